This is an optimization exercise on Yosys and OpenROAD, whose aim is small area and a short achievable clock period, not a production implementation.
RTL that was checked went through simulation tests only; none was proved equivalent to the original.
Order is by start time. A run may have started before the one above it ended, and the first run may already hold edits.
Some runs may be left out. An edit can pass the tests and still lose a function that they never use.
For runs 3, 4, 6, 7 and 14, only the layout was checked, not whether the RTL still works.

<file path="flow/config.mk">
export PLATFORM = sky130hd
export DESIGN_NAME = ck_crc_bank
export DESIGN_NICKNAME = ck_crc_bank
export VERILOG_FILES = /design/flow/design.v
export SDC_FILE = /design/flow/constraint.sdc
export NUM_CORES = 4
export LEC_CHECK = 0
export CAP_MARGIN = 20
export CORE_MARGIN = 2
export CORE_UTILIZATION = 25
export SETUP_SLACK_MARGIN = 3
export SLEW_MARGIN = 20
</file>
<file path="flow/constraint.sdc">
create_clock -name core_clock -period 30.0 [get_ports {clk}]
set_input_delay 6.0000 -clock core_clock [delete_from_list [all_inputs] [get_ports {clk}]]
set_output_delay 6.0000 -clock core_clock [all_outputs]
set_load 0.01 [all_outputs]
</file>
<file path="flow/design.v">
module ck_crc_byte (
    input  wire [31:0] crc_in,
    input  wire [7:0]  data,
    input  wire [31:0] poly,      
    input  wire [31:0] poly_r,    
    input  wire [1:0]  width,     
    input  wire        reflect,
    output reg  [31:0] crc_out
);
    integer i;
    reg        fb;
    reg [31:0] c;
    reg [31:0] mask;
    always @* begin
        case (width)
            2'd1:    mask = 32'h0000_FFFF;
            2'd2:    mask = 32'h0000_00FF;
            default: mask = 32'hFFFF_FFFF;
        endcase
        c = crc_in & mask;
        for (i = 0; i < 8; i = i + 1) begin
            if (reflect) begin
                fb = c[0] ^ data[i];
                c  = c >> 1;
                if (fb)
                    c = c ^ poly_r;
            end else begin
                case (width)
                    2'd1:    fb = c[15] ^ data[7-i];
                    2'd2:    fb = c[7]  ^ data[7-i];
                    default: fb = c[31] ^ data[7-i];
                endcase
                c = (c << 1) & mask;
                if (fb)
                    c = c ^ poly;
            end
        end
        crc_out = c;
    end
endmodule
module ck_crc_fold (
    input  wire [31:0] crc_in,
    input  wire [31:0] wdata,
    input  wire [2:0]  poly_sel,
    input  wire        reflect,
    input  wire [2:0]  reg_sel,   
    output reg  [31:0] crc_out
);
    reg [31:0] poly, poly_r;
    reg [1:0]  width;
    always @* begin
        case (poly_sel)
            3'b000:  begin poly = 32'h1EDC_6F41; poly_r = 32'h82F6_3B78; width = 2'd0; end  
            3'b001:  begin poly = 32'h741B_8CD7; poly_r = 32'hEB31_D82E; width = 2'd0; end  
            3'b010:  begin poly = 32'h04C1_1DB7; poly_r = 32'hEDB8_8320; width = 2'd0; end  
            3'b011:  begin poly = 32'h0000_1021; poly_r = 32'h0000_8408; width = 2'd1; end  
            default: begin poly = 32'h0000_002F; poly_r = 32'h0000_00F4; width = 2'd2; end  
        endcase
    end
    wire        seed = (reg_sel == 3'd3);
    wire [7:0]  b0 = seed ? wdata[31:24] : wdata[7:0];
    wire [7:0]  b1 = seed ? wdata[23:16] : wdata[15:8];
    wire [7:0]  b2 = seed ? wdata[15:8]  : wdata[23:16];
    wire [7:0]  b3 = seed ? wdata[7:0]   : wdata[31:24];
    wire [31:0] c1, c2, c3, c4;
    ck_crc_byte u_b0 (.crc_in(crc_in), .data(b0), .poly(poly), .poly_r(poly_r), .width(width), .reflect(reflect), .crc_out(c1));
    ck_crc_byte u_b1 (.crc_in(c1),     .data(b1), .poly(poly), .poly_r(poly_r), .width(width), .reflect(reflect), .crc_out(c2));
    ck_crc_byte u_b2 (.crc_in(c2),     .data(b2), .poly(poly), .poly_r(poly_r), .width(width), .reflect(reflect), .crc_out(c3));
    ck_crc_byte u_b3 (.crc_in(c3),     .data(b3), .poly(poly), .poly_r(poly_r), .width(width), .reflect(reflect), .crc_out(c4));
    always @* begin
        case (reg_sel)
            3'd5:    crc_out = c2;    
            3'd6:    crc_out = c1;    
            default: crc_out = c4;    
        endcase
    end
endmodule
module ck_crc_bank (
    input  wire        clk,
    input  wire        rst_n,      
    input  wire        req,        
    input  wire        we,         
    input  wire [7:0]  addr,       
    input  wire [31:0] wdata,
    input  wire [3:0]  wstrb,      
    output reg         rvalid,     
    output reg  [31:0] rdata
);
    localparam R_CFG = 3'd0, R_VAL = 3'd1, R_RESULT = 3'd2, R_SEED = 3'd3,
               R_DATA32 = 3'd4, R_DATA16 = 3'd5, R_DATA8 = 3'd6;
    reg [2:0]  cfg_poly [0:7];
    reg        cfg_finv [0:7];
    reg        cfg_refl [0:7];
    reg [31:0] val      [0:7];
    wire [2:0] unit = addr[7:5];
    wire [2:0] rsel = addr[4:2];
    wire [2:0]  u_poly = cfg_poly[unit];
    wire        u_finv = cfg_finv[unit];
    wire        u_refl = cfg_refl[unit];
    wire [31:0] u_val  = val[unit];
    function [31:0] width_mask;
        input [2:0] p;
        case (p)
            3'b011:  width_mask = 32'h0000_FFFF;
            3'b100:  width_mask = 32'h0000_00FF;
            default: width_mask = 32'hFFFF_FFFF;
        endcase
    endfunction
    wire [31:0] u_mask = width_mask(u_poly);
    wire [31:0] fold_out;
    ck_crc_fold u_fold (
        .crc_in  (u_val),
        .wdata   (wdata),
        .poly_sel(u_poly),
        .reflect (u_refl),
        .reg_sel (rsel),
        .crc_out (fold_out)
    );
    wire wr = req && we && (wstrb == 4'hF);
    wire rd = req && !we;
    integer k;
    always @(posedge clk) begin
        if (!rst_n) begin
            for (k = 0; k < 8; k = k + 1) begin
                cfg_poly[k] <= 3'b000;
                cfg_finv[k] <= 1'b1;
                cfg_refl[k] <= 1'b1;
                val[k]      <= 32'hFFFF_FFFF;
            end
        end else if (wr) begin
            case (rsel)
                R_CFG: begin
                    if (wdata[4:2] <= 3'b100) begin
                        cfg_poly[unit] <= wdata[4:2];
                        cfg_finv[unit] <= wdata[1];
                        cfg_refl[unit] <= wdata[0];
                        val[unit]      <= u_val & width_mask(wdata[4:2]);
                    end
                end
                R_VAL:
                    val[unit] <= wdata & u_mask;
                R_SEED, R_DATA32, R_DATA16, R_DATA8:
                    val[unit] <= fold_out;
                default: ;
            endcase
        end
    end
    always @(posedge clk) begin
        if (!rst_n) begin
            rvalid <= 1'b0;
            rdata  <= 32'h0;
        end else begin
            rvalid <= rd;
            if (rd) begin
                case (rsel)
                    R_CFG:    rdata <= {27'b0, u_poly, u_finv, u_refl};
                    R_VAL:    rdata <= u_val;
                    R_RESULT: rdata <= u_val ^ (u_finv ? u_mask : 32'h0);
                    default:  rdata <= 32'h0;
                endcase
            end
        end
    end
endmodule
</file>
<file path="flow/run.sh">
#!/bin/bash
# synth_recipe.tcl (not shown) runs the flow's synth.tcl, then flattens the netlist and writes it again
# the make line also repeats each setting of config.mk as NAME=value (left out here)
make -C /OpenROAD-flow-scripts/flow DESIGN_CONFIG=/design/flow/config.mk WORK_HOME=/design/flow/orfs CLKGATE_MAP_FILE= SYNTH_SCRIPT=/design/flow/synth_recipe.tcl finish
</file>
==> out/summary.txt, run 1 <==
========================================================================================
Vert. Die Dim                                                                     463 um
Slew @ Worst Pin                                                                 1.29 ns
Syn_nets                                                                           7,169
Worst rel slew slack                                                               0.143
Dominant cell by count in the synthesized netlist                                nand2_1
Clock tree from TritonCTS                                                           done
Total routing resource utilization after global routing                            0.295
Drt total wl                                                                  335,000 um
Antenna viol nets, final                                                               0
Worst min-delay path class                                                       reg2reg
Routability Congestion                                                              1.07
R2R depth                                                                             74
Number of synthesized register bits                                                  329
Post-route DRC                                                                         0
I/O pins                                                                              81
Yosys top cell by area                                                           xnor2_1
Mean cell area of the mapped netlist                                            7.41 um2
Endpoints failing setup                                                                0
Setup tns final                                                                     0 ns
Dominant delay contributor by cell family on the critical path              compound AO/OA/AOI/OAI gates
Final critical path time including I/O delays and setup                         26.83 ns
Number of warnings printed during yosys synthesis                                      3
Final hold slack                                                                0.513 ns
Yosys top cell area share                                                          0.174
Critical Path Max Stage Delay                                                    1.02 ns
Number of unique standard cell types used by synthesis                               133
Hold Crit Depth                                                                        2
Buffer and inverter count on the worst path                                           16
Post-synthesis cell area                                                      0.0528 mm2
Clock transition at path regs                                                    0.06 ns
Antenna violations before repair                                                      28
Leading post-synthesis cells by instance count                              nand2_1, xnor2_1, nor2_1
Final Hold Violating Endpoints                                                         0
Share of flip-flops with an asynchronous set or reset                                  0
Crit. path cell count                                                                 75
Largest net degree at the start of global routing                                     63
Post-placement worst setup slack                                                0.700 ns
Rows                                                                                 168
Type of the setup path with the least slack                                       in2reg
Root buffer cell                                                               clkbuf_16
Fin Clk Skew                                                                   0.0299 ns
Number of fillers in the final layout                                             22,800
Maximum clock path buffer count                                                        3
Post-DR vias/cell                                                                   6.06
Area used by multi-input combinational logic                                  0.0423 mm2
Run status                                                      timing/DRC/antenna clean
DRC violation total after the first TritonRoute iteration                          9,821
Crit path setup slack, layout                                                    3.17 ns
RSZ-0062 raised after global routing                                               false
Sequential cell area                                                         0.00955 mm2
Num Clock Sinks                                                                      329
Internal reg-to-reg setup slack                                                  8.61 ns
Via count of the first global-routing pass                                        56,600
Slowest library cell on the worst path                                            nor2_1
Max-cap violation count                                                                0
Global-route wire length before repair                                        456,000 um
Number of nets in the layout                                                       7,468
Relative area change from synthesis to final layout                                20.0%
CP Data Required Time                                                           30.28 ns
Timing-limited maximum frequency                                                37.3 MHz
Starting utilization of the core area                                              0.252
Share of final-layout standard cells stronger than drive strength 1                0.168
Cell count after synthesis                                                         7,121
Ranking of synthesized cells by area                                        xnor2_1, edfxtp_1, nand2_1
Total congestion overflow after global routing                                         0
Share of the core filled with cells in the final layout                            0.302
Data arrival at the endpoint of the critical path                               27.11 ns
Slew Viols, Final                                                                      0
Maximum net fanout on the critical path                                               36
Number of detailed-route iterations in the first pass                                 11
Clock latency on the worst-skew pair                                             0.55 ns
Worst Setup End Kind                                                                flop
Full die area                                                                  0.215 mm2
Number of clock buffers inserted by TritonCTS                                         35
Number of synthesized flops with an enable pin                                       296
Post-synth top flop                                                             edfxtp_1
Part of the Yosys area used for sequential elements                                0.181
Die width                                                                         463 um
Area inside the core boundary                                                  0.210 mm2
Most frequent cell on the critical path                                            buf_4
Total half-perimeter wirelength after legalization and detailed placement     248,000 um
Vias                                                                              62,200
Ratio of final minimum period to clock period                                      0.894
Drt wl/cell                                                                      32.7 um
Number of I/O port buffers                                                            78
Number of levels the H-tree was split into                                             2
Category of the worst setup path launch point                                  input pin
========================================================================================
## flip-flops by register name (all words and copies together), names as in the netlist
name      cells
cfg_finv      8
cfg_poly     24
cfg_refl      8
rdata        32
rvalid        1
val         256
## metal layers
layer	part of all wire	vias to the layer above	GRT usage
li1	-	26000	-
met1	0.38	29900	0.383
met2	0.40	4918	0.427
met3	0.13	1229	0.0770
met4	0.084	30	0.198
met5	0.00064	-	0
## path summary, 6_finish.rpt
| check | start | end |
|---|---|---|
| setup reg to reg | cfg_poly[5][0]$_SDFFCE_PN0P_ | val[4][0]$_SDFFCE_PN1P_ |
| setup / recovery | addr[5] | val[4][0]$_SDFFCE_PN1P_ |
| hold / removal | rdata[18]$_SDFFE_PN0P_ | rdata[18]$_SDFFE_PN0P_ |
| hold reg to reg | rdata[18]$_SDFFE_PN0P_ | rdata[18]$_SDFFE_PN0P_ |
## logic make-up after synthesis
logic type,Yosys count,synth area share
flip-flops,329,0.181
buffers and inverters,569,0.0441
multiplexers,298,0.0635
AO/OA/AOI/OAI,1664,0.219
XOR/XNOR,1376,0.243
AND/OR/NAND/NOR,2885,0.248
## per-stage QoR
stage	instance area [um2]	instances
CTS	62200	10200
global route	63300	10200
global placement	60600	10100
finish	63300	10300
floorplan	52800	7121
detailed placement	60600	10100
## timing repair
action | 4_1_cts | 5_1_grt
setup buffers | 15 | 32
hold buffers | 0 | 0
pin swaps | 7 | 21
gates cloned | 1 | 1
gates resized for setup | 61 | 150
setup endpoints to repair | 256 | 256
## placed cells by master, fill, tap and decap left out, drive strengths merged, types with 82 or more instances in the layout
cell type  count
nand2       1071
xnor2       1060
nor2         871
buf          731
o21ai        389
a21oi        370
edfxtp       296
xor2         268
nor3         229
mux2i        216
nand3        205
o211ai        98
or3           82
## area by class of cell
class / count / share of cell area
multi-input combinational: 6225 / 0.668
sequential: 329 / 0.151
timing repair buffer: 807 / 0.107
tap: 2805 / 0.0554
clock buffer: 42 / 0.0144
clock inverter: 18 / 0.00285
inverter: 22 / 0.00134
antenna: 9 / 0.000356
## worst register-to-register path: cells and delay by family (launching register included)
| kind | cells | cell delay, ns |
|---|---|---|
| XOR/XNOR | 8 | 2.24 |
| multiplexers | 7 | 2.37 |
| AO/OA/AOI/OAI | 22 | 6.77 |
| buffers and inverters | 15 | 3.34 |
| flip-flops | 1 | 0.37 |
| AND/OR/NAND/NOR | 22 | 6.00 |
Power of run 1 is left out: the tool's default activity adds up to more than one toggle a clock period on the data nets, which glitch-free logic cannot reach.
==> run 2: changes to the inputs <==
==> flow/design.v (replaced) <==
module ck_crc_bank (
    input  wire        clk,
    input  wire        rst_n,      
    input  wire        req,        
    input  wire        we,         
    input  wire [7:0]  addr,       
    input  wire [31:0] wdata,
    input  wire [3:0]  wstrb,      
    output wire        rvalid,     
    output wire [31:0] rdata
);
    reg [2:0]  cfg_poly [0:7];
    reg        cfg_finv [0:7];
    reg        cfg_refl [0:7];
    reg [31:0] val      [0:7];
    reg        s_rd;               
    reg        s_rcfg, s_rval, s_rres;
    reg        s_wcfg, s_wval;     
    reg        s_f32, s_f16, s_f8, s_seed;
    reg [7:0]  s_u;                
    reg [31:0] s_w;
    wire [2:0] rsel = addr[4:2];
    wire wr = req && we && (wstrb == 4'hF);
    wire rd = req && !we;
    always @(posedge clk) begin
        s_u <= 8'b1 << addr[7:5];
        s_w <= wdata;
        if (!rst_n) begin
            s_rd <= 1'b0; s_rcfg <= 1'b0; s_rval <= 1'b0; s_rres <= 1'b0;
            s_wcfg <= 1'b0; s_wval <= 1'b0;
            s_f32 <= 1'b0; s_f16 <= 1'b0; s_f8 <= 1'b0; s_seed <= 1'b0;
        end else begin
            s_rd   <= rd;
            s_rcfg <= rd && rsel == 3'd0;
            s_rval <= rd && rsel == 3'd1;
            s_rres <= rd && rsel == 3'd2;
            s_wcfg <= wr && rsel == 3'd0 && wdata[4:2] <= 3'b100;
            s_wval <= wr && rsel == 3'd1;
            s_f32  <= wr && (rsel == 3'd3 || rsel == 3'd4);
            s_f16  <= wr && rsel == 3'd5;
            s_f8   <= wr && rsel == 3'd6;
            s_seed <= rsel == 3'd3;
        end
    end
    reg [31:0] cv;
    reg [2:0]  cp;
    reg        cf, cr;
    integer k;
    always @* begin
        cv = 32'h0; cp = 3'b0; cf = 1'b0; cr = 1'b0;
        for (k = 0; k < 8; k = k + 1) begin
            cv = cv | (val[k] & {32{s_u[k]}});
            cp = cp | (cfg_poly[k] & {3{s_u[k]}});
            cf = cf | (cfg_finv[k] & s_u[k]);
            cr = cr | (cfg_refl[k] & s_u[k]);
        end
    end
    wire w8  = cp[2];
    wire w16 = cp[1] & cp[0];
    wire w32 = !w8 && !w16;
    wire [31:0] cmask = w8 ? 32'h0000_00FF : (w16 ? 32'h0000_FFFF : 32'hFFFF_FFFF);
    assign rvalid = s_rd;
    assign rdata  = ({32{s_rcfg}} & {27'b0, cp, cf, cr})
                  | ({32{s_rval | s_rres}} & (cv ^ ({32{s_rres & cf}} & cmask)));
    function [31:0] rev32;
        input [31:0] x;
        integer i;
        for (i = 0; i < 32; i = i + 1) rev32[i] = x[31-i];
    endfunction
    wire [31:0] cin = cr ? rev32(cv) : (w8 ? {cv[7:0], 24'b0} : (w16 ? {cv[15:0], 16'b0} : cv));
    wire [31:0] w_bs  = {s_w[7:0], s_w[15:8], s_w[23:16], s_w[31:24]};
    wire [31:0] dord  = s_seed ? s_w : w_bs;
    wire [31:0] drev  = rev32({dord[7:0], dord[15:8], dord[23:16], dord[31:24]});
    wire [31:0] dfull = cr ? drev : dord;
    wire [31:0] dmask = s_f8 ? 32'hFF00_0000 : (s_f16 ? 32'hFFFF_0000 : 32'hFFFF_FFFF);
    wire [31:0] t = cin ^ (dfull & dmask);
    wire [31:0] u = s_f8 ? {24'b0, t[31:24]} : (s_f16 ? {16'b0, t[31:16]} : t);
    wire [31:0] lower = s_f8 ? {t[23:0], 8'b0} : (s_f16 ? {t[15:0], 16'b0} : 32'b0);
    wire ps0 = ((cp[1:0]==2'd0));
    wire ps1 = ((cp[1:0]==2'd1));
    wire ps2 = ((cp[1:0]==2'd0) | (cp[1:0]==2'd1));
    wire ps3 = ((cp[1:0]==2'd2));
    wire ps4 = ((cp[1:0]==2'd0) | (cp[1:0]==2'd2));
    wire ps5 = ((cp[1:0]==2'd1) | (cp[1:0]==2'd2));
    wire ps6 = ((cp[1:0]==2'd0) | (cp[1:0]==2'd1) | (cp[1:0]==2'd2));
    wire ps7 = ((cp[1:0]==2'd3));
    wire ps8 = ((cp[1:0]==2'd0) | (cp[1:0]==2'd3));
    wire ps9 = ((cp[1:0]==2'd1) | (cp[1:0]==2'd3));
    wire ps10 = ((cp[1:0]==2'd0) | (cp[1:0]==2'd1) | (cp[1:0]==2'd3));
    wire ps11 = ((cp[1:0]==2'd2) | (cp[1:0]==2'd3));
    wire ps12 = ((cp[1:0]==2'd0) | (cp[1:0]==2'd2) | (cp[1:0]==2'd3));
    wire ps13 = ((cp[1:0]==2'd1) | (cp[1:0]==2'd2) | (cp[1:0]==2'd3));
    wire ps14 = ((cp==3'd0));
    wire ps15 = ((cp==3'd0) | (cp==3'd1));
    wire ps16 = ((cp==3'd0) | (cp==3'd2));
    wire ps17 = ((cp==3'd1) | (cp==3'd2));
    wire ps18 = ((cp==3'd0) | (cp==3'd1) | (cp==3'd2));
    wire ps19 = ((cp==3'd0) | (cp==3'd3));
    wire ps20 = ((cp==3'd0) | (cp==3'd1) | (cp==3'd3));
    wire ps21 = ((cp==3'd0) | (cp==3'd2) | (cp==3'd3));
    wire ps22 = ((cp==3'd1) | (cp==3'd2) | (cp==3'd3));
    wire ps23 = ((cp==3'd0) | (cp==3'd1) | (cp==3'd2) | (cp==3'd3));
    wire ps24 = ((cp==3'd4));
    wire ps25 = ((cp==3'd1) | (cp==3'd4));
    wire ps26 = ((cp==3'd1) | (cp==3'd2) | (cp==3'd4));
    wire ps27 = ((cp==3'd0) | (cp==3'd1) | (cp==3'd2) | (cp==3'd4));
    wire ps28 = ((cp==3'd3) | (cp==3'd4));
    wire ps29 = ((cp==3'd0) | (cp==3'd3) | (cp==3'd4));
    wire ps30 = ((cp==3'd1) | (cp==3'd3) | (cp==3'd4));
    wire ps31 = ((cp==3'd1) | (cp==3'd2) | (cp==3'd3) | (cp==3'd4));
    wire ps32 = ((cp==3'd3));
    wire ps33 = ((cp==3'd0) | (cp==3'd4));
    wire ps34 = ((cp==3'd0) | (cp==3'd1) | (cp==3'd4));
    wire ps35 = ((cp==3'd0) | (cp==3'd2) | (cp==3'd4));
    wire ps36 = ((cp==3'd0) | (cp==3'd1) | (cp==3'd3) | (cp==3'd4));
    wire ps37 = ((cp==3'd0) | (cp==3'd2) | (cp==3'd3) | (cp==3'd4));
    wire ps38 = ((cp==3'd2));
    wire ps39 = ((cp==3'd1) | (cp==3'd3));
    wire ps40 = ((cp==3'd2) | (cp==3'd3));
    wire ps41 = ((cp==3'd2) | (cp==3'd4));
    wire ps42 = ((cp==3'd2) | (cp==3'd3) | (cp==3'd4));
    wire ps43 = ((cp==3'd1));
    wire [31:0] r;
    assign r[0] = lower[0] ^ (ps0 & (u[4] ^ u[5] ^ u[8] ^ u[18] ^ u[21] ^ u[27])) ^ (ps1 & (u[2] ^ u[3] ^ u[13] ^ u[20] ^ u[22])) ^ (ps2 & (u[7] ^ u[17] ^ u[23])) ^ (ps3 & (u[10] ^ u[29])) ^ (ps4 & (u[16] ^ u[30] ^ u[31])) ^ (ps5 & (u[24])) ^ (u[0] ^ u[6] ^ u[9] ^ u[12] ^ u[25] ^ u[26] ^ u[28]);
    assign r[1] = lower[1] ^ (ps0 & (u[5] ^ u[19] ^ u[26] ^ u[31])) ^ (ps1 & (u[2] ^ u[4] ^ u[14] ^ u[20] ^ u[21])) ^ (ps2 & (u[8] ^ u[10] ^ u[18] ^ u[22] ^ u[29])) ^ (ps3 & (u[11] ^ u[16])) ^ (ps4 & (u[7] ^ u[13] ^ u[24])) ^ (ps5 & (u[0] ^ u[12])) ^ (u[1] ^ u[6] ^ u[9] ^ u[17] ^ u[27] ^ u[28]);
    assign r[2] = lower[2] ^ (ps0 & (u[23] ^ u[27] ^ u[28])) ^ (ps1 & (u[5] ^ u[12] ^ u[15] ^ u[21])) ^ (ps2 & (u[10] ^ u[11] ^ u[19] ^ u[20] ^ u[25] ^ u[29])) ^ (ps3 & (u[13] ^ u[16] ^ u[31])) ^ (ps4 & (u[2] ^ u[7] ^ u[8] ^ u[9] ^ u[14])) ^ (ps5 & (u[0] ^ u[1] ^ u[17] ^ u[24] ^ u[26])) ^ (u[6] ^ u[18] ^ u[30]);
    assign r[3] = lower[3] ^ (ps0 & (u[24] ^ u[28] ^ u[29])) ^ (ps1 & (u[6] ^ u[13] ^ u[16] ^ u[22])) ^ (ps2 & (u[11] ^ u[12] ^ u[20] ^ u[21] ^ u[26] ^ u[30])) ^ (ps3 & (u[14] ^ u[17])) ^ (ps4 & (u[3] ^ u[8] ^ u[9] ^ u[10] ^ u[15])) ^ (ps5 & (u[1] ^ u[2] ^ u[18] ^ u[25] ^ u[27])) ^ (u[7] ^ u[19] ^ u[31]);
    assign r[4] = lower[4] ^ (ps0 & (u[10] ^ u[13] ^ u[16] ^ u[22])) ^ (ps1 & (u[14])) ^ (ps2 & (u[9] ^ u[21] ^ u[27])) ^ (ps3 & (u[2] ^ u[3] ^ u[15] ^ u[18])) ^ (ps4 & (u[4] ^ u[11] ^ u[12] ^ u[20] ^ u[29] ^ u[30])) ^ (ps5 & (u[0] ^ u[6] ^ u[19] ^ u[24])) ^ (u[8] ^ u[25] ^ u[31]);
    assign r[5] = lower[5] ^ (ps0 & (u[11] ^ u[12] ^ u[14] ^ u[17] ^ u[23] ^ u[30] ^ u[31])) ^ (ps1 & (u[15] ^ u[25])) ^ (ps2 & (u[9] ^ u[22] ^ u[26])) ^ (ps3 & (u[0] ^ u[3] ^ u[4] ^ u[6] ^ u[19] ^ u[24] ^ u[29])) ^ (ps4 & (u[5] ^ u[13] ^ u[21])) ^ (ps5 & (u[1] ^ u[7] ^ u[20])) ^ (u[10] ^ u[28]);
    assign r[6] = lower[6] ^ (ps0 & (u[15] ^ u[26])) ^ (ps1 & (u[3] ^ u[12] ^ u[27])) ^ (ps2 & (u[0] ^ u[9] ^ u[10] ^ u[13] ^ u[16] ^ u[17] ^ u[24] ^ u[28])) ^ (ps3 & (u[1] ^ u[2])) ^ (ps4 & (u[4] ^ u[5] ^ u[14] ^ u[30])) ^ (ps5 & (u[6] ^ u[20])) ^ (u[7] ^ u[8] ^ u[11] ^ u[21] ^ u[22] ^ u[25] ^ u[29]);
    assign r[7] = lower[7] ^ (ps0 & (u[9] ^ u[12] ^ u[17] ^ u[26] ^ u[27] ^ u[31])) ^ (ps1 & (u[4] ^ u[20])) ^ (ps2 & (u[1] ^ u[6] ^ u[11] ^ u[14] ^ u[18] ^ u[30])) ^ (ps3 & (u[7] ^ u[28])) ^ (ps4 & (u[5] ^ u[15] ^ u[16] ^ u[22] ^ u[23] ^ u[25])) ^ (ps5 & (u[0] ^ u[2] ^ u[3] ^ u[21] ^ u[24])) ^ (u[8] ^ u[10] ^ u[29]);
    assign r[8] = lower[8] ^ (ps0 & (u[13] ^ u[24])) ^ (ps1 & (u[7] ^ u[9] ^ u[30])) ^ (ps2 & (u[2] ^ u[5] ^ u[15] ^ u[19] ^ u[21] ^ u[25])) ^ (ps3 & (u[17] ^ u[23] ^ u[28])) ^ (ps4 & (u[0] ^ u[8] ^ u[10])) ^ (ps5 & (u[1] ^ u[3] ^ u[12] ^ u[22] ^ u[31])) ^ (u[4] ^ u[11]);
    assign r[9] = lower[9] ^ (ps0 & (u[0] ^ u[7] ^ u[14] ^ u[17] ^ u[21] ^ u[27] ^ u[28] ^ u[30])) ^ (ps1 & (u[6] ^ u[10] ^ u[16] ^ u[26])) ^ (ps2 & (u[3] ^ u[8] ^ u[20] ^ u[22] ^ u[31])) ^ (ps3 & (u[9] ^ u[24] ^ u[29])) ^ (ps4 & (u[1] ^ u[11] ^ u[18])) ^ (ps5 & (u[2] ^ u[5] ^ u[12] ^ u[13])) ^ (u[4] ^ u[23]);
    assign r[10] = lower[10] ^ (ps0 & (u[1] ^ u[6] ^ u[7] ^ u[15] ^ u[17] ^ u[24] ^ u[30])) ^ (ps1 & (u[4] ^ u[11] ^ u[12] ^ u[20] ^ u[21])) ^ (ps2 & (u[22] ^ u[25] ^ u[27])) ^ (ps3 & (u[3] ^ u[9] ^ u[13] ^ u[31])) ^ (ps4 & (u[16] ^ u[19] ^ u[29])) ^ (ps5 & (u[5] ^ u[14] ^ u[28])) ^ (u[0] ^ u[2] ^ u[26]);
    assign r[11] = lower[11] ^ (ps0 & (u[6])) ^ (ps1 & (u[7] ^ u[29])) ^ (ps2 & (u[2] ^ u[5] ^ u[21])) ^ (ps3 & (u[14] ^ u[16] ^ u[26] ^ u[28] ^ u[31])) ^ (ps4 & (u[3] ^ u[4] ^ u[12])) ^ (ps5 & (u[15] ^ u[17] ^ u[24] ^ u[25] ^ u[27])) ^ (u[0] ^ u[1] ^ u[9] ^ u[20]);
    assign r[12] = lower[12] ^ (ps0 & (u[7])) ^ (ps1 & (u[8] ^ u[16] ^ u[25] ^ u[26] ^ u[28])) ^ (ps2 & (u[3] ^ u[10] ^ u[22])) ^ (ps3 & (u[0] ^ u[9] ^ u[12] ^ u[15] ^ u[17] ^ u[24] ^ u[27] ^ u[31])) ^ (ps4 & (u[4] ^ u[5] ^ u[13])) ^ (ps5 & (u[18] ^ u[30])) ^ (u[1] ^ u[2] ^ u[6] ^ u[21]);
    assign r[13] = lower[13] ^ (ps0 & (u[0] ^ u[12] ^ u[21] ^ u[30])) ^ (ps1 & (u[4] ^ u[23] ^ u[29])) ^ (ps2 & (u[9] ^ u[11] ^ u[17] ^ u[26] ^ u[27])) ^ (ps3 & (u[1] ^ u[5] ^ u[6] ^ u[10] ^ u[13])) ^ (ps4 & (u[14] ^ u[16] ^ u[18] ^ u[25] ^ u[28])) ^ (ps5 & (u[7] ^ u[19])) ^ (u[2] ^ u[3] ^ u[22] ^ u[31]);
    assign r[14] = lower[14] ^ (ps0 & (u[0] ^ u[1] ^ u[9] ^ u[13] ^ u[16] ^ u[21] ^ u[22] ^ u[25])) ^ (ps1 & (u[12] ^ u[18] ^ u[24] ^ u[27] ^ u[28])) ^ (ps2 & (u[5] ^ u[10] ^ u[30])) ^ (ps3 & (u[2] ^ u[11] ^ u[14] ^ u[17] ^ u[26])) ^ (ps4 & (u[6] ^ u[7] ^ u[15] ^ u[19] ^ u[29])) ^ (ps5 & (u[4] ^ u[20] ^ u[23])) ^ (u[3] ^ u[8]);
    assign r[15] = lower[15] ^ (ps0 & (u[1] ^ u[6] ^ u[10] ^ u[14])) ^ (ps1 & (u[0] ^ u[19] ^ u[29])) ^ (ps2 & (u[2] ^ u[11] ^ u[17] ^ u[22] ^ u[23] ^ u[26] ^ u[31])) ^ (ps3 & (u[15] ^ u[18] ^ u[24] ^ u[27])) ^ (ps4 & (u[8] ^ u[9] ^ u[16] ^ u[30])) ^ (ps5 & (u[3] ^ u[5] ^ u[12] ^ u[21])) ^ (u[4] ^ u[7] ^ u[20]);
    assign r[16] = lower[16] ^ (ps0 & (u[3] ^ u[10] ^ u[15] ^ u[23] ^ u[31])) ^ (ps1 & (u[1] ^ u[25])) ^ (ps2 & (u[2] ^ u[7] ^ u[9] ^ u[18])) ^ (ps3 & (u[13] ^ u[29])) ^ (ps4 & (u[24])) ^ (ps5 & (u[30])) ^ (ps6 & (u[5] ^ u[17] ^ u[21])) ^ (ps7 & (u[20])) ^ (ps8 & (u[11])) ^ (ps9 & (u[28])) ^ (ps10 & (u[27])) ^ (ps11 & (u[19] ^ u[22])) ^ (ps12 & (u[12])) ^ (ps13 & (u[0] ^ u[4] ^ u[26])) ^ (u[8]);
    assign r[17] = lower[17] ^ (ps0 & (u[3] ^ u[4] ^ u[11] ^ u[16])) ^ (ps1 & (u[0] ^ u[7] ^ u[17])) ^ (ps2 & (u[8] ^ u[10] ^ u[19] ^ u[24])) ^ (ps3 & (u[14] ^ u[30])) ^ (ps4 & (u[6] ^ u[22])) ^ (ps5 & (u[31])) ^ (ps6 & (u[18] ^ u[25])) ^ (ps7 & (u[21])) ^ (ps8 & (u[28])) ^ (ps9 & (u[29])) ^ (ps10 & (u[12])) ^ (ps12 & (u[9])) ^ (ps13 & (u[1] ^ u[5] ^ u[20] ^ u[23] ^ u[27])) ^ (u[13]);
    assign r[18] = lower[18] ^ (ps0 & (u[0] ^ u[16] ^ u[27])) ^ (ps1 & (u[1] ^ u[9] ^ u[25])) ^ (ps2 & (u[8] ^ u[11] ^ u[18] ^ u[20])) ^ (ps3 & (u[7] ^ u[15] ^ u[23])) ^ (ps4 & (u[31])) ^ (ps5 & (u[26])) ^ (ps6 & (u[19])) ^ (ps7 & (u[22])) ^ (ps8 & (u[29])) ^ (ps10 & (u[13] ^ u[30])) ^ (ps12 & (u[10])) ^ (ps13 & (u[2] ^ u[24])) ^ (u[6] ^ u[14] ^ u[21] ^ u[28]);
    assign r[19] = lower[19] ^ (ps0 & (u[1] ^ u[4] ^ u[5] ^ u[18] ^ u[26])) ^ (ps1 & (u[10] ^ u[13] ^ u[17] ^ u[21] ^ u[28])) ^ (ps2 & (u[0] ^ u[6] ^ u[19])) ^ (ps4 & (u[8] ^ u[16] ^ u[20])) ^ (ps5 & (u[24])) ^ (ps6 & (u[27])) ^ (ps7 & (u[30])) ^ (ps9 & (u[31])) ^ (ps10 & (u[14] ^ u[23])) ^ (ps11 & (u[3] ^ u[7])) ^ (ps12 & (u[11] ^ u[22] ^ u[25])) ^ (u[15] ^ u[29]);
    assign r[20] = lower[20] ^ (ps0 & (u[19] ^ u[20])) ^ (ps1 & (u[3] ^ u[6] ^ u[11] ^ u[13] ^ u[14] ^ u[29])) ^ (ps2 & (u[0] ^ u[1] ^ u[2] ^ u[18])) ^ (ps3 & (u[21] ^ u[28])) ^ (ps4 & (u[25])) ^ (ps5 & (u[9] ^ u[17])) ^ (ps8 & (u[24] ^ u[31])) ^ (ps10 & (u[15])) ^ (ps12 & (u[4] ^ u[8])) ^ (ps13 & (u[12] ^ u[16] ^ u[23] ^ u[26] ^ u[30]));
    assign r[21] = lower[21] ^ (ps0 & (u[21])) ^ (ps1 & (u[7] ^ u[14] ^ u[15] ^ u[30])) ^ (ps2 & (u[1] ^ u[2] ^ u[3])) ^ (ps3 & (u[29])) ^ (ps5 & (u[10] ^ u[18] ^ u[27])) ^ (ps7 & (u[0] ^ u[8] ^ u[11] ^ u[28])) ^ (ps8 & (u[20] ^ u[25])) ^ (ps9 & (u[4] ^ u[12])) ^ (ps10 & (u[16] ^ u[19])) ^ (ps11 & (u[22])) ^ (ps12 & (u[5] ^ u[9] ^ u[26])) ^ (ps13 & (u[13] ^ u[17] ^ u[24] ^ u[31]));
    assign r[22] = lower[22] ^ (ps0 & (u[7] ^ u[22] ^ u[30])) ^ (ps1 & (u[4] ^ u[15])) ^ (ps2 & (u[2] ^ u[3] ^ u[8] ^ u[28])) ^ (ps3 & (u[24])) ^ (ps4 & (u[0])) ^ (ps5 & (u[11] ^ u[19])) ^ (ps6 & (u[16] ^ u[31])) ^ (ps7 & (u[1] ^ u[6] ^ u[21])) ^ (ps8 & (u[10])) ^ (ps9 & (u[13] ^ u[17])) ^ (ps10 & (u[5] ^ u[20] ^ u[25])) ^ (ps11 & (u[26] ^ u[27] ^ u[29])) ^ (ps12 & (u[9] ^ u[12] ^ u[23])) ^ (ps13 & (u[14])) ^ (u[18]);
    assign r[23] = lower[23] ^ (ps0 & (u[25])) ^ (ps1 & (u[4])) ^ (ps2 & (u[3] ^ u[5] ^ u[12])) ^ (ps3 & (u[31])) ^ (ps4 & (u[0] ^ u[1])) ^ (ps5 & (u[9] ^ u[17] ^ u[20])) ^ (ps6 & (u[16] ^ u[29])) ^ (ps7 & (u[2] ^ u[22])) ^ (ps8 & (u[7] ^ u[10] ^ u[11] ^ u[24] ^ u[28] ^ u[30])) ^ (ps9 & (u[14] ^ u[21])) ^ (ps10 & (u[18])) ^ (ps12 & (u[13] ^ u[27])) ^ (ps13 & (u[6] ^ u[15] ^ u[26])) ^ (u[19]);
    assign r[24] = lower[24] ^ (ps14 & (u[26])) ^ (ps15 & (u[4] ^ u[6] ^ u[13])) ^ (ps16 & (u[1] ^ u[2])) ^ (ps17 & (u[18])) ^ (ps18 & (u[17])) ^ (ps19 & (u[29])) ^ (ps20 & (u[19])) ^ (ps21 & (u[14] ^ u[28])) ^ (ps22 & (u[16])) ^ (ps23 & (u[20])) ^ (ps24 & (u[0] ^ u[9] ^ u[24])) ^ (ps25 & (u[5])) ^ (ps26 & (u[10] ^ u[21])) ^ (ps27 & (u[30])) ^ (ps28 & (u[3] ^ u[23])) ^ (ps29 & (u[8] ^ u[11] ^ u[12] ^ u[25] ^ u[31])) ^ (ps30 & (u[15] ^ u[22])) ^ (ps31 & (u[7] ^ u[27]));
    assign r[25] = lower[25] ^ (ps14 & (u[25])) ^ (ps15 & (u[14])) ^ (ps16 & (u[2])) ^ (ps17 & (u[11] ^ u[18] ^ u[19] ^ u[22] ^ u[31])) ^ (ps32 & (u[9] ^ u[12] ^ u[24])) ^ (ps20 & (u[20] ^ u[23])) ^ (ps21 & (u[29])) ^ (ps23 & (u[8] ^ u[17])) ^ (ps24 & (u[1] ^ u[27])) ^ (ps33 & (u[0])) ^ (ps25 & (u[5] ^ u[7])) ^ (ps34 & (u[6])) ^ (ps35 & (u[3])) ^ (ps28 & (u[26] ^ u[30])) ^ (ps29 & (u[4] ^ u[13])) ^ (ps36 & (u[16])) ^ (ps37 & (u[15])) ^ (ps31 & (u[21])) ^ (u[28]);
    assign r[26] = lower[26] ^ (ps15 & (u[8])) ^ (ps38 & (u[20])) ^ (ps17 & (u[19] ^ u[26])) ^ (ps32 & (u[5])) ^ (ps19 & (u[27])) ^ (ps39 & (u[13])) ^ (ps40 & (u[22])) ^ (ps21 & (u[31])) ^ (ps22 & (u[18])) ^ (ps24 & (u[11])) ^ (ps33 & (u[1] ^ u[12])) ^ (ps25 & (u[2])) ^ (ps34 & (u[15])) ^ (ps41 & (u[4])) ^ (ps35 & (u[6] ^ u[23])) ^ (ps27 & (u[0] ^ u[3] ^ u[28])) ^ (ps28 & (u[9] ^ u[16] ^ u[17] ^ u[30])) ^ (ps29 & (u[14])) ^ (ps30 & (u[21])) ^ (ps36 & (u[29])) ^ (ps42 & (u[10])) ^ (ps37 & (u[24])) ^ (u[25]);
    assign r[27] = lower[27] ^ (ps14 & (u[12])) ^ (ps43 & (u[3])) ^ (ps38 & (u[7])) ^ (ps16 & (u[5] ^ u[24])) ^ (ps17 & (u[20])) ^ (ps32 & (u[10] ^ u[28])) ^ (ps19 & (u[6] ^ u[15] ^ u[31])) ^ (ps39 & (u[14] ^ u[22] ^ u[30])) ^ (ps40 & (u[11] ^ u[25])) ^ (ps22 & (u[19])) ^ (ps33 & (u[0] ^ u[2] ^ u[8] ^ u[13])) ^ (ps25 & (u[9] ^ u[16])) ^ (ps35 & (u[21])) ^ (ps26 & (u[4])) ^ (ps27 & (u[1] ^ u[27] ^ u[29])) ^ (ps29 & (u[17] ^ u[18])) ^ (ps37 & (u[23])) ^ (ps31 & (u[26]));
    assign r[28] = lower[28] ^ (ps15 & (u[13])) ^ (ps38 & (u[20])) ^ (ps17 & (u[6] ^ u[25])) ^ (ps18 & (u[12] ^ u[21] ^ u[26])) ^ (ps32 & (u[16] ^ u[29])) ^ (ps19 & (u[23])) ^ (ps39 & (u[7] ^ u[15])) ^ (ps20 & (u[0] ^ u[4] ^ u[31])) ^ (ps21 & (u[8])) ^ (ps33 & (u[1] ^ u[14] ^ u[17] ^ u[19])) ^ (ps25 & (u[9] ^ u[10])) ^ (ps34 & (u[3])) ^ (ps35 & (u[2])) ^ (ps26 & (u[30])) ^ (ps27 & (u[5] ^ u[27])) ^ (ps28 & (u[18])) ^ (ps42 & (u[28])) ^ (u[22] ^ u[24]);
    assign r[29] = lower[29] ^ (ps14 & (u[15])) ^ (ps43 & (u[10] ^ u[11])) ^ (ps15 & (u[14])) ^ (ps38 & (u[26])) ^ (ps16 & (u[13])) ^ (ps17 & (u[31])) ^ (ps18 & (u[3])) ^ (ps39 & (u[16] ^ u[17])) ^ (ps20 & (u[1])) ^ (ps21 & (u[23] ^ u[25])) ^ (ps33 & (u[18])) ^ (ps25 & (u[0] ^ u[12])) ^ (ps34 & (u[2] ^ u[4] ^ u[20])) ^ (ps41 & (u[7] ^ u[21])) ^ (ps35 & (u[6] ^ u[22] ^ u[28])) ^ (ps27 & (u[27])) ^ (ps28 & (u[19] ^ u[30])) ^ (ps30 & (u[8])) ^ (ps36 & (u[5] ^ u[24])) ^ (ps42 & (u[29])) ^ (u[9]);
    assign r[30] = lower[30] ^ (ps14 & (u[16])) ^ (ps43 & (u[0] ^ u[11])) ^ (ps15 & (u[15])) ^ (ps38 & (u[27])) ^ (ps16 & (u[14])) ^ (ps18 & (u[4])) ^ (ps32 & (u[17])) ^ (ps19 & (u[2])) ^ (ps39 & (u[18])) ^ (ps23 & (u[24] ^ u[26])) ^ (ps24 & (u[13])) ^ (ps33 & (u[3] ^ u[19])) ^ (ps25 & (u[1])) ^ (ps34 & (u[5] ^ u[21])) ^ (ps41 & (u[8])) ^ (ps35 & (u[28] ^ u[29])) ^ (ps26 & (u[22])) ^ (ps27 & (u[7] ^ u[23])) ^ (ps28 & (u[9] ^ u[31])) ^ (ps29 & (u[6] ^ u[25])) ^ (ps30 & (u[20])) ^ (ps42 & (u[30])) ^ (u[10]);
    assign r[31] = lower[31] ^ (ps14 & (u[17])) ^ (ps43 & (u[1] ^ u[12])) ^ (ps15 & (u[16])) ^ (ps38 & (u[28])) ^ (ps16 & (u[15])) ^ (ps18 & (u[5])) ^ (ps32 & (u[18])) ^ (ps19 & (u[3])) ^ (ps39 & (u[19])) ^ (ps23 & (u[25] ^ u[27])) ^ (ps24 & (u[14])) ^ (ps33 & (u[4] ^ u[20])) ^ (ps25 & (u[2])) ^ (ps34 & (u[6] ^ u[22])) ^ (ps41 & (u[9])) ^ (ps35 & (u[29] ^ u[30])) ^ (ps26 & (u[23])) ^ (ps27 & (u[8] ^ u[24])) ^ (ps28 & (u[10])) ^ (ps29 & (u[7] ^ u[26])) ^ (ps30 & (u[21])) ^ (ps42 & (u[31])) ^ (u[11]);
    wire [31:0] rr = rev32(r);
    wire [31:0] fold = cr ? (rr & cmask) : (w8 ? {24'b0, r[31:24]} : (w16 ? {16'b0, r[31:16]} : r));
    wire [31:0] vmask_new = (s_w[4:2] == 3'b100) ? 32'h0000_00FF :
                            (s_w[4:2] == 3'b011) ? 32'h0000_FFFF : 32'hFFFF_FFFF;
    wire [31:0] nval = s_wcfg ? (cv & vmask_new) :
                       s_wval ? (s_w & cmask) : fold;
    wire        any_w = s_wcfg | s_wval | s_f32 | s_f16 | s_f8;
    wire [31:0] vbus = nval | {32{!rst_n}};
    wire [4:0]  cbus = rst_n ? s_w[4:0] : 5'b000_11;
    always @(posedge clk) begin
        for (k = 0; k < 8; k = k + 1) begin
            if (!rst_n || (any_w && s_u[k]))
                val[k] <= vbus;
            if (!rst_n || (s_wcfg && s_u[k])) begin
                cfg_poly[k] <= cbus[4:2];
                cfg_finv[k] <= cbus[1];
                cfg_refl[k] <= cbus[0];
            end
        end
    end
endmodule
==> run 2 against run 1 <==
Via count fell by 64%; die area is 51% lower; non-clock buffer count is 635 lower; critical path type is now reg2out.
==> out/summary.txt, run 2 <==
=================================================================================================================
Most common cell after layout, fill and taps aside                                                        xnor2_1
Post-synthesis xor/xnor area fraction                                                                       0.261
Rows                                                                                                          117
Root buffer cell                                                                                        clkbuf_16
Number of warnings printed during yosys synthesis                                                               5
Most frequent cell on the critical path                                                                     buf_4
Drt wl/cell                                                                                               26.0 um
Final Hold Violating Endpoints                                                                                  0
Dominant cell by count in the synthesized netlist                                                         xnor2_1
Post-synthesis cell area                                                                               0.0257 mm2
Total routing resource utilization after global routing                                                     0.191
Number of I/O port buffers                                                                                     78
Clock latency on the worst-skew pair                                                                      0.56 ns
Part of the Yosys area used for sequential elements                                                         0.385
Post-route DRC                                                                                                  0
Relative area change from synthesis to final layout                                                         14.9%
Post-synth top flop                                                                                      edfxtp_1
Slew @ Worst Pin                                                                                          1.23 ns
Final critical path time including I/O delays and setup                                                   9.91 ns
Ant diodes                                                                                                      0
Number of unique standard cell types used by synthesis                                                         88
Highest-utilization routing layer at the global route stage                                                  met2
Number of synthesized flops with an enable pin                                                                296
Buffer and inverter count on the worst path                                                                     4
Mux share of post-synthesis cell area                                                                      0.0338
Largest net degree at the start of global routing                                                              73
Vias                                                                                                       22,100
Worst reg2reg path startpoint                                                                        s_u[2]$_SDFF_PP0_
Critical path origin                                                                                 s_u[2]$_SDFF_PP0_
Dominant delay contributor by cell family on the critical path                                       buffers and inverters
Yosys top cell by area                                                                                   edfxtp_1
Number of hold-repair buffers added at the cts stage                                                            0
CP Data Required Time                                                                                    24.00 ns
Total of cells resized after clock tree synthesis                                                               0
Leading cell types in the layout, fill and taps excluded                                             xnor2_1, edfxtp_1, nand2_1
I/O pins                                                                                                       81
Met2 Track Usage GR                                                                                         0.277
Setup tns final                                                                                              0 ns
Largest family of logic cells by synthesized area                                                    XOR/XNOR gates
Routability Congestion                                                                                       1.01
Fin Clk Skew                                                                                            0.0245 ns
Syn_nets                                                                                                    2,699
Clock transition at path regs                                                                             0.06 ns
Leading post-synthesis cells by instance count                                                       xnor2_1, nand2_1, edfxtp_1
Total half-perimeter wirelength after legalization and detailed placement                               71,900 um
Series of cell instances along the critical path                                                     buf_4, a22oi_1, nand4_1, ha_1, buf_4, nor3_2, buf_4, xnor2_1, nor2_1, clkdlybuf4s50_1
Met1 Usage GRT                                                                                              0.259
Timing-limited maximum frequency                                                                          101 MHz
Global-route wire length before repair                                                                 150,000 um
Max-cap violation count                                                                                         0
Share of final-layout standard cells stronger than drive strength 1                                        0.0921
Largest regs                                                                                         val x256, s_w x32, cfg_poly x24
Antenna violations before repair                                                                                3
RSZ-0062 raised after global routing                                                                        false
Slowest library cell on the worst path                                                               clkdlybuf4s50_1
Worst Setup End Kind                                                                                  output port
DRC violation total after the first TritonRoute iteration                                                   3,505
Flip-flop count of the largest register, all copies and words added                                           256
Antenna viol nets, final                                                                                        0
Data arrival at the endpoint of the critical path                                                         3.91 ns
Number of nets in the layout                                                                                2,722
Category of the worst setup path launch point                                                                flop
Number of levels the H-tree was split into                                                                      2
Run status                                                                               timing/DRC/antenna clean
Vert. Die Dim                                                                                              325 um
Total congestion overflow after global routing                                                                  0
Share of flip-flops with an asynchronous set or reset                                                           0
Cell count after synthesis                                                                                  2,644
Ranking of synthesized cells by area                                                                 edfxtp_1, xnor2_1, xor2_1
Number of clock buffers inserted by TritonCTS                                                                  36
Area inside the core boundary                                                                           0.102 mm2
Die width                                                                                                  325 um
Compound-Gate Fraction of Synth Area                                                                        0.142
Starting utilization of the core area                                                                       0.252
Critical Path Max Stage Delay                                                                             0.54 ns
Fraction of met3 tracks used by global routing                                                             0.0508
Endpoints failing setup                                                                                         0
Post-DR vias/cell                                                                                            5.44
Number of synthesized register bits                                                                           346
Maximum net fanout on the critical path                                                                        39
Mean cell area of the mapped netlist                                                                     9.71 um2
Number of detailed-route iterations in the first pass                                                           6
Full die area                                                                                           0.105 mm2
Ratio of final minimum period to clock period                                                               0.330
Worst rel slew slack                                                                                        0.176
Register with the most flip-flops                                                                             val
Type of the setup path with the least slack                                                               reg2out
Start point of the worst hold path                                                                   s_w[12]$_DFF_P_
Slew Viols, Final                                                                                               0
Yosys top cell area share                                                                                   0.346
Post-CTS setup buffer count                                                                                     0
Via count of the first global-routing pass                                                                 20,500
Maximum clock path buffer count                                                                                 3
Drt total wl                                                                                           105,000 um
Simple-gate share of the synthesized area                                                                   0.137
Num Clock Sinks                                                                                               346
Worst min-delay path class                                                                                reg2reg
Arithmetic-cell share of the synthesized area counting full adders, half adders and majority gates        0.00341
Clock tree from TritonCTS                                                                                    done
=================================================================================================================
-- run 2: changes by cell type in the layout (fill, tap and decap cells not counted), moves of 153 or more --
cell	change
nand2_1	-756
buf_4	-590
nor2_1	-586
xnor2_1	-516
a21oi_1	-266
o21ai_0	-200
nand3_1	-164
nor3_1	-153
-- run 2: metal layers --
metal / vias to the layer above / part of all wire
met1: 10700 / 0.40
li1: 9451 / -
met4: 4 / 0.061
met3: 346 / 0.13
met5: - / 0.00024
met2: 1561 / 0.42
-- run 2: kinds of logic after synthesis --
group | Yosys count
AO/OA/AOI/OAI | 514
XOR/XNOR | 707
adder cells (fa/ha/maj) | 7
buffers and inverters | 220
flip-flops | 346
multiplexers | 74
AND/OR/NAND/NOR | 776
-- run 2: final cells by class --
| type | count | area, um2 |
|---|---|---|
| Clock buffer | 53 | 1100 |
| Sequential cell | 346 | 9900 |
| Timing Repair Buffer | 172 | 1490 |
| Multi-Input combinational cell | 2078 | 15000 |
| Clock inverter | 12 | 179 |
| Inverter | 33 | 124 |
| Tap cell | 1368 | 1710 |
| Fill cell | 10800 | 72400 |
-- run 2: path summary, 6_finish.rpt --
check,endpoint,depth (start not counted),slack [ns]
worst min register to register,val[4][12]$_DFFE_PP_,2,0.83
worst max-delay path,rdata[30],10,20.09
worst min-delay path,val[4][12]$_DFFE_PP_,2,0.83
worst max register to register,val[1][11]$_DFFE_PP_,20,21.98
-- run 2: worst min-delay path, stage by stage, from the launching register on --
cell      delay [ns]
dfxtp_1         0.37
a21oi_1         0.08
o221ai_1        0.21
-- run 2: stage by stage --
step	setup WS, ns	hold slack, ns	instance area [um2]	std cells	utilization
after detailed placement	20.66	0.792	28200	3996	0.277
final	20.09	0.827	29500	4062	0.290
after floorplan	19.62	0.660	25700	2644	-
after global placement	20.70	0.792	28200	3996	0.277
after CTS	20.05	0.811	29500	4061	0.289
after global routing	19.91	0.866	29500	4062	0.290
Power of run 2 is left out for the same reason.
==> run 3: changes to the inputs <==
--- a/flow/design.v
+++ b/flow/design.v
@@ -14,25 +14,61 @@
     reg        cfg_refl [0:7];
     reg [31:0] val      [0:7];
-    reg        s_rd;               
-    reg        s_rcfg, s_rval, s_rres;
-    reg        s_wcfg, s_wval;     
+    reg        s_rd;                   
+    reg        s_inv0, s_inv1, s_inv2;  
+    reg        s_wcfg, s_wval;         
     reg        s_f32, s_f16, s_f8, s_seed;
-    reg [7:0]  s_u;                
-    reg [31:0] s_w;
+    reg [2:0]  s_u;                    
+    reg [31:0] s_w;                    
+    reg [31:0] s_cv;                   
+    reg [2:0]  s_cp;                   
+    reg        s_cf, s_cr;
+    wire [2:0] unit = addr[7:5];
     wire [2:0] rsel = addr[4:2];
     wire wr = req && we && (wstrb == 4'hF);
     wire rd = req && !we;
+    integer k;
+    wire        any_w = s_wcfg | s_wval | s_f32 | s_f16 | s_f8;
+    wire [31:0] nval;                  
+    wire        hit   = (unit == s_u);
+    wire        use_v = we || rsel == 3'd1 || rsel == 3'd2;
+    wire        use_c = !we && rsel == 3'd0;
+    reg  [31:0] a_v;
+    reg  [2:0]  a_p;
+    reg         a_f, a_r;
+    always @* begin
+        a_v = (hit && any_w) ? nval : 32'h0;
+        a_p = (hit && s_wcfg) ? s_w[4:2] : 3'b0;
+        a_f = hit && s_wcfg && s_w[1];
+        a_r = hit && s_wcfg && s_w[0];
+        for (k = 0; k < 8; k = k + 1) begin
+            if (unit == k && !(any_w && s_u == k))
+                a_v = a_v | val[k];
+            if (unit == k && !(s_wcfg && s_u == k)) begin
+                a_p = a_p | cfg_poly[k];
+                a_f = a_f | cfg_finv[k];
+                a_r = a_r | cfg_refl[k];
+            end
+        end
+    end
+    wire a_w8  = a_p[2];
+    wire a_w16 = a_p[1] & a_p[0];
+    wire a_inv = rd && rsel == 3'd2 && a_f;
     always @(posedge clk) begin
-        s_u <= 8'b1 << addr[7:5];
-        s_w <= wdata;
+        s_u  <= unit;
+        s_w  <= wdata;
+        s_cv <= use_c ? {27'b0, a_p, a_f, a_r} : (use_v ? a_v : 32'h0);
+        s_cp <= a_p;
+        s_cf <= a_f;
+        s_cr <= a_r;
         if (!rst_n) begin
-            s_rd <= 1'b0; s_rcfg <= 1'b0; s_rval <= 1'b0; s_rres <= 1'b0;
+            s_rd <= 1'b0;
+            s_inv0 <= 1'b0; s_inv1 <= 1'b0; s_inv2 <= 1'b0;
             s_wcfg <= 1'b0; s_wval <= 1'b0;
             s_f32 <= 1'b0; s_f16 <= 1'b0; s_f8 <= 1'b0; s_seed <= 1'b0;
         end else begin
             s_rd   <= rd;
-            s_rcfg <= rd && rsel == 3'd0;
-            s_rval <= rd && rsel == 3'd1;
-            s_rres <= rd && rsel == 3'd2;
+            s_inv0 <= a_inv;
+            s_inv1 <= a_inv && !a_w8;
+            s_inv2 <= a_inv && !a_w8 && !a_w16;
             s_wcfg <= wr && rsel == 3'd0 && wdata[4:2] <= 3'b100;
             s_wval <= wr && rsel == 3'd1;
@@ -43,24 +79,6 @@
         end
     end
-    reg [31:0] cv;
-    reg [2:0]  cp;
-    reg        cf, cr;
-    integer k;
-    always @* begin
-        cv = 32'h0; cp = 3'b0; cf = 1'b0; cr = 1'b0;
-        for (k = 0; k < 8; k = k + 1) begin
-            cv = cv | (val[k] & {32{s_u[k]}});
-            cp = cp | (cfg_poly[k] & {3{s_u[k]}});
-            cf = cf | (cfg_finv[k] & s_u[k]);
-            cr = cr | (cfg_refl[k] & s_u[k]);
-        end
-    end
-    wire w8  = cp[2];
-    wire w16 = cp[1] & cp[0];
-    wire w32 = !w8 && !w16;
-    wire [31:0] cmask = w8 ? 32'h0000_00FF : (w16 ? 32'h0000_FFFF : 32'hFFFF_FFFF);
     assign rvalid = s_rd;
-    assign rdata  = ({32{s_rcfg}} & {27'b0, cp, cf, cr})
-                  | ({32{s_rval | s_rres}} & (cv ^ ({32{s_rres & cf}} & cmask)));
+    assign rdata  = s_cv ^ {{16{s_inv2}}, {8{s_inv1}}, {8{s_inv0}}};
     function [31:0] rev32;
         input [31:0] x;
@@ -68,4 +86,10 @@
         for (i = 0; i < 32; i = i + 1) rev32[i] = x[31-i];
     endfunction
+    wire [31:0] cv = s_cv;
+    wire [2:0]  cp = s_cp;
+    wire        cr = s_cr;
+    wire w8  = cp[2];
+    wire w16 = cp[1] & cp[0];
+    wire [31:0] cmask = w8 ? 32'h0000_00FF : (w16 ? 32'h0000_FFFF : 32'hFFFF_FFFF);
     wire [31:0] cin = cr ? rev32(cv) : (w8 ? {cv[7:0], 24'b0} : (w16 ? {cv[15:0], 16'b0} : cv));
     wire [31:0] w_bs  = {s_w[7:0], s_w[15:8], s_w[23:16], s_w[31:24]};
@@ -158,14 +182,13 @@
     wire [31:0] vmask_new = (s_w[4:2] == 3'b100) ? 32'h0000_00FF :
                             (s_w[4:2] == 3'b011) ? 32'h0000_FFFF : 32'hFFFF_FFFF;
-    wire [31:0] nval = s_wcfg ? (cv & vmask_new) :
-                       s_wval ? (s_w & cmask) : fold;
-    wire        any_w = s_wcfg | s_wval | s_f32 | s_f16 | s_f8;
+    assign nval = s_wcfg ? (cv & vmask_new) :
+                  s_wval ? (s_w & cmask) : fold;
     wire [31:0] vbus = nval | {32{!rst_n}};
     wire [4:0]  cbus = rst_n ? s_w[4:0] : 5'b000_11;
     always @(posedge clk) begin
         for (k = 0; k < 8; k = k + 1) begin
-            if (!rst_n || (any_w && s_u[k]))
+            if (!rst_n || (any_w && s_u == k))
                 val[k] <= vbus;
-            if (!rst_n || (s_wcfg && s_u[k])) begin
+            if (!rst_n || (s_wcfg && s_u == k)) begin
                 cfg_poly[k] <= cbus[4:2];
                 cfg_finv[k] <= cbus[1];
==> run 3 against run 2 <==
Core utilization increased by 0.099 points; synthesized cell count increased by 5.9%; register-to-register slack improved by 0.46 ns; routed wire length increased by 17%; non-clock buffer count increased by 19; critical path depth decreased by 4.
==> out/summary.txt, run 3 <==
========================================================================================
Dominant cell by count in the synthesized netlist                                xnor2_1
Crit path setup slack, layout                                                   21.26 ns
Post-synth top flop                                                             edfxtp_1
Number of levels the H-tree was split into                                             2
Total congestion overflow after global routing                                         0
Total of cells resized after clock tree synthesis                                      0
Ranking of synthesized cells by area                                        edfxtp_1, xnor2_1, dfxtp_1
Root buffer cell                                                               clkbuf_16
Slew Viols, Final                                                                      0
Worst Setup End Kind                                                                flop
Full die area                                                                  0.112 mm2
Clock tree from TritonCTS                                                           done
Max-cap violation count                                                                0
Slew @ Worst Pin                                                                 1.23 ns
Register with the most flip-flops                                                    val
Ratio of final minimum period to clock period                                      0.291
Final hold slack                                                                0.538 ns
Worst rel slew slack                                                               0.175
Num Clock Sinks                                                                      377
Yosys top cell by area                                                          edfxtp_1
Syn_nets                                                                           2,852
Largest regs                                                                val x256, s_cv x32, s_w x32
Share of flip-flops with an asynchronous set or reset                                  0
Part of the Yosys area used for sequential elements                                0.383
Ant diodes                                                                             0
Antenna viol nets, final                                                               0
RSZ-0062 raised after global routing                                               false
Run status                                                      timing/DRC/antenna clean
Leading cell types in the layout, fill and taps excluded                    xnor2_1, edfxtp_1, nand2_1
CP Data Required Time                                                           30.46 ns
Clock latency on the worst-skew pair                                             0.55 ns
Category of the worst setup path launch point                                  input pin
Post-placement worst setup slack                                                20.69 ns
Die width                                                                         335 um
Number of clock buffers inserted by TritonCTS                                         40
Worst min-delay path class                                                       reg2reg
Vert. Die Dim                                                                     335 um
Most common cell after layout, fill and taps aside                               xnor2_1
Final Hold Violating Endpoints                                                         0
Post-route DRC                                                                         0
Maximum clock path buffer count                                                        3
Setup tns final                                                                     0 ns
Post-synthesis cell area                                                      0.0275 mm2
Drt wl/cell                                                                      28.7 um
Rows                                                                                 121
Post-CTS setup buffer count                                                            0
Total routing resource utilization after global routing                            0.210
Number of unique standard cell types used by synthesis                                90
DRC violation total after the first TritonRoute iteration                          3,704
Total half-perimeter wirelength after legalization and detailed placement      85,000 um
Number of hold-repair buffers added at the cts stage                                   0
Drt total wl                                                                  123,000 um
Mean cell area of the mapped netlist                                            9.80 um2
Type of the setup path with the least slack                                       in2reg
Final critical path time including I/O delays and setup                          8.74 ns
Flip-flop count of the largest register, all copies and words added                  256
Data arrival at the endpoint of the critical path                                9.20 ns
Routability Congestion                                                              1.06
Leading post-synthesis cells by instance count                              xnor2_1, edfxtp_1, nand2_1
Clock transition at path regs                                                    0.06 ns
Number of synthesized flops with an enable pin                                       296
Endpoints failing setup                                                                0
Post-DR vias/cell                                                                   5.70
Maximum net fanout on the critical path                                               14
Fin Clk Skew                                                                   0.0202 ns
I/O pins                                                                              81
Area inside the core boundary                                                  0.109 mm2
Number of detailed-route iterations in the first pass                                  8
Global-route wire length before repair                                        171,000 um
Share of final-layout standard cells stronger than drive strength 1               0.0977
Antenna violations before repair                                                       2
Largest net degree at the start of global routing                                     76
Number of warnings printed during yosys synthesis                                      5
Cell count after synthesis                                                         2,800
Number of synthesized register bits                                                  377
R2R depth                                                                             15
Number of I/O port buffers                                                            78
Starting utilization of the core area                                              0.252
Yosys top cell area share                                                          0.324
Number of nets in the layout                                                       2,885
Via count of the first global-routing pass                                        22,300
Vias                                                                              24,400
Timing-limited maximum frequency                                                 114 MHz
Relative area change from synthesis to final layout                                15.3%
Hold Crit Depth                                                                        2
========================================================================================
run 3: changes by cell type in the layout (fill, tap and decap cells not counted), moves of 20 or more:
cell      previous run  this run
xnor3_1             32        68
a222oi_1             6        31
buf_4               93       113
a22oi_1            150        72
xnor2_1            511       414
dfxtp_1             40        76
xor2_1             150       130
a31oi_1             13        36
mux2i_1             49        78
a22o_1               6        40
nand4_1             34         8
nand3_1             36        64
a221oi_1             9        50
a21oi_1             81       131
run 3: final timing paths:
path | start | end | slack (ns)
min | val[5][24]$_DFFE_PP_ | s_cv[24]$_SDFF_PP0_ | 0.54
max | addr[7] | s_cv[0]$_DFF_P_ | 21.26
max reg2reg | s_cr$_DFF_P_ | val[7][4]$_DFFE_PP_ | 22.44
min reg2reg | val[5][24]$_DFFE_PP_ | s_cv[24]$_SDFF_PP0_ | 0.54
run 3: worst max-delay path: stages:
cell and delay (ns):
clkdlybuf4s50_1 0.63, xor2_1 0.27, nor3_1 0.56, and2_1 0.81, o21ai_1 0.59, o221ai_1 0.35
run 3: area by class of cell:
cell class,count,area (um2)
Clock buffer,58,1150
Clock inverter,16,201
Fill cell,11300,77200
Inverter,29,109
Multi-Input combinational cell,2194,16300
Sequential cell,377,10500
Tap cell,1414,1770
Timing Repair Buffer,191,1620
run 3: per-stage QoR:
stage               instances  area [um2]   util
detailed placement       4205       30300  0.278
CTS                      4279       31600  0.291
global route             4279       31600  0.291
floorplan                2800       27500      -
finish                   4279       31600  0.291
global placement         4205       30300  0.278
run 3: routing by layer:
| metal | wire length, um | global-route usage | vias up |
|---|---|---|---|
| li1 | - | - | 10300 |
| met1 | 48400 | 0.285 | 11800 |
| met2 | 50000 | 0.300 | 1880 |
| met4 | 8520 | 0.121 | 4 |
| met3 | 16000 | 0.0554 | 429 |
| met5 | 29 | 0 | - |
run 3: cell families after synthesis:
group / synth area share
flops: 0.383
buf+inv: 0.0340
compound gates: 0.169
fa+ha+maj: 0.00182
mux: 0.0458
xor+xnor: 0.235
simple gates: 0.131
Power of run 3 is not shown: the default activity estimate is doubtful for this run.
==> run 4: changes to the inputs <==
==> flow/flow/run.sh (new file) <==
#!/bin/bash
# Layout: the standard flow (standard synthesis included), with the
# resizer asked for extra setup margin so that it sizes the netlist for a
# shorter achieved period. Clock, constraints and scripts are unchanged.
set -euo pipefail
MARGIN=$(cat flow/margin.txt)
bash standard.sh SETUP_SLACK_MARGIN=$MARGIN finish > flow_make.log 2>&1
==> flow/flow/margin.txt (new file) <==
22
==> flow/standard.sh (new file) <==
#!/bin/bash
# synth_recipe.tcl (not shown) runs the flow's synth.tcl, then flattens the netlist and writes it again
# the make line also repeats each setting of config.mk as NAME=value (left out here)
make -C /OpenROAD-flow-scripts/flow DESIGN_CONFIG=/design/flow/config.mk WORK_HOME=/design/flow/orfs CLKGATE_MAP_FILE= SYNTH_SCRIPT=/design/flow/synth_recipe.tcl "${@:-finish}"
--- a/flow/config.mk
+++ b/flow/config.mk
@@ -8,5 +8,4 @@
 export CAP_MARGIN = 20
 export CORE_MARGIN = 2
-export CORE_UTILIZATION = 25
-export SETUP_SLACK_MARGIN = 3
+export CORE_UTILIZATION = 40
 export SLEW_MARGIN = 20
removed: flow/run.sh
==> run 4 against run 3 <==
Largest cell class unchanged; non-clock buffer count did not move; sequential share of layout area rose by 0.89 points; worst hold slack got worse by 0.014 ns; final cell count fell by 13%; maximum frequency rose by 9.1%; clock skew fell by 0.0012 ns; setup slack improved by 0.73 ns; global-route usage rose by 15 points; die area fell by 37%; highest routed layer is now met4.
==> out/summary.txt, run 4 <==
========================================================================================
Yosys top cell area share                                                          0.324
Number of synthesized register bits                                                  377
Relative area change from synthesis to final layout                                12.4%
Mean cell area of the mapped netlist                                            9.80 um2
Drt wl/cell                                                                      34.4 um
Crit. path cell count                                                                  2
DRC violation total after the first TritonRoute iteration                          3,444
Critical Path Max Stage Delay                                                    0.63 ns
Run status                                                      timing/DRC/antenna clean
Num Clock Sinks                                                                      377
Ant diodes                                                                             0
Buffer and inverter count on the worst path                                            1
Number of unique standard cell types used by synthesis                                90
Share of final-layout standard cells stronger than drive strength 1                0.103
Number of I/O port buffers                                                            78
Yosys top cell by area                                                          edfxtp_1
Part of the Yosys area used for sequential elements                                0.383
CP Data Required Time                                                           24.00 ns
Vias                                                                              24,300
Clock tree from TritonCTS                                                           done
Routability Congestion                                                              1.06
Post-synth top flop                                                             edfxtp_1
Total routing resource utilization after global routing                            0.356
Number of nets in the layout                                                       2,879
Final Hold Violating Endpoints                                                         0
Number of detailed-route iterations in the first pass                                  9
Clock transition at path regs                                                    0.06 ns
Number of clock buffers inserted by TritonCTS                                         34
Final critical path time including I/O delays and setup                          8.01 ns
Type of the setup path with the least slack                                      reg2out
I/O pins                                                                              81
Clock latency on the worst-skew pair                                             0.53 ns
Leading cell types in the layout, fill and taps excluded                    xnor2_1, edfxtp_1, nand2_1
Timing-limited maximum frequency                                                 125 MHz
Series of cell instances along the critical path                            xor2_1, clkdlybuf4s50_1
Category of the worst setup path launch point                                       flop
Flip-flop count of the largest register, all copies and words added                  256
Maximum net fanout on the critical path                                                5
Cell count after synthesis                                                         2,800
Most common cell after layout, fill and taps aside                               xnor2_1
Slowest library cell on the worst path                                           dfxtp_1
Number of levels the H-tree was split into                                             2
Via count of the first global-routing pass                                        23,100
Vert. Die Dim                                                                     266 um
Worst min-delay path class                                                       reg2reg
Post-route DRC                                                                         0
Post-synthesis cell area                                                      0.0275 mm2
Worst Setup End Kind                                                         output port
Dominant cell by count in the synthesized netlist                                xnor2_1
Number of synthesized flops with an enable pin                                       296
Slew Viols, Final                                                                      0
Area inside the core boundary                                                 0.0682 mm2
Largest regs                                                                val x256, s_cv x32, s_w x32
Full die area                                                                 0.0707 mm2
Leading post-synthesis cells by instance count                              xnor2_1, edfxtp_1, nand2_1
Share of the core filled with cells in the final layout                            0.452
Syn_nets                                                                           2,852
Total half-perimeter wirelength after legalization and detailed placement      89,400 um
Worst rel slew slack                                                               0.165
Slew @ Worst Pin                                                                 1.24 ns
Post-DR vias/cell                                                                   6.52
Number of warnings printed during yosys synthesis                                      5
Rows                                                                                  96
Antenna violations before repair                                                       1
RSZ-0062 raised after global routing                                               false
Endpoints failing setup                                                                0
Dominant delay contributor by cell family on the critical path                flip-flops
Max-cap violation count                                                                0
Ranking of synthesized cells by area                                        edfxtp_1, xnor2_1, dfxtp_1
Largest net degree at the start of global routing                                     62
Antenna viol nets, final                                                               0
Share of flip-flops with an asynchronous set or reset                                  0
Global-route wire length before repair                                        179,000 um
Post-CTS setup buffer count                                                            0
Ratio of final minimum period to clock period                                      0.267
Register with the most flip-flops                                                    val
Drt total wl                                                                  128,000 um
Maximum clock path buffer count                                                        3
Root buffer cell                                                               clkbuf_16
Fin Clk Skew                                                                   0.0190 ns
Hold Crit Depth                                                                        2
Starting utilization of the core area                                              0.402
R2R depth                                                                             15
Die width                                                                         266 um
Total congestion overflow after global routing                                         0
Setup tns final                                                                     0 ns
Data arrival at the endpoint of the critical path                                2.01 ns
========================================================================================
## run 4: cell count changes in the layout (fill, tap and decap cells not counted), sizes merged
cell,change
dlygate4sd2,+3
clkbuf,-16
inv,-2
clkinvlp,+1
bufinv,-2
clkdlybuf4s50,-3
clkinv,+6
## run 4: metal layers
metal / GRT usage / share of wire / vias up
li1: - / - / 10300
met1: 0.451 / 0.37 / 11900
met2: 0.550 / 0.44 / 1685
met3: 0.0677 / 0.10 / 467
met4: 0.245 / 0.085 / 0
met5: 0 / 0 / -
## run 4: worst reg2reg max path: stages, from the launching register on
cell	delay, ns
dfxtp_1	0.30
buf_4	0.25
ha_2	0.22
buf_4	0.65
mux2i_1	0.19
a222oi_1	0.87
xor2_1	0.14
buf_4	0.30
nor2_2	0.89
xnor2_1	0.31
xor2_1	0.52
nor2_1	0.12
xnor2_1	0.18
xnor3_1	0.70
o311ai_0	1.12
nand3_1	0.52
## run 4: through the flow
stage | instances | hold WS, ns | area (um2) | worst slack, ns
finish | 3734 | 0.524 | 30800 | 21.99
global placement | 3672 | 0.507 | 29700 | 20.61
CTS | 3733 | 0.531 | 30800 | 22.00
detailed placement | 3672 | 0.519 | 29700 | 20.58
global route | 3734 | 0.578 | 30800 | 22.01
floorplan | 2800 | 0.480 | 27500 | 21.84
## run 4: area by class of cell
| class | instances | area (um2) |
|---|---|---|
| fill | 6517 | 37400 |
| multi-input combinational | 2194 | 16400 |
| sequential | 377 | 10500 |
| timing repair buffer | 191 | 1640 |
| tap | 882 | 1100 |
| clock buffer | 42 | 912 |
| clock inverter | 19 | 161 |
| inverter | 29 | 109 |
## run 4: what timing repair did
item | in CTS | in global routing
hold buffers | 0 | 0
hold endpoints to repair | 0 | 0
endpoints found under the setup margin | 50 | 2
gates resized for setup | 22 | 3
pin swaps | 0 | 0
## run 4: final timing paths
path	start	to	slack [ns]
max	s_cv[22]$_SDFF_PP0_	rdata[22]	21.99
min	val[5][31]$_DFFE_PP_	s_cv[31]$_SDFF_PP0_	0.52
max reg2reg	s_cp[1]$_DFF_P_	val[5][0]$_DFFE_PP_	22.31
min reg2reg	val[5][31]$_DFFE_PP_	s_cv[31]$_SDFF_PP0_	0.52
## run 4: kinds of logic after synthesis
kind of cell | share of synthesized area
mux | 0.0458
xor+xnor | 0.235
fa+ha+maj | 0.00182
flops | 0.383
compound gates | 0.169
buf+inv | 0.0340
simple gates | 0.131
Power of run 4 is not shown: the default activity estimate is doubtful for this run.
==> run 5: changes to the inputs <==
--- a/flow/design.v
+++ b/flow/design.v
@@ -18,5 +18,5 @@
     reg        s_wcfg, s_wval;         
     reg        s_f32, s_f16, s_f8, s_seed;
-    reg [2:0]  s_u;                    
+    reg [7:0]  s_u;                    
     reg [31:0] s_w;                    
     reg [31:0] s_cv;                   
@@ -30,5 +30,7 @@
     wire        any_w = s_wcfg | s_wval | s_f32 | s_f16 | s_f8;
     wire [31:0] nval;                  
-    wire        hit   = (unit == s_u);
+    wire [7:0]  dec   = 8'b1 << unit;
+    wire [7:0]  vstal = s_u & {8{any_w}};
+    wire [7:0]  cstal = s_u & {8{s_wcfg}};
     wire        use_v = we || rsel == 3'd1 || rsel == 3'd2;
     wire        use_c = !we && rsel == 3'd0;
@@ -37,12 +39,12 @@
     reg         a_f, a_r;
     always @* begin
-        a_v = (hit && any_w) ? nval : 32'h0;
-        a_p = (hit && s_wcfg) ? s_w[4:2] : 3'b0;
-        a_f = hit && s_wcfg && s_w[1];
-        a_r = hit && s_wcfg && s_w[0];
+        a_v = (|(dec & vstal)) ? nval : 32'h0;
+        a_p = (|(dec & cstal)) ? s_w[4:2] : 3'b0;
+        a_f = (|(dec & cstal)) && s_w[1];
+        a_r = (|(dec & cstal)) && s_w[0];
         for (k = 0; k < 8; k = k + 1) begin
-            if (unit == k && !(any_w && s_u == k))
+            if (dec[k] && !vstal[k])
                 a_v = a_v | val[k];
-            if (unit == k && !(s_wcfg && s_u == k)) begin
+            if (dec[k] && !cstal[k]) begin
                 a_p = a_p | cfg_poly[k];
                 a_f = a_f | cfg_finv[k];
@@ -55,5 +57,5 @@
     wire a_inv = rd && rsel == 3'd2 && a_f;
     always @(posedge clk) begin
-        s_u  <= unit;
+        s_u  <= dec;
         s_w  <= wdata;
         s_cv <= use_c ? {27'b0, a_p, a_f, a_r} : (use_v ? a_v : 32'h0);
@@ -188,7 +190,7 @@
     always @(posedge clk) begin
         for (k = 0; k < 8; k = k + 1) begin
-            if (!rst_n || (any_w && s_u == k))
+            if (!rst_n || (any_w && s_u[k]))
                 val[k] <= vbus;
-            if (!rst_n || (s_wcfg && s_u == k)) begin
+            if (!rst_n || (s_wcfg && s_u[k])) begin
                 cfg_poly[k] <= cbus[4:2];
                 cfg_finv[k] <= cbus[1];
==> run 5 against run 4 <==
Flip-flop and latch count grew 5; highest routed layer is now met5; register-to-register slack lost 0.22 ns; synthesized cell count shrank 3.7%; final cell count shrank 2.5%; via count shrank 2.3%; setup slack lost 0.023 ns; critical path depth is the same; cell area shrank 0.16%; clock skew grew 0.015 ns; largest cell class unchanged; worst hold slack gained 0.012 ns; global-route usage shrank 0.65 points.
==> out/summary.txt, run 5 <==
=================================================================================================================
Run status                                                                               timing/DRC/antenna clean
Root buffer cell                                                                                        clkbuf_16
Number of clock buffers inserted by TritonCTS                                                                  36
Clock latency on the worst-skew pair                                                                      0.54 ns
Part of the Yosys area used for sequential elements                                                         0.387
Number of nets in the layout                                                                                2,793
Register with the most flip-flops                                                                             val
Most common cell after layout, fill and taps aside                                                        xnor2_1
Setup tns final                                                                                              0 ns
Ant diodes                                                                                                      0
Vert. Die Dim                                                                                              266 um
Worst rel slew slack                                                                                        0.184
Type of the setup path with the least slack                                                               reg2out
Timing-limited maximum frequency                                                                          125 MHz
Global-route wire length before repair                                                                 175,000 um
Number of detailed-route iterations in the first pass                                                           6
Category of the worst setup path launch point                                                                flop
Post-DR vias/cell                                                                                            6.53
Number of synthesized flops with an enable pin                                                                296
Dominant cell by count in the synthesized netlist                                                         xnor2_1
Number of I/O port buffers                                                                                     78
Post-synth top flop                                                                                      edfxtp_1
Start point of the worst hold path                                                                   val[4][10]$_DFFE_PP_
Final critical path time including I/O delays and setup                                                   8.03 ns
Number of synthesized register bits                                                                           382
Full die area                                                                                          0.0706 mm2
Slew Viols, Final                                                                                               0
Drt total wl                                                                                           126,000 um
Largest family of logic cells by synthesized area                                                    XOR/XNOR gates
Internal reg-to-reg setup slack                                                                          22.09 ns
Yosys top cell by area                                                                                   edfxtp_1
Starting utilization of the core area                                                                       0.406
Antenna viol nets, final                                                                                        0
Worst Hold End                                                                                       s_cv[10]$_SDFF_PP0_
Leading cell types in the layout, fill and taps excluded                                             xnor2_1, edfxtp_1, nand2_1
Total routing resource utilization after global routing                                                     0.349
Hold Crit Depth                                                                                                 2
Worst Setup End Kind                                                                                  output port
Total half-perimeter wirelength after legalization and detailed placement                               87,400 um
Mux share of post-synthesis cell area                                                                      0.0474
Max-cap violation count                                                                                         0
Series of cell instances along the critical path                                                     xor2_1, clkdlybuf4s50_1
Terminus of the critical flop-to-flop path                                                           val[4][6]$_DFFE_PP_
Slowest library cell on the worst path                                                                    dfxtp_1
DRC violation total after the first TritonRoute iteration                                                   3,330
Post-synthesis cell area                                                                               0.0274 mm2
Leading post-synthesis cells by instance count                                                       xnor2_1, edfxtp_1, nand2_1
Syn_nets                                                                                                    2,748
Largest regs                                                                                         val x256, s_cv x32, s_w x32
Post-synthesis xor/xnor area fraction                                                                       0.244
R2R depth                                                                                                      17
Number of levels the H-tree was split into                                                                      2
Post-route DRC                                                                                                  0
Ratio of final minimum period to clock period                                                               0.268
Via count of the first global-routing pass                                                                 22,700
Cell count after synthesis                                                                                  2,696
Simple-gate share of the synthesized area                                                                   0.121
Share of final-layout standard cells stronger than drive strength 1                                         0.106
Dpl cell area                                                                                          0.0295 mm2
Drt wl/cell                                                                                               34.6 um
Antenna violations before repair                                                                                3
Maximum net fanout on the critical path                                                                         4
CP Data Required Time                                                                                    24.00 ns
Final Hold Violating Endpoints                                                                                  0
Final design instance area without fill                                                                0.0308 mm2
Num Clock Sinks                                                                                               382
Clock tree from TritonCTS                                                                                    done
Worst reg2reg path startpoint                                                                        s_cp[0]$_DFF_P_
Yosys top cell area share                                                                                   0.325
Rows                                                                                                           95
I/O pins                                                                                                       81
Flip-flop count of the largest register, all copies and words added                                           256
Total congestion overflow after global routing                                                                  0
Die width                                                                                                  266 um
Data arrival at the endpoint of the critical path                                                         2.03 ns
Number of hold-repair buffers added at the cts stage                                                            0
Ranking of synthesized cells by area                                                                 edfxtp_1, xnor2_1, xnor3_1
Number of warnings printed during yosys synthesis                                                               5
RSZ-0062 raised after global routing                                                                        false
Slew @ Worst Pin                                                                                          1.22 ns
Routability Congestion                                                                                       1.11
Buffer and inverter count on the worst path                                                                     1
Worst min-delay path class                                                                                reg2reg
Arithmetic-cell share of the synthesized area counting full adders, half adders and majority gates        0.00183
Endpoints failing setup                                                                                         0
Area inside the core boundary                                                                          0.0675 mm2
Fin Clk Skew                                                                                            0.0344 ns
Critical Path Max Stage Delay                                                                             0.74 ns
Mean cell area of the mapped netlist                                                                     10.2 um2
Dominant delay contributor by cell family on the critical path                                         flip-flops
Clock transition at path regs                                                                             0.07 ns
Number of fillers in the final layout                                                                       6,401
Share of flip-flops with an asynchronous set or reset                                                           0
Largest net degree at the start of global routing                                                              84
Relative area change from synthesis to final layout                                                         12.5%
Vias                                                                                                       23,800
Number of unique standard cell types used by synthesis                                                         87
Maximum clock path buffer count                                                                                 3
Compound-Gate Fraction of Synth Area                                                                        0.165
=================================================================================================================
==> run 5: changes by cell type in the layout (fill, tap and decap cells not counted), sizes merged, moves of 11 or more <==
cell,change
xnor3,+19
a31oi,-13
o21ai,-38
nor2,-11
nand3,-21
a21oi,-17
a22oi,+33
xor2,-17
a222oi,-15
o2111a,+12
==> run 5: area by class of cell <==
cell class                      instances  area (um2)  share of cell area
Sequential cell                       382       10600               0.345
Timing Repair Buffer                  189        1610              0.0524
Tap cell                              873        1090              0.0355
Clock buffer                           47         993              0.0323
Inverter                               36         135             0.00439
Multi-Input combinational cell       2096       16100               0.524
Clock inverter                         18         211             0.00687
==> run 5: repair_timing <==
action                                  4_1_cts  5_1_grt
setup buffers                                 0        3
endpoints found under the setup margin       45       20
gates resized for setup                      11        9
pin swaps                                     0        2
hold endpoints to repair                      0        0
==> run 5: kinds of logic (layout without fill, tap and decap cells) <==
| group | count (synthesis) | count (layout) |
|---|---|---|
| AO/OA/AOI/OAI | 631 | 631 |
| multiplexers | 102 | 102 |
| AND/OR/NAND/NOR | 736 | 736 |
| buffers and inverters | 218 | 290 |
| flip-flops | 382 | 382 |
| XOR/XNOR | 623 | 623 |
| adder cells (fa/ha/maj) | 4 | 4 |
==> run 5: worst max-delay path by stage <==
stage                             start                  end  slack, ns  cells past startpoint
floorplan                       addr[7]  s_cv[24]$_SDFF_PP0_      22.16                     10
global placement                addr[7]  s_cv[13]$_SDFF_PP0_      21.06                      9
detailed placement              addr[7]    s_inv2$_SDFF_PN0_      21.00                     11
CTS                             addr[7]    s_inv2$_SDFF_PN0_      22.00                     11
global route        s_cv[18]$_SDFF_PP0_            rdata[18]      22.00                      2
finish              s_cv[18]$_SDFF_PP0_            rdata[18]      21.97                      2
==> run 5: worst register-to-register path: stages, from the launching register on <==
cell and delay, ns:
dfxtp_1 0.70, ha_2 0.29, buf_4 0.47, buf_4 0.57, mux2i_1 0.21, a222oi_1 0.84, xor2_1 0.14, buf_4 0.25
nor2_2 0.92, xnor3_1 0.56, nor2_1 0.17, xnor3_1 0.51, xnor3_1 0.32, xnor3_1 0.47, nand3_1 0.13, o31ai_1 0.08
a211oi_1 0.46, o21ai_0 0.42
==> run 5: layer usage <==
metal,routed length [um],vias to the layer above,track usage,part of all wire
met3,13700,442,0.0738,0.11
met1,47500,11700,0.450,0.38
met2,54100,1701,0.524,0.43
li1,-,9950,-,-
met5,25,-,0,0.00020
met4,10500,4,0.244,0.084
==> run 5: per-stage QoR <==
| stage | setup WS [ns] | hold WS, ns | std cells | util |
|---|---|---|---|---|
| floorplan | 22.16 | 0.467 | 2696 | - |
| global placement | 21.06 | 0.506 | 3572 | 0.437 |
| detailed placement | 21.00 | 0.531 | 3572 | 0.437 |
| CTS | 22.00 | 0.540 | 3637 | 0.455 |
| global route | 22.00 | 0.581 | 3641 | 0.456 |
| finish | 21.97 | 0.537 | 3641 | 0.456 |
Power of run 5 is left out: the tool's default activity adds up to more than one toggle a clock period on the data nets, which glitch-free logic cannot reach.
==> run 6: changes to the inputs <==
--- a/flow/design.v
+++ b/flow/design.v
@@ -18,5 +18,5 @@
     reg        s_wcfg, s_wval;         
     reg        s_f32, s_f16, s_f8, s_seed;
-    reg [7:0]  s_u;                    
+    reg [2:0]  s_u;                    
     reg [31:0] s_w;                    
     reg [31:0] s_cv;                   
@@ -30,7 +30,5 @@
     wire        any_w = s_wcfg | s_wval | s_f32 | s_f16 | s_f8;
     wire [31:0] nval;                  
-    wire [7:0]  dec   = 8'b1 << unit;
-    wire [7:0]  vstal = s_u & {8{any_w}};
-    wire [7:0]  cstal = s_u & {8{s_wcfg}};
+    wire        hit   = (unit == s_u);
     wire        use_v = we || rsel == 3'd1 || rsel == 3'd2;
     wire        use_c = !we && rsel == 3'd0;
@@ -39,12 +37,12 @@
     reg         a_f, a_r;
     always @* begin
-        a_v = (|(dec & vstal)) ? nval : 32'h0;
-        a_p = (|(dec & cstal)) ? s_w[4:2] : 3'b0;
-        a_f = (|(dec & cstal)) && s_w[1];
-        a_r = (|(dec & cstal)) && s_w[0];
+        a_v = (hit && any_w) ? nval : 32'h0;
+        a_p = (hit && s_wcfg) ? s_w[4:2] : 3'b0;
+        a_f = hit && s_wcfg && s_w[1];
+        a_r = hit && s_wcfg && s_w[0];
         for (k = 0; k < 8; k = k + 1) begin
-            if (dec[k] && !vstal[k])
+            if (unit == k && !(any_w && s_u == k))
                 a_v = a_v | val[k];
-            if (dec[k] && !cstal[k]) begin
+            if (unit == k && !(s_wcfg && s_u == k)) begin
                 a_p = a_p | cfg_poly[k];
                 a_f = a_f | cfg_finv[k];
@@ -57,5 +55,5 @@
     wire a_inv = rd && rsel == 3'd2 && a_f;
     always @(posedge clk) begin
-        s_u  <= dec;
+        s_u  <= unit;
         s_w  <= wdata;
         s_cv <= use_c ? {27'b0, a_p, a_f, a_r} : (use_v ? a_v : 32'h0);
@@ -190,7 +188,7 @@
     always @(posedge clk) begin
         for (k = 0; k < 8; k = k + 1) begin
-            if (!rst_n || (any_w && s_u[k]))
+            if (!rst_n || (any_w && s_u == k))
                 val[k] <= vbus;
-            if (!rst_n || (s_wcfg && s_u[k])) begin
+            if (!rst_n || (s_wcfg && s_u == k)) begin
                 cfg_poly[k] <= cbus[4:2];
                 cfg_finv[k] <= cbus[1];
==> flow/flow/margin.txt (replaced) <==
23
==> run 6 against run 5 <==
Count of clock-buffer cells in the layout is 3 lower; synthesized area is 0.25% higher; setup slack better by 0.55 ns; die area is 0.25% higher; maximum frequency is 7.3% higher; non-clock buffer count is 124 higher; flip-flop and latch count is 5 lower.
==> out/summary.txt, run 6 <==
========================================================================================
Share of final-layout standard cells stronger than drive strength 1                0.194
I/O pins                                                                              81
Hold Crit Depth                                                                        2
Area inside the core boundary                                                 0.0682 mm2
Number of warnings printed during yosys synthesis                                      5
Final hold slack                                                                0.543 ns
Post-DR vias/cell                                                                   6.66
Post-synth top flop                                                             edfxtp_1
Dominant cell by count in the synthesized netlist                                xnor2_1
Yosys top cell area share                                                          0.324
Share of flip-flops with an asynchronous set or reset                                  0
Number of detailed-route iterations in the first pass                                  7
CP Data Required Time                                                           24.00 ns
Part of the Yosys area used for sequential elements                                0.383
Syn_nets                                                                           2,852
Post-synthesis cell area                                                      0.0275 mm2
Number of unique standard cell types used by synthesis                                90
Dpl cell area                                                                 0.0299 mm2
Data arrival at the endpoint of the critical path                                1.48 ns
R2R depth                                                                             19
Final design instance area without fill                                       0.0336 mm2
Clock latency on the worst-skew pair                                             0.55 ns
Number of synthesized flops with an enable pin                                       296
Antenna viol nets, final                                                               0
Num Clock Sinks                                                                      377
Worst Hold End                                                              s_cv[24]$_SDFF_PP0_
Worst Setup End Kind                                                         output port
Worst reg2reg path startpoint                                               s_cp[0]$_DFF_P_
Number of synthesized register bits                                                  377
Via count of the first global-routing pass                                        24,600
Die width                                                                         266 um
Most common cell after layout, fill and taps aside                               xnor2_1
Largest regs                                                                val x256, s_cv x32, s_w x32
Leading post-synthesis cells by instance count                              xnor2_1, edfxtp_1, nand2_1
Yosys top cell by area                                                          edfxtp_1
Flip-flop count of the largest register, all copies and words added                  256
Relative area change from synthesis to final layout                                22.2%
Type of the setup path with the least slack                                      reg2out
Routability Congestion                                                              1.06
Drt wl/cell                                                                      35.1 um
Slew Viols, Final                                                                      0
Starting utilization of the core area                                              0.402
Terminus of the critical flop-to-flop path                                  val[0][23]$_DFFE_PP_
Worst rel slew slack                                                               0.201
Maximum clock path buffer count                                                        3
Maximum net fanout on the critical path                                                6
Root buffer cell                                                               clkbuf_16
Number of clock buffers inserted by TritonCTS                                         35
Total half-perimeter wirelength after legalization and detailed placement      88,500 um
Timing-limited maximum frequency                                                 134 MHz
Setup tns final                                                                     0 ns
Max-cap violation count                                                                0
Category of the worst setup path launch point                                       flop
Cell count after synthesis                                                         2,800
Start point of the worst hold path                                          val[6][24]$_DFFE_PP_
Fin Clk Skew                                                                   0.0300 ns
Drt total wl                                                                  135,000 um
Ranking of synthesized cells by area                                        edfxtp_1, xnor2_1, dfxtp_1
Clock tree from TritonCTS                                                           done
Total routing resource utilization after global routing                            0.375
DRC violation total after the first TritonRoute iteration                          4,157
Worst min-delay path class                                                       reg2reg
Leading cell types in the layout, fill and taps excluded                    xnor2_1, edfxtp_1, nand2_1
Post-route DRC                                                                         0
Vias                                                                              25,700
Post-placement worst setup slack                                                20.83 ns
Final Hold Violating Endpoints                                                         0
Number of I/O port buffers                                                            78
Number of nets in the layout                                                       3,002
Register with the most flip-flops                                                    val
Run status                                                      timing/DRC/antenna clean
Crit path setup slack, layout                                                   22.52 ns
Number of hold-repair buffers added at the cts stage                                   0
Number of levels the H-tree was split into                                             2
Ratio of final minimum period to clock period                                      0.249
Clock transition at path regs                                                    0.07 ns
RSZ-0062 raised after global routing                                                true
Largest net degree at the start of global routing                                     72
Antenna violations before repair                                                       6
Vert. Die Dim                                                                     266 um
Final critical path time including I/O delays and setup                          7.48 ns
Internal reg-to-reg setup slack                                                 23.02 ns
Mean cell area of the mapped netlist                                            9.80 um2
Number of fillers in the final layout                                              6,168
Full die area                                                                 0.0707 mm2
Rows                                                                                  96
Total congestion overflow after global routing                                         0
Endpoints failing setup                                                                0
Global-route wire length before repair                                        188,000 um
Slew @ Worst Pin                                                                 1.19 ns
========================================================================================
## run 6: how the worst max path moves through the flow
stage / startpoint / end / slack (ns) / cells after the start
2_1_floorplan: addr[7] / s_cv[26]$_SDFF_PP0_ / 22.54 / 8
3_3_place_gp: addr[7] / s_cv[0]$_DFF_P_ / 20.91 / 6
3_5_place_dp: addr[7] / s_cv[0]$_DFF_P_ / 20.83 / 6
4_1_cts: s_inv2$_SDFF_PN0_ / rdata[28] / 22.51 / 4
5_1_grt: s_inv2$_SDFF_PN0_ / rdata[31] / 22.49 / 4
6_report: s_inv2$_SDFF_PN0_ / rdata[28] / 22.52 / 4
## run 6: cell type report
| cell class | instances | area [um2] | area share |
|---|---|---|---|
| Antenna cell | 2 | 5.00 | 0.000149 |
| Clock buffer | 44 | 962 | 0.0287 |
| Clock inverter | 19 | 277 | 0.00824 |
| Inverter | 29 | 109 | 0.00324 |
| Multi-Input combinational cell | 2194 | 17200 | 0.513 |
| Sequential cell | 377 | 10600 | 0.316 |
| Tap cell | 882 | 1100 | 0.0329 |
| Timing Repair Buffer | 313 | 3270 | 0.0974 |
## run 6: critical path, stage by stage, from the launching register on
cell,delay [ns]
dfxtp_4,0.40
buf_12,0.11
buf_16,0.12
xor2_1,0.15
buf_2,0.16
## run 6: cells by family (layout without fill, tap and decap cells)
| family | after synthesis | after routing | synth area share |
|---|---|---|---|
| simple gates | 793 | 793 | 0.131 |
| compound gates | 668 | 668 | 0.169 |
| xor+xnor | 625 | 625 | 0.235 |
| flops | 377 | 377 | 0.383 |
| buf+inv | 229 | 405 | 0.0340 |
| mux | 104 | 104 | 0.0458 |
| fa+ha+maj | 4 | 4 | 0.00182 |
| other cells | 0 | 2 | 0 |
## run 6: routing by layer
| layer | GRT usage | up-vias | share of wire |
|---|---|---|---|
| li1 | - | 10500 | - |
| met1 | 0.451 | 12600 | 0.35 |
| met2 | 0.566 | 1993 | 0.43 |
| met3 | 0.0931 | 616 | 0.11 |
| met4 | 0.314 | 4 | 0.10 |
| met5 | 0 | - | 0.00017 |
## run 6: per-stage QoR
step	utilization	std cells
floorplan	-	2800
global placement	0.438	3677
detailed placement	0.438	3677
CTS	0.482	3832
global route	0.492	3859
finish	0.492	3860
## run 6: timing repair
| item | 4_1_cts | 5_1_grt |
|---|---|---|
| cloned | 16 | 2 |
| gates resized for setup | 353 | 74 |
| pin swaps | 60 | 45 |
| endpoints found under the setup margin | 415 | 268 |
| setup buffers | 76 | 24 |
Power of run 6 is not shown: the default activity estimate is doubtful for this run.
==> run 7: changes to the inputs <==
--- a/flow/design.v
+++ b/flow/design.v
@@ -15,8 +15,9 @@
     reg [31:0] val      [0:7];
     reg        s_rd;                   
+    reg        s_rv, s_rc;             
     reg        s_inv0, s_inv1, s_inv2;  
     reg        s_wcfg, s_wval;         
     reg        s_f32, s_f16, s_f8, s_seed;
-    reg [2:0]  s_u;                    
+    reg [7:0]  s_u;                    
     reg [31:0] s_w;                    
     reg [31:0] s_cv;                   
@@ -30,19 +31,19 @@
     wire        any_w = s_wcfg | s_wval | s_f32 | s_f16 | s_f8;
     wire [31:0] nval;                  
-    wire        hit   = (unit == s_u);
-    wire        use_v = we || rsel == 3'd1 || rsel == 3'd2;
-    wire        use_c = !we && rsel == 3'd0;
+    wire [7:0]  dec   = 8'b1 << unit;
+    wire [7:0]  vstal = s_u & {8{any_w}};
+    wire [7:0]  cstal = s_u & {8{s_wcfg}};
     reg  [31:0] a_v;
     reg  [2:0]  a_p;
     reg         a_f, a_r;
     always @* begin
-        a_v = (hit && any_w) ? nval : 32'h0;
-        a_p = (hit && s_wcfg) ? s_w[4:2] : 3'b0;
-        a_f = hit && s_wcfg && s_w[1];
-        a_r = hit && s_wcfg && s_w[0];
+        a_v = (|(dec & vstal)) ? nval : 32'h0;
+        a_p = (|(dec & cstal)) ? s_w[4:2] : 3'b0;
+        a_f = (|(dec & cstal)) && s_w[1];
+        a_r = (|(dec & cstal)) && s_w[0];
         for (k = 0; k < 8; k = k + 1) begin
-            if (unit == k && !(any_w && s_u == k))
+            if (dec[k] && !vstal[k])
                 a_v = a_v | val[k];
-            if (unit == k && !(s_wcfg && s_u == k)) begin
+            if (dec[k] && !cstal[k]) begin
                 a_p = a_p | cfg_poly[k];
                 a_f = a_f | cfg_finv[k];
@@ -55,12 +56,12 @@
     wire a_inv = rd && rsel == 3'd2 && a_f;
     always @(posedge clk) begin
-        s_u  <= unit;
+        s_u  <= dec;
         s_w  <= wdata;
-        s_cv <= use_c ? {27'b0, a_p, a_f, a_r} : (use_v ? a_v : 32'h0);
+        s_cv <= a_v;
         s_cp <= a_p;
         s_cf <= a_f;
         s_cr <= a_r;
         if (!rst_n) begin
-            s_rd <= 1'b0;
+            s_rd <= 1'b0; s_rv <= 1'b0; s_rc <= 1'b0;
             s_inv0 <= 1'b0; s_inv1 <= 1'b0; s_inv2 <= 1'b0;
             s_wcfg <= 1'b0; s_wval <= 1'b0;
@@ -68,4 +69,6 @@
         end else begin
             s_rd   <= rd;
+            s_rv   <= rd && (rsel == 3'd1 || rsel == 3'd2);
+            s_rc   <= rd && rsel == 3'd0;
             s_inv0 <= a_inv;
             s_inv1 <= a_inv && !a_w8;
@@ -80,5 +83,6 @@
     end
     assign rvalid = s_rd;
-    assign rdata  = s_cv ^ {{16{s_inv2}}, {8{s_inv1}}, {8{s_inv0}}};
+    assign rdata  = ({32{s_rv}} & (s_cv ^ {{16{s_inv2}}, {8{s_inv1}}, {8{s_inv0}}}))
+                  | ({32{s_rc}} & {27'b0, s_cp, s_cf, s_cr});
     function [31:0] rev32;
         input [31:0] x;
@@ -188,7 +192,7 @@
     always @(posedge clk) begin
         for (k = 0; k < 8; k = k + 1) begin
-            if (!rst_n || (any_w && s_u == k))
+            if (!rst_n || (any_w && s_u[k]))
                 val[k] <= vbus;
-            if (!rst_n || (s_wcfg && s_u == k)) begin
+            if (!rst_n || (s_wcfg && s_u[k])) begin
                 cfg_poly[k] <= cbus[4:2];
                 cfg_finv[k] <= cbus[1];
==> flow/flow/run.sh (replaced) <==
#!/bin/bash
# Layout: the standard flow (standard synthesis included), run with the
# extra ORFS make variables listed in flow/make_args.txt: a setup margin for
# the resizer so that it sizes the netlist for a shorter achieved period, and
# the port buffer cell. Clock, constraints and scripts are unchanged.
set -euo pipefail
mapfile -t ARGS < <(grep -v '^#' flow/make_args.txt | grep -v '^$')
bash standard.sh "${ARGS[@]}" finish > flow_make.log 2>&1
==> flow/flow/make_args.txt (new file) <==
SETUP_SLACK_MARGIN=22
MATCH_CELL_FOOTPRINT=0
BUFFER_PORTS_ARGS=-buffer_cell sky130_fd_sc_hd__buf_2
removed: flow/flow/margin.txt
==> run 7 against run 6 <==
Still clean on timing, DRC and antenna; core utilization decreased by 4.7 points; worst hold slack got worse by 0.062 ns; count of clock-buffer cells in the layout increased by 7; synthesized area increased by 2.7%; final cell count decreased by 1.4%; synthesized cell count increased by 1.3%; sequential share of layout area increased by 2.7 points; critical endpoint is now s_inv2$_SDFF_PN0_; highest routed layer unchanged.
==> out/summary.txt, run 7 <==
========================================================================================
Leading post-synthesis cells by instance count                              xnor2_1, nand2_1, edfxtp_1
Yosys top cell area share                                                          0.315
Start point of the worst hold path                                          val[3][1]$_DFFE_PP_
Hold Crit Depth                                                                        2
Number of fillers in the final layout                                              6,773
Number of warnings printed during yosys synthesis                                      5
Post-DR vias/cell                                                                   6.39
Routability Congestion                                                              1.04
Post-route DRC                                                                         0
Maximum net fanout on the critical path                                               11
Slew @ Worst Pin                                                                 1.20 ns
Terminus of the critical flop-to-flop path                                  val[2][15]$_DFFE_PP_
Clock latency on the worst-skew pair                                             0.56 ns
Total half-perimeter wirelength after legalization and detailed placement      88,000 um
Final critical path time including I/O delays and setup                          7.90 ns
Ratio of final minimum period to clock period                                      0.263
Slew Viols, Final                                                                      0
Ranking of synthesized cells by area                                        edfxtp_1, xnor2_1, xnor3_1
Type of the setup path with the least slack                                       in2reg
Number of hold-repair buffers added at the cts stage                                   0
Leading cell types in the layout, fill and taps excluded                    xnor2_1, nand2_1, edfxtp_1
Worst rel slew slack                                                               0.195
Cell count after synthesis                                                         2,835
Most common cell after layout, fill and taps aside                               xnor2_1
Antenna violations before repair                                                       6
Rows                                                                                  97
Total congestion overflow after global routing                                         0
Clock transition at path regs                                                    0.06 ns
Fin Clk Skew                                                                   0.0380 ns
Relative area change from synthesis to final layout                                10.3%
Worst min-delay path class                                                       reg2reg
DRC violation total after the first TritonRoute iteration                          3,501
Internal reg-to-reg setup slack                                                 22.43 ns
CP Data Required Time                                                           30.42 ns
Via count of the first global-routing pass                                        23,100
Clock tree from TritonCTS                                                           done
Total of cells resized after clock tree synthesis                                      2
Number of clock buffers inserted by TritonCTS                                         38
Post-synth top flop                                                             edfxtp_1
Setup tns final                                                                     0 ns
Final Hold Violating Endpoints                                                         0
Global-route wire length before repair                                        175,000 um
Run status                                                      timing/DRC/antenna clean
Number of unique standard cell types used by synthesis                                94
Worst Setup End Kind                                                                flop
Category of the worst setup path launch point                                  input pin
Post-CTS setup buffer count                                                            0
Die width                                                                         270 um
Worst Hold End                                                              s_cv[1]$_DFF_P_
R2R depth                                                                             16
Number of synthesized register bits                                                  385
Syn_nets                                                                           2,887
Drt wl/cell                                                                      33.2 um
Register with the most flip-flops                                                    val
Vert. Die Dim                                                                     270 um
Part of the Yosys area used for sequential elements                                0.378
Root buffer cell                                                               clkbuf_16
Number of levels the H-tree was split into                                             2
Post-synthesis cell area                                                      0.0282 mm2
Flip-flop count of the largest register, all copies and words added                  256
Share of final-layout standard cells stronger than drive strength 1                0.128
Dominant cell by count in the synthesized netlist                                xnor2_1
Number of detailed-route iterations in the first pass                                  8
Share of flip-flops with an asynchronous set or reset                                  0
Data arrival at the endpoint of the critical path                                8.32 ns
Area inside the core boundary                                                 0.0699 mm2
Num Clock Sinks                                                                      385
Worst reg2reg path startpoint                                               s_cr$_DFF_P_
Number of I/O port buffers                                                            78
Yosys top cell by area                                                          edfxtp_1
Full die area                                                                 0.0727 mm2
Antenna viol nets, final                                                               0
Endpoints failing setup                                                                0
Total routing resource utilization after global routing                            0.335
Mean cell area of the mapped netlist                                            9.95 um2
Timing-limited maximum frequency                                                 127 MHz
Number of nets in the layout                                                       2,888
Maximum clock path buffer count                                                        3
Drt total wl                                                                  126,000 um
Number of synthesized flops with an enable pin                                       296
RSZ-0062 raised after global routing                                                true
Largest regs                                                                val x256, s_cv x32, s_w x32
Max-cap violation count                                                                0
Largest net degree at the start of global routing                                     92
I/O pins                                                                              81
Vias                                                                              24,300
Starting utilization of the core area                                              0.403
========================================================================================
run 7: cell count changes in the layout (fill, tap and decap cells not counted), sizes merged, moves of 14 or more:
| cell | previous run | this run |
|---|---|---|
| a21oi | 139 | 119 |
| a222oi | 31 | 15 |
| a22oi | 72 | 104 |
| a31oi | 39 | 20 |
| and2 | 26 | 50 |
| buf | 263 | 170 |
| clkdlybuf4s50 | 37 | 0 |
| nand2 | 283 | 311 |
| nor2 | 241 | 209 |
| nor4b | 4 | 19 |
| o2111ai | 4 | 20 |
| xnor3 | 68 | 82 |
| xor2 | 132 | 113 |
run 7: routing by layer:
metal | track usage | wire, um | vias up
met5 | 0 | 30 | -
met3 | 0.0638 | 12600 | 442
li1 | - | - | 10300
met1 | 0.428 | 48100 | 11900
met4 | 0.231 | 10500 | 4
met2 | 0.515 | 55200 | 1609
run 7: logic make-up after synthesis:
logic type / count (synthesis) / synth area share
xor gates and xnor gates: 620 / 0.237
buffers and inverters: 245 / 0.0370
DFF: 385 / 0.378
and+or+nand+nor: 817 / 0.133
muxes: 101 / 0.0460
AOI/OAI and AO/OA: 663 / 0.167
adders and majority gates: 4 / 0.00177
run 7: layout make-up:
class                   instances  area, um2  area share
inverters                      36        135     0.00434
repair buffers                170       1080      0.0347
well taps                     940       1180      0.0378
flip-flops and latches        385      10700       0.343
clock buffers                  51       1040      0.0334
clock inverters                17        210     0.00676
multi-input cells            2205      16800       0.539
diodes                          2       5.00    0.000161
run 7: how the worst max path moves through the flow:
stage	slack (ns)	endpoint	from
2_1_floorplan	22.03	rdata[4]	s_cp[2]$_DFF_P_
3_3_place_gp	21.17	s_inv2$_SDFF_PN0_	addr[5]
3_5_place_dp	21.13	s_inv2$_SDFF_PN0_	addr[5]
4_1_cts	22.07	s_inv2$_SDFF_PN0_	addr[5]
5_1_grt	21.99	s_inv2$_SDFF_PN0_	addr[5]
6_report	22.10	s_inv2$_SDFF_PN0_	addr[5]
run 7: worst max-delay path: stages:
cell and delay (ns):
buf_2 0.20, mux2_2 0.37, a221o_1 0.33, a21oi_2 0.29, nor2_2 0.18, a21oi_1 0.51
nor4b_4 0.12, and2_1 0.20, a21boi_0 0.11
run 7: through the flow:
step | setup slack, ns | utilization | hold slack, ns | area [um2] | cells
after floorplan | 22.03 | - | 0.444 | 28200 | 2835
after global placement | 21.17 | 0.427 | 0.459 | 29800 | 3736
after detailed placement | 21.13 | 0.427 | 0.466 | 29800 | 3736
after CTS | 22.07 | 0.445 | 0.480 | 31100 | 3804
after global routing | 21.99 | 0.445 | 0.506 | 31100 | 3805
final | 22.10 | 0.445 | 0.482 | 31100 | 3806
Power of run 7 is left out: the tool's default activity adds up to more than one toggle a clock period on the data nets, which glitch-free logic cannot reach.
==> run 8: changes to the inputs <==
--- a/flow/design.v
+++ b/flow/design.v
@@ -15,5 +15,4 @@
     reg [31:0] val      [0:7];
     reg        s_rd;                   
-    reg        s_rv, s_rc;             
     reg        s_inv0, s_inv1, s_inv2;  
     reg        s_wcfg, s_wval;         
@@ -34,4 +33,6 @@
     wire [7:0]  vstal = s_u & {8{any_w}};
     wire [7:0]  cstal = s_u & {8{s_wcfg}};
+    wire        use_v = we || rsel == 3'd1 || rsel == 3'd2;
+    wire        use_c = !we && rsel == 3'd0;
     reg  [31:0] a_v;
     reg  [2:0]  a_p;
@@ -58,10 +59,10 @@
         s_u  <= dec;
         s_w  <= wdata;
-        s_cv <= a_v;
+        s_cv <= use_c ? {27'b0, a_p, a_f, a_r} : (use_v ? a_v : 32'h0);
         s_cp <= a_p;
         s_cf <= a_f;
         s_cr <= a_r;
         if (!rst_n) begin
-            s_rd <= 1'b0; s_rv <= 1'b0; s_rc <= 1'b0;
+            s_rd <= 1'b0;
             s_inv0 <= 1'b0; s_inv1 <= 1'b0; s_inv2 <= 1'b0;
             s_wcfg <= 1'b0; s_wval <= 1'b0;
@@ -69,6 +70,4 @@
         end else begin
             s_rd   <= rd;
-            s_rv   <= rd && (rsel == 3'd1 || rsel == 3'd2);
-            s_rc   <= rd && rsel == 3'd0;
             s_inv0 <= a_inv;
             s_inv1 <= a_inv && !a_w8;
@@ -83,6 +82,5 @@
     end
     assign rvalid = s_rd;
-    assign rdata  = ({32{s_rv}} & (s_cv ^ {{16{s_inv2}}, {8{s_inv1}}, {8{s_inv0}}}))
-                  | ({32{s_rc}} & {27'b0, s_cp, s_cf, s_cr});
+    assign rdata  = s_cv ^ {{16{s_inv2}}, {8{s_inv1}}, {8{s_inv0}}};
     function [31:0] rev32;
         input [31:0] x;
==> run 8 against run 7 <==
Largest cell class unchanged; maximum frequency fell by 0.17%; first-iteration DRC count increased by 2.6%; worst hold slack improved by 0.060 ns; flip-flop and latch count down 3; global-route usage increased by 1.4 points; synthesized cell count fell by 4.9%; highest routed layer unchanged; final cell count fell by 4.0%.
==> out/summary.txt, run 8 <==
========================================================================================
Run status                                                      timing/DRC/antenna clean
Post-placement cell count                                                          3,583
Max-cap violation count                                                                0
Critical Path Max Stage Delay                                                    0.35 ns
R2R depth                                                                             16
Rows                                                                                  95
Number of fillers in the final layout                                              6,372
Starting utilization of the core area                                              0.406
RSZ-0062 raised after global routing                                               false
Dominant cell by count in the synthesized netlist                                xnor2_1
Hold Crit Depth                                                                        2
Drt total wl                                                                  126,000 um
Vias                                                                              23,800
Number of hold-repair buffers added at the cts stage                                   0
Register with the most flip-flops                                                    val
Final design instance area without fill                                       0.0304 mm2
Most common cell after layout, fill and taps aside                               xnor2_1
Data arrival at the endpoint of the critical path                                8.34 ns
Post-synth top flop                                                             edfxtp_1
Antenna violations before repair                                                       6
Full die area                                                                 0.0706 mm2
Category of the worst setup path launch point                                  input pin
Number of clock buffers inserted by TritonCTS                                         36
Share of final-layout standard cells stronger than drive strength 1                0.133
Antenna viol nets, final                                                               0
Yosys top cell area share                                                          0.325
Number of unique standard cell types used by synthesis                                87
Number of I/O port buffers                                                            78
Type of the setup path with the least slack                                       in2reg
Clock latency on the worst-skew pair                                             0.53 ns
Routability Congestion                                                              1.06
Leading cell types in the layout, fill and taps excluded                    xnor2_1, edfxtp_1, nand2_1
Largest net degree at the start of global routing                                     73
I/O pins                                                                              81
Flip-flop count of the largest register, all copies and words added                  256
Slowest library cell on the worst path                                             buf_4
Global-route wire length before repair                                        175,000 um
Cell count after synthesis                                                         2,696
Leading post-synthesis cells by instance count                              xnor2_1, edfxtp_1, nand2_1
Fin Clk Skew                                                                   0.0258 ns
Die width                                                                         266 um
Total congestion overflow after global routing                                         0
Yosys top cell by area                                                          edfxtp_1
Buffer and inverter count on the worst path                                            3
Timing-limited maximum frequency                                                 126 MHz
Crit. path cell count                                                                 10
Post-CTS setup buffer count                                                            0
Final critical path time including I/O delays and setup                          7.92 ns
Dpl cell area                                                                 0.0292 mm2
Syn_nets                                                                           2,748
Series of cell instances along the critical path                            buf_2, or3b_2, inv_1, a22o_1, a221oi_1, and3_1, nand2b_1, buf_4, o2111ai_1, a32o_1
Slew @ Worst Pin                                                                 1.26 ns
CP Data Required Time                                                           30.42 ns
Number of nets in the layout                                                       2,802
Root buffer cell                                                               clkbuf_16
Ratio of final minimum period to clock period                                      0.264
Largest regs                                                                val x256, s_cv x32, s_w x32
Number of synthesized flops with an enable pin                                       296
Number of warnings printed during yosys synthesis                                      5
Share of flip-flops with an asynchronous set or reset                                  0
Total routing resource utilization after global routing                            0.349
Number of detailed-route iterations in the first pass                                  9
Post-DR vias/cell                                                                   6.50
Vert. Die Dim                                                                     266 um
Worst rel slew slack                                                               0.156
Maximum clock path buffer count                                                        3
Post-route DRC                                                                         0
Number of levels the H-tree was split into                                             2
Final Hold Violating Endpoints                                                         0
Slew Viols, Final                                                                      0
Num Clock Sinks                                                                      382
Endpoints failing setup                                                                0
Fin cells                                                                          3,654
Maximum net fanout on the critical path                                               19
Clock transition at path regs                                                    0.06 ns
Number of synthesized register bits                                                  382
Mean cell area of the mapped netlist                                            10.2 um2
Drt wl/cell                                                                      34.4 um
Worst Setup End Kind                                                                flop
Part of the Yosys area used for sequential elements                                0.387
Post-synthesis cell area                                                      0.0274 mm2
Dominant delay contributor by cell family on the critical path              compound AO/OA/AOI/OAI gates
Worst min-delay path class                                                       reg2reg
Relative area change from synthesis to final layout                                11.2%
Ranking of synthesized cells by area                                        edfxtp_1, xnor2_1, xnor3_1
Total of cells resized after clock tree synthesis                                      0
Clock tree from TritonCTS                                                           done
Final hold slack                                                                0.542 ns
Via count of the first global-routing pass                                        22,400
Total half-perimeter wirelength after legalization and detailed placement      89,200 um
DRC violation total after the first TritonRoute iteration                          3,592
Area inside the core boundary                                                 0.0675 mm2
Setup tns final                                                                     0 ns
========================================================================================
[run 8: path summary, 6_finish.rpt]
check / start / end / slack, ns
setup / recovery: addr[7] / s_cv[0]$_DFF_P_ / 22.08
hold / removal: val[6][30]$_DFFE_PP_ / s_cv[30]$_SDFF_PP0_ / 0.54
setup reg to reg: s_cp[0]$_DFF_P_ / val[3][16]$_DFFE_PP_ / 22.21
hold reg to reg: val[6][30]$_DFFE_PP_ / s_cv[30]$_SDFF_PP0_ / 0.54
[run 8: logic make-up after synthesis]
kind of cell	count (synthesis)	share of synthesized area
muxes	102	0.0474
DFF	382	0.387
and+or+nand+nor	736	0.121
xor gates and xnor gates	623	0.244
AOI/OAI and AO/OA	631	0.165
adders and majority gates	4	0.00183
buffers and inverters	218	0.0336
[run 8: worst register-to-register path, stage by stage, from the launching register on]
cell and delay [ns]:
dfxtp_1 0.71, ha_2 0.72, buf_6 0.55, mux2i_1 0.30
a222oi_1 0.19, xnor2_2 0.94, a222oi_1 0.28, buf_4 0.31
xnor2_1 0.79, xnor2_1 0.19, xnor2_1 0.22, nor2_1 0.08
xnor3_1 0.40, xnor2_1 0.86, nor2_1 0.09, a211oi_1 0.36
nand3_1 0.39
[run 8: layout make-up]
type | count | area, um2 | area share
repair buffers | 198 | 1350 | 0.0444
clock buffers | 47 | 982 | 0.0323
multi-input cells | 2096 | 16100 | 0.529
inverters | 36 | 135 | 0.00444
flip-flops and latches | 382 | 10600 | 0.349
clock inverters | 18 | 153 | 0.00501
diodes | 4 | 10.0 | 0.000329
well taps | 873 | 1090 | 0.0359
[run 8: through the flow]
step            util  setup slack (ns)
2_1_floorplan      -             22.16
3_3_place_gp   0.432             21.58
3_5_place_dp   0.433             21.55
4_1_cts        0.450             22.01
5_1_grt        0.451             22.01
6_report       0.451             22.08
[run 8: layer usage]
metal  GRT usage  vias up  wire [um]
met5           0        -         27
met4       0.254        4      11000
met2       0.526     1631      54000
li1            -    10000          -
met3      0.0742      464      13300
met1       0.445    11700      47500
Power of run 8 is not shown: the default activity estimate is doubtful for this run.
==> run 9: changes to the inputs <==
--- a/flow/design.v
+++ b/flow/design.v
@@ -15,4 +15,5 @@
     reg [31:0] val      [0:7];
     reg        s_rd;                   
+    reg        s_rv, s_rc;             
     reg        s_inv0, s_inv1, s_inv2;  
     reg        s_wcfg, s_wval;         
@@ -23,4 +24,8 @@
     reg [2:0]  s_cp;                   
     reg        s_cf, s_cr;
+    reg        s_n32, s_n16, s_n8;
+    reg        s_r16, s_r32;
+    reg        s_w8, s_w16;
+    reg        s_fany;
     wire [2:0] unit = addr[7:5];
     wire [2:0] rsel = addr[4:2];
@@ -33,6 +38,4 @@
     wire [7:0]  vstal = s_u & {8{any_w}};
     wire [7:0]  cstal = s_u & {8{s_wcfg}};
-    wire        use_v = we || rsel == 3'd1 || rsel == 3'd2;
-    wire        use_c = !we && rsel == 3'd0;
     reg  [31:0] a_v;
     reg  [2:0]  a_p;
@@ -59,15 +62,24 @@
         s_u  <= dec;
         s_w  <= wdata;
-        s_cv <= use_c ? {27'b0, a_p, a_f, a_r} : (use_v ? a_v : 32'h0);
+        s_cv <= a_v;
         s_cp <= a_p;
         s_cf <= a_f;
         s_cr <= a_r;
+        s_n32 <= !a_r && !a_w8 && !a_w16;
+        s_n16 <= !a_r && a_w16;
+        s_n8  <= !a_r && a_w8;
+        s_r16 <= a_r && !a_w8;
+        s_r32 <= a_r && !a_w8 && !a_w16;
+        s_w8  <= a_w8;
+        s_w16 <= a_w16;
         if (!rst_n) begin
-            s_rd <= 1'b0;
+            s_rd <= 1'b0; s_rv <= 1'b0; s_rc <= 1'b0;
             s_inv0 <= 1'b0; s_inv1 <= 1'b0; s_inv2 <= 1'b0;
             s_wcfg <= 1'b0; s_wval <= 1'b0;
-            s_f32 <= 1'b0; s_f16 <= 1'b0; s_f8 <= 1'b0; s_seed <= 1'b0;
+            s_f32 <= 1'b0; s_f16 <= 1'b0; s_f8 <= 1'b0; s_seed <= 1'b0; s_fany <= 1'b0;
         end else begin
             s_rd   <= rd;
+            s_rv   <= rd && (rsel == 3'd1 || rsel == 3'd2);
+            s_rc   <= rd && rsel == 3'd0;
             s_inv0 <= a_inv;
             s_inv1 <= a_inv && !a_w8;
@@ -78,9 +90,11 @@
             s_f16  <= wr && rsel == 3'd5;
             s_f8   <= wr && rsel == 3'd6;
+            s_fany <= wr && (rsel == 3'd3 || rsel == 3'd4 || rsel == 3'd5 || rsel == 3'd6);
             s_seed <= rsel == 3'd3;
         end
     end
     assign rvalid = s_rd;
-    assign rdata  = s_cv ^ {{16{s_inv2}}, {8{s_inv1}}, {8{s_inv0}}};
+    assign rdata  = ({32{s_rv}} & (s_cv ^ {{16{s_inv2}}, {8{s_inv1}}, {8{s_inv0}}}))
+                  | ({32{s_rc}} & {27'b0, s_cp, s_cf, s_cr});
     function [31:0] rev32;
         input [31:0] x;
@@ -91,8 +105,9 @@
     wire [2:0]  cp = s_cp;
     wire        cr = s_cr;
-    wire w8  = cp[2];
-    wire w16 = cp[1] & cp[0];
+    wire w8  = s_w8;
+    wire w16 = s_w16;
     wire [31:0] cmask = w8 ? 32'h0000_00FF : (w16 ? 32'h0000_FFFF : 32'hFFFF_FFFF);
-    wire [31:0] cin = cr ? rev32(cv) : (w8 ? {cv[7:0], 24'b0} : (w16 ? {cv[15:0], 16'b0} : cv));
+    wire [31:0] cin = ({32{s_cr}} & rev32(cv)) | ({32{s_n32}} & cv)
+                    | ({32{s_n16}} & {cv[15:0], 16'b0}) | ({32{s_n8}} & {cv[7:0], 24'b0});
     wire [31:0] w_bs  = {s_w[7:0], s_w[15:8], s_w[23:16], s_w[31:24]};
     wire [31:0] dord  = s_seed ? s_w : w_bs;
@@ -181,9 +196,10 @@
     assign r[31] = lower[31] ^ (ps14 & (u[17])) ^ (ps43 & (u[1] ^ u[12])) ^ (ps15 & (u[16])) ^ (ps38 & (u[28])) ^ (ps16 & (u[15])) ^ (ps18 & (u[5])) ^ (ps32 & (u[18])) ^ (ps19 & (u[3])) ^ (ps39 & (u[19])) ^ (ps23 & (u[25] ^ u[27])) ^ (ps24 & (u[14])) ^ (ps33 & (u[4] ^ u[20])) ^ (ps25 & (u[2])) ^ (ps34 & (u[6] ^ u[22])) ^ (ps41 & (u[9])) ^ (ps35 & (u[29] ^ u[30])) ^ (ps26 & (u[23])) ^ (ps27 & (u[8] ^ u[24])) ^ (ps28 & (u[10])) ^ (ps29 & (u[7] ^ u[26])) ^ (ps30 & (u[21])) ^ (ps42 & (u[31])) ^ (u[11]);
     wire [31:0] rr = rev32(r);
-    wire [31:0] fold = cr ? (rr & cmask) : (w8 ? {24'b0, r[31:24]} : (w16 ? {16'b0, r[31:16]} : r));
+    wire [31:0] fold = ({{16{s_r32}}, {8{s_r16}}, {8{s_cr}}} & rr) | ({32{s_n32}} & r)
+                     | ({32{s_n16}} & {16'b0, r[31:16]}) | ({32{s_n8}} & {24'b0, r[31:24]});
     wire [31:0] vmask_new = (s_w[4:2] == 3'b100) ? 32'h0000_00FF :
                             (s_w[4:2] == 3'b011) ? 32'h0000_FFFF : 32'hFFFF_FFFF;
-    assign nval = s_wcfg ? (cv & vmask_new) :
-                  s_wval ? (s_w & cmask) : fold;
+    assign nval = ({32{s_wcfg}} & cv & vmask_new) | ({32{s_wval}} & s_w & cmask)
+                | ({32{s_fany}} & fold);
     wire [31:0] vbus = nval | {32{!rst_n}};
     wire [4:0]  cbus = rst_n ? s_w[4:0] : 5'b000_11;
==> run 9 against run 8 <==
Cell area fell by 1.9%; global-route usage fell by 4.1 points; via count fell by 7.7%; synthesized area fell by 1.3%; non-clock buffer count fell by 48; flip-flop and latch count rose by 10; worst hold slack got worse by 0.063 ns; routed wire length fell by 12%; maximum frequency fell by 0.13%; sequential share of layout area rose by 1.4 points; first-iteration DRC count fell by 15%.
==> out/summary.txt, run 9 <==
=================================================================================================================
Rows                                                                                                           95
Maximum clock path buffer count                                                                                 3
Number of levels the H-tree was split into                                                                      2
RSZ-0062 raised after global routing                                                                        false
Largest regs                                                                                         val x256, s_cv x32, s_w x32
Number of warnings printed during yosys synthesis                                                               5
Global-route wire length before repair                                                                 155,000 um
Post-DR vias/cell                                                                                            6.36
Yosys top cell area share                                                                                   0.329
Compound-Gate Fraction of Synth Area                                                                        0.164
Register with the most flip-flops                                                                             val
Maximum net fanout on the critical path                                                                        69
Max-cap violation count                                                                                         0
Total congestion overflow after global routing                                                                  0
Drt total wl                                                                                           110,000 um
DRC violation total after the first TritonRoute iteration                                                   3,052
Die width                                                                                                  264 um
Syn_nets                                                                                                    2,591
Mux share of post-synthesis cell area                                                                      0.0377
Routability Congestion                                                                                       1.04
Final critical path time including I/O delays and setup                                                   7.93 ns
I/O pins                                                                                                       81
Cell count after synthesis                                                                                  2,539
Flip-flop count of the largest register, all copies and words added                                           256
Endpoints failing setup                                                                                         0
Share of flip-flops with an asynchronous set or reset                                                           0
Drt wl/cell                                                                                               31.9 um
Most common cell after layout, fill and taps aside                                                        xnor2_1
Full die area                                                                                          0.0696 mm2
Run status                                                                               timing/DRC/antenna clean
Antenna viol nets, final                                                                                        0
Mean cell area of the mapped netlist                                                                     10.6 um2
Type of the setup path with the least slack                                                               reg2out
Setup tns final                                                                                              0 ns
Clock latency on the worst-skew pair                                                                      0.55 ns
Largest net degree at the start of global routing                                                              70
Total routing resource utilization after global routing                                                     0.309
Worst min-delay path class                                                                                reg2reg
Arithmetic-cell share of the synthesized area counting full adders, half adders and majority gates        0.00185
Ranking of synthesized cells by area                                                                 edfxtp_1, xnor2_1, xnor3_1
Category of the worst setup path launch point                                                                flop
Post-CTS setup buffer count                                                                                     0
Dominant cell by count in the synthesized netlist                                                         xnor2_1
Largest family of logic cells by synthesized area                                                    XOR/XNOR gates
Slew @ Worst Pin                                                                                          1.23 ns
Starting utilization of the core area                                                                       0.403
Fin Clk Skew                                                                                            0.0146 ns
Clock tree from TritonCTS                                                                                    done
Number of clock buffers inserted by TritonCTS                                                                  40
CP Data Required Time                                                                                    24.00 ns
Simple-gate share of the synthesized area                                                                   0.108
Post-route DRC                                                                                                  0
Vert. Die Dim                                                                                              264 um
Ratio of final minimum period to clock period                                                               0.264
Worst rel slew slack                                                                                        0.177
Vias                                                                                                       21,900
Data arrival at the endpoint of the critical path                                                         1.93 ns
Number of detailed-route iterations in the first pass                                                           6
Slew Viols, Final                                                                                               0
Number of synthesized register bits                                                                           392
Leading post-synthesis cells by instance count                                                       xnor2_1, edfxtp_1, nand2_1
Post-synthesis xor/xnor area fraction                                                                       0.254
Yosys top cell by area                                                                                   edfxtp_1
Relative area change from synthesis to final layout                                                         10.5%
Total half-perimeter wirelength after legalization and detailed placement                               75,700 um
Number of synthesized flops with an enable pin                                                                296
Via count of the first global-routing pass                                                                 21,100
Leading cell types in the layout, fill and taps excluded                                             xnor2_1, edfxtp_1, nand2_1
Area inside the core boundary                                                                          0.0670 mm2
Worst Setup End Kind                                                                                  output port
Part of the Yosys area used for sequential elements                                                         0.400
Post-synth top flop                                                                                      edfxtp_1
Number of nets in the layout                                                                                2,595
Final Hold Violating Endpoints                                                                                  0
Num Clock Sinks                                                                                               392
Antenna violations before repair                                                                                4
Post-synthesis cell area                                                                               0.0270 mm2
Timing-limited maximum frequency                                                                          126 MHz
Number of unique standard cell types used by synthesis                                                         90
Clock transition at path regs                                                                             0.06 ns
Root buffer cell                                                                                        clkbuf_16
Share of final-layout standard cells stronger than drive strength 1                                         0.127
Number of I/O port buffers                                                                                     78
=================================================================================================================
[run 9: cell count changes after synthesis, sizes merged, moves of 26 or more]
cell / delta
a21oi: -38
and2: +32
mux2i: -40
nor2: -44
nor3: -26
o21ai: -28
[run 9: per-stage QoR]
stage          setup WS, ns  hold WS (ns)  area (um2)  cells  utilization
6_report              22.07         0.479       29900   3447        0.445
5_1_grt               22.01         0.498       29800   3446        0.445
4_1_cts               22.06         0.482       29800   3444        0.445
3_5_place_dp          21.51         0.469       28400   3372        0.424
3_3_place_gp          21.54         0.466       28400   3371        0.424
2_1_floorplan         22.00         0.451       27100   2539            -
[run 9: layout make-up]
cell class              instances  area (um2)
fillers                      6368       37200
multi-input cells            1930       15500
flip-flops and latches        392       10800
clock buffers                  53        1100
well taps                     873        1090
repair buffers                150         941
clock inverters                19         280
inverters                      29         109
diodes                          1        2.50
[run 9: logic make-up after synthesis]
kind of cell	count (synthesis)
multiplexers	70
buffers and inverters	217
AO/OA/AOI/OAI	583
AND/OR/NAND/NOR	644
XOR/XNOR	629
adder cells (fa/ha/maj)	4
flip-flops	392
[run 9: path summary, 6_finish.rpt]
| path | depth (start not counted) | start | endpoint | slack [ns] |
|---|---|---|---|---|
| max reg2reg | 14 | s_f8$_SDFF_PN0_ | val[5][5]$_DFFE_PP_ | 22.56 |
| max | 3 | s_cr$_DFF_P_ | rdata[0] | 22.07 |
| min reg2reg | 2 | val[4][25]$_DFFE_PP_ | s_cv[25]$_DFF_P_ | 0.48 |
| min | 2 | val[4][25]$_DFFE_PP_ | s_cv[25]$_DFF_P_ | 0.48 |
[run 9: what timing repair did]
| item | 4_1_cts | 5_1_grt |
|---|---|---|
| setup endpoints to repair | 17 | 3 |
| hold buffers | 0 | 0 |
| gates resized for setup | 2 | 5 |
[run 9: per-layer routing]
layer,GRT usage,share of wire
met1,0.407,0.39
met4,0.194,0.074
met2,0.466,0.43
met3,0.0597,0.10
met5,0,0.00030
[run 9: critical path, cell delays in order (launching register included)]
cell and delay, ns:
dfxtp_2 0.31, buf_4 0.65, a22o_1 0.27, buf_2 0.14
Power of run 9 is not shown: the default activity estimate is doubtful for this run.
==> run 10: changes to the inputs <==
--- a/flow/config.mk
+++ b/flow/config.mk
@@ -9,3 +9,5 @@
 export CORE_MARGIN = 2
 export CORE_UTILIZATION = 40
+export CTS_BUF_LIST = sky130_fd_sc_hd__clkbuf_8
+export CTS_CLUSTER_SIZE = 25
 export SLEW_MARGIN = 20
==> run 10 against run 9 <==
Still clean on timing, DRC and antenna; worst hold slack worse by 0.0038 ns; via count up 0.67%; die area unchanged; maximum frequency up 0.54%; register-to-register slack better by 0.07 ns; critical path depth unchanged; setup slack improved by 0.043 ns; final cell count is 1.3% higher; first-iteration DRC count decreased by 5.8%; count of clock-buffer cells in the layout up 14; flip-flop and latch count unchanged; critical endpoint is now rdata[21]; largest cell class unchanged.
==> out/summary.txt, run 10 <==
=================================================================================================================
Run status                                                                               timing/DRC/antenna clean
Share of final-layout standard cells stronger than drive strength 1                                         0.130
Worst rel slew slack                                                                                        0.175
Drt wl/cell                                                                                               31.7 um
Slew @ Worst Pin                                                                                          1.23 ns
Number of levels the H-tree was split into                                                                      2
Post-synthesis xor/xnor area fraction                                                                       0.254
Number of warnings printed during yosys synthesis                                                               5
Rows                                                                                                           95
CP Data Required Time                                                                                    24.00 ns
Number of fillers in the final layout                                                                       6,387
Slew Viols, Final                                                                                               0
Largest family of logic cells by synthesized area                                                    XOR/XNOR gates
Ranking of synthesized cells by area                                                                 edfxtp_1, xnor2_1, xnor3_1
Final hold slack                                                                                         0.475 ns
Number of clock buffers inserted by TritonCTS                                                                  60
RSZ-0062 raised after global routing                                                                        false
Vias                                                                                                       22,100
Num Clock Sinks                                                                                               392
Antenna violations before repair                                                                                2
Post-synth top flop                                                                                      edfxtp_1
Number of detailed-route iterations in the first pass                                                           8
Number of unique standard cell types used by synthesis                                                         90
Routability Congestion                                                                                       1.04
Root buffer cell                                                                                         clkbuf_8
Total half-perimeter wirelength after legalization and detailed placement                               75,700 um
Worst Hold End                                                                                       s_cv[30]$_DFF_P_
Number of synthesized flops with an enable pin                                                                296
Die width                                                                                                  264 um
Number of nets in the layout                                                                                2,616
Worst reg2reg path startpoint                                                                        s_f8$_SDFF_PN0_
Setup tns final                                                                                              0 ns
Timing-limited maximum frequency                                                                          127 MHz
Yosys top cell by area                                                                                   edfxtp_1
Antenna viol nets, final                                                                                        0
I/O pins                                                                                                       81
Compound-Gate Fraction of Synth Area                                                                        0.164
Relative area change from synthesis to final layout                                                         9.71%
Worst Setup End Kind                                                                                  output port
R2R depth                                                                                                      14
Maximum clock path buffer count                                                                                 3
Final design instance area without fill                                                                0.0296 mm2
Largest net degree at the start of global routing                                                              70
Category of the worst setup path launch point                                                                flop
Largest regs                                                                                         val x256, s_cv x32, s_w x32
Total congestion overflow after global routing                                                                  0
Final critical path time including I/O delays and setup                                                   7.88 ns
Yosys top cell area share                                                                                   0.329
Fin Clk Skew                                                                                            0.0304 ns
Vert. Die Dim                                                                                              264 um
Endpoints failing setup                                                                                         0
Mean cell area of the mapped netlist                                                                     10.6 um2
Type of the setup path with the least slack                                                               reg2out
Start point of the worst hold path                                                                   val[3][30]$_DFFE_PP_
Data arrival at the endpoint of the critical path                                                         1.88 ns
Global-route wire length before repair                                                                 156,000 um
Dominant cell by count in the synthesized netlist                                                         xnor2_1
Simple-gate share of the synthesized area                                                                   0.108
Clock transition at path regs                                                                             0.06 ns
DRC violation total after the first TritonRoute iteration                                                   2,874
Part of the Yosys area used for sequential elements                                                         0.400
Flip-flop count of the largest register, all copies and words added                                           256
Fin cells                                                                                                   3,491
Cell count after synthesis                                                                                  2,539
Number of I/O port buffers                                                                                     78
Area inside the core boundary                                                                          0.0670 mm2
Worst min-delay path class                                                                                reg2reg
Max-cap violation count                                                                                         0
Leading cell types in the layout, fill and taps excluded                                             xnor2_1, edfxtp_1, nand2_1
Via count of the first global-routing pass                                                                 21,300
Maximum net fanout on the critical path                                                                         4
Syn_nets                                                                                                    2,591
Total routing resource utilization after global routing                                                     0.309
Clock tree from TritonCTS                                                                                    done
Most common cell after layout, fill and taps aside                                                        xnor2_1
Post-DR vias/cell                                                                                            6.33
Number of synthesized register bits                                                                           392
Final Hold Violating Endpoints                                                                                  0
Terminus of the critical flop-to-flop path                                                           val[2][5]$_DFFE_PP_
Full die area                                                                                          0.0696 mm2
Arithmetic-cell share of the synthesized area counting full adders, half adders and majority gates        0.00185
Hold Crit Depth                                                                                                 2
Ratio of final minimum period to clock period                                                               0.263
Drt total wl                                                                                           111,000 um
Post-route DRC                                                                                                  0
Share of flip-flops with an asynchronous set or reset                                                           0
Post-synthesis cell area                                                                               0.0270 mm2
Dpl cell area                                                                                          0.0284 mm2
Internal reg-to-reg setup slack                                                                          22.63 ns
Post-placement cell count                                                                                   3,372
Leading post-synthesis cells by instance count                                                       xnor2_1, edfxtp_1, nand2_1
Register with the most flip-flops                                                                             val
Clock latency on the worst-skew pair                                                                      0.65 ns
Starting utilization of the core area                                                                       0.403
Mux share of post-synthesis cell area                                                                      0.0377
=================================================================================================================
==> run 10: kinds of logic (layout without fill, tap and decap cells) <==
kind of cell | Yosys count | count (layout)
and+or+nand+nor | 644 | 644
xor gates and xnor gates | 629 | 629
AOI/OAI and AO/OA | 583 | 583
DFF | 392 | 392
buffers and inverters | 217 | 294
muxes | 70 | 70
adders and majority gates | 4 | 4
other | 0 | 2
==> run 10: per-stage QoR <==
stage          worst slack (ns)   util
2_1_floorplan             22.00      -
3_3_place_gp              21.54  0.424
3_5_place_dp              21.51  0.424
4_1_cts                   21.98  0.441
5_1_grt                   22.02  0.442
6_report                  22.12  0.442
==> run 10: area by class of cell <==
cell class	count	area [um2]	area share
Antenna cell	2	5.00	0.000169
Tap cell	873	1090	0.0369
Multi-Input combinational cell	1930	15500	0.523
Clock inverter	47	229	0.00773
Inverter	29	109	0.00367
Sequential cell	392	10800	0.365
Clock buffer	67	922	0.0311
Timing Repair Buffer	151	965	0.0325
==> run 10: worst max path at each step <==
stage                                    to              start  cells past startpoint
after floorplan           s_inv1$_SDFF_PN0_            addr[6]                     10
after global placement    s_inv2$_SDFF_PN0_            addr[5]                      9
after detailed placement  s_inv2$_SDFF_PN0_            addr[5]                      9
after CTS                         rdata[21]  s_inv2$_SDFF_PN0_                      3
after global routing      s_inv2$_SDFF_PN0_            addr[6]                     10
final                             rdata[21]   s_cv[21]$_DFF_P_                      3
==> run 10: routing by layer <==
metal | GRT usage | vias up | share of wire | wire length [um]
met5 | 0 | - | 0.00012 | 13
met4 | 0.186 | 2 | 0.071 | 7810
met3 | 0.0631 | 352 | 0.10 | 11300
met2 | 0.472 | 1448 | 0.43 | 48000
met1 | 0.405 | 10900 | 0.39 | 43400
li1 | - | 9374 | - | -
==> run 10: what timing repair did <==
| item | CTS | global route |
|---|---|---|
| setup endpoints to repair | 32 | 4 |
| hold buffers | 0 | 0 |
| setup buffers | 0 | 0 |
| resized for setup | 3 | 3 |
| hold endpoints to repair | 0 | 0 |
==> run 10: worst max-delay path, stage by stage (launching register included) <==
cell     delay [ns]
dfxtp_1        0.55
xor2_1         0.38
and2_1         0.18
buf_2          0.12
Power of run 10 is not shown: the default activity estimate is doubtful for this run.
==> run 11: changes to the inputs <==
--- a/flow/config.mk
+++ b/flow/config.mk
@@ -9,5 +9,5 @@
 export CORE_MARGIN = 2
 export CORE_UTILIZATION = 40
-export CTS_BUF_LIST = sky130_fd_sc_hd__clkbuf_8
-export CTS_CLUSTER_SIZE = 25
+export CTS_BUF_LIST = sky130_fd_sc_hd__clkbuf_4
+export CTS_CLUSTER_SIZE = 20
 export SLEW_MARGIN = 20
==> run 11 against run 10 <==
Count of clock-buffer cells in the layout increased by 78; critical path depth is the same; core utilization up 0.28 points; global-route usage up 0.17 points; critical path type unchanged; maximum frequency decreased by 1.1%.
==> out/summary.txt, run 11 <==
=================================================================================================================
Dominant cell by count in the synthesized netlist                                                         xnor2_1
Root buffer cell                                                                                         clkbuf_4
Crit path setup slack, layout                                                                            22.03 ns
CP Data Required Time                                                                                    24.00 ns
Share of flip-flops with an asynchronous set or reset                                                           0
Vias                                                                                                       22,400
Post-DR vias/cell                                                                                            6.29
Timing-limited maximum frequency                                                                          125 MHz
Category of the worst setup path launch point                                                                flop
Arithmetic-cell share of the synthesized area counting full adders, half adders and majority gates        0.00185
Type of the setup path with the least slack                                                               reg2out
Register with the most flip-flops                                                                             val
Part of the Yosys area used for sequential elements                                                         0.400
Post-CTS setup buffer count                                                                                     0
Yosys top cell by area                                                                                   edfxtp_1
Critical Path Max Stage Delay                                                                             0.58 ns
Mux share of post-synthesis cell area                                                                      0.0377
Number of unique standard cell types used by synthesis                                                         90
I/O pins                                                                                                       81
Final Hold Violating Endpoints                                                                                  0
Fin Clk Skew                                                                                            0.0837 ns
Cell count after synthesis                                                                                  2,539
Wire length on met3                                                                                     11,500 um
Total half-perimeter wirelength after legalization and detailed placement                               75,700 um
Largest regs                                                                                         val x256, s_cv x32, s_w x32
Number of detailed-route iterations in the first pass                                                          10
Worst min-delay path class                                                                                reg2reg
Maximum net fanout on the critical path                                                                         4
Total routing resource utilization after global routing                                                     0.311
Total congestion overflow after global routing                                                                  0
Leading post-synthesis cells by instance count                                                       xnor2_1, edfxtp_1, nand2_1
Global-route wire length before repair                                                                 156,000 um
Highest layer used for signal routing                                                                        met5
Drt wl/cell                                                                                               31.1 um
Relative area change from synthesis to final layout                                                         10.4%
Ranking of synthesized cells by area                                                                 edfxtp_1, xnor2_1, xnor3_1
Run status                                                                               timing/DRC/antenna clean
Max-cap violation count                                                                                         0
Number of synthesized flops with an enable pin                                                                296
Mean cell area of the mapped netlist                                                                     10.6 um2
Simple-gate share of the synthesized area                                                                   0.108
Die width                                                                                                  264 um
Largest family of logic cells by synthesized area                                                    XOR/XNOR gates
Number of levels the H-tree was split into                                                                      3
Post-synthesis xor/xnor area fraction                                                                       0.254
Full die area                                                                                          0.0696 mm2
Endpoints failing setup                                                                                         0
Rows                                                                                                           95
Clock transition at path regs                                                                             0.07 ns
Drt total wl                                                                                           110,000 um
Setup tns final                                                                                              0 ns
Flip-flop count of the largest register, all copies and words added                                           256
Vert. Die Dim                                                                                              264 um
Series of cell instances along the critical path                                                     xor2_2, and2_1, buf_2
Final critical path time including I/O delays and setup                                                   7.97 ns
Most common cell after layout, fill and taps aside                                                        xnor2_1
Syn_nets                                                                                                    2,591
Post-synth top flop                                                                                      edfxtp_1
Data arrival at the endpoint of the critical path                                                         1.97 ns
Yosys top cell area share                                                                                   0.329
Post-route DRC                                                                                                  0
Number of I/O port buffers                                                                                     78
Worst Setup End Kind                                                                                  output port
Antenna viol nets, final                                                                                        0
Compound-Gate Fraction of Synth Area                                                                        0.164
Leading cell types in the layout, fill and taps excluded                                             xnor2_1, edfxtp_1, nand2_1
Number of clock buffers inserted by TritonCTS                                                                  96
Antenna violations before repair                                                                                6
Slowest library cell on the worst path                                                                    dfxtp_1
Sum of routed wire segments on met1                                                                     43,100 um
Clock tree from TritonCTS                                                                                    done
Num Clock Sinks                                                                                               392
Via count of the first global-routing pass                                                                 21,700
Post-placement worst setup slack                                                                         21.51 ns
Largest net degree at the start of global routing                                                              70
Maximum clock path buffer count                                                                                 3
Starting utilization of the core area                                                                       0.403
Number of warnings printed during yosys synthesis                                                               5
Share of final-layout standard cells stronger than drive strength 1                                         0.161
Ratio of final minimum period to clock period                                                               0.266
Slew Viols, Final                                                                                               0
Slew @ Worst Pin                                                                                          1.25 ns
Routability Congestion                                                                                       1.04
DRC violation total after the first TritonRoute iteration                                                   2,894
Clock latency on the worst-skew pair                                                                      0.87 ns
RSZ-0062 raised after global routing                                                                        false
Area inside the core boundary                                                                          0.0670 mm2
Number of synthesized register bits                                                                           392
Worst rel slew slack                                                                                        0.166
Number of nets in the layout                                                                                2,651
Post-synthesis cell area                                                                               0.0270 mm2
Total met2 wirelength after detailed routing                                                            47,900 um
=================================================================================================================
-- run 11: cell counts after synthesis --
Identical to the previous run, type by type.
-- run 11: final cells by class --
type | instances | area, um2
flip-flops and latches | 392 | 10800
well taps | 873 | 1090
repair buffers | 150 | 953
clock buffers | 145 | 1090
multi-input cells | 1930 | 15500
fillers | 6406 | 37200
inverters | 29 | 109
clock inverters | 34 | 235
diodes | 4 | 10.0
-- run 11: cell families (layout without fill, tap and decap cells) --
kind of cell / after synthesis / in the layout
buffers and inverters: 217 / 358
and+or+nand+nor: 644 / 644
muxes: 70 / 70
DFF: 392 / 392
xor gates and xnor gates: 629 / 629
adders and majority gates: 4 / 4
AOI/OAI and AO/OA: 583 / 583
other: 0 / 4
-- run 11: per-stage QoR --
stage	util	hold WS, ns	cells	area [um2]
final	0.445	0.447	3557	29800
after global routing	0.445	0.478	3555	29800
after CTS	0.444	0.452	3551	29800
after global placement	0.424	0.466	3371	28400
after detailed placement	0.424	0.469	3372	28400
after floorplan	-	0.451	2539	27100
-- run 11: repair_timing --
item / 4_1_cts / 5_1_grt
endpoints found under the setup margin: 32 / 14
hold buffers: 0 / 0
resized for setup: 13 / 9
-- run 11: critical path: cells and delay by family, from the launching register on --
family                 cells  cell delay, ns
buffers and inverters      1            0.12
AND/OR/NAND/NOR            1            0.17
flip-flops                 1            0.58
XOR/XNOR                   1            0.30
-- run 11: routing by layer --
metal  GRT usage  vias to the layer above
li1            -                     9529
met1       0.403                    11000
met2       0.472                     1467
met3      0.0680                      379
met4       0.196                        6
met5           0                        -
-- run 11: path summary, 6_finish.rpt --
check	startpoint	end	slack, ns	depth (start not counted)
worst min register to register	val[1][24]$_DFFE_PP_	s_cv[24]$_DFF_P_	0.45	2
worst min-delay path	val[1][24]$_DFFE_PP_	s_cv[24]$_DFF_P_	0.45	2
worst max register to register	s_f8$_SDFF_PN0_	val[7][5]$_DFFE_PP_	22.51	14
worst max-delay path	s_cv[21]$_DFF_P_	rdata[21]	22.03	3
Power of run 11 is not shown: the default activity estimate is doubtful for this run.
==> run 12: changes to the inputs <==
--- a/flow/config.mk
+++ b/flow/config.mk
@@ -8,6 +8,7 @@
 export CAP_MARGIN = 20
 export CORE_MARGIN = 2
-export CORE_UTILIZATION = 40
-export CTS_BUF_LIST = sky130_fd_sc_hd__clkbuf_4
-export CTS_CLUSTER_SIZE = 20
+export CORE_UTILIZATION = 55
+export CTS_BUF_LIST = sky130_fd_sc_hd__clkbuf_8
+export CTS_CLUSTER_SIZE = 25
+export PLACE_DENSITY = 0.75
 export SLEW_MARGIN = 20
==> run 12 against run 11 <==
Synthesized area unchanged; clock skew decreased by 0.018 ns; first-iteration DRC count increased by 23%; worst hold slack improved by 0.035 ns; core utilization increased by 16 points; synthesized cell count unchanged.
==> out/summary.txt, run 12 <==
========================================================================================
Number of synthesized register bits                                                  392
Vias                                                                              22,400
Yosys top cell by area                                                          edfxtp_1
Worst min-delay path class                                                       reg2reg
Part of the Yosys area used for sequential elements                                0.400
Via count of the first global-routing pass                                        21,200
Total congestion overflow after global routing                                         0
Post-synthesis cell area                                                      0.0270 mm2
Largest net degree at the start of global routing                                     69
Antenna viol nets, final                                                               0
Post-route DRC                                                                         0
Data arrival at the endpoint of the critical path                                1.94 ns
Worst rel slew slack                                                              0.0941
Flip-flop count of the largest register, all copies and words added                  256
Number of nets in the layout                                                       2,615
Dpl cell area                                                                 0.0282 mm2
Starting utilization of the core area                                              0.554
Met2 Track Usage GR                                                                0.627
Ratio of final minimum period to clock period                                      0.265
Number of fillers in the final layout                                              4,030
Clock latency on the worst-skew pair                                             0.69 ns
Slew Viols, Final                                                                      0
Drt total wl                                                                  109,000 um
Highest-utilization routing layer at the global route stage                         met2
Routability Congestion                                                              1.04
Full die area                                                                 0.0509 mm2
Syn_nets                                                                           2,591
Leading cell types in the layout, fill and taps excluded                    xnor2_1, edfxtp_1, nand2_1
DRC violation total after the first TritonRoute iteration                          3,552
Area inside the core boundary                                                 0.0487 mm2
Ranking of synthesized cells by area                                        edfxtp_1, xnor2_1, xnor3_1
Clock transition at path regs                                                    0.07 ns
Clock tree from TritonCTS                                                           done
Cell count after synthesis                                                         2,539
Drt wl/cell                                                                      33.2 um
Share of final-layout standard cells stronger than drive strength 1                0.132
Rows                                                                                  81
Most common cell after layout, fill and taps aside                               xnor2_1
Final critical path time including I/O delays and setup                          7.94 ns
Largest regs                                                                val x256, s_cv x32, s_w x32
CP Data Required Time                                                           24.00 ns
Leading post-synthesis cells by instance count                              xnor2_1, edfxtp_1, nand2_1
Root buffer cell                                                                clkbuf_8
Number of clock buffers inserted by TritonCTS                                         60
Vert. Die Dim                                                                     226 um
Total routing resource utilization after global routing                            0.428
Run status                                                      timing/DRC/antenna clean
Type of the setup path with the least slack                                      reg2out
Terminus of the critical flop-to-flop path                                  val[3][6]$_DFFE_PP_
Maximum net fanout on the critical path                                                8
Dominant cell by count in the synthesized netlist                                xnor2_1
Endpoints failing setup                                                                0
R2R depth                                                                             14
Category of the worst setup path launch point                                       flop
Final Hold Violating Endpoints                                                         0
Mean cell area of the mapped netlist                                            10.6 um2
Relative area change from synthesis to final layout                                8.69%
Number of synthesized flops with an enable pin                                       296
Ant diodes                                                                             0
Setup tns final                                                                     0 ns
Number of warnings printed during yosys synthesis                                      5
Maximum clock path buffer count                                                        3
I/O pins                                                                              81
Max-cap violation count                                                                0
Slew @ Worst Pin                                                                 1.35 ns
Register with the most flip-flops                                                    val
Post-DR vias/cell                                                                   6.84
Fraction of met3 tracks used by global routing                                     0.102
Met1 Usage GRT                                                                     0.568
Total half-perimeter wirelength after legalization and detailed placement      76,500 um
Share of flip-flops with an asynchronous set or reset                                  0
Num Clock Sinks                                                                      392
Number of unique standard cell types used by synthesis                                90
Antenna violations before repair                                                       4
Number of levels the H-tree was split into                                             2
Worst setup path end                                                           rdata[14]
Critical path origin                                                        s_inv1$_SDFF_PN0_
Global-route wire length before repair                                        153,000 um
Number of detailed-route iterations in the first pass                                  9
Timing-limited maximum frequency                                                 126 MHz
Worst reg2reg path startpoint                                               s_cr$_DFF_P_
Worst Setup End Kind                                                         output port
Internal reg-to-reg setup slack                                                 22.98 ns
Number of I/O port buffers                                                            78
Final design instance area without fill                                       0.0294 mm2
RSZ-0062 raised after global routing                                               false
Fin Clk Skew                                                                   0.0652 ns
Die width                                                                         226 um
Yosys top cell area share                                                          0.329
Post-synth top flop                                                             edfxtp_1
========================================================================================
-- run 12: cell counts after synthesis --
Identical to the previous run, type by type.
-- run 12: worst min-delay path by stage --
stage	start	endpoint	depth (start not counted)
final	val[0][16]$_DFFE_PP_	s_cv[16]$_DFF_P_	2
after global routing	val[0][16]$_DFFE_PP_	s_cv[16]$_DFF_P_	2
after CTS	val[3][27]$_DFFE_PP_	s_cv[27]$_DFF_P_	2
after detailed placement	val[1][12]$_DFFE_PP_	s_cv[12]$_DFF_P_	2
after global placement	val[2][18]$_DFFE_PP_	s_cv[18]$_DFF_P_	2
after floorplan	val[3][30]$_DFFE_PP_	s_cv[30]$_DFF_P_	2
-- run 12: kinds of logic (layout without fill, tap and decap cells) --
logic type               Yosys count  count (layout)  synth area share
flip-flops                       392             392             0.400
AO/OA/AOI/OAI                    583             583             0.164
buffers and inverters            217             293            0.0347
AND/OR/NAND/NOR                  644             644             0.108
adder cells (fa/ha/maj)            4               4           0.00185
XOR/XNOR                         629             629             0.254
multiplexers                      70              70            0.0377
-- run 12: timing repair --
action	in CTS	in global routing
cloned	0	0
setup buffers	0	0
hold buffers	0	0
endpoints found under the setup margin	32	2
pin swaps	0	0
resized for setup	2	1
-- run 12: per-layer routing --
| metal | part of all wire | vias up |
|---|---|---|
| met5 | 0.00042 | - |
| met1 | 0.38 | 11000 |
| met4 | 0.076 | 6 |
| met2 | 0.43 | 1718 |
| li1 | - | 9369 |
| met3 | 0.12 | 367 |
-- run 12: stage by stage --
stage               cells  hold WS [ns]  setup WS, ns   util
finish               3279         0.482         22.06  0.602
detailed placement   3164         0.472         21.48  0.578
floorplan            2539         0.451         22.00      -
global placement     3164         0.460         21.58  0.578
global route         3279         0.493         22.00  0.602
CTS                  3278         0.469         22.01  0.602
-- run 12: final cells by class --
cell class / instances / area, um2 / area share
multi-input combinational: 1930 / 15500 / 0.528
sequential: 392 / 10800 / 0.368
timing repair buffer: 150 / 928 / 0.0316
clock buffer: 65 / 895 / 0.0305
tap: 664 / 831 / 0.0283
clock inverter: 49 / 279 / 0.00950
inverter: 29 / 109 / 0.00371
-- run 12: worst max-delay path, cell delays in order, from the launching register on --
cell and delay (ns):
dfxtp_1 0.59, xor2_1 0.36, and2_1 0.19, buf_2 0.13
Power of run 12 is not shown: the default activity estimate is doubtful for this run.
==> run 13: changes to the inputs <==
==> flow/flow/make_args.txt (replaced) <==
SETUP_SLACK_MARGIN=22.8
MATCH_CELL_FOOTPRINT=0
BUFFER_PORTS_ARGS=-buffer_cell sky130_fd_sc_hd__buf_2
--- a/flow/config.mk
+++ b/flow/config.mk
@@ -8,7 +8,6 @@
 export CAP_MARGIN = 20
 export CORE_MARGIN = 2
-export CORE_UTILIZATION = 55
+export CORE_UTILIZATION = 40
 export CTS_BUF_LIST = sky130_fd_sc_hd__clkbuf_8
 export CTS_CLUSTER_SIZE = 25
-export PLACE_DENSITY = 0.75
 export SLEW_MARGIN = 20
==> run 13 against run 12 <==
Still clean; cell area up 3.8%; sequential share of layout area down 1.0 points; final cell count grew 7.6%; count of clock-buffer cells in the layout is 1 higher; clock skew fell by 0.043 ns; setup slack gained 0.32 ns; routed wire length up 3.0%; via count fell by 1.2%; flip-flop and latch count is the same; global-route usage shrank 12 points; synthesized area unchanged.
==> out/summary.txt, run 13 <==
========================================================================================
Area inside the core boundary                                                 0.0670 mm2
Syn_nets                                                                           2,591
Slew @ Worst Pin                                                                 1.26 ns
Vert. Die Dim                                                                     264 um
Yosys top cell area share                                                          0.329
Number of unique standard cell types used by synthesis                                90
Routability Congestion                                                              1.04
Worst rel slew slack                                                               0.161
Die width                                                                         264 um
Relative area change from synthesis to final layout                                12.8%
Cell count after synthesis                                                         2,539
Drt wl/cell                                                                      31.7 um
Yosys top cell by area                                                          edfxtp_1
Post-synthesis cell area                                                      0.0270 mm2
Critical Path Max Stage Delay                                                    0.39 ns
Antenna violations before repair                                                       1
Leading cell types in the layout, fill and taps excluded                    xnor2_1, edfxtp_1, nand2_1
Dominant delay contributor by cell family on the critical path                flip-flops
Area used by multi-input combinational logic                                  0.0158 mm2
Final Hold Violating Endpoints                                                         0
Number of synthesized register bits                                                  392
Share of the core filled with cells in the final layout                            0.455
Leading post-synthesis cells by instance count                              xnor2_1, edfxtp_1, nand2_1
Global-route wire length before repair                                        158,000 um
Setup tns final                                                                     0 ns
Max-cap violation count                                                                0
Number of I/O port buffers                                                            78
Number of detailed-route iterations in the first pass                                  6
Number of warnings printed during yosys synthesis                                      5
Vias                                                                              22,200
CP Data Required Time                                                           24.00 ns
Type of the setup path with the least slack                                      reg2out
Starting utilization of the core area                                              0.403
Data arrival at the endpoint of the critical path                                1.62 ns
Run status                                                      timing/DRC/antenna clean
Crit path setup slack, layout                                                   22.38 ns
I/O pins                                                                              81
Register with the most flip-flops                                                    val
Category of the worst setup path launch point                                       flop
Post-synth top flop                                                             edfxtp_1
Number of nets in the layout                                                       2,656
Ratio of final minimum period to clock period                                      0.254
Full die area                                                                 0.0696 mm2
Total congestion overflow after global routing                                         0
Most common cell after layout, fill and taps aside                               xnor2_1
Clock transition at path regs                                                    0.06 ns
Share of final-layout standard cells stronger than drive strength 1                0.172
Final critical path time including I/O delays and setup                          7.62 ns
Slowest library cell on the worst path                                           dfxtp_4
Largest net degree at the start of global routing                                     67
Slew Viols, Final                                                                      0
Post-DR vias/cell                                                                   6.28
Mean cell area of the mapped netlist                                            10.6 um2
Maximum clock path buffer count                                                        3
Worst Setup End Kind                                                         output port
Rows                                                                                  95
Number of synthesized flops with an enable pin                                       296
Largest regs                                                                val x256, s_cv x32, s_w x32
Post-route DRC                                                                         0
Timing-limited maximum frequency                                                 131 MHz
Worst min-delay path class                                                       reg2reg
Number of clock buffers inserted by TritonCTS                                         59
Number of fillers in the final layout                                              6,310
Sequential cell area                                                          0.0109 mm2
Share of flip-flops with an asynchronous set or reset                                  0
Total routing resource utilization after global routing                            0.313
Maximum net fanout on the critical path                                               10
Final hold slack                                                                0.483 ns
Via count of the first global-routing pass                                        21,400
Number of hold-repair buffers added at the cts stage                                   0
Root buffer cell                                                                clkbuf_8
Number of levels the H-tree was split into                                             2
DRC violation total after the first TritonRoute iteration                          2,736
Num Clock Sinks                                                                      392
Fin Clk Skew                                                                   0.0219 ns
Drt total wl                                                                  112,000 um
Flip-flop count of the largest register, all copies and words added                  256
Post-placement worst setup slack                                                21.82 ns
Total half-perimeter wirelength after legalization and detailed placement      76,000 um
Series of cell instances along the critical path                            buf_12, xor2_1, and2_1, buf_2
Buffer and inverter count on the worst path                                            2
Antenna viol nets, final                                                               0
RSZ-0062 raised after global routing                                                true
Clock latency on the worst-skew pair                                             0.64 ns
Part of the Yosys area used for sequential elements                                0.400
Endpoints failing setup                                                                0
Ranking of synthesized cells by area                                        edfxtp_1, xnor2_1, xnor3_1
Dominant cell by count in the synthesized netlist                                xnor2_1
Clock tree from TritonCTS                                                           done
========================================================================================
==> run 13: cell count changes in the layout (fill, tap and decap cells not counted), moves of 12 or more <==
cell     before  now
a21oi_1      75   63
dfxtp_2       4   17
buf_4        71  102
dfxtp_1      91   55
dfxtp_4       1   24
==> run 13: final timing paths <==
kind                                       endpoint  slack [ns]  cells past startpoint                start
worst min register to register      s_cv[1]$_DFF_P_        0.48                      2  val[4][1]$_DFFE_PP_
worst max register to register  val[4][3]$_DFFE_PP_       22.97                     15      s_f8$_SDFF_PN0_
worst max-delay path                      rdata[28]       22.38                      4    s_inv2$_SDFF_PN0_
worst min-delay path                s_cv[1]$_DFF_P_        0.48                      2  val[4][1]$_DFFE_PP_
==> run 13: routing by layer <==
| metal | GRT usage | wire, um | vias up |
|---|---|---|---|
| li1 | - | - | 9465 |
| met1 | 0.402 | 43200 | 10900 |
| met2 | 0.466 | 48300 | 1409 |
| met3 | 0.0745 | 11700 | 357 |
| met4 | 0.216 | 8810 | 2 |
| met5 | 0 | 10 | - |
==> run 13: area by class of cell <==
type / count / share of cell area
inverters: 29 / 0.00369
clock inverters: 46 / 0.00854
diodes: 1 / 0.0000821
clock buffers: 66 / 0.0298
flip-flops and latches: 392 / 0.358
well taps: 873 / 0.0358
repair buffers: 192 / 0.0460
multi-input cells: 1930 / 0.518
==> run 13: kinds of logic after synthesis <==
| logic type | synth area share |
|---|---|
| flip-flops | 0.400 |
| buffers and inverters | 0.0347 |
| adder cells (fa/ha/maj) | 0.00185 |
| multiplexers | 0.0377 |
| AND/OR/NAND/NOR | 0.108 |
| AO/OA/AOI/OAI | 0.164 |
| XOR/XNOR | 0.254 |
==> run 13: worst reg2reg max path, delay by kind of cell, from the launching register on <==
family / cells / cell delay, ns
flops: 1 / 0.31
xor+xnor: 5 / 2.32
simple gates: 3 / 0.89
buf+inv: 2 / 1.02
compound gates: 5 / 2.16
==> run 13: per-stage QoR <==
| step | std cells | instance area [um2] |
|---|---|---|
| after global placement | 3374 | 28500 |
| after global routing | 3528 | 30500 |
| after CTS | 3520 | 30300 |
| final | 3529 | 30500 |
| after floorplan | 2539 | 27400 |
| after detailed placement | 3374 | 28500 |
==> run 13: timing repair <==
item	4_1_cts	5_1_grt
hold endpoints to repair	0	0
pin swaps	30	27
gates resized for setup	91	32
endpoints found under the setup margin	75	46
setup buffers	32	7
gates cloned	2	0
Power of run 13 is not shown: the default activity estimate is doubtful for this run.
==> run 14: changes to the inputs <==
--- a/flow/design.v
+++ b/flow/design.v
@@ -14,9 +14,9 @@
     reg        cfg_refl [0:7];
     reg [31:0] val      [0:7];
+    reg        s_rst;                  
     reg        s_rd;                   
-    reg        s_rv, s_rc;             
-    reg        s_inv0, s_inv1, s_inv2;  
+    reg        s_rv, s_rc, s_rres;     
     reg        s_wcfg, s_wval;         
-    reg        s_f32, s_f16, s_f8, s_seed;
+    reg        s_anyw, s_f16, s_f8, s_seed, s_fany;
     reg [7:0]  s_u;                    
     reg [31:0] s_w;                    
@@ -24,8 +24,5 @@
     reg [2:0]  s_cp;                   
     reg        s_cf, s_cr;
-    reg        s_n32, s_n16, s_n8;
-    reg        s_r16, s_r32;
-    reg        s_w8, s_w16;
-    reg        s_fany;
+    reg        s_w8, s_w16, s_n32, s_n16, s_n8, s_r16, s_r32, s_i1, s_i2;
     wire [2:0] unit = addr[7:5];
     wire [2:0] rsel = addr[4:2];
@@ -33,31 +30,48 @@
     wire rd = req && !we;
     integer k;
-    wire        any_w = s_wcfg | s_wval | s_f32 | s_f16 | s_f8;
+    function [8:0] cflags;
+        input [2:0] p;
+        input       f, r;
+        reg w8, w16, w32;
+        begin
+            w8  = p[2];
+            w16 = p[1] & p[0];
+            w32 = !w8 && !w16;
+            cflags = {w8, w16, !r && w32, !r && w16, !r && w8, r && !w8, r && w32, f && !w8, f && w32};
+        end
+    endfunction
+    wire        any_w = s_anyw;
     wire [31:0] nval;                  
+    wire [31:0] vbus = nval | {32{s_rst}};
+    wire [4:0]  cbus = s_rst ? 5'b000_11 : s_w[4:0];
     wire [7:0]  dec   = 8'b1 << unit;
-    wire [7:0]  vstal = s_u & {8{any_w}};
-    wire [7:0]  cstal = s_u & {8{s_wcfg}};
+    wire [7:0]  vstal = (s_u & {8{any_w}}) | {8{s_rst}};
+    wire [7:0]  cstal = (s_u & {8{s_wcfg}}) | {8{s_rst}};
+    wire        vfwd  = |(dec & vstal);
+    wire        cfwd  = |(dec & cstal);
+    wire [8:0]  fwdfl = cflags(cbus[4:2], cbus[1], cbus[0]);
     reg  [31:0] a_v;
     reg  [2:0]  a_p;
     reg         a_f, a_r;
+    reg  [8:0]  a_fl;
     always @* begin
-        a_v = (|(dec & vstal)) ? nval : 32'h0;
-        a_p = (|(dec & cstal)) ? s_w[4:2] : 3'b0;
-        a_f = (|(dec & cstal)) && s_w[1];
-        a_r = (|(dec & cstal)) && s_w[0];
+        a_v  = vfwd ? vbus : 32'h0;
+        a_p  = cfwd ? cbus[4:2] : 3'b0;
+        a_f  = cfwd && cbus[1];
+        a_r  = cfwd && cbus[0];
+        a_fl = cfwd ? fwdfl : 9'b0;
         for (k = 0; k < 8; k = k + 1) begin
             if (dec[k] && !vstal[k])
                 a_v = a_v | val[k];
             if (dec[k] && !cstal[k]) begin
-                a_p = a_p | cfg_poly[k];
-                a_f = a_f | cfg_finv[k];
-                a_r = a_r | cfg_refl[k];
+                a_p  = a_p | cfg_poly[k];
+                a_f  = a_f | cfg_finv[k];
+                a_r  = a_r | cfg_refl[k];
+                a_fl = a_fl | cflags(cfg_poly[k], cfg_finv[k], cfg_refl[k]);
             end
         end
     end
-    wire a_w8  = a_p[2];
-    wire a_w16 = a_p[1] & a_p[0];
-    wire a_inv = rd && rsel == 3'd2 && a_f;
     always @(posedge clk) begin
+        s_rst <= !rst_n;
         s_u  <= dec;
         s_w  <= wdata;
@@ -66,26 +80,18 @@
         s_cf <= a_f;
         s_cr <= a_r;
-        s_n32 <= !a_r && !a_w8 && !a_w16;
-        s_n16 <= !a_r && a_w16;
-        s_n8  <= !a_r && a_w8;
-        s_r16 <= a_r && !a_w8;
-        s_r32 <= a_r && !a_w8 && !a_w16;
-        s_w8  <= a_w8;
-        s_w16 <= a_w16;
+        {s_w8, s_w16, s_n32, s_n16, s_n8, s_r16, s_r32, s_i1, s_i2} <= a_fl;
         if (!rst_n) begin
-            s_rd <= 1'b0; s_rv <= 1'b0; s_rc <= 1'b0;
-            s_inv0 <= 1'b0; s_inv1 <= 1'b0; s_inv2 <= 1'b0;
+            s_rd <= 1'b0; s_rv <= 1'b0; s_rc <= 1'b0; s_rres <= 1'b0;
             s_wcfg <= 1'b0; s_wval <= 1'b0;
-            s_f32 <= 1'b0; s_f16 <= 1'b0; s_f8 <= 1'b0; s_seed <= 1'b0; s_fany <= 1'b0;
+            s_anyw <= 1'b0; s_f16 <= 1'b0; s_f8 <= 1'b0; s_seed <= 1'b0; s_fany <= 1'b0;
         end else begin
             s_rd   <= rd;
             s_rv   <= rd && (rsel == 3'd1 || rsel == 3'd2);
             s_rc   <= rd && rsel == 3'd0;
-            s_inv0 <= a_inv;
-            s_inv1 <= a_inv && !a_w8;
-            s_inv2 <= a_inv && !a_w8 && !a_w16;
+            s_rres <= rd && rsel == 3'd2;
             s_wcfg <= wr && rsel == 3'd0 && wdata[4:2] <= 3'b100;
             s_wval <= wr && rsel == 3'd1;
-            s_f32  <= wr && (rsel == 3'd3 || rsel == 3'd4);
+            s_anyw <= wr && ((rsel == 3'd0 && wdata[4:2] <= 3'b100) || rsel == 3'd1 ||
+                             rsel == 3'd3 || rsel == 3'd4 || rsel == 3'd5 || rsel == 3'd6);
             s_f16  <= wr && rsel == 3'd5;
             s_f8   <= wr && rsel == 3'd6;
@@ -95,5 +101,5 @@
     end
     assign rvalid = s_rd;
-    assign rdata  = ({32{s_rv}} & (s_cv ^ {{16{s_inv2}}, {8{s_inv1}}, {8{s_inv0}}}))
+    assign rdata  = (({32{s_rv}} & s_cv) ^ ({32{s_rres}} & {{16{s_i2}}, {8{s_i1}}, {8{s_cf}}}))
                   | ({32{s_rc}} & {27'b0, s_cp, s_cf, s_cr});
     function [31:0] rev32;
@@ -202,11 +208,9 @@
     assign nval = ({32{s_wcfg}} & cv & vmask_new) | ({32{s_wval}} & s_w & cmask)
                 | ({32{s_fany}} & fold);
-    wire [31:0] vbus = nval | {32{!rst_n}};
-    wire [4:0]  cbus = rst_n ? s_w[4:0] : 5'b000_11;
     always @(posedge clk) begin
         for (k = 0; k < 8; k = k + 1) begin
-            if (!rst_n || (any_w && s_u[k]))
+            if (s_rst || (any_w && s_u[k]))
                 val[k] <= vbus;
-            if (!rst_n || (s_wcfg && s_u[k])) begin
+            if (s_rst || (s_wcfg && s_u[k])) begin
                 cfg_poly[k] <= cbus[4:2];
                 cfg_finv[k] <= cbus[1];
==> flow/flow/make_args.txt (replaced) <==
SETUP_SLACK_MARGIN=22.4
MATCH_CELL_FOOTPRINT=0
BUFFER_PORTS_ARGS=-buffer_cell sky130_fd_sc_hd__buf_2
==> run 14 against run 13 <==
Core utilization down 0.28 points; flip-flop and latch count up 1; critical path depth unchanged; first-iteration DRC count up 8.9%; routed wire length up 3.6%; cell area about the same; final cell count up 3.5%; worst hold slack worse by 0.017 ns; die area up 1.2%; global-route usage up 1.0 points; register-to-register slack better by 0.18 ns; synthesized cell count up 6.1%.
==> out/summary.txt, run 14 <==
=================================================================================================================
Via count of the first global-routing pass                                                                 22,300
Number of nets in the layout                                                                                2,784
Antenna viol nets, final                                                                                        0
CP Data Required Time                                                                                    24.00 ns
Starting utilization of the core area                                                                       0.406
Total half-perimeter wirelength after legalization and detailed placement                               80,000 um
Yosys top cell area share                                                                                   0.325
Mux share of post-synthesis cell area                                                                      0.0357
Global-route wire length before repair                                                                 165,000 um
Setup tns final                                                                                              0 ns
Vert. Die Dim                                                                                              266 um
Largest net degree at the start of global routing                                                              77
Area inside the core boundary                                                                          0.0674 mm2
Flip-flop count of the largest register, all copies and words added                                           256
Critical Path Max Stage Delay                                                                             0.47 ns
Leading cell types in the layout, fill and taps excluded                                             xnor2_1, edfxtp_1, nand2_1
Syn_nets                                                                                                    2,747
Share of final-layout standard cells stronger than drive strength 1                                         0.152
Endpoints failing setup                                                                                         0
Timing-limited maximum frequency                                                                          131 MHz
Post-synthesis cell area                                                                               0.0274 mm2
Largest family of logic cells by synthesized area                                                    XOR/XNOR gates
Vias                                                                                                       23,400
Largest regs                                                                                         val x256, s_cv x32, s_w x32
Ranking of synthesized cells by area                                                                 edfxtp_1, xnor2_1, dfxtp_1
Antenna violations before repair                                                                                5
Mean cell area of the mapped netlist                                                                     10.2 um2
Register with the most flip-flops                                                                             val
Number of fillers in the final layout                                                                       6,318
Number of warnings printed during yosys synthesis                                                               5
RSZ-0062 raised after global routing                                                                         true
Total routing resource utilization after global routing                                                     0.323
Fin Clk Skew                                                                                            0.0339 ns
Data arrival at the endpoint of the critical path                                                         1.66 ns
Post-route DRC                                                                                                  0
Number of unique standard cell types used by synthesis                                                         83
Slew @ Worst Pin                                                                                          1.30 ns
Number of synthesized register bits                                                                           393
Maximum net fanout on the critical path                                                                         8
Clock tree from TritonCTS                                                                                    done
Max-cap violation count                                                                                         0
Category of the worst setup path launch point                                                                flop
Rows                                                                                                           95
Slew Viols, Final                                                                                               0
Root buffer cell                                                                                         clkbuf_8
Share of flip-flops with an asynchronous set or reset                                                           0
Post-synthesis xor/xnor area fraction                                                                       0.243
Most common cell after layout, fill and taps aside                                                        xnor2_1
Final Hold Violating Endpoints                                                                                  0
Type of the setup path with the least slack                                                               reg2out
Drt total wl                                                                                           116,000 um
Series of cell instances along the critical path                                                     nand2_8, xnor2_2, nand2_1, buf_2
Slowest library cell on the worst path                                                                    dfxtp_4
Number of clock buffers inserted by TritonCTS                                                                  54
Worst min-delay path class                                                                                reg2reg
Post-DR vias/cell                                                                                            6.40
DRC violation total after the first TritonRoute iteration                                                   2,980
Full die area                                                                                          0.0705 mm2
Compound-Gate Fraction of Synth Area                                                                        0.175
Worst Setup End Kind                                                                                  output port
Final critical path time including I/O delays and setup                                                   7.66 ns
Post-CTS setup buffer count                                                                                     0
Number of levels the H-tree was split into                                                                      2
Number of detailed-route iterations in the first pass                                                           9
Worst rel slew slack                                                                                        0.127
Maximum clock path buffer count                                                                                 3
Clock transition at path regs                                                                             0.07 ns
Number of hold-repair buffers added at the cts stage                                                            0
Cell count after synthesis                                                                                  2,695
I/O pins                                                                                                       81
Drt wl/cell                                                                                               31.8 um
Post-synth top flop                                                                                      edfxtp_1
Number of I/O port buffers                                                                                     78
Leading post-synthesis cells by instance count                                                       xnor2_1, edfxtp_1, nand2_1
Die width                                                                                                  266 um
Dominant cell by count in the synthesized netlist                                                         xnor2_1
Arithmetic-cell share of the synthesized area counting full adders, half adders and majority gates        0.00183
Yosys top cell by area                                                                                   edfxtp_1
Total congestion overflow after global routing                                                                  0
Clock latency on the worst-skew pair                                                                      0.61 ns
Routability Congestion                                                                                       1.02
Number of synthesized flops with an enable pin                                                                296
Run status                                                                               timing/DRC/antenna clean
Relative area change from synthesis to final layout                                                         11.3%
Simple-gate share of the synthesized area                                                                   0.116
Part of the Yosys area used for sequential elements                                                         0.396
Num Clock Sinks                                                                                               393
Ratio of final minimum period to clock period                                                               0.255
Share of the core filled with cells in the final layout                                                     0.452
=================================================================================================================
run 14: logic make-up after synthesis:
family	after synthesis
AND/OR/NAND/NOR	697
adder cells (fa/ha/maj)	4
multiplexers	64
buffers and inverters	225
XOR/XNOR	660
flip-flops	393
AO/OA/AOI/OAI	652
run 14: metrics by stage:
stage / std cells / setup WS, ns / cell area (um2) / hold WS [ns]
floorplan: 2695 / 22.38 / 27400 / 0.447
global placement: 3544 / 21.77 / 28900 / 0.463
detailed placement: 3544 / 21.76 / 28900 / 0.470
CTS: 3647 / 22.31 / 30200 / 0.477
global route: 3650 / 22.30 / 30500 / 0.499
finish: 3653 / 22.34 / 30500 / 0.466
run 14: final timing paths:
check                      start                    to  slack, ns  cells past startpoint
min reg2reg  val[6][9]$_DFFE_PP_       s_cv[9]$_DFF_P_       0.47                      2
min          val[6][9]$_DFFE_PP_       s_cv[9]$_DFF_P_       0.47                      2
max reg2reg         s_cr$_DFF_P_  val[0][17]$_DFFE_PP_      23.15                     14
max            s_rres$_SDFF_PN0_              rdata[2]      22.34                      4
run 14: repair_timing:
| item | CTS | global route |
|---|---|---|
| cloned | 3 | 1 |
| resized for setup | 78 | 34 |
| pin swaps | 11 | 15 |
| setup endpoints to repair | 32 | 56 |
run 14: layer usage:
metal	up-vias	routed length, um	GRT usage	share of wire
met3	404	11400	0.0705	0.098
met1	11500	44700	0.410	0.39
li1	9953	-	-	-
met2	1466	50800	0.493	0.44
met5	-	20	0	0.00017
met4	2	9200	0.220	0.079
run 14: critical path, delay by kind of cell, from the launching register on:
family | cells | cell delay [ns]
XOR/XNOR | 1 | 0.20
flip-flops | 1 | 0.47
AND/OR/NAND/NOR | 2 | 0.25
buffers and inverters | 1 | 0.14
run 14: layout make-up:
class | count | area, um2 | share of cell area
Multi-Input combinational cell | 2078 | 16100 | 0.530
Sequential cell | 393 | 10900 | 0.357
Timing Repair Buffer | 172 | 1160 | 0.0381
Tap cell | 873 | 1090 | 0.0359
Clock buffer | 61 | 840 | 0.0276
Clock inverter | 39 | 200 | 0.00657
Inverter | 33 | 124 | 0.00407
Antenna cell | 4 | 10.0 | 0.000329
Power of run 14 is not shown: the default activity estimate is doubtful for this run.
==> run 15: changes to the inputs <==
==> flow/design.v: back to that of run 9 <==
--- a/flow/config.mk
+++ b/flow/config.mk
@@ -9,5 +9,3 @@
 export CORE_MARGIN = 2
 export CORE_UTILIZATION = 40
-export CTS_BUF_LIST = sky130_fd_sc_hd__clkbuf_8
-export CTS_CLUSTER_SIZE = 25
 export SLEW_MARGIN = 20
==> run 15 against run 14 <==
Routed wire length decreased by 3.6%; register-to-register slack got worse by 0.34 ns; via count down 5.9%; count of clock-buffer cells in the layout down 12; sequential share of layout area up 0.48 points; cell area down 1.6%; first-iteration DRC count shrank 1.2%; flip-flop and latch count shrank 1; highest routed layer is now met4.
==> out/summary.txt, run 15 <==
========================================================================================
Run status                                                      timing/DRC/antenna clean
RSZ-0062 raised after global routing                                                true
DRC violation total after the first TritonRoute iteration                          2,945
Starting utilization of the core area                                              0.403
I/O pins                                                                              81
Timing-limited maximum frequency                                                 131 MHz
Setup tns final                                                                     0 ns
Slowest library cell on the worst path                                           nand2_2
Drt total wl                                                                  112,000 um
Number of unique standard cell types used by synthesis                                90
Worst min-delay path class                                                       reg2reg
Post-synthesis cell area                                                      0.0270 mm2
Clock latency on the worst-skew pair                                             0.54 ns
Antenna viol nets, final                                                               0
Mean cell area of the mapped netlist                                            10.6 um2
Post-route DRC                                                                         0
Post-synth top flop                                                             edfxtp_1
CP Data Required Time                                                           30.01 ns
Leading cell types in the layout, fill and taps excluded                    xnor2_1, edfxtp_1, nand2_1
Cell count after synthesis                                                         2,539
Post-DR vias/cell                                                                   6.37
Type of the setup path with the least slack                                       in2reg
Critical Path Max Stage Delay                                                    0.83 ns
Yosys top cell by area                                                          edfxtp_1
Data arrival at the endpoint of the critical path                                7.61 ns
Number of synthesized flops with an enable pin                                       296
Flip-flop count of the largest register, all copies and words added                  256
Rows                                                                                  95
Antenna violations before repair                                                       1
Routability Congestion                                                              1.00
Part of the Yosys area used for sequential elements                                0.400
Total congestion overflow after global routing                                         0
Drt wl/cell                                                                      32.4 um
Total routing resource utilization after global routing                            0.314
Root buffer cell                                                               clkbuf_16
Worst rel slew slack                                                               0.195
Share of final-layout standard cells stronger than drive strength 1                0.148
Syn_nets                                                                           2,591
Area inside the core boundary                                                 0.0670 mm2
Number of nets in the layout                                                       2,601
Maximum clock path buffer count                                                        3
Final critical path time including I/O delays and setup                          7.61 ns
Die width                                                                         264 um
Clock tree from TritonCTS                                                           done
Worst Setup End Kind                                                                flop
Leading post-synthesis cells by instance count                              xnor2_1, edfxtp_1, nand2_1
Dominant cell by count in the synthesized netlist                                xnor2_1
Maximum net fanout on the critical path                                               53
Total half-perimeter wirelength after legalization and detailed placement      77,200 um
Global-route wire length before repair                                        158,000 um
Number of fillers in the final layout                                              6,274
Ratio of final minimum period to clock period                                      0.254
Max-cap violation count                                                                0
Full die area                                                                 0.0696 mm2
Ant diodes                                                                             0
Ranking of synthesized cells by area                                        edfxtp_1, xnor2_1, xnor3_1
Relative area change from synthesis to final layout                                11.0%
Series of cell instances along the critical path                            buf_2, buf_4, nand2_2
Category of the worst setup path launch point                                  input pin
Number of levels the H-tree was split into                                             2
Buffer and inverter count on the worst path                                            2
Number of warnings printed during yosys synthesis                                      5
Slew Viols, Final                                                                      0
Most common cell after layout, fill and taps aside                               xnor2_1
Number of clock buffers inserted by TritonCTS                                         38
Share of flip-flops with an asynchronous set or reset                                  0
Clock transition at path regs                                                    0.06 ns
Num Clock Sinks                                                                      392
Largest net degree at the start of global routing                                     70
Number of synthesized register bits                                                  392
Via count of the first global-routing pass                                        21,100
Dominant delay contributor by cell family on the critical path              simple AND/OR/NAND/NOR gates
Fin Clk Skew                                                                   0.0228 ns
Vert. Die Dim                                                                     264 um
Slew @ Worst Pin                                                                 1.20 ns
Yosys top cell area share                                                          0.329
Number of I/O port buffers                                                            78
Final Hold Violating Endpoints                                                         0
Register with the most flip-flops                                                    val
Number of detailed-route iterations in the first pass                                 13
Endpoints failing setup                                                                0
Largest regs                                                                val x256, s_cv x32, s_w x32
Vias                                                                              22,000
========================================================================================
-- run 15: worst reg2reg max path: cells and delay by family, from the launching register on --
family,cells,cell delay (ns)
AO/OA/AOI/OAI,7,3.14
XOR/XNOR,3,1.60
flip-flops,1,0.96
multiplexers,1,0.46
AND/OR/NAND/NOR,2,0.45
buffers and inverters,1,0.25
-- run 15: routing by layer --
| layer | GRT usage | wire length (um) | vias to the layer above |
|---|---|---|---|
| met5 | 0 | 0 | - |
| met4 | 0.197 | 8430 | 0 |
| met3 | 0.0601 | 11200 | 346 |
| met2 | 0.476 | 48600 | 1411 |
| met1 | 0.412 | 43600 | 10900 |
| li1 | - | - | 9348 |
-- run 15: final cells by class --
class | count | area, um2 | area share
Multi-Input combinational cell | 1930 | 15600 | 0.522
Sequential cell | 392 | 10900 | 0.362
Clock buffer | 49 | 1100 | 0.0366
Tap cell | 873 | 1090 | 0.0364
Timing Repair Buffer | 158 | 1020 | 0.0341
Clock inverter | 21 | 163 | 0.00543
Inverter | 29 | 109 | 0.00363
-- run 15: final timing paths --
kind / startpoint / endpoint / slack (ns) / depth (start not counted)
setup / recovery: rst_n / val[4][25]$_DFFE_PP_ / 22.39 / 3
setup reg to reg: s_seed$_SDFF_PN0_ / val[2][8]$_DFFE_PP_ / 22.81 / 14
hold / removal: val[4][25]$_DFFE_PP_ / s_cv[25]$_DFF_P_ / 0.48 / 2
hold reg to reg: val[4][25]$_DFFE_PP_ / s_cv[25]$_DFF_P_ / 0.48 / 2
-- run 15: logic make-up (layout without fill, tap and decap cells) --
family,count (synthesis),in the layout,synth area share
AO/OA/AOI/OAI,583,583,0.164
multiplexers,70,70,0.0377
XOR/XNOR,629,629,0.254
AND/OR/NAND/NOR,644,644,0.108
adder cells (fa/ha/maj),4,4,0.00185
buffers and inverters,217,257,0.0347
flip-flops,392,392,0.400
-- run 15: metrics by stage --
step           instances  hold WS [ns]  utilization  instance area [um2]  worst slack [ns]
2_1_floorplan       2539         0.451            -                27200             22.29
3_3_place_gp        3374         0.460        0.425                28500             21.81
3_5_place_dp        3374         0.475        0.425                28500             21.83
4_1_cts             3447         0.485        0.446                29900             22.35
5_1_grt             3452         0.512        0.447                30000             22.30
6_report            3452         0.475        0.447                30000             22.39
-- run 15: timing repair --
item,4_1_cts,5_1_grt
setup buffers,3,5
setup endpoints to repair,34,256
gates resized for setup,24,29
pin swaps,0,3
hold buffers,0,0
Power of run 15 is not shown: the default activity estimate is doubtful for this run.
==> run 16: changes to the inputs <==
--- a/flow/design.v
+++ b/flow/design.v
@@ -14,4 +14,5 @@
     reg        cfg_refl [0:7];
     reg [31:0] val      [0:7];
+    reg        s_rst;                  
     reg        s_rd;                   
     reg        s_rv, s_rc;             
@@ -35,15 +36,17 @@
     wire        any_w = s_wcfg | s_wval | s_f32 | s_f16 | s_f8;
     wire [31:0] nval;                  
+    wire [31:0] vbus = nval | {32{s_rst}};
+    wire [4:0]  cbus = s_rst ? 5'b000_11 : s_w[4:0];
     wire [7:0]  dec   = 8'b1 << unit;
-    wire [7:0]  vstal = s_u & {8{any_w}};
-    wire [7:0]  cstal = s_u & {8{s_wcfg}};
+    wire [7:0]  vstal = (s_u & {8{any_w}}) | {8{s_rst}};
+    wire [7:0]  cstal = (s_u & {8{s_wcfg}}) | {8{s_rst}};
     reg  [31:0] a_v;
     reg  [2:0]  a_p;
     reg         a_f, a_r;
     always @* begin
-        a_v = (|(dec & vstal)) ? nval : 32'h0;
-        a_p = (|(dec & cstal)) ? s_w[4:2] : 3'b0;
-        a_f = (|(dec & cstal)) && s_w[1];
-        a_r = (|(dec & cstal)) && s_w[0];
+        a_v = (|(dec & vstal)) ? vbus : 32'h0;
+        a_p = (|(dec & cstal)) ? cbus[4:2] : 3'b0;
+        a_f = (|(dec & cstal)) && cbus[1];
+        a_r = (|(dec & cstal)) && cbus[0];
         for (k = 0; k < 8; k = k + 1) begin
             if (dec[k] && !vstal[k])
@@ -60,4 +63,5 @@
     wire a_inv = rd && rsel == 3'd2 && a_f;
     always @(posedge clk) begin
+        s_rst <= !rst_n;
         s_u  <= dec;
         s_w  <= wdata;
@@ -202,11 +206,9 @@
     assign nval = ({32{s_wcfg}} & cv & vmask_new) | ({32{s_wval}} & s_w & cmask)
                 | ({32{s_fany}} & fold);
-    wire [31:0] vbus = nval | {32{!rst_n}};
-    wire [4:0]  cbus = rst_n ? s_w[4:0] : 5'b000_11;
     always @(posedge clk) begin
         for (k = 0; k < 8; k = k + 1) begin
-            if (!rst_n || (any_w && s_u[k]))
+            if (s_rst || (any_w && s_u[k]))
                 val[k] <= vbus;
-            if (!rst_n || (s_wcfg && s_u[k])) begin
+            if (s_rst || (s_wcfg && s_u[k])) begin
                 cfg_poly[k] <= cbus[4:2];
                 cfg_finv[k] <= cbus[1];
==> flow/flow/make_args.txt (replaced) <==
SETUP_SLACK_MARGIN=22.7
MATCH_CELL_FOOTPRINT=0
BUFFER_PORTS_ARGS=-buffer_cell sky130_fd_sc_hd__buf_2
--- a/flow/config.mk
+++ b/flow/config.mk
@@ -9,3 +9,5 @@
 export CORE_MARGIN = 2
 export CORE_UTILIZATION = 40
+export CTS_BUF_LIST = sky130_fd_sc_hd__clkbuf_8
+export CTS_CLUSTER_SIZE = 25
 export SLEW_MARGIN = 20
==> run 16 against run 15 <==
Core utilization is 0.94 points higher; still clean; critical path depth is 1 higher; largest cell class unchanged; clock skew is 0.025 ns higher; critical path type is now reg2out.
==> out/summary.txt, run 16 <==
=================================================================================================================
Final hold slack                                                                                         0.491 ns
Slew @ Worst Pin                                                                                          1.27 ns
Fin Clk Skew                                                                                            0.0481 ns
Worst min-delay path class                                                                                reg2reg
Arithmetic-cell share of the synthesized area counting full adders, half adders and majority gates        0.00187
Series of cell instances along the critical path                                                     buf_12, xor2_1, and2_1, buf_2
Post-synthesis xor/xnor area fraction                                                                       0.246
Total half-perimeter wirelength after legalization and detailed placement                               73,800 um
Ranking of synthesized cells by area                                                                 edfxtp_1, xnor2_1, dfxtp_1
Area inside the core boundary                                                                          0.0660 mm2
Number of levels the H-tree was split into                                                                      2
Number of I/O port buffers                                                                                     78
Largest family of logic cells by synthesized area                                                    XOR/XNOR gates
Yosys top cell by area                                                                                   edfxtp_1
Drt total wl                                                                                           110,000 um
Die width                                                                                                  263 um
Post-placement cell count                                                                                   3,399
Mux share of post-synthesis cell area                                                                      0.0335
Rows                                                                                                           94
Starting utilization of the core area                                                                       0.406
Clock transition at path regs                                                                             0.06 ns
Data arrival at the endpoint of the critical path                                                         1.60 ns
RSZ-0062 raised after global routing                                                                         true
Vert. Die Dim                                                                                              263 um
Cell count after synthesis                                                                                  2,560
Num Clock Sinks                                                                                               393
Type of the setup path with the least slack                                                               reg2out
Leading post-synthesis cells by instance count                                                       xnor2_1, edfxtp_1, nand2_1
Via count of the first global-routing pass                                                                 21,300
Maximum clock path buffer count                                                                                 3
Number of warnings printed during yosys synthesis                                                               5
Worst Setup End Kind                                                                                  output port
Slew Viols, Final                                                                                               0
Total routing resource utilization after global routing                                                     0.310
Largest regs                                                                                         val x256, s_cv x32, s_w x32
Drt wl/cell                                                                                               31.1 um
I/O pins                                                                                                       81
Final Hold Violating Endpoints                                                                                  0
Timing-limited maximum frequency                                                                          132 MHz
Relative area change from synthesis to final layout                                                         12.6%
Register with the most flip-flops                                                                             val
Fin cells                                                                                                   3,540
Ratio of final minimum period to clock period                                                               0.253
Yosys top cell area share                                                                                   0.332
Maximum net fanout on the critical path                                                                        10
Share of flip-flops with an asynchronous set or reset                                                           0
Worst rel slew slack                                                                                        0.151
Global-route wire length before repair                                                                 155,000 um
Dominant cell by count in the synthesized netlist                                                         xnor2_1
Full die area                                                                                          0.0690 mm2
Root buffer cell                                                                                         clkbuf_8
Compound-Gate Fraction of Synth Area                                                                        0.169
Leading cell types in the layout, fill and taps excluded                                             xnor2_1, edfxtp_1, nand2_1
Post-route DRC                                                                                                  0
Number of nets in the layout                                                                                2,679
Antenna violations before repair                                                                                1
Number of synthesized register bits                                                                           393
Category of the worst setup path launch point                                                                flop
Critical Path Max Stage Delay                                                                             0.39 ns
Total congestion overflow after global routing                                                                  0
Flip-flop count of the largest register, all copies and words added                                           256
Final critical path time including I/O delays and setup                                                   7.60 ns
Setup tns final                                                                                              0 ns
Share of final-layout standard cells stronger than drive strength 1                                         0.164
Slowest library cell on the worst path                                                                    dfxtp_4
CP Data Required Time                                                                                    24.00 ns
Endpoints failing setup                                                                                         0
Post-DR vias/cell                                                                                            6.32
Part of the Yosys area used for sequential elements                                                         0.405
Max-cap violation count                                                                                         0
Number of synthesized flops with an enable pin                                                                296
Antenna viol nets, final                                                                                        0
Clock latency on the worst-skew pair                                                                      0.62 ns
Number of unique standard cell types used by synthesis                                                         94
Run status                                                                               timing/DRC/antenna clean
Routability Congestion                                                                                       1.02
Vias                                                                                                       22,400
Mean cell area of the mapped netlist                                                                     10.5 um2
Number of fillers in the final layout                                                                       6,141
Number of detailed-route iterations in the first pass                                                           6
Number of clock buffers inserted by TritonCTS                                                                  56
Simple-gate share of the synthesized area                                                                   0.111
Syn_nets                                                                                                    2,612
Post-synthesis cell area                                                                               0.0268 mm2
Post-synth top flop                                                                                      edfxtp_1
DRC violation total after the first TritonRoute iteration                                                   3,100
Most common cell after layout, fill and taps aside                                                        xnor2_1
Largest net degree at the start of global routing                                                              66
Clock tree from TritonCTS                                                                                    done
Number of hold-repair buffers added at the cts stage                                                            0
=================================================================================================================
-- run 16: changes by cell type after synthesis, sizes merged, moves of 9 or more --
cell	delta
a21o	+37
a221oi	+22
a222oi	-19
mux2	-14
nand2	-56
nand2b	-9
nand3	+25
nor2	+11
nor3	+19
o2111ai	-19
o21a	-11
xnor2	+42
xnor3	-34
xor2	+26
-- run 16: worst paths after layout --
check	startpoint	endpoint	slack, ns	depth (start not counted)
worst max-delay path	s_inv2$_SDFF_PN0_	rdata[26]	22.40	4
worst min-delay path	val[5][31]$_DFFE_PP_	s_cv[31]$_DFF_P_	0.49	2
worst max register to register	s_seed$_SDFF_PN0_	val[1][21]$_DFFE_PP_	23.45	14
worst min register to register	val[5][31]$_DFFE_PP_	s_cv[31]$_DFF_P_	0.49	2
-- run 16: metal layers --
| layer | global-route usage | part of all wire |
|---|---|---|
| met1 | 0.410 | 0.39 |
| met2 | 0.465 | 0.43 |
| met3 | 0.0603 | 0.11 |
| met4 | 0.198 | 0.071 |
| met5 | 0 | 0 |
-- run 16: metrics by stage --
stage	worst slack [ns]	instance area, um2	utilization
after global routing	22.34	30100	0.457
after global placement	21.79	28200	0.428
after detailed placement	21.83	28300	0.429
final	22.40	30100	0.457
after floorplan	22.47	26900	-
after CTS	22.36	30000	0.454
-- run 16: logic make-up after synthesis --
kind of cell	Yosys count
XOR/XNOR	656
AND/OR/NAND/NOR	638
AO/OA/AOI/OAI	602
flip-flops	393
buffers and inverters	213
multiplexers	54
adder cells (fa/ha/maj)	4
-- run 16: cell type report --
cell class | instances | area, um2 | share of cell area
diodes | 2 | 5.00 | 0.000166
clock buffers | 63 | 867 | 0.0288
clock inverters | 42 | 322 | 0.0107
inverters | 25 | 93.8 | 0.00311
multi-input cells | 1955 | 15400 | 0.510
flip-flops and latches | 393 | 10900 | 0.363
well taps | 864 | 1080 | 0.0359
repair buffers | 196 | 1460 | 0.0484
-- run 16: critical path: cells and delay by family (launching register included) --
family,cells,cell delay (ns)
DFF,1,0.39
buffers and inverters,2,0.28
xor gates and xnor gates,1,0.16
and+or+nand+nor,1,0.15
-- run 16: timing repair --
action,4_1_cts,5_1_grt
resized for setup,75,23
cloned,5,0
setup endpoints to repair,66,42
setup buffers,24,5
pin swaps,16,24
hold endpoints to repair,0,0
Power of run 16 is not shown: the default activity estimate is doubtful for this run.
==> run 17: changes to the inputs <==
==> flow/flow/make_args.txt (replaced) <==
SETUP_SLACK_MARGIN=22.4
MATCH_CELL_FOOTPRINT=0
BUFFER_PORTS_ARGS=-buffer_cell sky130_fd_sc_hd__buf_2
==> run 17 against run 16 <==
Maximum frequency shrank 0.80%; still clean; synthesized area is the same; sequential share of layout area grew 0.37 points; final cell count shrank 0.62%; synthesized cell count is the same; register-to-register slack lost 0.07 ns; flip-flop and latch count is the same; critical path depth is the same; routed wire length shrank 2.5%; die area is the same; clock skew shrank 0.0057 ns.
==> out/summary.txt, run 17 <==
=================================================================================================================
Antenna viol nets, final                                                                                        0
Slew @ Worst Pin                                                                                          1.23 ns
Dominant cell by count in the synthesized netlist                                                         xnor2_1
Part of the Yosys area used for sequential elements                                                         0.405
Total congestion overflow after global routing                                                                  0
Area inside the core boundary                                                                          0.0660 mm2
CP Data Required Time                                                                                    24.00 ns
Mux share of post-synthesis cell area                                                                      0.0335
Number of synthesized flops with an enable pin                                                                296
Setup tns final                                                                                              0 ns
Yosys top cell by area                                                                                   edfxtp_1
Most common cell after layout, fill and taps aside                                                        xnor2_1
Largest regs                                                                                         val x256, s_cv x32, s_w x32
Ranking of synthesized cells by area                                                                 edfxtp_1, xnor2_1, dfxtp_1
Number of levels the H-tree was split into                                                                      2
Total routing resource utilization after global routing                                                     0.303
DRC violation total after the first TritonRoute iteration                                                   2,955
Post-DR vias/cell                                                                                            6.29
Hold Crit Depth                                                                                                 2
Final critical path time including I/O delays and setup                                                   7.66 ns
Leading cell types in the layout, fill and taps excluded                                             xnor2_1, edfxtp_1, nand2_1
Fin Clk Skew                                                                                            0.0424 ns
Routability Congestion                                                                                       1.02
Global-route wire length before repair                                                                 152,000 um
Run status                                                                               timing/DRC/antenna clean
Worst Hold End                                                                                       s_cv[31]$_DFF_P_
Vias                                                                                                       22,100
Via count of the first global-routing pass                                                                 21,000
Yosys top cell area share                                                                                   0.332
Register with the most flip-flops                                                                             val
Antenna violations before repair                                                                                2
I/O pins                                                                                                       81
Worst min-delay path class                                                                                reg2reg
Relative area change from synthesis to final layout                                                         11.1%
Drt total wl                                                                                           107,000 um
Clock latency on the worst-skew pair                                                                      0.63 ns
Number of clock buffers inserted by TritonCTS                                                                  57
Fin cells                                                                                                   3,518
Vert. Die Dim                                                                                              263 um
Mean cell area of the mapped netlist                                                                     10.5 um2
Internal reg-to-reg setup slack                                                                          23.38 ns
Flip-flop count of the largest register, all copies and words added                                           256
Number of detailed-route iterations in the first pass                                                           8
Number of I/O port buffers                                                                                     78
Final hold slack                                                                                         0.483 ns
Num Clock Sinks                                                                                               393
Slew Viols, Final                                                                                               0
Post-synthesis xor/xnor area fraction                                                                       0.246
Worst rel slew slack                                                                                        0.173
RSZ-0062 raised after global routing                                                                         true
Maximum net fanout on the critical path                                                                         7
Terminus of the critical flop-to-flop path                                                           val[3][0]$_DFFE_PP_
Clock tree from TritonCTS                                                                                    done
Arithmetic-cell share of the synthesized area counting full adders, half adders and majority gates        0.00187
Final Hold Violating Endpoints                                                                                  0
Root buffer cell                                                                                         clkbuf_8
Largest net degree at the start of global routing                                                              66
Largest family of logic cells by synthesized area                                                    XOR/XNOR gates
Category of the worst setup path launch point                                                                flop
Type of the setup path with the least slack                                                               reg2out
Compound-Gate Fraction of Synth Area                                                                        0.169
R2R depth                                                                                                      14
Clock transition at path regs                                                                             0.07 ns
Share of final-layout standard cells stronger than drive strength 1                                         0.154
Worst reg2reg path startpoint                                                                        s_f8$_SDFF_PN0_
Leading post-synthesis cells by instance count                                                       xnor2_1, edfxtp_1, nand2_1
Post-synthesis cell area                                                                               0.0268 mm2
Syn_nets                                                                                                    2,612
Number of warnings printed during yosys synthesis                                                               5
Share of flip-flops with an asynchronous set or reset                                                           0
Maximum clock path buffer count                                                                                 3
Post-placement cell count                                                                                   3,400
Data arrival at the endpoint of the critical path                                                         1.66 ns
Post-route DRC                                                                                                  0
Worst Setup End Kind                                                                                  output port
Timing-limited maximum frequency                                                                          131 MHz
Simple-gate share of the synthesized area                                                                   0.111
Starting utilization of the core area                                                                       0.406
Start point of the worst hold path                                                                   val[5][31]$_DFFE_PP_
Die width                                                                                                  263 um
Number of synthesized register bits                                                                           393
Max-cap violation count                                                                                         0
Post-synth top flop                                                                                      edfxtp_1
Rows                                                                                                           94
Number of unique standard cell types used by synthesis                                                         94
Endpoints failing setup                                                                                         0
Number of nets in the layout                                                                                2,657
Ratio of final minimum period to clock period                                                               0.255
Cell count after synthesis                                                                                  2,560
Drt wl/cell                                                                                               30.5 um
Full die area                                                                                          0.0690 mm2
Total half-perimeter wirelength after legalization and detailed placement                               73,500 um
=================================================================================================================
[run 17: cell count changes in the layout (fill, tap and decap cells not counted), moves of 4 or more]
| cell | before | now |
|---|---|---|
| buf_4 | 106 | 87 |
| inv_1 | 39 | 35 |
| a221oi_1 | 67 | 73 |
| dfxtp_4 | 24 | 11 |
| xor2_2 | 13 | 9 |
| a221oi_2 | 8 | 3 |
| xor2_1 | 129 | 133 |
| clkinv_2 | 4 | 15 |
| dfxtp_2 | 16 | 26 |
[run 17: cell families after synthesis]
group / after synthesis
xor gates and xnor gates: 656
muxes: 54
buffers and inverters: 213
and+or+nand+nor: 638
adders and majority gates: 4
DFF: 393
AOI/OAI and AO/OA: 602
[run 17: worst max path at each step]
stage / start / endpoint / slack (ns) / depth (start not counted)
5_1_grt: s_inv2$_SDFF_PN0_ / rdata[27] / 22.29 / 4
3_5_place_dp: addr[6] / s_cv[24]$_DFF_P_ / 21.83 / 7
6_report: s_inv2$_SDFF_PN0_ / rdata[30] / 22.34 / 4
3_3_place_gp: addr[6] / s_cv[24]$_DFF_P_ / 21.84 / 7
2_1_floorplan: addr[7] / s_r32$_DFF_P_ / 22.39 / 12
4_1_cts: s_inv2$_SDFF_PN0_ / rdata[30] / 22.35 / 4
[run 17: layout make-up]
class | count | area (um2)
Clock inverter | 42 | 289
Tap cell | 864 | 1080
Fill cell | 6236 | 36300
Antenna cell | 1 | 2.50
Clock buffer | 65 | 895
Sequential cell | 393 | 10900
Multi-Input combinational cell | 1954 | 15200
Inverter | 25 | 93.8
Timing Repair Buffer | 174 | 1220
[run 17: worst max-delay path, cell delays in order, from the launching register on]
cell and delay [ns]:
dfxtp_4 0.42, buf_12 0.15, xor2_1 0.16, and2_1 0.17, buf_2 0.14
[run 17: per-layer routing]
layer | vias to the layer above | GRT usage | share of wire
met3 | 347 | 0.0490 | 0.11
met2 | 1482 | 0.458 | 0.43
li1 | 9440 | - | -
met5 | - | 0 | 0
met4 | 0 | 0.186 | 0.069
met1 | 10800 | 0.408 | 0.39
[run 17: repair_timing]
item	in CTS	in global routing
hold buffers	0	0
resized for setup	49	11
cloned	2	0
endpoints found under the setup margin	32	27
setup buffers	4	4
pin swaps	0	1
[run 17: through the flow]
stage / area, um2 / util / setup WS, ns
floorplan: 26800 / - / 22.39
global placement: 28200 / 0.428 / 21.84
detailed placement: 28200 / 0.428 / 21.83
CTS: 29700 / 0.449 / 22.35
global route: 29700 / 0.451 / 22.29
finish: 29700 / 0.451 / 22.34
Power of run 17 is not shown: the default activity estimate is doubtful for this run.
==> run 18: changes to the inputs <==
--- a/flow/design.v
+++ b/flow/design.v
@@ -14,5 +14,4 @@
     reg        cfg_refl [0:7];
     reg [31:0] val      [0:7];
-    reg        s_rst;                  
     reg        s_rd;                   
     reg        s_rv, s_rc;             
@@ -36,17 +35,15 @@
     wire        any_w = s_wcfg | s_wval | s_f32 | s_f16 | s_f8;
     wire [31:0] nval;                  
-    wire [31:0] vbus = nval | {32{s_rst}};
-    wire [4:0]  cbus = s_rst ? 5'b000_11 : s_w[4:0];
     wire [7:0]  dec   = 8'b1 << unit;
-    wire [7:0]  vstal = (s_u & {8{any_w}}) | {8{s_rst}};
-    wire [7:0]  cstal = (s_u & {8{s_wcfg}}) | {8{s_rst}};
+    wire [7:0]  vstal = s_u & {8{any_w}};
+    wire [7:0]  cstal = s_u & {8{s_wcfg}};
     reg  [31:0] a_v;
     reg  [2:0]  a_p;
     reg         a_f, a_r;
     always @* begin
-        a_v = (|(dec & vstal)) ? vbus : 32'h0;
-        a_p = (|(dec & cstal)) ? cbus[4:2] : 3'b0;
-        a_f = (|(dec & cstal)) && cbus[1];
-        a_r = (|(dec & cstal)) && cbus[0];
+        a_v = (|(dec & vstal)) ? nval : 32'h0;
+        a_p = (|(dec & cstal)) ? s_w[4:2] : 3'b0;
+        a_f = (|(dec & cstal)) && s_w[1];
+        a_r = (|(dec & cstal)) && s_w[0];
         for (k = 0; k < 8; k = k + 1) begin
             if (dec[k] && !vstal[k])
@@ -63,5 +60,4 @@
     wire a_inv = rd && rsel == 3'd2 && a_f;
     always @(posedge clk) begin
-        s_rst <= !rst_n;
         s_u  <= dec;
         s_w  <= wdata;
@@ -206,9 +202,11 @@
     assign nval = ({32{s_wcfg}} & cv & vmask_new) | ({32{s_wval}} & s_w & cmask)
                 | ({32{s_fany}} & fold);
+    wire [31:0] vbus = nval | {32{!rst_n}};
+    wire [4:0]  cbus = rst_n ? s_w[4:0] : 5'b000_11;
     always @(posedge clk) begin
         for (k = 0; k < 8; k = k + 1) begin
-            if (s_rst || (any_w && s_u[k]))
+            if (!rst_n || (any_w && s_u[k]))
                 val[k] <= vbus;
-            if (s_rst || (s_wcfg && s_u[k])) begin
+            if (!rst_n || (s_wcfg && s_u[k])) begin
                 cfg_poly[k] <= cbus[4:2];
                 cfg_finv[k] <= cbus[1];
==> run 18 against run 17 <==
Still clean on timing, DRC and antenna; sequential share of layout area shrank 0.21 points; first-iteration DRC count fell by 0.54%; routed wire length increased by 4.9%; register-to-register slack worse by 0.50 ns; worst hold slack got worse by 0.0037 ns; maximum frequency rose by 0.29%; via count is 0.43% higher; clock skew decreased by 0.014 ns; die area is 0.95% higher; count of clock-buffer cells in the layout decreased by 4; non-clock buffer count shrank 15; synthesized area increased by 0.97%; critical path type unchanged.
==> out/summary.txt, run 18 <==
========================================================================================
Run status                                                      timing/DRC/antenna clean
Root buffer cell                                                                clkbuf_8
Start point of the worst hold path                                          val[4][7]$_DFFE_PP_
Timing-limited maximum frequency                                                 131 MHz
Worst min-delay path class                                                       reg2reg
Number of synthesized register bits                                                  392
Starting utilization of the core area                                              0.403
Post-placement worst setup slack                                                21.83 ns
Max-cap violation count                                                                0
Clock transition at path regs                                                    0.07 ns
Post-synth top flop                                                             edfxtp_1
Area inside the core boundary                                                 0.0670 mm2
Category of the worst setup path launch point                                       flop
Share of flip-flops with an asynchronous set or reset                                  0
Flip-flop count of the largest register, all copies and words added                  256
Hold Crit Depth                                                                        2
Internal reg-to-reg setup slack                                                 22.88 ns
Worst rel slew slack                                                               0.205
Cell count after synthesis                                                         2,539
Number of nets in the layout                                                       2,620
Ranking of synthesized cells by area                                        edfxtp_1, xnor2_1, xnor3_1
Critical path origin                                                        s_cv[21]$_DFF_P_
Global-route wire length before repair                                        158,000 um
CP Data Required Time                                                           24.00 ns
Leading cell types in the layout, fill and taps excluded                    xnor2_1, edfxtp_1, nand2_1
Slew Viols, Final                                                                      0
Leading post-synthesis cells by instance count                              xnor2_1, edfxtp_1, nand2_1
Worst Hold End                                                              s_cv[7]$_DFF_P_
R2R depth                                                                             15
Post-synthesis cell area                                                      0.0270 mm2
DRC violation total after the first TritonRoute iteration                          2,939
Number of levels the H-tree was split into                                             2
Number of I/O port buffers                                                            78
Number of unique standard cell types used by synthesis                                90
I/O pins                                                                              81
Register with the most flip-flops                                                    val
Endpoints failing setup                                                                0
Part of the Yosys area used for sequential elements                                0.400
Final critical path time including I/O delays and setup                          7.63 ns
Total half-perimeter wirelength after legalization and detailed placement      77,200 um
Syn_nets                                                                           2,591
Maximum net fanout on the critical path                                                4
Routability Congestion                                                              1.00
Clock tree from TritonCTS                                                           done
Via count of the first global-routing pass                                        21,200
Yosys top cell area share                                                          0.329
Setup tns final                                                                     0 ns
Worst reg2reg path startpoint                                               s_f8$_SDFF_PN0_
Maximum clock path buffer count                                                        3
Total congestion overflow after global routing                                         0
Largest net degree at the start of global routing                                     66
Crit path setup slack, layout                                                   22.37 ns
Terminus of the critical flop-to-flop path                                  val[2][8]$_DFFE_PP_
Ratio of final minimum period to clock period                                      0.254
Number of synthesized flops with an enable pin                                       296
Dominant cell by count in the synthesized netlist                                xnor2_1
Type of the setup path with the least slack                                      reg2out
Antenna viol nets, final                                                               0
Relative area change from synthesis to final layout                                10.3%
Yosys top cell by area                                                          edfxtp_1
Final Hold Violating Endpoints                                                         0
Number of fillers in the final layout                                              6,320
Ant diodes                                                                             0
Mean cell area of the mapped netlist                                            10.6 um2
Total routing resource utilization after global routing                            0.315
Fin Clk Skew                                                                   0.0284 ns
Number of clock buffers inserted by TritonCTS                                         56
Number of warnings printed during yosys synthesis                                      5
Die width                                                                         264 um
Full die area                                                                 0.0696 mm2
Vias                                                                              22,200
Num Clock Sinks                                                                      392
Worst Setup End Kind                                                         output port
Share of the core filled with cells in the final layout                            0.445
Most common cell after layout, fill and taps aside                               xnor2_1
Data arrival at the endpoint of the critical path                                1.63 ns
Largest regs                                                                val x256, s_cv x32, s_w x32
Drt total wl                                                                  113,000 um
Slew @ Worst Pin                                                                 1.18 ns
Clock latency on the worst-skew pair                                             0.62 ns
Post-route DRC                                                                         0
Share of final-layout standard cells stronger than drive strength 1                0.150
Rows                                                                                  95
Vert. Die Dim                                                                     264 um
Post-DR vias/cell                                                                   6.37
Drt wl/cell                                                                      32.3 um
Antenna violations before repair                                                       2
RSZ-0062 raised after global routing                                                true
Number of detailed-route iterations in the first pass                                  6
========================================================================================
-- run 18: logic make-up after synthesis --
logic type      after synthesis  share of synthesized area
fa+ha+maj                     4                    0.00185
flops                       392                      0.400
buf+inv                     217                     0.0347
compound gates              583                      0.164
mux                          70                     0.0377
simple gates                644                      0.108
xor+xnor                    629                      0.254
-- run 18: worst max-delay path by stage --
| stage | end | slack (ns) | cells past startpoint |
|---|---|---|---|
| 2_1_floorplan | s_inv2$_SDFF_PN0_ | 22.29 | 10 |
| 3_3_place_gp | val[7][20]$_DFFE_PP_ | 21.81 | 3 |
| 3_5_place_dp | s_cv[2]$_DFF_P_ | 21.83 | 8 |
| 4_1_cts | rdata[23] | 22.34 | 4 |
| 5_1_grt | rdata[23] | 22.30 | 4 |
| 6_report | rdata[21] | 22.37 | 3 |
-- run 18: worst max-delay path, cell delays in order, from the launching register on --
cell and delay, ns:
dfxtp_2 0.45, xor2_2 0.29, and2_1 0.18, buf_2 0.13
-- run 18: layer usage --
layer,track usage,vias up,share of wire
li1,-,9384,-
met1,0.412,11100,0.39
met2,0.476,1394,0.43
met3,0.0611,378,0.095
met4,0.206,2,0.078
met5,0,-,0.00015
-- run 18: layout make-up --
type / count / area (um2) / area share
inverter: 29 / 109 / 0.00365
clock buffer: 61 / 840 / 0.0282
multi-input combinational: 1930 / 15600 / 0.525
tap: 873 / 1090 / 0.0366
sequential: 392 / 10900 / 0.365
clock inverter: 42 / 185 / 0.00621
timing repair buffer: 159 / 1070 / 0.0358
-- run 18: repair_timing --
item | 4_1_cts | 5_1_grt
pin swaps | 0 | 3
hold buffers | 0 | 0
gates cloned | 2 | 0
resized for setup | 45 | 14
endpoints found under the setup margin | 32 | 35
setup buffers | 3 | 4
hold endpoints to repair | 0 | 0
-- run 18: metrics by stage --
step	cells	instance area, um2	hold slack, ns
3_5_place_dp	3374	28500	0.475
5_1_grt	3486	29800	0.506
4_1_cts	3482	29700	0.485
2_1_floorplan	2539	27200	0.451
6_report	3486	29800	0.480
3_3_place_gp	3374	28500	0.460
Power of run 18 is not shown: the default activity estimate is doubtful for this run.
==> run 19: changes to the inputs <==
--- a/flow/design.v
+++ b/flow/design.v
@@ -14,4 +14,5 @@
     reg        cfg_refl [0:7];
     reg [31:0] val      [0:7];
+    reg        s_rst;                  
     reg        s_rd;                   
     reg        s_rv, s_rc;             
@@ -35,15 +36,17 @@
     wire        any_w = s_wcfg | s_wval | s_f32 | s_f16 | s_f8;
     wire [31:0] nval;                  
+    wire [31:0] vbus = nval | {32{s_rst}};
+    wire [4:0]  cbus = s_rst ? 5'b000_11 : s_w[4:0];
     wire [7:0]  dec   = 8'b1 << unit;
-    wire [7:0]  vstal = s_u & {8{any_w}};
-    wire [7:0]  cstal = s_u & {8{s_wcfg}};
+    wire [7:0]  vstal = (s_u & {8{any_w}}) | {8{s_rst}};
+    wire [7:0]  cstal = (s_u & {8{s_wcfg}}) | {8{s_rst}};
     reg  [31:0] a_v;
     reg  [2:0]  a_p;
     reg         a_f, a_r;
     always @* begin
-        a_v = (|(dec & vstal)) ? nval : 32'h0;
-        a_p = (|(dec & cstal)) ? s_w[4:2] : 3'b0;
-        a_f = (|(dec & cstal)) && s_w[1];
-        a_r = (|(dec & cstal)) && s_w[0];
+        a_v = (|(dec & vstal)) ? vbus : 32'h0;
+        a_p = (|(dec & cstal)) ? cbus[4:2] : 3'b0;
+        a_f = (|(dec & cstal)) && cbus[1];
+        a_r = (|(dec & cstal)) && cbus[0];
         for (k = 0; k < 8; k = k + 1) begin
             if (dec[k] && !vstal[k])
@@ -60,4 +63,5 @@
     wire a_inv = rd && rsel == 3'd2 && a_f;
     always @(posedge clk) begin
+        s_rst <= !rst_n;
         s_u  <= dec;
         s_w  <= wdata;
@@ -202,11 +206,9 @@
     assign nval = ({32{s_wcfg}} & cv & vmask_new) | ({32{s_wval}} & s_w & cmask)
                 | ({32{s_fany}} & fold);
-    wire [31:0] vbus = nval | {32{!rst_n}};
-    wire [4:0]  cbus = rst_n ? s_w[4:0] : 5'b000_11;
     always @(posedge clk) begin
         for (k = 0; k < 8; k = k + 1) begin
-            if (!rst_n || (any_w && s_u[k]))
+            if (s_rst || (any_w && s_u[k]))
                 val[k] <= vbus;
-            if (!rst_n || (s_wcfg && s_u[k])) begin
+            if (s_rst || (s_wcfg && s_u[k])) begin
                 cfg_poly[k] <= cbus[4:2];
                 cfg_finv[k] <= cbus[1];
==> flow/flow/make_args.txt (replaced) <==
SETUP_SLACK_MARGIN=22.55
MATCH_CELL_FOOTPRINT=0
BUFFER_PORTS_ARGS=-buffer_cell sky130_fd_sc_hd__buf_2
==> run 19 against run 18 <==
Still clean; final cell count rose by 1.2%; non-clock buffer count grew 27; cell area is 0.45% higher; die area decreased by 0.95%; register-to-register slack better by 0.64 ns; critical path type unchanged; critical endpoint is now rdata[22]; largest cell class unchanged.
==> out/summary.txt, run 19 <==
========================================================================================
Number of levels the H-tree was split into                                             2
Dominant cell by count in the synthesized netlist                                xnor2_1
Share of final-layout standard cells stronger than drive strength 1                0.161
Number of warnings printed during yosys synthesis                                      5
Start point of the worst hold path                                          val[5][31]$_DFFE_PP_
Routability Congestion                                                              1.00
Cell count after synthesis                                                         2,560
Rows                                                                                  94
Final Hold Violating Endpoints                                                         0
Slowest library cell on the worst path                                           dfxtp_4
Global-route wire length before repair                                        155,000 um
I/O pins                                                                              81
Fin Clk Skew                                                                   0.0524 ns
Number of clock buffers inserted by TritonCTS                                         56
Largest net degree at the start of global routing                                     66
Yosys top cell area share                                                          0.332
Leading cell types in the layout, fill and taps excluded                    xnor2_1, edfxtp_1, nand2_1
Max-cap violation count                                                                0
Most common cell after layout, fill and taps aside                               xnor2_1
Maximum clock path buffer count                                                        3
Number of unique standard cell types used by synthesis                                94
Crit. path cell count                                                                  4
Largest regs                                                                val x256, s_cv x32, s_w x32
Clock transition at path regs                                                    0.07 ns
R2R depth                                                                             14
Post-synth top flop                                                             edfxtp_1
Series of cell instances along the critical path                            buf_12, xor2_1, and2_1, buf_2
Antenna violations before repair                                                       3
Run status                                                      timing/DRC/antenna clean
Starting utilization of the core area                                              0.406
Final critical path time including I/O delays and setup                          7.68 ns
Full die area                                                                 0.0690 mm2
Register with the most flip-flops                                                    val
RSZ-0062 raised after global routing                                                true
Mean cell area of the mapped netlist                                            10.5 um2
Worst reg2reg path startpoint                                               s_seed$_SDFF_PN0_
Leading post-synthesis cells by instance count                              xnor2_1, edfxtp_1, nand2_1
Ratio of final minimum period to clock period                                      0.256
Number of synthesized register bits                                                  393
Syn_nets                                                                           2,612
Via count of the first global-routing pass                                        21,300
Type of the setup path with the least slack                                      reg2out
Buffer and inverter count on the worst path                                            2
Vert. Die Dim                                                                     263 um
Area inside the core boundary                                                 0.0660 mm2
Timing-limited maximum frequency                                                 130 MHz
Category of the worst setup path launch point                                       flop
Clock latency on the worst-skew pair                                             0.63 ns
Root buffer cell                                                                clkbuf_8
Number of hold-repair buffers added at the cts stage                                   0
Worst Hold End                                                              s_cv[31]$_DFF_P_
Part of the Yosys area used for sequential elements                                0.405
DRC violation total after the first TritonRoute iteration                          2,946
Share of flip-flops with an asynchronous set or reset                                  0
Total congestion overflow after global routing                                         0
Maximum net fanout on the critical path                                                9
Post-DR vias/cell                                                                   6.31
Worst rel slew slack                                                               0.249
CP Data Required Time                                                           24.00 ns
Clock tree from TritonCTS                                                           done
Drt wl/cell                                                                      30.9 um
Slew Viols, Final                                                                      0
Post-route DRC                                                                         0
Number of synthesized flops with an enable pin                                       296
Die width                                                                         263 um
Hold Crit Depth                                                                        2
Worst min-delay path class                                                       reg2reg
Dpl cell area                                                                 0.0282 mm2
Total half-perimeter wirelength after legalization and detailed placement      74,000 um
Post-synthesis cell area                                                      0.0268 mm2
Total routing resource utilization after global routing                            0.308
Number of detailed-route iterations in the first pass                                  7
Final design instance area without fill                                       0.0299 mm2
Worst Setup End Kind                                                         output port
Vias                                                                              22,300
Setup tns final                                                                     0 ns
Drt total wl                                                                  109,000 um
Antenna viol nets, final                                                               0
Slew @ Worst Pin                                                                 1.12 ns
Critical Path Max Stage Delay                                                    0.44 ns
Flip-flop count of the largest register, all copies and words added                  256
Internal reg-to-reg setup slack                                                 23.52 ns
Dominant delay contributor by cell family on the critical path                flip-flops
Yosys top cell by area                                                          edfxtp_1
Num Clock Sinks                                                                      393
Data arrival at the endpoint of the critical path                                1.68 ns
Ranking of synthesized cells by area                                        edfxtp_1, xnor2_1, dfxtp_1
Terminus of the critical flop-to-flop path                                  val[5][21]$_DFFE_PP_
Ant diodes                                                                             0
Number of I/O port buffers                                                            78
Relative area change from synthesis to final layout                                11.9%
Endpoints failing setup                                                                0
Number of nets in the layout                                                       2,668
========================================================================================
==> run 19: kinds of logic after synthesis <==
family / share of synthesized area
flops: 0.405
xor+xnor: 0.246
fa+ha+maj: 0.00187
buf+inv: 0.0341
simple gates: 0.111
compound gates: 0.169
mux: 0.0335
==> run 19: area by class of cell <==
cell class,instances,area [um2]
Clock buffer,62,853
Inverter,25,93.8
Fill cell,6157,36000
Tap cell,864,1080
Timing Repair Buffer,186,1360
Multi-Input combinational cell,1954,15300
Sequential cell,393,10900
Clock inverter,43,283
==> run 19: worst reg2reg max path: cells and delay by family, from the launching register on <==
family	cells	cell delay, ns
muxes	1	0.67
DFF	1	0.31
and+or+nand+nor	1	0.43
buffers and inverters	2	0.93
xor gates and xnor gates	5	1.97
AOI/OAI and AO/OA	5	1.84
==> run 19: worst max path at each step <==
stage                    endpoint              start  slack, ns
finish                  rdata[22]  s_inv2$_SDFF_PN0_      22.32
global route            rdata[29]  s_inv2$_SDFF_PN0_      22.28
CTS                     rdata[22]  s_inv2$_SDFF_PN0_      22.31
detailed placement  s_r32$_DFF_P_            addr[5]      21.92
global placement    s_r32$_DFF_P_            addr[5]      21.95
floorplan           s_r32$_DFF_P_            addr[5]      22.47
==> run 19: routing by layer <==
| layer | GRT usage | vias up | wire length (um) |
|---|---|---|---|
| met5 | 0 | - | 0 |
| met4 | 0.187 | 0 | 7800 |
| met3 | 0.0664 | 348 | 11300 |
| met2 | 0.466 | 1470 | 47000 |
| met1 | 0.405 | 11000 | 42900 |
| li1 | - | 9457 | - |
==> run 19: repair_timing <==
| item | 4_1_cts | 5_1_grt |
|---|---|---|
| cloned | 4 | 0 |
| setup endpoints to repair | 32 | 39 |
| pin swaps | 12 | 13 |
| setup buffers | 16 | 3 |
| resized for setup | 67 | 18 |
==> run 19: per-stage QoR <==
step | worst slack, ns | hold WS [ns] | cells | util
global placement | 21.95 | 0.470 | 3397 | 0.428
floorplan | 22.47 | 0.451 | 2560 | -
finish | 22.32 | 0.484 | 3527 | 0.454
detailed placement | 21.92 | 0.475 | 3397 | 0.428
global route | 22.28 | 0.518 | 3527 | 0.454
CTS | 22.31 | 0.491 | 3522 | 0.452
Power of run 19 is not shown: the default activity estimate is doubtful for this run.
==> run 20: changes to the inputs <==
==> flow/flow/make_args.txt (replaced) <==
SETUP_SLACK_MARGIN=22.4
MATCH_CELL_FOOTPRINT=0
BUFFER_PORTS_ARGS=-buffer_cell sky130_fd_sc_hd__buf_2
--- a/flow/config.mk
+++ b/flow/config.mk
@@ -10,4 +10,4 @@
 export CORE_UTILIZATION = 40
 export CTS_BUF_LIST = sky130_fd_sc_hd__clkbuf_8
-export CTS_CLUSTER_SIZE = 25
+export CTS_CLUSTER_SIZE = 35
 export SLEW_MARGIN = 20
==> run 20 against run 19 <==
Die area is the same; highest routed layer unchanged; critical path depth stayed put; synthesized area unchanged; largest cell class unchanged; routed wire length fell by 1.3%; first-iteration DRC count rose by 0.31%; core utilization shrank 0.33 points; non-clock buffer count fell by 12; clock skew fell by 0.010 ns.
==> out/summary.txt, run 20 <==
=================================================================================================================
Run status                                                                               timing/DRC/antenna clean
Share of final-layout standard cells stronger than drive strength 1                                         0.154
Mean cell area of the mapped netlist                                                                     10.5 um2
Clock transition at path regs                                                                             0.07 ns
Data arrival at the endpoint of the critical path                                                         1.66 ns
Max-cap violation count                                                                                         0
Drt wl/cell                                                                                               30.5 um
Met1 Usage GRT                                                                                              0.408
Antenna viol nets, final                                                                                        0
Post-route DRC                                                                                                  0
Yosys top cell area share                                                                                   0.332
Timing-limited maximum frequency                                                                          131 MHz
Clock tree from TritonCTS                                                                                    done
Via count of the first global-routing pass                                                                 21,000
Number of levels the H-tree was split into                                                                      2
Starting utilization of the core area                                                                       0.406
Vias                                                                                                       22,100
Routability Congestion                                                                                       1.02
Full die area                                                                                          0.0690 mm2
Most common cell after layout, fill and taps aside                                                        xnor2_1
Share of flip-flops with an asynchronous set or reset                                                           0
Slew @ Worst Pin                                                                                          1.23 ns
Start point of the worst hold path                                                                   val[5][31]$_DFFE_PP_
Type of the setup path with the least slack                                                               reg2out
Worst Hold End                                                                                       s_cv[31]$_DFF_P_
Number of detailed-route iterations in the first pass                                                           8
Hold Crit Depth                                                                                                 2
Category of the worst setup path launch point                                                                flop
Slew Viols, Final                                                                                               0
Drt total wl                                                                                           107,000 um
Post-synthesis cell area                                                                               0.0268 mm2
Post-synthesis xor/xnor area fraction                                                                       0.246
Rows                                                                                                           94
Part of the Yosys area used for sequential elements                                                         0.405
Largest regs                                                                                         val x256, s_cv x32, s_w x32
Worst reg2reg path startpoint                                                                        s_f8$_SDFF_PN0_
Arithmetic-cell share of the synthesized area counting full adders, half adders and majority gates        0.00187
Worst Setup End Kind                                                                                  output port
Maximum clock path buffer count                                                                                 3
Total congestion overflow after global routing                                                                  0
Area inside the core boundary                                                                          0.0660 mm2
Flip-flop count of the largest register, all copies and words added                                           256
Num Clock Sinks                                                                                               393
Maximum net fanout on the critical path                                                                         7
Number of unique standard cell types used by synthesis                                                         94
Number of synthesized register bits                                                                           393
Die width                                                                                                  263 um
Leading post-synthesis cells by instance count                                                       xnor2_1, edfxtp_1, nand2_1
Final critical path time including I/O delays and setup                                                   7.66 ns
Slowest library cell on the worst path                                                                    dfxtp_4
Register with the most flip-flops                                                                             val
Leading cell types in the layout, fill and taps excluded                                             xnor2_1, edfxtp_1, nand2_1
Root buffer cell                                                                                         clkbuf_8
Endpoints failing setup                                                                                         0
Number of hold-repair buffers added at the cts stage                                                            0
Total half-perimeter wirelength after legalization and detailed placement                               73,500 um
Fraction of met3 tracks used by global routing                                                             0.0490
Post-DR vias/cell                                                                                            6.29
Number of synthesized flops with an enable pin                                                                296
Number of clock buffers inserted by TritonCTS                                                                  57
Clock latency on the worst-skew pair                                                                      0.63 ns
Terminus of the critical flop-to-flop path                                                           val[3][0]$_DFFE_PP_
Fin Clk Skew                                                                                            0.0424 ns
Met2 Track Usage GR                                                                                         0.458
Cell count after synthesis                                                                                  2,560
Final Hold Violating Endpoints                                                                                  0
Worst min-delay path class                                                                                reg2reg
Number of I/O port buffers                                                                                     78
Highest-utilization routing layer at the global route stage                                                  met2
Dominant cell by count in the synthesized netlist                                                         xnor2_1
Total routing resource utilization after global routing                                                     0.303
I/O pins                                                                                                       81
Vert. Die Dim                                                                                              263 um
Buffer and inverter count on the worst path                                                                     2
Series of cell instances along the critical path                                                     buf_12, xor2_1, and2_1, buf_2
Compound-Gate Fraction of Synth Area                                                                        0.169
Worst rel slew slack                                                                                        0.173
Largest net degree at the start of global routing                                                              66
Number of warnings printed during yosys synthesis                                                               5
Share of the core filled with cells in the final layout                                                     0.451
CP Data Required Time                                                                                    24.00 ns
Syn_nets                                                                                                    2,612
Ratio of final minimum period to clock period                                                               0.255
Yosys top cell by area                                                                                   edfxtp_1
Ranking of synthesized cells by area                                                                 edfxtp_1, xnor2_1, dfxtp_1
Largest family of logic cells by synthesized area                                                    XOR/XNOR gates
Global-route wire length before repair                                                                 152,000 um
DRC violation total after the first TritonRoute iteration                                                   2,955
Setup tns final                                                                                              0 ns
R2R depth                                                                                                      14
Critical Path Max Stage Delay                                                                             0.42 ns
RSZ-0062 raised after global routing                                                                         true
Relative area change from synthesis to final layout                                                         11.1%
Antenna violations before repair                                                                                2
Dominant delay contributor by cell family on the critical path                                         flip-flops
Post-synth top flop                                                                                      edfxtp_1
Simple-gate share of the synthesized area                                                                   0.111
Mux share of post-synthesis cell area                                                                      0.0335
Internal reg-to-reg setup slack                                                                          23.38 ns
Number of nets in the layout                                                                                2,657
=================================================================================================================
## run 20: tightest hold or removal path: cells and delay by family (launching register included)
kind	cells	cell delay (ns)
AO/OA/AOI/OAI	2	0.14
flip-flops	1	0.32
## run 20: stage by stage
step | setup WS [ns] | std cells | hold WS [ns] | area, um2
2_1_floorplan | 22.39 | 2560 | 0.451 | 26800
3_3_place_gp | 21.84 | 3399 | 0.474 | 28200
3_5_place_dp | 21.83 | 3400 | 0.476 | 28200
4_1_cts | 22.35 | 3513 | 0.488 | 29700
5_1_grt | 22.29 | 3518 | 0.517 | 29700
6_report | 22.34 | 3518 | 0.483 | 29700
## run 20: repair_timing
item,CTS,global route
gates resized for setup,49,11
setup endpoints to repair,32,27
hold endpoints to repair,0,0
gates cloned,2,0
setup buffers,4,4
pin swaps,0,1
## run 20: layout make-up
| class | count | area, um2 |
|---|---|---|
| clock inverter | 42 | 289 |
| sequential | 393 | 10900 |
| tap | 864 | 1080 |
| fill | 6236 | 36300 |
| antenna | 1 | 2.50 |
| inverter | 25 | 93.8 |
| multi-input combinational | 1954 | 15200 |
| timing repair buffer | 174 | 1220 |
| clock buffer | 65 | 895 |
## run 20: worst max path at each step
| stage | from | endpoint | slack [ns] | cells after the start |
|---|---|---|---|---|
| 3_3_place_gp | addr[6] | s_cv[24]$_DFF_P_ | 21.84 | 7 |
| 4_1_cts | s_inv2$_SDFF_PN0_ | rdata[30] | 22.35 | 4 |
| 5_1_grt | s_inv2$_SDFF_PN0_ | rdata[27] | 22.29 | 4 |
| 2_1_floorplan | addr[7] | s_r32$_DFF_P_ | 22.39 | 12 |
| 3_5_place_dp | addr[6] | s_cv[24]$_DFF_P_ | 21.83 | 7 |
| 6_report | s_inv2$_SDFF_PN0_ | rdata[30] | 22.34 | 4 |
## run 20: cell families after synthesis
| group | Yosys count |
|---|---|
| multiplexers | 54 |
| AO/OA/AOI/OAI | 602 |
| XOR/XNOR | 656 |
| AND/OR/NAND/NOR | 638 |
| buffers and inverters | 213 |
| adder cells (fa/ha/maj) | 4 |
| flip-flops | 393 |
## run 20: layer usage
metal  part of all wire  routed length (um)
met5                  0                   0
met4              0.069                7370
met3               0.11               11600
met2               0.43               46700
met1               0.39               41700
Power of run 20 is not shown: the default activity estimate is doubtful for this run.

-- afterwards: timing with drivers on the ports --
In the flow no input, the clock included, has a driving cell. The finished layouts below were timed again as built, in two steps.
Step 1 (the two cells are an assumption about what drives the block):
set clk [get_ports {clk}]
set_driving_cell -lib_cell sky130_fd_sc_hd__clkbuf_16 $clk
set_driving_cell -lib_cell sky130_fd_sc_hd__buf_2 [delete_from_list [all_inputs] $clk]
Step 2 moves the port delays by t, midway between the first and last clock arrival at a register: inputs arrive t later, outputs are due t later. That takes back most of the time a late clock gives input paths.
Three values: ideal, step 1, step 2; two values: the first two.
| run | t (ns) | setup slack, ns | latest minus earliest clock arrival (ns) | worst register clock-pin slew, ns |
|---|---|---|---|---|
| run 1 | 0.577 | 3.167 / 3.082 / 2.505 | 0.030 / 0.030 | 0.07 / 0.07 |
| run 2 | 0.615 | 20.088 / 20.026 / 20.640 | 0.025 / 0.025 | 0.06 / 0.06 |
| run 3 | 0.597 | 21.261 / 21.296 / 20.704 | 0.021 / 0.020 | 0.06 / 0.06 |
| run 4 | 0.573 | 21.992 / 21.941 / 21.592 | 0.019 / 0.019 | 0.07 / 0.07 |
| run 5 | 0.579 | 21.969 / 21.915 / 21.612 | 0.035 / 0.035 | 0.07 / 0.07 |
| run 6 | 0.589 | 22.517 / 22.461 / 22.013 | 0.030 / 0.030 | 0.07 / 0.07 |
| run 7 | 0.595 | 22.098 / 22.106 / 21.511 | 0.038 / 0.038 | 0.08 / 0.08 |
| run 8 | 0.574 | 22.084 / 22.097 / 21.523 | 0.026 / 0.026 | 0.06 / 0.06 |
| run 9 | 0.592 | 22.074 / 22.022 / 21.564 | 0.018 / 0.018 | 0.07 / 0.07 |
| run 10 | 0.687 | 22.117 / 22.068 / 21.459 | 0.032 / 0.032 | 0.07 / 0.07 |
| run 11 | 0.875 | 22.028 / 21.982 / 21.358 | 0.085 / 0.085 | 0.08 / 0.08 |
| run 12 | 0.714 | 22.061 / 22.008 / 21.392 | 0.065 / 0.065 | 0.08 / 0.08 |
| run 13 | 0.679 | 22.382 / 22.333 / 22.009 | 0.022 / 0.022 | 0.07 / 0.07 |
| run 14 | 0.643 | 22.340 / 22.295 / 21.943 | 0.034 / 0.035 | 0.07 / 0.07 |
| run 15 | 0.585 | 22.394 / 22.373 / 21.837 | 0.024 / 0.023 | 0.07 / 0.07 |
| run 16 | 0.646 | 22.404 / 22.357 / 22.154 | 0.050 / 0.050 | 0.07 / 0.07 |
| run 17 | 0.662 | 22.343 / 22.291 / 21.804 | 0.044 / 0.044 | 0.09 / 0.09 |
| run 18 | 0.653 | 22.365 / 22.313 / 21.806 | 0.028 / 0.029 | 0.08 / 0.08 |
| run 19 | 0.658 | 22.322 / 22.272 / 21.963 | 0.052 / 0.052 | 0.10 / 0.10 |
| run 20 | 0.662 | 22.343 / 22.291 / 21.804 | 0.044 / 0.044 | 0.09 / 0.09 |
After both steps setup and hold are still met in every run listed. The setup slack of run 11, which loses most, moves by -0.046 ns with the drivers and by -0.670 ns with both steps.
